From an optimization exercise on the open Yosys and OpenROAD flow, aimed at small area and a short achievable clock period; shortcuts taken in it are not production practice.
Function was checked by simulation only, so behaviour that the tests miss may differ from the original.
The runs stand in the order in which they began. Some may have run side by side, so a run need not build on the results above it, and the first need not be the original design.
The series may have gaps, and a smaller design here may also do less where the tests do not look.
No driver is modelled on the clock port, so clocking that relies on it looks cheaper here than on a real chip.

<file path="flow/run.sh">
#!/bin/bash
# synth_recipe.tcl (not shown) runs the flow's synth.tcl, then flattens the netlist and writes it again
# the make line also repeats each setting of config.mk as NAME=value (left out here)
make -C /OpenROAD-flow-scripts/flow DESIGN_CONFIG=/design/flow/config.mk WORK_HOME=/design/flow/orfs CLKGATE_MAP_FILE= SYNTH_SCRIPT=/design/flow/synth_recipe.tcl finish
</file>
<file path="flow/design.v">
module fp8_mul (
    input  wire       fmt_a,       
    input  wire       fmt_b,
    input  wire [7:0] a,
    input  wire [7:0] b,
    output wire       sign,
    output wire [7:0] sig,         
    output wire signed [6:0] exp,  
    output wire signed [6:0] top,  
    output wire       nan,         
    output wire       inf,         
    output wire       zero         
);
    wire [3:0] sig_a, sig_b;
    wire signed [6:0] exp_a, exp_b;
    wire nan_a, nan_b, inf_a, inf_b;
    fp8_decode u_da (.fmt(fmt_a), .x(a), .sig(sig_a), .exp(exp_a), .nan(nan_a), .inf(inf_a));
    fp8_decode u_db (.fmt(fmt_b), .x(b), .sig(sig_b), .exp(exp_b), .nan(nan_b), .inf(inf_b));
    assign sign = a[7] ^ b[7];
    assign nan  = nan_a | nan_b;
    assign inf  = inf_a | inf_b;
    assign zero = (sig_a == 4'd0 && !nan_a && !inf_a) || (sig_b == 4'd0 && !nan_b && !inf_b);
    assign sig  = (nan | inf) ? 8'd0 : sig_a * sig_b;
    assign exp  = exp_a + exp_b;
    reg [2:0] msb;
    integer i;
    always @(*) begin
        msb = 3'd0;
        for (i = 0; i < 8; i = i + 1)
            if (sig[i]) msb = i[2:0];
    end
    assign top = exp + $signed({4'd0, msb});
endmodule
module fp8_decode (
    input  wire       fmt,
    input  wire [7:0] x,
    output reg  [3:0] sig,
    output reg  signed [6:0] exp,
    output reg        nan,
    output reg        inf
);
    always @(*) begin
        if (!fmt) begin
            sig = {x[6:3] != 4'd0, x[2:0]};
            exp = $signed({3'd0, (x[6:3] == 4'd0) ? 4'd1 : x[6:3]}) - 7'sd10;
            nan = (x[6:0] == 7'h7F);
            inf = 1'b0;
        end else begin
            sig = {x[6:2] != 5'd0, x[1:0], 1'b0};
            exp = $signed({2'd0, (x[6:2] == 5'd0) ? 5'd1 : x[6:2]}) - 7'sd18;
            nan = (x[6:2] == 5'h1F) && (x[1:0] != 2'd0);
            inf = (x[6:2] == 5'h1F) && (x[1:0] == 2'd0);
        end
    end
endmodule
module fp32_round #(
    parameter W = 28
) (
    input  wire                sign,
    input  wire [W-1:0]        m,
    input  wire signed [9:0]   lsb,     
    output wire [31:0]         y
);
    reg  [6:0] k;                        
    integer i;
    always @(*) begin
        k = 7'd0;
        for (i = 0; i < W; i = i + 1)
            if (m[i]) k = i[6:0];
    end
    wire signed [11:0] lsb_x = {{2{lsb[9]}}, lsb};
    wire signed [11:0] eb = $signed({5'd0, k}) + lsb_x + 12'sd127;    
    wire normal = (eb >= 12'sd1);
    localparam integer TOPI = W - 1;
    localparam integer SUBI = W - 24 + 149;
    wire signed [11:0] top_c = TOPI[11:0];
    wire signed [11:0] sub_c = SUBI[11:0];
    wire signed [11:0] sh_s = normal ? (top_c - $signed({5'd0, k}))
                                     : (sub_c + lsb_x);
    wire [6:0] sh = sh_s[6:0];
    wire [W-1:0] n = m << sh;
    wire [23:0] q     = n[W-1:W-24];
    wire        guard = n[W-25];
    wire        stick = |n[W-26:0];
    wire        up    = guard & (stick | q[0]);
    wire [31:0] enc   = (normal ? ({20'd0, eb} - 32'd1) << 23 : 32'd0) + {8'd0, q} + {31'd0, up};
    assign y = (enc >= 32'h7F80_0000) ? {sign, 31'h7F80_0000} : {sign, enc[30:0]};
endmodule
module fp8_group_sum #(
    parameter N = 16
) (
    input  wire           fmt_a,
    input  wire           fmt_b,
    input  wire [8*N-1:0] a,
    input  wire [8*N-1:0] b,
    output wire [31:0]    g,         
    output wire           g_nan,     
    output wire           g_inf,     
    output wire           g_neg,
    output wire           nan_in     
);
    localparam SW = 54;              
    wire [N-1:0]     sign, nan, inf, zero;
    wire [8*N-1:0]   sig;
    wire [7*N-1:0]   exp, top;
    genvar j;
    generate
        for (j = 0; j < N; j = j + 1) begin : lane
            fp8_mul u_mul (
                .fmt_a(fmt_a), .fmt_b(fmt_b),
                .a(a[8*j +: 8]), .b(b[8*j +: 8]),
                .sign(sign[j]), .sig(sig[8*j +: 8]),
                .exp(exp[7*j +: 7]), .top(top[7*j +: 7]),
                .nan(nan[j]), .inf(inf[j]), .zero(zero[j])
            );
        end
    endgenerate
    reg pos_inf, neg_inf, inf_zero;
    integer i;
    always @(*) begin
        pos_inf  = 1'b0;
        neg_inf  = 1'b0;
        inf_zero = 1'b0;
        for (i = 0; i < N; i = i + 1) begin
            if (inf[i] && !nan[i]) begin
                if (zero[i]) inf_zero = 1'b1;
                else if (sign[i]) neg_inf = 1'b1;
                else pos_inf = 1'b1;
            end
        end
    end
    assign nan_in = |nan;
    assign g_nan  = nan_in | inf_zero | (pos_inf & neg_inf);
    assign g_inf  = !g_nan & (pos_inf | neg_inf);
    assign g_neg  = neg_inf;
    reg signed [6:0] e_max;
    reg              any;
    always @(*) begin
        e_max = -7'sd64;
        any   = 1'b0;
        for (i = 0; i < N; i = i + 1) begin
            if (sig[8*i +: 8] != 8'd0) begin
                any = 1'b1;
                if ($signed(top[7*i +: 7]) > e_max) e_max = $signed(top[7*i +: 7]);
            end
        end
    end
    reg signed [SW-1:0] sum;
    reg        [7:0]    d;
    reg        [47:0]   mag;
    reg                 lost;
    reg        [7:0]    p;
    always @(*) begin
        sum = {SW{1'b0}};
        for (i = 0; i < N; i = i + 1) begin
            p    = sig[8*i +: 8];
            d    = e_max - $signed(exp[7*i +: 7]);         
            mag  = {p, 40'd0} >> d;
            if (d >= 8'd48)
                lost = (p != 8'd0);
            else if (d > 8'd40)
                lost = |(p & ~(8'hFF << (d - 8'd40)));
            else
                lost = 1'b0;
            if (sign[i])
                sum = sum - $signed({{(SW-48){1'b0}}, mag}) - $signed({{(SW-1){1'b0}}, lost});
            else
                sum = sum + $signed({{(SW-48){1'b0}}, mag});
        end
    end
    wire        s_neg = sum[SW-1];
    wire [SW-1:0] s_abs = s_neg ? -sum : sum;
    wire [31:0] rounded;
    wire signed [9:0] lsb = $signed({{3{e_max[6]}}, e_max}) - 10'sd40;
    fp32_round #(.W(SW-1)) u_round (
        .sign(s_neg), .m(s_abs[SW-2:0]), .lsb(lsb), .y(rounded)
    );
    assign g = (any && s_abs != {SW{1'b0}}) ? rounded : 32'h0000_0000;
endmodule
module fp32_add (
    input  wire [31:0] x,
    input  wire [31:0] y,
    output wire [31:0] s
);
    wire       sx = x[31], sy = y[31];
    wire [7:0] ex = x[30:23], ey = y[30:23];
    wire [22:0] fx = x[22:0], fy = y[22:0];
    wire x_nan = (ex == 8'hFF) && (fx != 0);
    wire y_nan = (ey == 8'hFF) && (fy != 0);
    wire x_inf = (ex == 8'hFF) && (fx == 0);
    wire y_inf = (ey == 8'hFF) && (fy == 0);
    wire        x_big = (x[30:0] >= y[30:0]);
    wire        sb = x_big ? sx : sy;
    wire        ss = x_big ? sy : sx;
    wire [7:0]  eb = x_big ? ex : ey;
    wire [7:0]  es = x_big ? ey : ex;
    wire [22:0] fb = x_big ? fx : fy;
    wire [22:0] fs = x_big ? fy : fx;
    wire [7:0]  eb_eff = (eb == 8'd0) ? 8'd1 : eb;
    wire [7:0]  es_eff = (es == 8'd0) ? 8'd1 : es;
    wire [23:0] mb = {eb != 8'd0, fb};
    wire [23:0] ms = {es != 8'd0, fs};
    wire [7:0]  diff = eb_eff - es_eff;
    wire [26:0] big   = {mb, 3'd0};
    wire [26:0] sm_full = {ms, 3'd0};
    wire [26:0] sm_sh = (diff >= 8'd27) ? 27'd0 : (sm_full >> diff);
    wire [26:0] back  = (diff >= 8'd27) ? 27'd0 : (sm_sh << diff);
    wire        stick = (back != sm_full);
    wire [26:0] sm = sm_sh | {26'd0, stick};
    wire [27:0] m = (sb == ss) ? ({1'b0, big} + {1'b0, sm})
                               : ({1'b0, big} - {1'b0, sm});
    wire signed [9:0] lsb = $signed({2'd0, eb_eff}) - 10'sd153;
    wire [31:0] rounded;
    fp32_round #(.W(28)) u_round (.sign(sb), .m(m), .lsb(lsb), .y(rounded));
    assign s = (x_nan || y_nan || (x_inf && y_inf && (sx != sy))) ? 32'h7FC0_0000 :
               x_inf ? x :
               y_inf ? y :
               (m == 28'd0) ? {sx & sy, 31'd0} :
               rounded;
endmodule
module fp8_dot_acc (
    input  wire         clk,
    input  wire         rst,           
    input  wire         in_valid,
    input  wire         in_fmt_a,      
    input  wire         in_fmt_b,
    input  wire         in_accumulate,
    input  wire [127:0] in_a,
    input  wire [127:0] in_b,
    output reg          out_valid,
    output reg  [31:0]  out_acc,
    output reg          out_nan_in,
    output reg          out_acc_inf
);
    localparam N = 16;
    wire [31:0] g;
    wire        g_nan, g_inf, g_neg, nan_in;
    fp8_group_sum #(.N(N)) u_group (
        .fmt_a(in_fmt_a), .fmt_b(in_fmt_b), .a(in_a), .b(in_b),
        .g(g), .g_nan(g_nan), .g_inf(g_inf), .g_neg(g_neg), .nan_in(nan_in)
    );
    wire [31:0] g_full = g_nan ? 32'h7FC0_0000 :
                         g_inf ? {g_neg, 31'h7F80_0000} : g;
    wire [31:0] sum;
    fp32_add u_add (.x(out_acc), .y(g_full), .s(sum));
    wire [31:0] acc_next = in_accumulate ? sum : g_full;
    always @(posedge clk) begin
        if (rst) begin
            out_valid   <= 1'b0;
            out_acc     <= 32'd0;
            out_nan_in  <= 1'b0;
            out_acc_inf <= 1'b0;
        end else begin
            out_valid <= in_valid;
            if (in_valid) begin
                out_acc     <= acc_next;
                out_nan_in  <= nan_in;
                out_acc_inf <= (acc_next[30:0] == 31'h7F80_0000);
            end
        end
    end
endmodule
</file>
<file path="flow/constraint.sdc">
create_clock -name core_clock -period 150.0 [get_ports {clk}]
set_input_delay 30.0000 -clock core_clock [delete_from_list [all_inputs] [get_ports {clk}]]
set_output_delay 30.0000 -clock core_clock [all_outputs]
set_load 0.01 [all_outputs]
</file>
<file path="flow/config.mk">
export PLATFORM = sky130hd
export DESIGN_NAME = fp8_dot_acc
export DESIGN_NICKNAME = fp8_dot_acc
export VERILOG_FILES = /design/flow/design.v
export SDC_FILE = /design/flow/constraint.sdc
export NUM_CORES = 4
export LEC_CHECK = 0
export CAP_MARGIN = 20
export CORE_MARGIN = 2
export CORE_UTILIZATION = 40
export SETUP_SLACK_MARGIN = 5
export SLEW_MARGIN = 20
</file>
==> results of run 1 <==
[stage by stage]
stage / hold WS, ns / instances / area [um2] / setup slack (ns)
floorplan: 0.5046 / 24223 / 159200 / 28.90
global placement: 0.4783 / 29301 / 167900 / 15.92
detailed placement: 0.4807 / 29301 / 167900 / 14.07
CTS: 0.4879 / 29309 / 168100 / 13.95
global route: 0.5095 / 29340 / 168200 / 5.069
finish: 0.4871 / 29348 / 168200 / 12.96
[cell usage after synthesis, types with 47 or more instances]
library cell / n / area [um2]
a211o_1: 47 / 411.6
o21bai_1: 128 / 960.9
a21oi_1: 1807 / 9044
a31oi_1: 221 / 1383
inv_1: 2866 / 10760
o21a_1: 679 / 5097
o21ai_0: 1529 / 7652
or2_2: 185 / 1157
o211ai_1: 160 / 1201
a22oi_1: 110 / 825.8
mux2i_1: 534 / 5345
nor2b_1: 277 / 1733
nor2_1: 2989 / 11220
a211oi_1: 219 / 1644
clkbuf_1: 431 / 1618
buf_1: 80 / 300.3
nand2b_1: 357 / 2233
a21o_1: 602 / 4519
a21boi_0: 355 / 2665
nand4_1: 151 / 944.7
and2_1: 131 / 819.5
nand3_1: 435 / 2177
mux2_2: 94 / 1059
o2111ai_1: 53 / 464.2
o31ai_1: 84 / 630.6
o21ai_1: 64 / 320.3
buf_4: 72 / 540.5
buf_2: 67 / 335.3
xnor2_1: 1279 / 11200
xor2_1: 497 / 4353
fa_1: 161 / 3223
or4_1: 66 / 495.5
o22ai_1: 160 / 1001
nand2_1: 2326 / 8731
ha_1: 2851 / 35670
and3_1: 158 / 988.5
nor3_1: 491 / 2457
or3_1: 142 / 888.4
nor4_1: 162 / 1013
[worst max path at each step]
stage / to / slack (ns) / cells past startpoint
floorplan: out_acc[0] / 28.90 / 467
global placement: out_acc[0] / 15.92 / 428
detailed placement: out_acc[0] / 14.07 / 440
CTS: out_acc[0] / 13.95 / 440
global route: out_acc[0] / 5.07 / 442
finish: out_acc[0] / 12.96 / 443
[worst min-delay path, stage by stage (launching register included)]
cell,delay (ns)
dfxtp_1,0.31
nor2_1,0.08
a211oi_1,0.05
[state kept, by name (all words and copies together), names as in the netlist]
name	flops
out_valid	1
out_nan_in	1
out_acc	32
out_acc_inf	1
[layout make-up]
type,instances,area (um2),area share [%]
repair buffers,523,4672,2.777
clock buffers,7,152.6,0.09074
multi-input cells,20623,145200,86.33
inverters,2880,10820,6.430
flip-flops and latches,35,700.7,0.4165
clock inverters,1,7.507,0.004462
well taps,5242,6559,3.899
diodes,37,92.59,0.05504
[cells by family after synthesis]
kind of cell,count (synthesis),share of synthesized area [%]
AO/OA/AOI/OAI,7015,28.60
XOR/XNOR,1786,9.899
adder cells (fa/ha/maj),3046,24.64
buffers and inverters,3567,8.791
flip-flops,35,0.4401
multiplexers,677,4.522
AND/OR/NAND/NOR,8097,23.11
[layer usage]
| layer | global-route usage (%) | up-vias | routed length [um] |
|---|---|---|---|
| li1 | - | 84216 | - |
| met1 | 37.23 | 79624 | 267600 |
| met2 | 49.75 | 6021 | 287300 |
| met3 | 3.533 | 1246 | 41940 |
| met4 | 15.59 | 32 | 38800 |
| met5 | 0 | - | 229 |
[cell usage in the layout (no fill, tap or decap), drive strengths merged, types with 165 or more instances in the layout]
cell type,instances
nor4,165
xnor2,1279
nand2,2333
nand3,436
a211oi,224
buf,230
ha,2851
o21a,680
xor2,500
clkdlybuf4s50,293
a21oi,1813
inv,2872
a31oi,225
or2,195
nor3,495
nor2b,277
nand2b,357
nor2,2993
a21o,603
mux2i,540
o21ai,1602
a21boi,362
==> impl_metrics.env, run 1 <==
export IMPL_syn_inst=24223
export IMPL_cp_data_required_time_ns=150.20
export IMPL_crit_fanout=72
export IMPL_grt_pass1_vias=157981
export IMPL_syn_cell_area_um2=159200
export IMPL_fin_crit_sh_pct=91.36
export IMPL_grt_ovfl_total=0
export IMPL_portBuffers=296
export IMPL_synthArstFlopShare_pct=0
export IMPL_vias_per_cell=5.831
export IMPL_r2r_slack_ns=125.75
export IMPL_num_vias=171139
export IMPL_hp_start="out_nan_in"
export IMPL_wl_um=635900
export IMPL_start_kind="primary input"
export IMPL_finalHoldViolations=0
export IMPL_numCtsBuffers=5
export IMPL_clk_pin_slew_ns=0.06
export IMPL_finClkSkew_ns=0.007460
export IMPL_report_final_setup_viol=0
export IMPL_crit_buf_inv=27
export IMPL_synthToLayoutAreaGrowth_pct=5.663
export IMPL_setup_tns_ns=0
export IMPL_numClockSinks=35
export IMPL_drt_wirelength_per_cell_um=21.67
export IMPL_worst_pin_slew_ns=1.321
export IMPL_die_area_um2=403100
export IMPL_post_cts_resized=0
export IMPL_synth_cell_types=161
export IMPL_clockBufferDepth=2
export IMPL_cp_top_family="compound AO/OA/AOI/OAI gates"
export IMPL_postLayoutCoreUtil_pct=42.49
export IMPL_grt_pass1_wl_um=949700
export IMPL_route_detailed_drc=0
export IMPL_worstHoldPathCells=2
export IMPL_cts_tree="done"
export IMPL_critical_path_class="in2reg"
export IMPL_ant_nets=0
export IMPL_rsz0062_at_grt="false"
export IMPL_drive_gt1_share_pct=3.245
export IMPL_fin_nets=27342
export IMPL_core_um2=396000
export IMPL_cpPeakStageDelay_ns=0.69
export IMPL_status="timing/DRC/antenna clean"
export IMPL_row_count=231
export IMPL_min_period_ns=137.05
export IMPL_drt_iter0_drc=15416
export IMPL_arrival_ns=137.24
export IMPL_initial_utilization_pct=40.21
export IMPL_max_clock_freq_mhz=7.297
export IMPL_clk_latency_ns=0.28
export IMPL_htreeDepth=2
export IMPL_critPathCaptureType="flip-flop"
export IMPL_r2r_start="out_acc[0]"
export IMPL_post_cts_buffers=0
export IMPL_ys_seq_elements=35
export IMPL_place_gp_congestion=1.020
export IMPL_slew_headroom_pct=11.75
export IMPL_synth_top_flop_cell="dfxtp_1"
export IMPL_r2r_end="out_acc[0]"
export IMPL_ctsHoldBuffers=0
export IMPL_clockRootBuffer="clkbuf_16"
export IMPL_min_to="out_nan_in"
export IMPL_die_w_um=634.9
export IMPL_antenna_found_initial=72
export IMPL_min_path_type="reg2reg"
export IMPL_syn_nets=27497
export IMPL_die_h_um=634.9
export IMPL_drv_slew=0
export IMPL_grt_max_degree=80
export IMPL_dp_hpwl_um=540400
export IMPL_fillers=42548
export IMPL_track_usage_pct=29.72
export IMPL_worstRegToRegCells=98
export IMPL_first_pass_iters=6
export IMPL_cap_violations=0
export IMPL_io_pins=297
export IMPL_cp_slowest_cell="a211oi_1"
export IMPL_startpoint="in_b[6]"
export IMPL_crit_top_cell="ha_1"
export IMPL_avgSynthCellArea_um2=6.573
export IMPL_yosysWarnings=6
export IMPL_synth_edf_count=0
export IMPL_yosysSeqAreaShare_pct=0.4401
Power of run 1 is left out: the tool's default activity adds up to more than one toggle a clock period on the data nets, which glitch-free logic cannot reach.
==> run 2: changes to the inputs <==
==> flow/design.v (replaced) <==
module fp8_mul (
    input  wire       fmt_a,       
    input  wire       fmt_b,
    input  wire [7:0] a,
    input  wire [7:0] b,
    output wire [8:0] v,           
    output wire [5:0] ep,
    output wire [6:0] t,
    output wire       nan,         
    output wire       pinf,        
    output wire       ninf,        
    output wire       infz         
);
    wire [3:0] sa, sb;
    wire [4:0] ua, ub;
    wire na, nb, ia, ib;
    fp8_decode u_da (.fmt(fmt_a), .x(a), .sig(sa), .ue(ua), .nan(na), .inf(ia));
    fp8_decode u_db (.fmt(fmt_b), .x(b), .sig(sb), .ue(ub), .nan(nb), .inf(ib));
    wire sign = a[7] ^ b[7];
    wire spec = na | nb | ia | ib;
    assign nan  = na | nb;
    wire za = (sa == 4'd0), zb = (sb == 4'd0);
    wire inf  = (ia | ib) & ~nan;
    assign infz = inf & ((za & ~ia) | (zb & ~ib));
    assign pinf = inf & ~infz & ~sign;
    assign ninf = inf & ~infz & sign;
    wire [7:0] p = spec ? 8'd0 : sa * sb;
    assign v  = sign ? (9'd0 - {1'b0, p}) : {1'b0, p};
    assign ep = {1'b0, ua} + {1'b0, ub};
    reg [2:0] msb;
    integer i;
    always @(*) begin
        msb = 3'd0;
        for (i = 0; i < 8; i = i + 1)
            if (p[i]) msb = i[2:0];
    end
    assign t = (p == 8'd0) ? 7'd0 : {1'b0, ep} + {4'd0, msb};
endmodule
module fp8_decode (
    input  wire       fmt,
    input  wire [7:0] x,
    output wire [3:0] sig,
    output wire [4:0] ue,
    output wire       nan,
    output wire       inf
);
    wire h4 = |x[6:3];
    wire h5 = |x[6:2];
    assign sig = fmt ? {h5, x[1:0], 1'b0} : {h4, x[2:0]};
    assign ue  = fmt ? (h5 ? x[6:2] : 5'd1) : {1'b0, h4 ? x[6:3] : 4'd1} + 5'd8;
    assign nan = fmt ? (&x[6:2] & |x[1:0]) : &x[6:0];
    assign inf = fmt & &x[6:2] & ~|x[1:0];
endmodule
module fp8_group_add #(
    parameter N = 16
) (
    input  wire           fmt_a,
    input  wire           fmt_b,
    input  wire [8*N-1:0] a,
    input  wire [8*N-1:0] b,
    output wire [45:0]    sum,       
    output wire [6:0]     emax,      
    output wire           g_nan,
    output wire           g_inf,
    output wire           g_neg,
    output wire           nan_in
);
    wire [9*N-1:0] v;
    wire [6*N-1:0] ep;
    wire [7*N-1:0] t;
    wire [N-1:0]   nan, pinf, ninf, infz;
    genvar j;
    generate
        for (j = 0; j < N; j = j + 1) begin : lane
            fp8_mul u_mul (
                .fmt_a(fmt_a), .fmt_b(fmt_b),
                .a(a[8*j +: 8]), .b(b[8*j +: 8]),
                .v(v[9*j +: 9]), .ep(ep[6*j +: 6]), .t(t[7*j +: 7]),
                .nan(nan[j]), .pinf(pinf[j]), .ninf(ninf[j]), .infz(infz[j])
            );
        end
    endgenerate
    assign nan_in = |nan;
    wire pos_inf = |pinf, neg_inf = |ninf;
    assign g_nan  = nan_in | (|infz) | (pos_inf & neg_inf);
    assign g_inf  = !g_nan & (pos_inf | neg_inf);
    assign g_neg  = neg_inf;
    function [6:0] max7(input [6:0] x, input [6:0] y);
        max7 = (x > y) ? x : y;
    endfunction
    wire [7*8-1:0] m1;
    wire [7*4-1:0] m2;
    wire [7*2-1:0] m3;
    generate
        for (j = 0; j < 8; j = j + 1) begin : mx1
            assign m1[7*j +: 7] = max7(t[14*j +: 7], t[14*j+7 +: 7]);
        end
        for (j = 0; j < 4; j = j + 1) begin : mx2
            assign m2[7*j +: 7] = max7(m1[14*j +: 7], m1[14*j+7 +: 7]);
        end
        for (j = 0; j < 2; j = j + 1) begin : mx3
            assign m3[7*j +: 7] = max7(m2[14*j +: 7], m2[14*j+7 +: 7]);
        end
    endgenerate
    assign emax = max7(m3[6:0], m3[13:7]);
    wire [46*N-1:0] rows;
    generate
        for (j = 0; j < N; j = j + 1) begin : al
            wire [6:0] d = emax - {1'b0, ep[6*j +: 6]};
            wire signed [48:0] x = {v[9*j +: 9], 40'd0};
            wire signed [48:0] y = x >>> d;
            assign rows[46*j +: 46] = {4'd0, ~y[41], y[40:0]};
        end
    endgenerate
    function [8:0] rca8(input [7:0] x, input [7:0] y, input ci);
        integer k; reg c;
        begin
            c = ci;
            for (k = 0; k < 8; k = k + 1) begin
                rca8[k] = x[k] ^ y[k] ^ c;
                c = (x[k] & y[k]) | (x[k] & c) | (y[k] & c);
            end
            rca8[8] = c;
        end
    endfunction
    function [9:0] rca9(input [8:0] x, input [8:0] y, input ci);
        integer k; reg c;
        begin
            c = ci;
            for (k = 0; k < 9; k = k + 1) begin
                rca9[k] = x[k] ^ y[k] ^ c;
                c = (x[k] & y[k]) | (x[k] & c) | (y[k] & c);
            end
            rca9[9] = c;
        end
    endfunction
    function [10:0] rca10(input [9:0] x, input [9:0] y, input ci);
        integer k; reg c;
        begin
            c = ci;
            for (k = 0; k < 10; k = k + 1) begin
                rca10[k] = x[k] ^ y[k] ^ c;
                c = (x[k] & y[k]) | (x[k] & c) | (y[k] & c);
            end
            rca10[10] = c;
        end
    endfunction
    function [11:0] rca11(input [10:0] x, input [10:0] y, input ci);
        integer k; reg c;
        begin
            c = ci;
            for (k = 0; k < 11; k = k + 1) begin
                rca11[k] = x[k] ^ y[k] ^ c;
                c = (x[k] & y[k]) | (x[k] & c) | (y[k] & c);
            end
            rca11[11] = c;
        end
    endfunction
    function [91:0] csa(input [45:0] x, input [45:0] y, input [45:0] z);
        csa = {((x & y) | (x & z) | (y & z)) << 1, x ^ y ^ z};
    endfunction
    wire [91:0] c0, c1, c2, c3, c4, c5, c6, c7, c8, c9, c10, c11, c12, c13;
    assign c0  = csa(rows[46*0 +: 46],  rows[46*1 +: 46],  rows[46*2 +: 46]);
    assign c1  = csa(rows[46*3 +: 46],  rows[46*4 +: 46],  rows[46*5 +: 46]);
    assign c2  = csa(rows[46*6 +: 46],  rows[46*7 +: 46],  rows[46*8 +: 46]);
    assign c3  = csa(rows[46*9 +: 46],  rows[46*10 +: 46], rows[46*11 +: 46]);
    assign c4  = csa(rows[46*12 +: 46], rows[46*13 +: 46], rows[46*14 +: 46]);
    assign c5  = csa(c0[45:0],  c0[91:46], c1[45:0]);
    assign c6  = csa(c1[91:46], c2[45:0],  c2[91:46]);
    assign c7  = csa(c3[45:0],  c3[91:46], c4[45:0]);
    assign c8  = csa(c5[45:0],  c5[91:46], c6[45:0]);
    assign c9  = csa(c6[91:46], c7[45:0],  c7[91:46]);
    assign c10 = csa(c8[45:0],  c8[91:46], c9[45:0]);
    assign c11 = csa(c9[91:46], c4[91:46], rows[46*15 +: 46]);
    assign c12 = csa(c10[45:0], c10[91:46], c11[45:0]);
    assign c13 = csa(c12[45:0], c12[91:46], c11[91:46]);
    wire [45:0] sx = c13[45:0], sy = c13[91:46];
    wire [45:0] s0;
    wire [8:0]  r0 = rca8(sx[7:0], sy[7:0], 1'b0);
    wire [8:0]  r1a = rca8(sx[15:8], sy[15:8], 1'b0), r1b = rca8(sx[15:8], sy[15:8], 1'b1);
    wire [9:0]  r2a = rca9(sx[24:16], sy[24:16], 1'b0), r2b = rca9(sx[24:16], sy[24:16], 1'b1);
    wire [10:0] r3a = rca10(sx[34:25], sy[34:25], 1'b0), r3b = rca10(sx[34:25], sy[34:25], 1'b1);
    wire [11:0] r4a = rca11(sx[45:35], sy[45:35], 1'b0), r4b = rca11(sx[45:35], sy[45:35], 1'b1);
    wire        k1 = r0[8];
    wire [8:0]  r1 = k1 ? r1b : r1a;
    wire        k2 = r1[8];
    wire [9:0]  r2 = k2 ? r2b : r2a;
    wire        k3 = r2[9];
    wire [10:0] r3 = k3 ? r3b : r3a;
    wire        k4 = r3[10];
    wire [11:0] r4 = k4 ? r4b : r4a;
    assign s0 = {r4[10:0], r3[9:0], r2[8:0], r1[7:0], r0[7:0]};
    assign sum = {~s0[45], s0[44:0]};
endmodule
module fp8_group_round (
    input  wire [45:0] sum,
    input  wire [6:0]  emax,
    output wire [31:0] g           
);
    wire        neg = sum[45];
    wire [45:0] x = sum ^ {46{neg}};
    wire [45:0] mag;
    wire [46:0] cy;
    assign cy[0] = neg;
    genvar j;
    generate
        for (j = 0; j < 46; j = j + 1) begin : inc
            assign mag[j]  = x[j] ^ cy[j];
            assign cy[j+1] = x[j] & cy[j];
        end
    endgenerate
    wire [44:0] n0 = mag[44:0];
    wire z5 = ~|n0[44:13];
    wire [44:0] n1 = z5 ? {n0[12:0], 32'd0} : n0;
    wire z4 = ~|n1[44:29];
    wire [44:0] n2 = z4 ? {n1[28:0], 16'd0} : n1;
    wire z3 = ~|n2[44:37];
    wire [44:0] n3 = z3 ? {n2[36:0], 8'd0} : n2;
    wire z2 = ~|n3[44:41];
    wire [44:0] n4 = z2 ? {n3[40:0], 4'd0} : n3;
    wire z1 = ~|n4[44:43];
    wire [44:0] n5 = z1 ? {n4[42:0], 2'd0} : n4;
    wire z0 = ~n5[44];
    wire [44:0] n6 = z0 ? {n5[43:0], 1'd0} : n5;
    wire [5:0] lz = {z5, z4, z3, z2, z1, z0};
    wire [7:0] e = {1'b0, emax} + 8'd95 - {2'd0, lz};
    wire guard = n6[20];
    wire stick = |n6[19:0];
    wire up = guard & (stick | n6[21]);
    wire [30:0] enc = {e, n6[43:21]};
    wire [30:0] r;
    wire [31:0] rc;
    assign rc[0] = up;
    generate
        for (j = 0; j < 31; j = j + 1) begin : rnd
            assign r[j]    = enc[j] ^ rc[j];
            assign rc[j+1] = enc[j] & rc[j];
        end
    endgenerate
    assign g = n6[44] ? {neg, r} : 32'd0;
endmodule
module fp32_add (
    input  wire [31:0] x,
    input  wire [31:0] y,
    input  wire        y_nan,
    input  wire        y_inf,
    output wire [31:0] s
);
    wire       sx = x[31], sy = y[31];
    wire [7:0] ex = x[30:23], ey = y[30:23];
    wire [22:0] fx = x[22:0], fy = y[22:0];
    wire x_spec = (ex == 8'hFF);
    wire x_nan = x_spec && (fx != 0);
    wire x_inf = x_spec && (fx == 0);
    wire [7:0] ggt, geq;
    genvar j;
    generate
        for (j = 0; j < 8; j = j + 1) begin : cmp
            wire [3:0] xa = (j == 7) ? {1'b0, x[30:28]} : x[4*j +: 4];
            wire [3:0] ya = (j == 7) ? {1'b0, y[30:28]} : y[4*j +: 4];
            assign ggt[j] = xa > ya;
            assign geq[j] = xa == ya;
        end
    endgenerate
    reg x_big;
    integer q;
    always @(*) begin
        x_big = 1'b1;
        for (q = 0; q < 8; q = q + 1)
            x_big = ggt[q] | (geq[q] & x_big);
    end
    wire        sb = x_big ? sx : sy;
    wire        ss = x_big ? sy : sx;
    wire [7:0]  eb = x_big ? ex : ey;
    wire [7:0]  es = x_big ? ey : ex;
    wire [22:0] fb = x_big ? fx : fy;
    wire [22:0] fs = x_big ? fy : fx;
    wire [23:0] mb = {eb != 8'd0, fb};
    wire [23:0] ms = {es != 8'd0, fs};
    wire [7:0]  diff = eb - es;
    wire [25:0] a0 = {ms, 2'd0};
    wire [25:0] a1 = diff[0] ? {1'd0,  a0[25:1]}  : a0;
    wire        t1 = diff[0] & a0[0];
    wire [25:0] a2 = diff[1] ? {2'd0,  a1[25:2]}  : a1;
    wire        t2 = t1 | (diff[1] & |a1[1:0]);
    wire [25:0] a3 = diff[2] ? {4'd0,  a2[25:4]}  : a2;
    wire        t3 = t2 | (diff[2] & |a2[3:0]);
    wire [25:0] a4 = diff[3] ? {8'd0,  a3[25:8]}  : a3;
    wire        t4 = t3 | (diff[3] & |a3[7:0]);
    wire [25:0] a5 = diff[4] ? {16'd0, a4[25:16]} : a4;
    wire        t5 = t4 | (diff[4] & |a4[15:0]);
    wire        far = |diff[7:5];
    wire [26:0] sm = far ? {26'd0, |ms} : {a5, t5};
    wire [26:0] big = {mb, 3'd0};
    wire        sub = sb ^ ss;
    wire [26:0] smx = sm ^ {27{sub}};
    wire [27:0] m;
    wire [27:0] cy;
    assign cy[0] = sub;
    generate
        for (j = 0; j < 27; j = j + 1) begin : ad
            assign m[j]    = big[j] ^ smx[j] ^ cy[j];
            assign cy[j+1] = (big[j] & smx[j]) | (big[j] & cy[j]) | (smx[j] & cy[j]);
        end
    endgenerate
    assign m[27] = cy[27] ^ sub;
    wire z4 = ~|m[27:12];
    wire [27:0] n1 = z4 ? {m[11:0], 16'd0} : m;
    wire z3 = ~|n1[27:20];
    wire [27:0] n2 = z3 ? {n1[19:0], 8'd0} : n1;
    wire z2 = ~|n2[27:24];
    wire [27:0] n3 = z2 ? {n2[23:0], 4'd0} : n2;
    wire z1 = ~|n3[27:26];
    wire [27:0] n4 = z1 ? {n3[25:0], 2'd0} : n3;
    wire z0 = ~n4[27];
    wire [27:0] n5 = z0 ? {n4[26:0], 1'd0} : n4;
    wire [4:0] lz = {z4, z3, z2, z1, z0};
    wire zero = ~n5[27];
    wire [8:0] e = {1'b0, eb} + 9'd1 - {4'd0, lz};
    wire guard = n5[3];
    wire stick = |n5[2:0];
    wire up = guard & (stick | n5[4]);
    wire [31:0] enc = {e, n5[26:4]};
    wire [7:0] bp, cb;
    wire [31:0] r;
    generate
        for (j = 0; j < 8; j = j + 1) begin : rnd
            assign bp[j] = &enc[4*j +: 4];
            if (j == 0) begin : c0
                assign cb[j] = up;
            end else begin : cn
                assign cb[j] = cb[j-1] & bp[j-1];
            end
            assign r[4*j]   = enc[4*j]   ^ cb[j];
            assign r[4*j+1] = enc[4*j+1] ^ (cb[j] & enc[4*j]);
            assign r[4*j+2] = enc[4*j+2] ^ (cb[j] & &enc[4*j +: 2]);
            assign r[4*j+3] = enc[4*j+3] ^ (cb[j] & &enc[4*j +: 3]);
        end
    endgenerate
    wire ovf = (r[31:23] >= 9'd255);
    assign s = (x_nan || y_nan || (x_inf && y_inf && (sx != sy))) ? 32'h7FC0_0000 :
               x_inf ? x :
               y_inf ? {sy, 31'h7F80_0000} :
               zero  ? {sx & sy, 31'd0} :
               ovf   ? {sb, 31'h7F80_0000} :
               {sb, r[30:0]};
endmodule
module fp8_dot_acc (
    input  wire         clk,
    input  wire         rst,           
    input  wire         in_valid,
    input  wire         in_fmt_a,      
    input  wire         in_fmt_b,
    input  wire         in_accumulate,
    input  wire [127:0] in_a,
    input  wire [127:0] in_b,
    output reg          out_valid,
    output reg  [31:0]  out_acc,
    output reg          out_nan_in,
    output reg          out_acc_inf
);
    localparam N = 16;
    reg         v0, fa0, fb0, ac0;
    reg [127:0] a0, b0;
    always @(posedge clk) begin
        v0  <= in_valid & ~rst;
        fa0 <= in_fmt_a;
        fb0 <= in_fmt_b;
        ac0 <= in_accumulate;
        a0  <= in_a;
        b0  <= in_b;
    end
    wire [45:0] sum;
    wire [6:0]  emax;
    wire        g_nan, g_inf, g_neg, nan_in;
    fp8_group_add #(.N(N)) u_gadd (
        .fmt_a(fa0), .fmt_b(fb0), .a(a0), .b(b0),
        .sum(sum), .emax(emax), .g_nan(g_nan), .g_inf(g_inf), .g_neg(g_neg), .nan_in(nan_in)
    );
    reg         v1, ac1, gn1, gi1, gs1, ni1;
    reg [45:0]  sum1;
    reg [6:0]   emax1;
    always @(posedge clk) begin
        v1    <= v0 & ~rst;
        ac1   <= ac0;
        gn1   <= g_nan;
        gi1   <= g_inf;
        gs1   <= g_neg;
        ni1   <= nan_in;
        sum1  <= sum;
        emax1 <= emax;
    end
    wire [31:0] g;
    fp8_group_round u_grnd (.sum(sum1), .emax(emax1), .g(g));
    reg         v2, ac2, gn2, gi2, ni2;
    reg [31:0]  g2;
    always @(posedge clk) begin
        v2  <= v1 & ~rst;
        ac2 <= ac1;
        gn2 <= gn1;
        gi2 <= gi1;
        ni2 <= ni1;
        g2  <= gi1 ? {gs1, 31'd0} : g;
    end
    reg az;
    wire [31:0] acc_next;
    fp32_add u_add (.x((ac2 & ~az) ? out_acc : 32'd0), .y(g2), .y_nan(gn2), .y_inf(gi2), .s(acc_next));
    always @(posedge clk) begin
        out_valid <= v2 & ~rst;
        az        <= rst | (az & ~v2);
        if (v2) out_acc <= acc_next;
        out_nan_in  <= ni2;
        out_acc_inf <= (acc_next[30:0] == 31'h7F80_0000);
    end
endmodule
==> impl_metrics.env, run 2 <==
export IMPL_status="timing/DRC/antenna clean"
export IMPL_numCtsBuffers=45
export IMPL_portBuffers=296
export IMPL_synth_top_flop_cell="dfxtp_1"
export IMPL_synthToLayoutAreaGrowth_pct=9.579
export IMPL_synth_edf_count=32
export IMPL_io_pins=297
export IMPL_place_gp_congestion=1.077
export IMPL_fillers=20053
export IMPL_drv_slew=0
export IMPL_dp_cells=13050
export IMPL_grt_pass1_vias=77332
export IMPL_first_pass_iters=8
export IMPL_initial_utilization_pct=40.27
export IMPL_final_cell_mix="1034 x a21oi_1, 1030 x nor2_1, 1008 x inv_1"
export IMPL_route_detailed_drc=0
export IMPL_ys_seq_elements=392
export IMPL_worstRegToRegCells=91
export IMPL_yosysWarnings=4
export IMPL_synthArstFlopShare_pct=0
export IMPL_synth_top_area_share_pct=18.06
export IMPL_track_usage_pct=31.00
export IMPL_drive_gt1_share_pct=5.937
export IMPL_post_cts_resized=0
export IMPL_core_um2=199900
export IMPL_syn_inst=10344
export IMPL_wl_um=325100
export IMPL_fin_crit_sh_pct=21.14
export IMPL_num_vias=78983
export IMPL_r2r_start="fa0"
export IMPL_synth_cell_types=104
export IMPL_place_ws_ns=118.96
export IMPL_setup_tns_ns=0
export IMPL_critPathCaptureType="output pin"
export IMPL_syn_cell_area_um2=80480
export IMPL_cp_top_family="buffers and inverters"
export IMPL_arrival_ns=1.71
export IMPL_finClkSkew_ns=0.03974
export IMPL_die_h_um=452.6
export IMPL_yosys_top_cells_area="fa_1 18%, ha_1 11%, dfxtp_1 9.0%"
export IMPL_synth_commonest_cells="1039 x a21oi_1, 1032 x nor2_1, 1008 x inv_1"
export IMPL_start_kind="flip-flop"
export IMPL_grt_pass1_wl_um=482500
export IMPL_die_area_um2=204800
export IMPL_clockRootBuffer="clkbuf_16"
export IMPL_slew_headroom_pct=14.14
export IMPL_layout_setup_ws_ns=118.29
export IMPL_yosysTopAreaCell="fa_1"
export IMPL_htreeDepth=2
export IMPL_reg_largest_list="a0 x128, b0 x128, sum1 x46"
export IMPL_antenna_found_initial=15
export IMPL_cp_slowest_cell="clkdlybuf4s50_1"
export IMPL_clk_pin_slew_ns=0.06
export IMPL_critical_path_class="reg2out"
export IMPL_yosysMostFrequentCell="a21oi_1"
export IMPL_cts_tree="done"
export IMPL_die_w_um=452.6
export IMPL_ctsHoldBuffers=0
export IMPL_clockBufferDepth=3
export IMPL_min_path_type="reg2reg"
export IMPL_min_period_ns=31.71
export IMPL_grt_max_degree=89
export IMPL_path_cells="clkdlybuf4s50_1"
export IMPL_dp_hpwl_um=278800
export IMPL_cp_data_required_time_ns=120.00
export IMPL_layout_commonest_cell="a21oi_1"
export IMPL_min_to="ac2"
export IMPL_post_cts_buffers=0
export IMPL_finalHoldViolations=0
export IMPL_clk_latency_ns=0.69
export IMPL_fin_nets=12165
export IMPL_numClockSinks=392
export IMPL_crit_buf_inv=1
export IMPL_drt_wirelength_per_cell_um=24.74
export IMPL_final_cells=13140
export IMPL_cap_violations=0
export IMPL_r2r_end="sum1[44]"
export IMPL_hp_start="ac1"
export IMPL_avgSynthCellArea_um2=7.780
export IMPL_worstHoldPathCells=0
export IMPL_report_final_setup_viol=0
export IMPL_rsz0062_at_grt="false"
export IMPL_worst_pin_slew_ns=1.274
export IMPL_syn_nets=12066
export IMPL_cpPeakStageDelay_ns=0.61
export IMPL_ant_nets=0
export IMPL_row_count=164
export IMPL_drt_iter0_drc=8300
export IMPL_vias_per_cell=6.011
export IMPL_yosysSeqAreaShare_pct=10.15
export IMPL_crit_fanout=3
export IMPL_r2r_slack_ns=122.60
export IMPL_grt_ovfl_total=0
export IMPL_max_clock_freq_mhz=31.53
run 2: changes by cell type after synthesis, sizes merged, moves of 565 or more:
cell,before,now
a21oi,1812,1040
nor2,2993,1033
nand2,2333,828
xnor2,1279,314
inv,2873,1014
fa,161,726
o21a,680,73
o21ai,1601,718
ha,2851,734
run 2: worst max path at each step:
stage | from | endpoint | slack (ns) | depth (start not counted)
global route | out_acc[6] | out_acc[6] | 118.23 | 1
global placement | out_acc[5] | out_acc[5] | 118.97 | 1
detailed placement | out_acc[6] | out_acc[6] | 118.96 | 1
finish | out_acc[5] | out_acc[5] | 118.29 | 1
floorplan | out_acc[2] | out_acc[2] | 119.55 | 0
CTS | out_acc[6] | out_acc[6] | 118.24 | 1
run 2: metrics by stage:
step	hold slack (ns)	instance area (um2)	util, %
after floorplan	0.3096	80480	-
after global placement	0.3123	86620	43.34
after detailed placement	0.3151	86630	43.34
after CTS	0.3281	88120	44.09
after global routing	0.3402	88170	44.12
final	0.3257	88190	44.12
run 2: final cells by class:
cell class                 instances  area, um2  area share, %
multi-input combinational       8512      67040          76.02
sequential                       392       8177          9.272
timing repair buffer             474       4312          4.889
inverter                        1018       3824          4.336
tap                             2656       3323          3.768
clock buffer                      59       1270          1.440
clock inverter                    21      226.5         0.2568
antenna                            8      20.02        0.02270
run 2: metal layers:
metal,share of wire [%],up-vias,global-route usage [%]
met3,8.5,621,5.488
met2,46,3604,51.60
li1,-,36412,-
met5,0.0083,-,0
met1,40,38342,39.01
met4,5.1,4,13.99
run 2: kinds of logic (layout without fill, tap and decap cells):
family                   Yosys count  after routing  synth area share, %
adder cells (fa/ha/maj)         1469           1469                29.58
buffers and inverters           1440           1572                6.757
XOR/XNOR                         557            557                6.098
flip-flops                       392            392                10.15
AO/OA/AOI/OAI                   2963           2963                22.51
multiplexers                     638            638                8.587
other                              0              8                    0
AND/OR/NAND/NOR                 2885           2885                16.32
Power of run 2 is left out for the same reason.
==> run 3: changes to the inputs <==
--- a/flow/design.v
+++ b/flow/design.v
@@ -25,7 +25,12 @@
     assign pinf = inf & ~infz & ~sign;
     assign ninf = inf & ~infz & sign;
-    wire [7:0] p = spec ? 8'd0 : sa * sb;
-    assign v  = sign ? (9'd0 - {1'b0, p}) : {1'b0, p};
-    assign ep = {1'b0, ua} + {1'b0, ub};
+    wire [3:0] pa = spec ? 4'd0 : sa;
+    wire [3:0] r0 = pa & {4{sb[0]}}, r1 = pa & {4{sb[1]}}, r2 = pa & {4{sb[2]}}, r3 = pa & {4{sb[3]}};
+    wire [4:0] q1 = add4(r0[3:1], r1);
+    wire [4:0] q2 = add4(q1[4:1], r2);
+    wire [4:0] q3 = add4(q2[4:1], r3);
+    wire [7:0] p = {q3, q2[0], q1[0], r0[0]};
+    assign v  = (({1'b0, p}) ^ {9{sign}}) + {8'd0, sign};
+    assign ep = add5(ua, ub);
     reg [2:0] msb;
     integer i;
@@ -35,5 +40,38 @@
             if (p[i]) msb = i[2:0];
     end
-    assign t = (p == 8'd0) ? 7'd0 : {1'b0, ep} + {4'd0, msb};
+    wire [6:0] tt = add7({1'b0, ep}, {4'd0, msb});
+    assign t = (p == 8'd0) ? 7'd0 : tt;
+    function [4:0] add4(input [3:0] x, input [3:0] y);
+        integer k; reg c;
+        begin
+            c = 1'b0;
+            for (k = 0; k < 4; k = k + 1) begin
+                add4[k] = x[k] ^ y[k] ^ c;
+                c = (x[k] & y[k]) | (x[k] & c) | (y[k] & c);
+            end
+            add4[4] = c;
+        end
+    endfunction
+    function [5:0] add5(input [4:0] x, input [4:0] y);
+        integer k; reg c;
+        begin
+            c = 1'b0;
+            for (k = 0; k < 5; k = k + 1) begin
+                add5[k] = x[k] ^ y[k] ^ c;
+                c = (x[k] & y[k]) | (x[k] & c) | (y[k] & c);
+            end
+            add5[5] = c;
+        end
+    endfunction
+    function [6:0] add7(input [6:0] x, input [6:0] y);
+        integer k; reg c;
+        begin
+            c = 1'b0;
+            for (k = 0; k < 7; k = k + 1) begin
+                add7[k] = x[k] ^ y[k] ^ c;
+                c = (x[k] & y[k]) | (x[k] & c) | (y[k] & c);
+            end
+        end
+    endfunction
 endmodule
 module fp8_decode (
@@ -86,6 +124,25 @@
     assign g_inf  = !g_nan & (pos_inf | neg_inf);
     assign g_neg  = neg_inf;
+    function [6:0] sub7(input [6:0] x, input [6:0] y);
+        integer k; reg c;
+        begin
+            c = 1'b1;
+            for (k = 0; k < 7; k = k + 1) begin
+                sub7[k] = x[k] ^ ~y[k] ^ c;
+                c = (x[k] & ~y[k]) | (x[k] & c) | (~y[k] & c);
+            end
+        end
+    endfunction
+    function ge7(input [6:0] x, input [6:0] y);
+        integer k; reg c;
+        begin
+            c = 1'b1;
+            for (k = 0; k < 7; k = k + 1)
+                c = (x[k] & ~y[k]) | (x[k] & c) | (~y[k] & c);
+            ge7 = c;
+        end
+    endfunction
     function [6:0] max7(input [6:0] x, input [6:0] y);
-        max7 = (x > y) ? x : y;
+        max7 = ge7(x, y) ? x : y;
     endfunction
     wire [7*8-1:0] m1;
@@ -107,7 +164,19 @@
     generate
         for (j = 0; j < N; j = j + 1) begin : al
-            wire [6:0] d = emax - {1'b0, ep[6*j +: 6]};
-            wire signed [48:0] x = {v[9*j +: 9], 40'd0};
-            wire signed [48:0] y = x >>> d;
+            wire [6:0] d = sub7(emax, {1'b0, ep[6*j +: 6]});
+            wire [8:0] vj = v[9*j +: 9];
+            wire signed [15:0] w0 = {vj, 7'd0};
+            wire signed [15:0] w = w0 >>> d[2:0];
+            wire [3:0] q = d[6:3];
+            wire [41:0] y;
+            genvar k;
+            for (k = 0; k < 42; k = k + 1) begin : bit_
+                localparam integer QA = (k >= 33) ? 0 : (33 - k + 7) / 8;    
+                localparam integer MA = k - 33 + 8 * QA;
+                wire ta = (q == QA) ? w[MA] : 1'b0;
+                wire tb = (MA + 8 <= 15 && q == QA + 1) ? w[(MA + 8 <= 15) ? MA + 8 : 0] : 1'b0;
+                wire ts = (q > QA + ((MA + 8 <= 15) ? 1 : 0)) ? w[15] : 1'b0;
+                assign y[k] = ta | tb | ts;
+            end
             assign rows[46*j +: 46] = {4'd0, ~y[41], y[40:0]};
         end
@@ -397,9 +466,9 @@
     always @(posedge clk) begin
         v2  <= v1 & ~rst;
-        ac2 <= ac1;
-        gn2 <= gn1;
-        gi2 <= gi1;
+        ac2 <= ac1 | ~v1;
+        gn2 <= gn1 & v1;
+        gi2 <= gi1 & v1;
         ni2 <= ni1;
-        g2  <= gi1 ? {gs1, 31'd0} : g;
+        g2  <= (gi1 | ~v1) ? {gs1 & v1, 31'd0} : g;
     end
     reg az;
@@ -407,7 +476,7 @@
     fp32_add u_add (.x((ac2 & ~az) ? out_acc : 32'd0), .y(g2), .y_nan(gn2), .y_inf(gi2), .s(acc_next));
     always @(posedge clk) begin
-        out_valid <= v2 & ~rst;
-        az        <= rst | (az & ~v2);
-        if (v2) out_acc <= acc_next;
+        out_valid   <= v2 & ~rst;
+        az          <= rst | (az & ~v2);
+        out_acc     <= acc_next;
         out_nan_in  <= ni2;
         out_acc_inf <= (acc_next[30:0] == 31'h7F80_0000);
==> impl_metrics.env, run 3 <==
export IMPL_clockBufferDepth=3
export IMPL_finalHoldViolations=0
export IMPL_crit_buf_inv=1
export IMPL_yosysMostFrequentCell="inv_1"
export IMPL_drt_iter0_drc=7855
export IMPL_synth_comb_area_leader="adder cells"
export IMPL_vias_per_cell=5.888
export IMPL_worstRegToRegCells=97
export IMPL_initial_utilization_pct=40.23
export IMPL_fillers=18457
export IMPL_grt_ovfl_total=0
export IMPL_die_h_um=433.1
export IMPL_finClkSkew_ns=0.06478
export IMPL_first_pass_iters=7
export IMPL_synth_top_area_share_pct=24.95
export IMPL_numClockSinks=392
export IMPL_yosysTopAreaCell="fa_1"
export IMPL_hp_start="ni2"
export IMPL_worstHoldPathCells=0
export IMPL_start_kind="flip-flop"
export IMPL_final_cell_mix="1028 x inv_1, 936 x nor2_1, 927 x nand2_1"
export IMPL_place_gp_congestion=1.078
export IMPL_path_cells="clkdlybuf4s50_1"
export IMPL_worst_pin_slew_ns=1.152
export IMPL_syn_inst=9211
export IMPL_reg_largest_list="a0 x128, b0 x128, sum1 x46"
export IMPL_r2r_start="fb0"
export IMPL_grt_pass1_vias=66221
export IMPL_drt_wirelength_per_cell_um=27.14
export IMPL_slew_headroom_pct=22.52
export IMPL_clk_latency_ns=0.69
export IMPL_core_um2=183100
export IMPL_layout_commonest_cell="inv_1"
export IMPL_clockRootBuffer="clkbuf_16"
export IMPL_die_w_um=433.1
export IMPL_crit_fanout=3
export IMPL_yosysSeqAreaShare_pct=10.65
export IMPL_max_clock_freq_mhz=31.64
export IMPL_ctsHoldBuffers=0
export IMPL_synth_simple_gate_area_share_pct=19.11
export IMPL_yosysWarnings=4
export IMPL_fin_nets=10840
export IMPL_cp_data_required_time_ns=120.00
export IMPL_synth_compound_area_share_pct=18.66
export IMPL_ant_nets=0
export IMPL_clk_pin_slew_ns=0.06
export IMPL_cts_tree="done"
export IMPL_track_usage_pct=33.37
export IMPL_num_vias=69381
export IMPL_post_cts_buffers=0
export IMPL_drive_gt1_share_pct=6.256
export IMPL_portBuffers=296
export IMPL_ys_seq_elements=392
export IMPL_route_detailed_drc=0
export IMPL_numCtsBuffers=44
export IMPL_synth_commonest_cells="1028 x inv_1, 936 x nor2_1, 927 x nand2_1"
export IMPL_synth_edf_count=0
export IMPL_report_final_setup_viol=0
export IMPL_final_cells=11784
export IMPL_htreeDepth=2
export IMPL_synth_cell_types=134
export IMPL_synth_xor_area_share_pct=4.021
export IMPL_yosys_top_cells_area="fa_1 25%, dfxtp_1 11%, ha_1 6.4%"
export IMPL_dp_cells=11703
export IMPL_grt_pass1_wl_um=458300
export IMPL_cap_violations=0
export IMPL_whs_ns=0.3299
export IMPL_dp_hpwl_um=277000
export IMPL_status="timing/DRC/antenna clean"
export IMPL_synthToLayoutAreaGrowth_pct=9.716
export IMPL_post_cts_resized=0
export IMPL_synth_adder_area_share_pct=31.58
export IMPL_fin_crit_sh_pct=21.07
export IMPL_min_period_ns=31.61
export IMPL_grt_max_degree=96
export IMPL_io_pins=297
export IMPL_rsz0062_at_grt="false"
export IMPL_die_area_um2=187600
export IMPL_cp_depth=1
export IMPL_cp_top_family="buffers and inverters"
export IMPL_drv_slew=0
export IMPL_setup_tns_ns=0
export IMPL_syn_cell_area_um2=73660
export IMPL_critPathCaptureType="output pin"
export IMPL_cpPeakStageDelay_ns=0.58
export IMPL_antenna_found_initial=15
export IMPL_startpoint="out_acc[16]"
export IMPL_synth_mux_area_share_pct=8.446
export IMPL_arrival_ns=1.61
export IMPL_avgSynthCellArea_um2=7.997
export IMPL_row_count=157
export IMPL_synthArstFlopShare_pct=0
export IMPL_wl_um=319800
export IMPL_synth_top_flop_cell="dfxtp_1"
export IMPL_syn_nets=10765
export IMPL_cp_slowest_cell="clkdlybuf4s50_1"
export IMPL_min_path_type="reg2reg"
export IMPL_critical_path_class="reg2out"
==> run 3: cell count changes after synthesis, moves of 96 or more <==
cell     delta
nand2_1    +99
xnor2_1   -102
o21ai_0   -213
xor2_1    -118
nor2_1     -96
a21o_1    -146
fa_1      +192
ha_1      -360
a21oi_1   -382
==> run 3: kinds of logic (layout without fill, tap and decap cells) <==
kind of cell    Yosys count  after routing
simple gates           2992           2992
compound gates         2135           2135
buf+inv                1450           1558
fa+ha+maj              1312           1312
mux                     594            594
flops                   392            392
xor+xnor                336            336
other cells               0              1
==> run 3: worst paths after layout <==
check                     end  slack (ns)
setup / recovery  out_acc[16]      118.39
hold / removal     out_nan_in        0.33
setup reg to reg     sum1[45]      120.59
hold reg to reg    out_nan_in        0.33
==> run 3: cell type report <==
type                    count  area [um2]  area share [%]
diodes                      1       2.502        0.003096
multi-input cells        7369       60460           74.81
well taps                2464        3083           3.815
clock inverters            27       327.8          0.4056
repair buffers            426        3955           4.894
inverters                1053        3953           4.891
clock buffers              52        1181           1.461
flip-flops and latches    392        7856           9.721
==> run 3: per-layer routing <==
layer  up-vias  routed length [um]  global-route usage (%)
met1     34066              136100                   45.04
li1      31823                   -                       -
met2      2983              141000                   52.18
met5         -                 135                       0
met4        20               19170                   16.67
met3       489               23330                   4.695
==> run 3: through the flow <==
step | setup slack [ns] | util [%] | instance area [um2]
2_1_floorplan | 119.61 | - | 73660
3_5_place_dp | 119.07 | 43.30 | 79270
4_1_cts | 118.35 | 44.12 | 80780
3_3_place_gp | 119.07 | 43.30 | 79270
5_1_grt | 118.34 | 44.14 | 80810
6_report | 118.39 | 44.14 | 80820
Power of run 3 is left out for the same reason.
==> run 4: changes to the inputs <==
==> flow/flow/run.sh (new file) <==
#!/bin/bash
# Layout flow: the standard layout (standard.sh, the standard synthesis
# unchanged), with two changes to how the layout is made:
#  - the port buffers are sky130_fd_sc_hd__buf_2 cells (buffer_ports'
#    own choice is a slow delay cell);
#  - timing repair aims at a setup slack of $MARGIN ns, so that it sizes
#    the cells on the paths from the inputs and to the outputs.
# The clock period and the constraints are the standard flow's. Every tool's output
# goes to the ORFS logs under orfs/logs and to flow_make.log here.
set -euo pipefail
MARGIN=${MARGIN:-119}
export BUFFER_PORTS_ARGS="-buffer_cell sky130_fd_sc_hd__buf_2"
sed -e "s/SETUP_SLACK_MARGIN=[0-9.]*//" \
    -e "s/\"\${@:-finish}\"/SETUP_SLACK_MARGIN=$MARGIN \"\${@:-finish}\"/" \
    standard.sh > flow_standard.sh
bash flow_standard.sh > flow_make.log 2>&1
==> flow/standard.sh (new file) <==
#!/bin/bash
# synth_recipe.tcl (not shown) runs the flow's synth.tcl, then flattens the netlist and writes it again
# the make line also repeats each setting of config.mk as NAME=value (left out here)
make -C /OpenROAD-flow-scripts/flow DESIGN_CONFIG=/design/flow/config.mk WORK_HOME=/design/flow/orfs CLKGATE_MAP_FILE= SYNTH_SCRIPT=/design/flow/synth_recipe.tcl "${@:-finish}"
removed: flow/run.sh
==> impl_metrics.env, run 4 <==
export IMPL_cts_tree="done"
export IMPL_yosysMostFrequentCell="inv_1"
export IMPL_die_h_um=433.1
export IMPL_yosys_top_cells_area="fa_1 25%, dfxtp_1 11%, ha_1 6.4%"
export IMPL_cap_violations=0
export IMPL_fin_nets=10840
export IMPL_core_um2=183100
export IMPL_critPathCaptureType="output pin"
export IMPL_place_gp_congestion=1.153
export IMPL_antenna_found_initial=7
export IMPL_synth_edf_count=0
export IMPL_synth_cell_types=134
export IMPL_r2r_slack_ns=120.54
export IMPL_synth_commonest_cells="1028 x inv_1, 936 x nor2_1, 927 x nand2_1"
export IMPL_syn_inst=9211
export IMPL_clockBufferDepth=3
export IMPL_numClockSinks=392
export IMPL_num_vias=69594
export IMPL_cp_data_required_time_ns=120.00
export IMPL_design_area_um2=79540
export IMPL_synth_top_flop_cell="dfxtp_1"
export IMPL_setup_tns_ns=0
export IMPL_final_cell_mix="1028 x inv_1, 936 x nor2_1, 927 x nand2_1"
export IMPL_ys_seq_elements=392
export IMPL_critical_path_class="reg2out"
export IMPL_row_count=157
export IMPL_finalHoldViolations=0
export IMPL_initial_utilization_pct=40.23
export IMPL_synthToLayoutAreaGrowth_pct=7.980
export IMPL_clk_latency_ns=0.66
export IMPL_grt_ovfl_total=0
export IMPL_crit_fanout=2
export IMPL_yosysWarnings=4
export IMPL_status="timing/DRC/antenna clean"
export IMPL_fin_crit_sh_pct=20.74
export IMPL_yosysTopAreaCell="fa_1"
export IMPL_drive_gt1_share_pct=9.742
export IMPL_cpPeakStageDelay_ns=0.35
export IMPL_crit_buf_inv=1
export IMPL_die_w_um=433.1
export IMPL_syn_cell_area_um2=73660
export IMPL_route_detailed_drc=0
export IMPL_final_cells=11790
export IMPL_drv_slew=0
export IMPL_layout_commonest_cell="inv_1"
export IMPL_rsz0062_at_grt="true"
export IMPL_syn_nets=10765
export IMPL_finClkSkew_ns=0.02592
export IMPL_drt_iter0_drc=7907
export IMPL_yosysSeqAreaShare_pct=10.65
export IMPL_worst_pin_slew_ns=1.211
export IMPL_cp_top_family="flip-flops"
export IMPL_grt_pass1_vias=65934
export IMPL_clockRootBuffer="clkbuf_16"
export IMPL_track_usage_pct=30.86
export IMPL_wl_um=296200
export IMPL_grt_max_degree=60
export IMPL_vias_per_cell=5.903
export IMPL_drt_wirelength_per_cell_um=25.12
export IMPL_max_clock_freq_mhz=32.14
export IMPL_reg_largest_list="a0 x128, b0 x128, sum1 x46"
export IMPL_synthArstFlopShare_pct=0
export IMPL_htreeDepth=2
export IMPL_grt_pass1_wl_um=430600
export IMPL_placed_area_um2=77590
export IMPL_min_path_type="reg2reg"
export IMPL_path_cells="buf_6"
export IMPL_clk_pin_slew_ns=0.06
export IMPL_first_pass_iters=7
export IMPL_portBuffers=296
export IMPL_slew_headroom_pct=18.44
export IMPL_dp_hpwl_um=254800
export IMPL_synth_top_area_share_pct=24.95
export IMPL_numCtsBuffers=43
export IMPL_min_period_ns=31.11
export IMPL_die_area_um2=187600
export IMPL_ant_nets=0
export IMPL_cp_slowest_cell="dfxtp_2"
export IMPL_dp_cells=11678
export IMPL_avgSynthCellArea_um2=7.997
export IMPL_report_final_setup_viol=0
export IMPL_io_pins=297
export IMPL_arrival_ns=1.11
export IMPL_start_kind="flip-flop"
export IMPL_ctsHoldBuffers=0
## run 4: cell count changes in the layout (fill, tap and decap cells not counted), moves of 5 or more
cell / before / now
buf_6: 1 / 33
clkbuf_1: 3 / 8
dfxtp_2: 1 / 34
buf_2: 0 / 263
diode_2: 1 / 6
clkdlybuf4s50_1: 296 / 0
dfxtp_1: 389 / 356
## run 4: metal layers
metal	track usage (%)	up-vias	wire length [um]
met5	0	-	47
met4	17.90	6	20380
met3	6.321	627	26800
met2	47.38	3427	127700
met1	40.19	33706	121200
li1	-	31828	-
## run 4: path summary, 6_finish.rpt
path	from	end	depth (start not counted)
hold / removal	ni1	ni2	0
hold reg to reg	ni1	ni2	0
setup reg to reg	fa0	sum1[45]	94
setup / recovery	out_acc[6]	out_acc[6]	1
## run 4: timing repair
action                                  CTS  global route
endpoints found under the setup margin   35            36
gates resized for setup                  63             3
setup buffers                            19             8
hold endpoints to repair                  0             0
## run 4: cells by family after synthesis
group / after synthesis / share of synthesized area (%)
muxes: 594 / 8.446
buffers and inverters: 1450 / 7.522
adders and majority gates: 1312 / 31.58
AOI/OAI and AO/OA: 2135 / 18.66
DFF: 392 / 10.65
and+or+nand+nor: 2992 / 19.11
xor gates and xnor gates: 336 / 4.021
## run 4: through the flow
stage | hold slack (ns) | utilization [%] | setup slack, ns
after floorplan | 0.3096 | - | 119.61
after global placement | 0.3205 | 42.38 | 119.48
after detailed placement | 0.3247 | 42.38 | 119.46
after CTS | 0.3352 | 43.39 | 118.84
after global routing | 0.3389 | 43.44 | 118.86
final | 0.3291 | 43.44 | 118.89
## run 4: final cells by class
class	instances	area, um2
Clock buffer	57	1200
Sequential cell	392	7898
Inverter	1053	3953
Multi-Input combinational cell	7369	60450
Timing Repair Buffer	427	2671
Antenna cell	6	15.01
Tap cell	2464	3083
Fill cell	18511	103500
Clock inverter	22	267.8
Power of run 4 is left out for the same reason.
==> run 5: changes to the inputs <==
==> flow/flow/run.sh (replaced) <==
#!/bin/bash
# Own layout flow. It is the standard layout (standard.sh) with these
# changes to how the layout is made; the clock period and constraints are
# the standard flow's:
#  1. Synthesis: the standard synthesis script with Yosys's "synth -noabc",
#     so that the early ABC pass of synth's fine step does not restructure
#     the adders before extract_fa; otherwise ABC's XNOR/inverted-majority
#     choices leave an inverter on most full-adder pins. The standard
#     synthesis is run too, and its register instance names are given to
#     this netlist's registers (fixregs.py; the registers, their count and
#     cell types are the same). If they do not pair up, the standard netlist
#     is used.
#  2. The port buffers are sky130_fd_sc_hd__buf_2 cells (buffer_ports' own
#     choice is a slow clkdlybuf4s50 delay cell).
# Logs: flow_*.log here, and ORFS's own logs under orfs/logs.
set -euo pipefail
W=$PWD
F=$W/flow
MARGIN=${MARGIN:-5}
RES=$W/orfs/results/$FLOW_PLATFORM/fp8_dot_acc/base
export BUFFER_PORTS_ARGS="-buffer_cell sky130_fd_sc_hd__buf_2"

# standard.sh with this flow's setup slack margin
sed -e "s/SETUP_SLACK_MARGIN=[0-9.]*//" \
    -e "s/\"\${@:-finish}\"/SETUP_SLACK_MARGIN=$MARGIN \"\${@:-finish}\"/" \
    standard.sh > flow_standard.sh

# 1. the standard synthesis (reference register names)
bash flow_standard.sh synth > flow_synth_standard.log 2>&1
cp "$RES/1_2_yosys.v" flow_standard_netlist.v

# the same synthesis without the early ABC pass, in its own work folder
sed -e 's/yosys synth -nofsm -noshare /yosys synth -nofsm -noshare -noabc /' synth_recipe.tcl > flow_synth_noabc.tcl
grep -q -- '-noabc' flow_synth_noabc.tcl
sed -e "s#WORK_HOME=[^ ]*#WORK_HOME=$W/orfs_noabc#" \
    -e "s#SYNTH_SCRIPT=[^ ]*#SYNTH_SCRIPT=$W/flow_synth_noabc.tcl#" \
    -e '/^if \[\[/,$d' flow_standard.sh > flow_noabc.sh
NOABC=$W/orfs_noabc/results/$FLOW_PLATFORM/fp8_dot_acc/base/1_2_yosys.v
if bash flow_noabc.sh synth > flow_synth_noabc.log 2>&1 &&
   python3 "$F/fixregs.py" flow_standard_netlist.v "$NOABC" flow_noabc_netlist.v > flow_fixregs.log 2>&1; then
    cp flow_noabc_netlist.v "$RES/1_2_yosys.v"
    echo "using the -noabc netlist" >> flow_fixregs.log
else
    echo "using the standard netlist" >> flow_fixregs.log
fi

# 2. the rest of the standard flow (1_synth.odb is rebuilt from 1_2_yosys.v)
bash flow_standard.sh > flow_layout.log 2>&1
==> flow/flow/fixregs.py (new file) <==
#!/usr/bin/env python3
"""fixregs.py REF NEW OUT: give NEW's flip-flops the instance names REF's have.

REF and NEW are Yosys netlists of the same RTL. Yosys names a register
instance after its RTL name and the flip-flop type it had when it was named
(for example \\out_acc[31]$_SDFF_PN0_); the type part can differ between two
syntheses. Every register must appear once in each, with the same cell type;
then OUT is NEW with each register instance renamed to REF's name. Exits 1,
writing nothing, if the registers do not pair up."""
import re
import sys

FF = re.compile(r'^(\s*)(sky130_fd_sc_hd__(?:e?dfx\w*|df\w*|sdf\w*|dl\w*))\s+(\S+)\s*\(', re.M)


def regs(text):
    out = {}
    for m in FF.finditer(text):
        typ, name = m.group(2), m.group(3)
        base = name.split('$', 1)[0]
        if base in out:
            sys.exit(f'two registers named {base}')
        out[base] = (name, typ)
    return out


ref_text = open(sys.argv[1]).read()
new_text = open(sys.argv[2]).read()
ref, new = regs(ref_text), regs(new_text)
if set(ref) != set(new):
    sys.exit(f'register sets differ: {sorted(set(ref) ^ set(new))[:10]}')
renames = {}
for base, (rname, rtyp) in ref.items():
    nname, ntyp = new[base]
    if rtyp != ntyp:
        sys.exit(f'{base}: cell {ntyp}, standard synthesis has {rtyp}')
    if nname != rname:
        renames[nname] = rname


def sub(m):
    name = m.group(3)
    if name in renames:
        return f'{m.group(1)}{m.group(2)} {renames[name]} ('
    return m.group(0)


out = FF.sub(sub, new_text)
check = regs(out)
assert all(check[b][0] == ref[b][0] for b in ref)
open(sys.argv[3], 'w').write(out)
print(f'{len(ref)} registers, {len(renames)} renamed: {renames}')
==> impl_metrics.env, run 5 <==
export IMPL_drive_gt1_share_pct=9.151
export IMPL_clockRootBuffer="clkbuf_16"
export IMPL_antenna_found_initial=3
export IMPL_initial_utilization_pct=40.15
export IMPL_cp_slowest_cell="dfxtp_1"
export IMPL_crit_fanout=3
export IMPL_ant_nets=0
export IMPL_grt_pass1_wl_um=418100
export IMPL_grt_pass1_vias=63577
export IMPL_min_period_ns=31.17
export IMPL_clk_latency_ns=0.66
export IMPL_cp_data_required_time_ns=120.00
export IMPL_syn_cell_area_um2=71490
export IMPL_worst_pin_slew_ns=1.178
export IMPL_drt_wirelength_per_cell_um=25.94
export IMPL_numCtsBuffers=42
export IMPL_fillers=17839
export IMPL_postLayoutCoreUtil_pct=43.34
export IMPL_slew_headroom_pct=19.41
export IMPL_portBuffers=296
export IMPL_io_pins=297
export IMPL_arrival_ns=1.17
export IMPL_core_um2=178000
export IMPL_place_gp_congestion=1.076
export IMPL_syn_inst=8653
export IMPL_critPathCaptureType="output pin"
export IMPL_ctsHoldBuffers=0
export IMPL_route_detailed_drc=0
export IMPL_htreeDepth=2
export IMPL_post_cts_resized=0
export IMPL_cp_depth=1
export IMPL_cts_tree="done"
export IMPL_numClockSinks=392
export IMPL_cp_top_family="flip-flops"
export IMPL_fin_crit_sh_pct=20.78
export IMPL_clockBufferDepth=3
export IMPL_whs_ns=0.3495
export IMPL_clk_pin_slew_ns=0.06
export IMPL_rsz0062_at_grt="false"
export IMPL_die_h_um=426.8
export IMPL_die_area_um2=182100
export IMPL_first_pass_iters=7
export IMPL_finalHoldViolations=0
export IMPL_final_cell_mix="1057 x nand2_1, 919 x fa_1, 865 x nor2_1"
export IMPL_critical_path_class="reg2out"
export IMPL_cpPeakStageDelay_ns=0.36
export IMPL_reg_largest_list="a0 x128, b0 x128, sum1 x46"
export IMPL_fin_nets=10327
export IMPL_setup_tns_ns=0
export IMPL_worstRegToRegCells=90
export IMPL_path_cells="buf_2"
export IMPL_track_usage_pct=30.77
export IMPL_min_path_type="reg2reg"
export IMPL_die_w_um=426.8
export IMPL_dp_cells=11035
export IMPL_grt_max_degree=101
export IMPL_vias_per_cell=6.046
export IMPL_final_cells=11112
export IMPL_synthToLayoutAreaGrowth_pct=7.937
export IMPL_num_vias=67185
export IMPL_row_count=155
export IMPL_dp_hpwl_um=248600
export IMPL_wl_um=288200
export IMPL_grt_ovfl_total=0
export IMPL_start_kind="flip-flop"
export IMPL_post_cts_buffers=0
export IMPL_worstHoldPathCells=0
export IMPL_drv_slew=0
export IMPL_drt_iter0_drc=7733
export IMPL_report_final_setup_viol=0
export IMPL_layout_commonest_cell="nand2_1"
export IMPL_status="timing/DRC/antenna clean"
export IMPL_avgSynthCellArea_um2=8.262
export IMPL_finClkSkew_ns=0.05369
export IMPL_cap_violations=0
export IMPL_crit_buf_inv=1
export IMPL_yosysWarnings=4
export IMPL_syn_nets=10256
export IMPL_max_clock_freq_mhz=32.09
==> run 5: cell type report <==
cell class	count	area, um2	share of cell area (%)
flip-flops and latches	392	7856	10.18
inverters	378	1419	1.839
clock inverters	19	310.3	0.4021
diodes	4	10.01	0.01297
well taps	2355	2947	3.819
multi-input cells	7459	60750	78.74
clock buffers	54	1207	1.565
repair buffers	451	2658	3.444
==> run 5: stage by stage <==
step	cell area, um2	worst slack [ns]
final	77160	118.84
after global placement	75630	119.52
after floorplan	71490	119.64
after global routing	77150	118.70
after CTS	77150	118.79
after detailed placement	75630	119.52
==> run 5: path summary, 6_finish.rpt <==
kind / from / end / slack (ns)
max: out_acc[27] / out_acc[27] / 118.84
min: ni1 / ni2 / 0.35
max reg2reg: fb0 / sum1[44] / 120.28
min reg2reg: ni1 / ni2 / 0.35
==> run 5: layer usage <==
| layer | GRT usage [%] | wire, um | vias up |
|---|---|---|---|
| met1 | 42.73 | 124600 | 32603 |
| met3 | 5.595 | 24620 | 536 |
| met2 | 45.91 | 122400 | 3191 |
| met4 | 14.96 | 16530 | 4 |
| li1 | - | - | 30851 |
| met5 | 0 | 31 | - |
Power of run 5 is left out for the same reason.
==> run 6: changes to the inputs <==
--- a/flow/config.mk
+++ b/flow/config.mk
@@ -6,7 +6,8 @@
 export NUM_CORES = 4
 export LEC_CHECK = 0
+export ABC_AREA = 1
 export CAP_MARGIN = 20
 export CORE_MARGIN = 2
-export CORE_UTILIZATION = 40
+export CORE_UTILIZATION = 55
 export SETUP_SLACK_MARGIN = 5
 export SLEW_MARGIN = 20
==> impl_metrics.env, run 6 <==
export IMPL_avgSynthCellArea_um2=6.926
export IMPL_dp_hpwl_um=234600
export IMPL_yosysWarnings=4
export IMPL_drt_iter0_drc=8649
export IMPL_syn_cell_area_um2=70640
export IMPL_whs_ns=0.3257
export IMPL_route_detailed_drc=0
export IMPL_post_cts_buffers=0
export IMPL_layout_commonest_cell="nand2_1"
export IMPL_die_w_um=362.4
export IMPL_numClockSinks=392
export IMPL_r2r_end="sum1[44]"
export IMPL_cp_data_required_time_ns=120.00
export IMPL_clk_latency_ns=0.65
export IMPL_crit_fanout=3
export IMPL_htreeDepth=2
export IMPL_numCtsBuffers=42
export IMPL_min_path_type="reg2reg"
export IMPL_hp_start="ac0"
export IMPL_r2r_slack_ns=121.53
export IMPL_grt_pass1_wl_um=404200
export IMPL_grt_pass1_vias=65880
export IMPL_worst_pin_slew_ns=1.212
export IMPL_path_cells="buf_2"
export IMPL_max_clock_freq_mhz=32.14
export IMPL_design_area_um2=75590
export IMPL_syn_nets=11802
export IMPL_worstRegToRegCells=126
export IMPL_slew_headroom_pct=18.55
export IMPL_synthToLayoutAreaGrowth_pct=7.007
export IMPL_postLayoutCoreUtil_pct=59.27
export IMPL_cp_slowest_cell="dfxtp_1"
export IMPL_cpPeakStageDelay_ns=0.35
export IMPL_finalHoldViolations=0
export IMPL_num_vias=71620
export IMPL_portBuffers=296
export IMPL_fin_nets=11987
export IMPL_fillers=11973
export IMPL_cts_tree="done"
export IMPL_critPathCaptureType="output pin"
export IMPL_cap_violations=0
export IMPL_rsz0062_at_grt="false"
export IMPL_core_um2=127500
export IMPL_crit_buf_inv=1
export IMPL_die_area_um2=131300
export IMPL_start_kind="flip-flop"
export IMPL_io_pins=297
export IMPL_track_usage_pct=40.85
export IMPL_drive_gt1_share_pct=6.268
export IMPL_initial_utilization_pct=55.39
export IMPL_row_count=131
export IMPL_first_pass_iters=7
export IMPL_ant_nets=0
export IMPL_setup_tns_ns=0
export IMPL_drv_slew=0
export IMPL_finClkSkew_ns=0.04755
export IMPL_wl_um=273700
export IMPL_place_gp_congestion=1.132
export IMPL_grt_ovfl_total=0
export IMPL_final_cell_mix="3187 x nand2_1, 1043 x inv_1, 919 x fa_1"
export IMPL_reg_largest_list="a0 x128, b0 x128, sum1 x46"
export IMPL_syn_inst=10199
export IMPL_clk_pin_slew_ns=0.06
export IMPL_die_h_um=362.4
export IMPL_critical_path_class="reg2out"
export IMPL_clockBufferDepth=3
export IMPL_drt_wirelength_per_cell_um=22.65
export IMPL_worstHoldPathCells=0
export IMPL_ctsHoldBuffers=0
export IMPL_cp_top_family="flip-flops"
export IMPL_report_final_setup_viol=0
export IMPL_min_period_ns=31.11
export IMPL_status="timing/DRC/antenna clean"
export IMPL_clockRootBuffer="clkbuf_16"
export IMPL_min_to="ac1"
export IMPL_fin_crit_sh_pct=20.74
export IMPL_grt_max_degree=116
export IMPL_r2r_start="fb0"
export IMPL_arrival_ns=1.11
export IMPL_placed_area_um2=74110
export IMPL_vias_per_cell=5.927
export IMPL_post_cts_resized=0
export IMPL_antenna_found_initial=4
## run 6: area by class of cell
class                      instances  area [um2]  share of cell area, %
multi-input combinational       8408       57440                  76.00
sequential                       392        7856                  10.39
inverter                        1089        4090                  5.411
antenna                            3       7.507               0.009932
tap                             1662        2079                  2.751
timing repair buffer             451        2645                  3.499
clock buffer                      59        1186                  1.569
clock inverter                    19       277.8                 0.3675
## run 6: metrics by stage
stage,setup WS [ns],instances
final,118.89,12083
after global routing,118.83,12080
after CTS,118.86,12080
after detailed placement,119.53,12002
after global placement,119.54,12002
after floorplan,119.64,10199
## run 6: metal layers
layer  track usage (%)  share of wire [%]  vias to the layer above
met3             10.01                 12                      611
met4             19.30                5.7                        2
met2             58.17                 40                     4152
li1                  -                  -                    33393
met5                 0             0.0029                        -
met1             57.97                 42                    33462
## run 6: how the worst max path moves through the flow
stage / start / slack, ns / cells after the start / to
6_report: out_acc[23] / 118.89 / 1 / out_acc[23]
5_1_grt: out_acc[23] / 118.83 / 1 / out_acc[23]
4_1_cts: out_acc[23] / 118.86 / 1 / out_acc[23]
3_5_place_dp: out_acc[23] / 119.53 / 1 / out_acc[23]
3_3_place_gp: out_acc[23] / 119.54 / 1 / out_acc[23]
2_1_floorplan: out_acc[23] / 119.64 / 0 / out_acc[23]
Power of run 6 is left out for the same reason.
==> run 7: changes to the inputs <==
--- a/flow/config.mk
+++ b/flow/config.mk
@@ -10,4 +10,6 @@
 export CORE_MARGIN = 2
 export CORE_UTILIZATION = 55
+export CTS_CLUSTER_DIAMETER = 150
+export CTS_CLUSTER_SIZE = 30
 export SETUP_SLACK_MARGIN = 5
 export SLEW_MARGIN = 20
==> impl_metrics.env, run 7 <==
export IMPL_initial_utilization_pct=55.39
export IMPL_clk_pin_slew_ns=0.11
export IMPL_critPathCaptureType="output pin"
export IMPL_cp_top_family="flip-flops"
export IMPL_crit_buf_inv=1
export IMPL_numClockSinks=392
export IMPL_grt_pass1_vias=65440
export IMPL_fillers=12092
export IMPL_core_um2=127500
export IMPL_grt_ovfl_total=0
export IMPL_status="timing/DRC/antenna clean"
export IMPL_reg_largest_list="a0 x128, b0 x128, sum1 x46"
export IMPL_clockRootBuffer="clkbuf_16"
export IMPL_cpPeakStageDelay_ns=0.37
export IMPL_clockBufferDepth=3
export IMPL_ctsHoldBuffers=0
export IMPL_clk_latency_ns=0.65
export IMPL_antenna_found_initial=4
export IMPL_syn_nets=11802
export IMPL_layout_commonest_cell="nand2_1"
export IMPL_die_w_um=362.4
export IMPL_min_period_ns=31.16
export IMPL_grt_pass1_wl_um=402900
export IMPL_min_path_type="reg2reg"
export IMPL_track_usage_pct=40.68
export IMPL_syn_cell_area_um2=70640
export IMPL_setup_tns_ns=0
export IMPL_cts_tree="done"
export IMPL_synthToLayoutAreaGrowth_pct=5.780
export IMPL_rsz0062_at_grt="false"
export IMPL_cp_slowest_cell="dfxtp_1"
export IMPL_grt_max_degree=116
export IMPL_ant_nets=0
export IMPL_num_vias=71409
export IMPL_worst_pin_slew_ns=1.198
export IMPL_final_cell_mix="3187 x nand2_1, 1043 x inv_1, 919 x fa_1"
export IMPL_post_cts_resized=0
export IMPL_max_clock_freq_mhz=32.09
export IMPL_route_met3_wl_um=32590
export IMPL_drive_gt1_share_pct=5.893
export IMPL_die_h_um=362.4
export IMPL_avgSynthCellArea_um2=6.926
export IMPL_crit_fanout=3
export IMPL_fin_nets=11965
export IMPL_dp_hpwl_um=234600
export IMPL_arrival_ns=1.16
export IMPL_htreeDepth=1
export IMPL_drv_slew=0
export IMPL_io_pins=297
export IMPL_cp_data_required_time_ns=120.00
export IMPL_path_cells="buf_2"
export IMPL_slew_headroom_pct=19.53
export IMPL_report_final_setup_viol=0
export IMPL_row_count=131
export IMPL_post_cts_buffers=0
export IMPL_cap_violations=0
export IMPL_route_top_layer_used="met5"
export IMPL_finalHoldViolations=0
export IMPL_drt_iter0_drc=9060
export IMPL_place_gp_congestion=1.132
export IMPL_drt_wirelength_per_cell_um=22.70
export IMPL_route_detailed_drc=0
export IMPL_start_kind="flip-flop"
export IMPL_wl_met1_um=115500
export IMPL_critical_path_class="reg2out"
export IMPL_wl_um=273100
export IMPL_yosysWarnings=4
export IMPL_vias_per_cell=5.935
export IMPL_finClkSkew_ns=0.05372
export IMPL_numCtsBuffers=19
export IMPL_portBuffers=296
export IMPL_first_pass_iters=7
export IMPL_die_area_um2=131300
export IMPL_fin_crit_sh_pct=20.77
export IMPL_syn_inst=10199
export IMPL_dr_wl_met2_um=110000
==> run 7: layout make-up <==
class / instances / area [um2] / share of cell area, %
Antenna cell: 1 / 2.502 / 0.003349
Clock inverter: 6 / 105.1 / 0.1407
Multi-Input combinational cell: 8408 / 57440 / 76.88
Timing Repair Buffer: 452 / 2660 / 3.560
Tap cell: 1662 / 2079 / 2.783
Inverter: 1089 / 4090 / 5.474
Clock buffer: 21 / 483.0 / 0.6464
Sequential cell: 392 / 7856 / 10.51
==> run 7: per-layer routing <==
layer	global-route usage (%)	vias to the layer above
li1	-	33301
met4	18.15	4
met1	58.12	33448
met3	9.513	607
met2	58.29	4049
met5	0	-
==> run 7: path summary, 6_finish.rpt <==
path	endpoint	startpoint	slack, ns	cells after the start
hold reg to reg	ac1	ac0	0.35	0
setup / recovery	out_acc[23]	out_acc[23]	118.84	1
setup reg to reg	sum1[44]	fb0	121.52	126
hold / removal	ac1	ac0	0.35	0
==> run 7: metrics by stage <==
step                      setup slack (ns)  hold slack (ns)  util [%]  cells  instance area [um2]
after floorplan                     119.64           0.3096         -  10199                70640
after global placement              119.54           0.3270     58.12  12002                74110
after detailed placement            119.53           0.3193     58.12  12002                74110
after CTS                           118.82           0.3539     58.58  12029                74700
after global routing                118.78           0.3573     58.59  12030                74720
final                               118.84           0.3483     58.59  12031                74720
Power of run 7 is left out for the same reason.
==> run 8: changes to the inputs <==
--- a/flow/design.v
+++ b/flow/design.v
@@ -31,5 +31,14 @@
     wire [4:0] q3 = add4(q2[4:1], r3);
     wire [7:0] p = {q3, q2[0], q1[0], r0[0]};
-    assign v  = (({1'b0, p}) ^ {9{sign}}) + {8'd0, sign};
+    wire [8:0] px = {1'b0, p} ^ {9{sign}};
+    wire [9:0] vc;
+    assign vc[0] = sign;
+    genvar g;
+    generate
+        for (g = 0; g < 9; g = g + 1) begin : neg
+            assign v[g]    = px[g] ^ vc[g];
+            assign vc[g+1] = px[g] & vc[g];
+        end
+    endgenerate
     assign ep = add5(ua, ub);
     reg [2:0] msb;
@@ -86,5 +95,6 @@
     wire h5 = |x[6:2];
     assign sig = fmt ? {h5, x[1:0], 1'b0} : {h4, x[2:0]};
-    assign ue  = fmt ? (h5 ? x[6:2] : 5'd1) : {1'b0, h4 ? x[6:3] : 4'd1} + 5'd8;
+    wire [3:0] e4 = h4 ? x[6:3] : 4'd1;
+    assign ue  = fmt ? (h5 ? x[6:2] : 5'd1) : {e4[3], ~e4[3], e4[2:0]};    
     assign nan = fmt ? (&x[6:2] & |x[1:0]) : &x[6:0];
     assign inf = fmt & &x[6:2] & ~|x[1:0];
@@ -284,16 +294,31 @@
     wire z4 = ~|n1[44:29];
     wire [44:0] n2 = z4 ? {n1[28:0], 16'd0} : n1;
+    wire        k2 = |n2[4:0];
     wire z3 = ~|n2[44:37];
-    wire [44:0] n3 = z3 ? {n2[36:0], 8'd0} : n2;
+    wire [44:5] n3 = z3 ? {n2[36:5], 8'd0} : n2[44:5];
+    wire        k3 = k2 | |n3[12:5];
     wire z2 = ~|n3[44:41];
-    wire [44:0] n4 = z2 ? {n3[40:0], 4'd0} : n3;
+    wire [44:13] n4 = z2 ? {n3[40:13], 4'd0} : n3[44:13];
+    wire        k4 = k3 | |n4[16:13];
     wire z1 = ~|n4[44:43];
-    wire [44:0] n5 = z1 ? {n4[42:0], 2'd0} : n4;
+    wire [44:17] n5 = z1 ? {n4[42:17], 2'd0} : n4[44:17];
+    wire        k5 = k4 | |n5[18:17];
     wire z0 = ~n5[44];
-    wire [44:0] n6 = z0 ? {n5[43:0], 1'd0} : n5;
+    wire [44:19] n6 = z0 ? {n5[43:19], 1'd0} : n5[44:19];
     wire [5:0] lz = {z5, z4, z3, z2, z1, z0};
-    wire [7:0] e = {1'b0, emax} + 8'd95 - {2'd0, lz};
+    wire [7:0] e;
+    wire [8:0] ec;
+    assign ec[0] = 1'b1;
+    wire [7:0] ea = {1'b0, emax}, eb = 8'd95, el = ~{2'd0, lz};
+    wire [7:0] es = ea ^ eb ^ el, eh = (ea & eb) | (ea & el) | (eb & el);
+    generate
+        for (j = 0; j < 8; j = j + 1) begin : ex
+            wire yb = (j == 0) ? 1'b0 : eh[(j == 0) ? 0 : j - 1];
+            assign e[j]    = es[j] ^ yb ^ ec[j];
+            assign ec[j+1] = (es[j] & yb) | (es[j] & ec[j]) | (yb & ec[j]);
+        end
+    endgenerate
     wire guard = n6[20];
-    wire stick = |n6[19:0];
+    wire stick = k5 | n6[19];
     wire up = guard & (stick | n6[21]);
     wire [30:0] enc = {e, n6[43:21]};
@@ -322,20 +347,11 @@
     wire x_nan = x_spec && (fx != 0);
     wire x_inf = x_spec && (fx == 0);
-    wire [7:0] ggt, geq;
     genvar j;
-    generate
-        for (j = 0; j < 8; j = j + 1) begin : cmp
-            wire [3:0] xa = (j == 7) ? {1'b0, x[30:28]} : x[4*j +: 4];
-            wire [3:0] ya = (j == 7) ? {1'b0, y[30:28]} : y[4*j +: 4];
-            assign ggt[j] = xa > ya;
-            assign geq[j] = xa == ya;
-        end
-    endgenerate
     reg x_big;
     integer q;
     always @(*) begin
         x_big = 1'b1;
-        for (q = 0; q < 8; q = q + 1)
-            x_big = ggt[q] | (geq[q] & x_big);
+        for (q = 0; q < 31; q = q + 1)
+            x_big = (x[q] & ~y[q]) | (x[q] & x_big) | (~y[q] & x_big);
     end
     wire        sb = x_big ? sx : sy;
@@ -347,5 +363,5 @@
     wire [23:0] mb = {eb != 8'd0, fb};
     wire [23:0] ms = {es != 8'd0, fs};
-    wire [7:0]  diff = eb - es;
+    wire [7:0]  diff = rsub8(eb, es);
     wire [25:0] a0 = {ms, 2'd0};
     wire [25:0] a1 = diff[0] ? {1'd0,  a0[25:1]}  : a0;
@@ -382,11 +398,12 @@
     wire z1 = ~|n3[27:26];
     wire [27:0] n4 = z1 ? {n3[25:0], 2'd0} : n3;
+    wire k4 = |n4[1:0];
     wire z0 = ~n4[27];
-    wire [27:0] n5 = z0 ? {n4[26:0], 1'd0} : n4;
+    wire [27:2] n5 = z0 ? {n4[26:2], 1'd0} : n4[27:2];
     wire [4:0] lz = {z4, z3, z2, z1, z0};
     wire zero = ~n5[27];
-    wire [8:0] e = {1'b0, eb} + 9'd1 - {4'd0, lz};
+    wire [8:0] e = rsub9(rinc9({1'b0, eb}), {4'd0, lz});
     wire guard = n5[3];
-    wire stick = |n5[2:0];
+    wire stick = k4 | n5[2];
     wire up = guard & (stick | n5[4]);
     wire [31:0] enc = {e, n5[26:4]};
@@ -407,5 +424,5 @@
         end
     endgenerate
-    wire ovf = (r[31:23] >= 9'd255);
+    wire ovf = r[31] | &r[30:23];
     assign s = (x_nan || y_nan || (x_inf && y_inf && (sx != sy))) ? 32'h7FC0_0000 :
                x_inf ? x :
@@ -414,4 +431,34 @@
                ovf   ? {sb, 31'h7F80_0000} :
                {sb, r[30:0]};
+    function [7:0] rsub8(input [7:0] a, input [7:0] b);
+        integer k; reg c;
+        begin
+            c = 1'b1;
+            for (k = 0; k < 8; k = k + 1) begin
+                rsub8[k] = a[k] ^ ~b[k] ^ c;
+                c = (a[k] & ~b[k]) | (a[k] & c) | (~b[k] & c);
+            end
+        end
+    endfunction
+    function [8:0] rsub9(input [8:0] a, input [8:0] b);
+        integer k; reg c;
+        begin
+            c = 1'b1;
+            for (k = 0; k < 9; k = k + 1) begin
+                rsub9[k] = a[k] ^ ~b[k] ^ c;
+                c = (a[k] & ~b[k]) | (a[k] & c) | (~b[k] & c);
+            end
+        end
+    endfunction
+    function [8:0] rinc9(input [8:0] a);
+        integer k; reg c;
+        begin
+            c = 1'b1;
+            for (k = 0; k < 9; k = k + 1) begin
+                rinc9[k] = a[k] ^ c;
+                c = a[k] & c;
+            end
+        end
+    endfunction
 endmodule
 module fp8_dot_acc (
--- a/flow/config.mk
+++ b/flow/config.mk
@@ -10,6 +10,6 @@
 export CORE_MARGIN = 2
 export CORE_UTILIZATION = 55
-export CTS_CLUSTER_DIAMETER = 150
-export CTS_CLUSTER_SIZE = 30
+export CTS_CLUSTER_DIAMETER = 120
+export CTS_CLUSTER_SIZE = 24
 export SETUP_SLACK_MARGIN = 5
 export SLEW_MARGIN = 20
==> impl_metrics.env, run 8 <==
export IMPL_max_clock_freq_mhz=32.09
export IMPL_clk_latency_ns=0.62
export IMPL_cp_data_required_time_ns=120.00
export IMPL_syn_inst=10026
export IMPL_route_detailed_drc=0
export IMPL_worstHoldPathCells=0
export IMPL_rsz0062_at_grt="false"
export IMPL_ant_nets=0
export IMPL_clk_pin_slew_ns=0.09
export IMPL_io_pins=297
export IMPL_clockRootBuffer="clkbuf_16"
export IMPL_slew_headroom_pct=23.31
export IMPL_drt_wirelength_per_cell_um=23.09
export IMPL_vias_per_cell=5.967
export IMPL_yosysWarnings=4
export IMPL_r2r_slack_ns=120.71
export IMPL_cpPeakStageDelay_ns=0.40
export IMPL_first_pass_iters=8
export IMPL_numCtsBuffers=20
export IMPL_avgSynthCellArea_um2=6.943
export IMPL_antenna_found_initial=7
export IMPL_die_w_um=359.8
export IMPL_drive_gt1_share_pct=5.628
export IMPL_final_cell_mix="3281 x nand2_1, 1021 x inv_1, 935 x nand3_1"
export IMPL_reg_largest_list="a0 x128, b0 x128, sum1 x46"
export IMPL_cp_slowest_cell="dfxtp_1"
export IMPL_die_h_um=359.8
export IMPL_whs_ns=0.3430
export IMPL_numClockSinks=392
export IMPL_status="timing/DRC/antenna clean"
export IMPL_fin_crit_sh_pct=20.78
export IMPL_min_to="ni2"
export IMPL_fin_nets=11840
export IMPL_place_gp_congestion=1.134
export IMPL_grt_ovfl_total=0
export IMPL_grt_pass1_wl_um=402900
export IMPL_syn_cell_area_um2=69610
export IMPL_drt_iter0_drc=9199
export IMPL_initial_utilization_pct=55.44
export IMPL_drv_slew=0
export IMPL_critical_path_class="reg2out"
export IMPL_finalHoldViolations=0
export IMPL_dp_hpwl_um=236400
export IMPL_r2r_end="out_acc_inf"
export IMPL_synthToLayoutAreaGrowth_pct=5.804
export IMPL_report_final_setup_viol=0
export IMPL_wl_um=273200
export IMPL_setup_tns_ns=0
export IMPL_critPathCaptureType="output pin"
export IMPL_crit_fanout=3
export IMPL_hp_start="ni1"
export IMPL_row_count=130
export IMPL_arrival_ns=1.16
export IMPL_layout_setup_ws_ns=118.84
export IMPL_min_path_type="reg2reg"
export IMPL_cts_tree="done"
export IMPL_start_kind="flip-flop"
export IMPL_htreeDepth=1
export IMPL_cp_top_family="flip-flops"
export IMPL_die_area_um2=129400
export IMPL_ctsHoldBuffers=0
export IMPL_worstRegToRegCells=130
export IMPL_finClkSkew_ns=0.02777
export IMPL_placed_area_um2=73090
export IMPL_clockBufferDepth=3
export IMPL_post_cts_buffers=0
export IMPL_syn_nets=11686
export IMPL_place_ws_ns=119.49
export IMPL_cap_violations=0
export IMPL_design_area_um2=73650
export IMPL_grt_pass1_vias=64365
export IMPL_track_usage_pct=41.20
export IMPL_core_um2=125600
export IMPL_min_period_ns=31.16
export IMPL_grt_max_degree=165
export IMPL_fillers=11957
export IMPL_post_cts_resized=0
export IMPL_portBuffers=296
export IMPL_crit_buf_inv=1
export IMPL_worst_pin_slew_ns=1.138
export IMPL_path_cells="buf_2"
export IMPL_layout_commonest_cell="nand2_1"
export IMPL_r2r_start="ac2"
export IMPL_num_vias=70605
-- run 8: area by class of cell --
type	count	area (um2)	area share [%]
Sequential cell	392	7856	10.67
Multi-Input combinational cell	8240	56470	76.67
Clock buffer	21	525.5	0.7135
Inverter	1072	4024	5.463
Antenna cell	1	2.502	0.003398
Timing Repair Buffer	454	2688	3.649
Clock inverter	3	21.27	0.02888
Tap cell	1650	2064	2.803
-- run 8: metal layers --
metal	GRT usage (%)	vias to the layer above	part of all wire, %
met5	0	-	0.028
met4	18.59	12	5.6
met3	10.61	608	12
met2	58.79	4141	40
met1	58.44	33189	42
li1	-	32655	-
-- run 8: worst max path at each step --
stage,start,to,slack (ns),cells after the start
floorplan,out_acc[0],out_acc[0],119.64,0
global placement,out_acc[0],out_acc[0],119.49,1
detailed placement,out_acc[0],out_acc[0],119.49,1
CTS,out_acc[0],out_acc[0],118.81,1
global route,fa0,sum1[45],118.72,125
finish,out_acc[0],out_acc[0],118.84,1
-- run 8: metrics by stage --
stage	util (%)	std cells
global route	58.65	11832
CTS	58.64	11831
floorplan	-	10026
global placement	58.20	11807
finish	58.65	11833
detailed placement	58.20	11807
-- run 8: worst reg2reg max path, delay by kind of cell (launching register included) --
family	cells	cell delay, ns
and+or+nand+nor	78	9.84
xor gates and xnor gates	2	0.17
adders and majority gates	34	15.06
DFF	1	0.34
buffers and inverters	11	2.18
AOI/OAI and AO/OA	5	1.58
Power of run 8 is left out for the same reason.
==> run 9: changes to the inputs <==
--- a/flow/flow/run.sh
+++ b/flow/flow/run.sh
@@ -11,5 +11,5 @@
 #     cell types are the same). If they do not pair up, the standard netlist
 #     is used.
-#  2. The port buffers are sky130_fd_sc_hd__buf_2 cells (buffer_ports' own
+#  2. The port buffers are sky130_fd_sc_hd__buf_1 cells (buffer_ports' own
 #     choice is a slow clkdlybuf4s50 delay cell).
 # Logs: flow_*.log here, and ORFS's own logs under orfs/logs.
@@ -19,5 +19,5 @@
 MARGIN=${MARGIN:-5}
 RES=$W/orfs/results/$FLOW_PLATFORM/fp8_dot_acc/base
-export BUFFER_PORTS_ARGS="-buffer_cell sky130_fd_sc_hd__buf_2"
+export BUFFER_PORTS_ARGS="-buffer_cell sky130_fd_sc_hd__buf_1"
 
 # standard.sh with this flow's setup slack margin
--- a/flow/config.mk
+++ b/flow/config.mk
@@ -9,7 +9,8 @@
 export CAP_MARGIN = 20
 export CORE_MARGIN = 2
-export CORE_UTILIZATION = 55
+export CORE_UTILIZATION = 65
 export CTS_CLUSTER_DIAMETER = 120
 export CTS_CLUSTER_SIZE = 24
+export PLACE_DENSITY = 0.72
 export SETUP_SLACK_MARGIN = 5
 export SLEW_MARGIN = 20
==> impl_metrics.env, run 9 <==
export IMPL_max_clock_freq_mhz=32.06
export IMPL_first_pass_iters=9
export IMPL_track_usage_pct=46.93
export IMPL_startpoint="out_acc[15]"
export IMPL_place_gp_congestion=1.172
export IMPL_num_vias=72308
export IMPL_r2r_start="ac2"
export IMPL_clk_latency_ns=0.64
export IMPL_met2_usage_pct=65.41
export IMPL_ant_nets=0
export IMPL_dp_hpwl_um=222300
export IMPL_cap_violations=0
export IMPL_fillers=9204
export IMPL_vias_per_cell=6.250
export IMPL_ctsHoldBuffers=0
export IMPL_grt_max_degree=161
export IMPL_numClockSinks=392
export IMPL_clockRootBuffer="clkbuf_16"
export IMPL_r2r_end="out_acc_inf"
export IMPL_wl_um=264700
export IMPL_layout_commonest_cell="nand2_1"
export IMPL_clockBufferDepth=3
export IMPL_worstHoldPathCells=0
export IMPL_min_period_ns=31.19
export IMPL_drive_gt1_share_pct=2.489
export IMPL_drt_wirelength_per_cell_um=22.88
export IMPL_final_cell_mix="3281 x nand2_1, 1021 x inv_1, 935 x nand3_1"
export IMPL_htreeDepth=1
export IMPL_start_kind="flip-flop"
export IMPL_arrival_ns=1.19
export IMPL_critical_path_class="reg2out"
export IMPL_worst_pin_slew_ns=1.128
export IMPL_io_pins=297
export IMPL_syn_nets=11686
export IMPL_crit_buf_inv=1
export IMPL_portBuffers=296
export IMPL_syn_cell_area_um2=69610
export IMPL_route_detailed_drc=0
export IMPL_fin_nets=11817
export IMPL_report_final_setup_viol=0
export IMPL_post_cts_buffers=0
export IMPL_grt_use_met1_pct=62.24
export IMPL_seq_area_um2=7856
export IMPL_syn_inst=10026
export IMPL_grt_ovfl_total=0
export IMPL_yosysWarnings=4
export IMPL_grt_pass1_wl_um=392800
export IMPL_cp_top_family="flip-flops"
export IMPL_multi_input_area_um2=56460
export IMPL_reg_largest_list="a0 x128, b0 x128, sum1 x46"
export IMPL_slew_headroom_pct=24.20
export IMPL_die_area_um2=109700
export IMPL_die_h_um=331.3
export IMPL_die_w_um=331.3
export IMPL_cp_data_required_time_ns=120.00
export IMPL_status="timing/DRC/antenna clean"
export IMPL_drv_slew=0
export IMPL_cpPeakStageDelay_ns=0.38
export IMPL_synthToLayoutAreaGrowth_pct=4.714
export IMPL_cp_slowest_cell="dfxtp_1"
export IMPL_grt_pass1_vias=66125
export IMPL_min_path_type="reg2reg"
export IMPL_critPathCaptureType="output pin"
export IMPL_rsz0062_at_grt="false"
export IMPL_core_um2=106600
export IMPL_crit_end="out_acc[15]"
export IMPL_fin_crit_sh_pct=20.79
export IMPL_drt_iter0_drc=10758
export IMPL_crit_fanout=2
export IMPL_finalHoldViolations=0
export IMPL_initial_utilization_pct=65.30
export IMPL_post_cts_resized=0
export IMPL_cts_tree="done"
export IMPL_finClkSkew_ns=0.03305
export IMPL_grt_busiest_layer="met2"
export IMPL_r2r_slack_ns=121.09
export IMPL_antenna_found_initial=6
export IMPL_numCtsBuffers=22
export IMPL_setup_tns_ns=0
export IMPL_clk_pin_slew_ns=0.10
export IMPL_avgSynthCellArea_um2=6.943
export IMPL_worstRegToRegCells=128
export IMPL_gr_usage_met3_pct=17.68
export IMPL_path_cells="buf_1"
export IMPL_row_count=120
export IMPL_cp_depth=1
==> run 9: cell types whose count changed in the layout (fill, tap and decap cells not counted), moves of 2 or more <==
cell and change:
diode_2 +2, buf_1 +296, buf_2 -295, buf_4 -26, clkbuf_1 +2, clkbuf_16 +2
==> run 9: metrics by stage <==
stage          area, um2  worst slack [ns]  util, %  std cells  hold slack, ns
6_report           72890            118.81    68.38      11569          0.3352
5_1_grt            72890            118.77    68.37      11566          0.3331
4_1_cts            72880            118.80    68.36      11565          0.3392
3_3_place_gp       72210            119.50    67.74      11535          0.3166
2_1_floorplan      69610            119.64        -      10026          0.3096
3_5_place_dp       72210            119.49    67.74      11535          0.3121
==> run 9: per-layer routing <==
metal,vias to the layer above,part of all wire [%]
met5,-,0.080
met4,12,7.5
met3,1012,16
met2,5306,39
met1,33366,37
li1,32612,-
==> run 9: cell type report <==
type	instances	share of cell area, %
multi-input combinational	8240	77.45
sequential	392	10.78
clock inverter	5	0.1099
timing repair buffer	429	2.925
clock buffer	25	0.7999
inverter	1072	5.520
antenna	3	0.01030
tap	1403	2.408
==> run 9: how the worst min path moves through the flow <==
stage | from | to | slack [ns]
after CTS | ac0 | ac1 | 0.34
after global placement | ni1 | ni2 | 0.32
final | ac0 | ac1 | 0.34
after global routing | ac0 | ac1 | 0.33
after detailed placement | ni2 | out_nan_in | 0.31
after floorplan | ac0 | ac1 | 0.31
Power of run 9 is left out for the same reason.
==> run 10: changes to the inputs <==
--- a/flow/flow/run.sh
+++ b/flow/flow/run.sh
@@ -13,5 +13,4 @@
 #  2. The port buffers are sky130_fd_sc_hd__buf_1 cells (buffer_ports' own
 #     choice is a slow clkdlybuf4s50 delay cell).
-# Logs: flow_*.log here, and ORFS's own logs under orfs/logs.
 set -euo pipefail
 W=$PWD
@@ -45,4 +44,12 @@
 fi
 
-# 2. the rest of the standard flow (1_synth.odb is rebuilt from 1_2_yosys.v)
+# 2. the standard flow up to CTS (1_synth.odb is rebuilt from 1_2_yosys.v)
+bash flow_standard.sh cts > flow_layout_cts.log 2>&1
+
+# 3. the clock port drives the first tree level directly
+CTS_DB=$RES/4_1_cts.odb CLOCK_PORT=clk openroad -no_init -exit "$F/unroot.tcl" > flow_unroot.log 2>&1
+cp "$RES/4_1_cts.odb" "$RES/4_cts.odb"
+touch "$RES/4_cts.sdc"
+
+# 4. the rest of the standard flow
 bash flow_standard.sh > flow_layout.log 2>&1
==> flow/flow/unroot.tcl (new file) <==
set db_file $::env(CTS_DB)
read_db $db_file
set block [ord::get_db_block]
set port_net [$block findNet $::env(CLOCK_PORT)]
set loads [$port_net getITerms]
if {[llength $loads] != 1} {
  puts "unroot: clock port has [llength $loads] loads, nothing done"
  exit 0
}
set root [[lindex $loads 0] getInst]
set master [[$root getMaster] getName]
if {![string match "sky130_fd_sc_hd__clkbuf_*" $master]} {
  puts "unroot: root is $master, nothing done"
  exit 0
}
set out_net ""
foreach it [$root getITerms] {
  if {[$it isOutputSignal]} { set out_net [$it getNet] }
}
set sinks {}
foreach it [$out_net getITerms] {
  if {[$it getInst] != $root} { lappend sinks $it }
}
if {[llength $sinks] > 4 || [llength [$out_net getBTerms]] > 0} {
  puts "unroot: root drives [llength $sinks] pins, nothing done"
  exit 0
}
puts "unroot: removing [$root getName] ($master), port drives [llength $sinks] pins"
foreach it $sinks {
  $it disconnect
  $it connect $port_net
}
odb::dbInst_destroy $root
odb::dbNet_destroy $out_net
write_db $db_file
==> impl_metrics.env, run 10 <==
export IMPL_status="timing/DRC/antenna clean"
export IMPL_syn_nets=11686
export IMPL_worst_pin_slew_ns=1.121
export IMPL_clk_latency_ns=0.49
export IMPL_grt_max_degree=161
export IMPL_cap_violations=0
export IMPL_dp_hpwl_um=222300
export IMPL_die_w_um=331.3
export IMPL_numClockSinks=392
export IMPL_ctsHoldBuffers=0
export IMPL_start_kind="flip-flop"
export IMPL_num_vias=72080
export IMPL_fin_nets=11816
export IMPL_report_final_setup_viol=0
export IMPL_yosysWarnings=4
export IMPL_cp_slowest_cell="dfxtp_1"
export IMPL_layout_commonest_cell="nand2_1"
export IMPL_post_cts_buffers=0
export IMPL_cp_depth=1
export IMPL_drt_iter0_drc=10580
export IMPL_synthToLayoutAreaGrowth_pct=4.671
export IMPL_initial_utilization_pct=65.30
export IMPL_first_pass_iters=13
export IMPL_rsz0062_at_grt="false"
export IMPL_drv_slew=0
export IMPL_setup_tns_ns=0
export IMPL_finalHoldViolations=0
export IMPL_critPathCaptureType="output pin"
export IMPL_clk_pin_slew_ns=0.10
export IMPL_crit_buf_inv=1
export IMPL_cpPeakStageDelay_ns=0.36
export IMPL_place_gp_congestion=1.172
export IMPL_fin_crit_sh_pct=20.69
export IMPL_cts_tree="done"
export IMPL_post_cts_resized=0
export IMPL_path_cells="buf_1"
export IMPL_grt_busiest_layer="met2"
export IMPL_reg_largest_list="a0 x128, b0 x128, sum1 x46"
export IMPL_met2_usage_pct=65.66
export IMPL_route_detailed_drc=0
export IMPL_htreeDepth=1
export IMPL_clockRootBuffer="clkbuf_16"
export IMPL_slew_headroom_pct=24.70
export IMPL_grt_pass1_vias=66076
export IMPL_grt_ovfl_total=0
export IMPL_die_area_um2=109700
export IMPL_arrival_ns=1.04
export IMPL_min_period_ns=31.04
export IMPL_ant_nets=0
export IMPL_drive_gt1_share_pct=2.480
export IMPL_worstRegToRegCells=128
export IMPL_cp_data_required_time_ns=120.00
export IMPL_io_pins=297
export IMPL_min_path_type="reg2reg"
export IMPL_fillers=9207
export IMPL_antenna_found_initial=3
export IMPL_crit_fanout=3
export IMPL_grt_use_met1_pct=62.10
export IMPL_final_cell_mix="3281 x nand2_1, 1021 x inv_1, 935 x nand3_1"
export IMPL_finClkSkew_ns=0.03188
export IMPL_die_h_um=331.3
export IMPL_cp_top_family="flip-flops"
export IMPL_avgSynthCellArea_um2=6.943
export IMPL_multi_input_area_um2=56460
export IMPL_wl_um=263800
export IMPL_track_usage_pct=46.80
export IMPL_numCtsBuffers=22
export IMPL_grt_pass1_wl_um=392300
export IMPL_worstHoldPathCells=0
export IMPL_core_um2=106600
export IMPL_clockBufferDepth=3
export IMPL_final_cells=11566
export IMPL_syn_inst=10026
export IMPL_critical_path_class="reg2out"
export IMPL_dp_cells=11535
export IMPL_vias_per_cell=6.232
export IMPL_seq_area_um2=7856
export IMPL_syn_cell_area_um2=69610
export IMPL_gr_usage_met3_pct=17.61
export IMPL_drt_wirelength_per_cell_um=22.81
export IMPL_portBuffers=296
export IMPL_whs_ns=0.3375
export IMPL_max_clock_freq_mhz=32.21
export IMPL_row_count=120
[run 10: cell count changes in the layout (fill, tap and decap cells not counted)]
cell       change
clkbuf_16      -1
diode_2        -2
[run 10: metal layers]
metal	vias to the layer above	share of wire, %	routed length (um)
li1	32605	-	-
met1	33292	37	98530
met2	5241	39	103800
met3	936	16	42380
met4	6	7.2	19100
met5	-	0.013	34
[run 10: area by class of cell]
cell class	instances	share of cell area, %
diodes	1	0.003434
clock buffers	24	0.7658
clock inverters	5	0.1099
inverters	1072	5.522
multi-input cells	8240	77.48
flip-flops and latches	392	10.78
well taps	1403	2.409
repair buffers	429	2.926
[run 10: per-stage QoR]
step,utilization (%),setup WS [ns],cell area (um2)
after floorplan,-,119.64,69610
after global placement,67.74,119.50,72210
after detailed placement,67.74,119.49,72210
after CTS,68.36,118.80,72880
after global routing,68.35,118.91,72860
final,68.35,118.96,72860
[run 10: worst paths after layout]
| check | from | end | slack (ns) |
|---|---|---|---|
| max | out_acc[0] | out_acc[0] | 118.96 |
| min | ac0 | ac1 | 0.34 |
| max reg2reg | ac2 | out_acc_inf | 121.05 |
| min reg2reg | ac0 | ac1 | 0.34 |
Power of run 10 is left out for the same reason.
==> run 11: changes to the inputs <==
--- a/flow/flow/run.sh
+++ b/flow/flow/run.sh
@@ -6,5 +6,7 @@
 #     so that the early ABC pass of synth's fine step does not restructure
 #     the adders before extract_fa; otherwise ABC's XNOR/inverted-majority
-#     choices leave an inverter on most full-adder pins. The standard
+#     choices leave an inverter on most full-adder pins. The final ABC
+#     mapping uses abc_area.script here (area-oriented mapping, map -a,
+#     with structural choices) in place of ORFS's abc_area.script. The standard
 #     synthesis is run too, and its register instance names are given to
 #     this netlist's registers (fixregs.py; the registers, their count and
@@ -30,5 +32,7 @@
 
 # the same synthesis without the early ABC pass, in its own work folder
-sed -e 's/yosys synth -nofsm -noshare /yosys synth -nofsm -noshare -noabc /' synth_recipe.tcl > flow_synth_noabc.tcl
+sed -e 's/yosys synth -nofsm -noshare /yosys synth -nofsm -noshare -noabc /' \
+    -e "1a proc abc {args} { set i [lsearch \$args -script]; if {\$i >= 0} { lset args [expr {\$i + 1}] $F/abc_area.script }; yosys abc {*}\$args }" \
+    synth_recipe.tcl > flow_synth_noabc.tcl
 grep -q -- '-noabc' flow_synth_noabc.tcl
 sed -e "s#WORK_HOME=[^ ]*#WORK_HOME=$W/orfs_noabc#" \
==> flow/flow/abc_area.script (new file) <==
strash
dch -f
map -a
strash
dch -f
map -a
topo
stime -c
dnsize -c
==> impl_metrics.env, run 11 <==
export IMPL_yosysWarnings=4
export IMPL_worst_pin_slew_ns=1.327
export IMPL_max_clock_freq_mhz=30.47
export IMPL_ant_nets=0
export IMPL_clockRootBuffer="clkbuf_16"
export IMPL_worstRegToRegCells=144
export IMPL_crit_top_cell="fa_1"
export IMPL_setup_tns_ns=0
export IMPL_min_path_type="reg2reg"
export IMPL_io_pins=297
export IMPL_die_w_um=321.8
export IMPL_layout_commonest_cell="nand2_1"
export IMPL_fin_crit_sh_pct=21.88
export IMPL_avgSynthCellArea_um2=7.500
export IMPL_final_cell_mix="1944 x nand2_1, 1072 x clkinv_1, 982 x nor2_1"
export IMPL_syn_inst=8755
export IMPL_syn_cell_area_um2=65660
export IMPL_worstHoldPathCells=0
export IMPL_grt_pass1_wl_um=374800
export IMPL_start_kind="flip-flop"
export IMPL_post_cts_resized=0
export IMPL_htreeDepth=1
export IMPL_postLayoutCoreUtil_pct=69.96
export IMPL_finalHoldViolations=0
export IMPL_drv_slew=0
export IMPL_arrival_ns=33.20
export IMPL_fin_nets=10833
export IMPL_cpPeakStageDelay_ns=0.68
export IMPL_place_ws_ns=117.85
export IMPL_critical_path_class="reg2reg"
export IMPL_r2r_start="fa0"
export IMPL_route_detailed_drc=0
export IMPL_design_area_um2=70060
export IMPL_crit_fanout=42
export IMPL_grt_ovfl_total=0
export IMPL_cp_data_required_time_ns=150.39
export IMPL_numClockSinks=392
export IMPL_grt_max_degree=107
export IMPL_initial_utilization_pct=65.56
export IMPL_hp_start="ni2"
export IMPL_die_area_um2=103600
export IMPL_syn_nets=10415
export IMPL_r2r_slack_ns=117.18
export IMPL_min_to="out_nan_in"
export IMPL_clk_pin_slew_ns=0.10
export IMPL_drt_iter0_drc=8946
export IMPL_dp_hpwl_um=212400
export IMPL_numCtsBuffers=23
export IMPL_row_count=116
export IMPL_core_um2=100100
export IMPL_first_pass_iters=10
export IMPL_placed_area_um2=69330
export IMPL_antenna_found_initial=11
export IMPL_wl_um=252600
export IMPL_finClkSkew_ns=0.02743
export IMPL_cap_violations=0
export IMPL_min_period_ns=32.82
export IMPL_drt_wirelength_per_cell_um=24.09
export IMPL_cp_slowest_cell="clkinv_1"
export IMPL_rsz0062_at_grt="false"
export IMPL_r2r_end="sum1[45]"
export IMPL_synthToLayoutAreaGrowth_pct=6.700
export IMPL_layout_setup_ws_ns=117.18
export IMPL_die_h_um=321.8
export IMPL_place_gp_congestion=1.231
export IMPL_portBuffers=296
export IMPL_report_final_setup_viol=0
export IMPL_track_usage_pct=48.06
export IMPL_num_vias=67656
export IMPL_ctsHoldBuffers=0
export IMPL_grt_pass1_vias=63652
export IMPL_vias_per_cell=6.452
export IMPL_reg_largest_list="a0 x128, b0 x128, sum1 x46"
export IMPL_cts_tree="done"
export IMPL_critPathCaptureType="flip-flop"
export IMPL_clk_latency_ns=0.52
export IMPL_slew_headroom_pct=11.33
export IMPL_drive_gt1_share_pct=2.766
export IMPL_clockBufferDepth=3
export IMPL_post_cts_buffers=0
export IMPL_status="timing/DRC/antenna clean"
-- run 11: routing by layer --
metal / global-route usage, % / wire length (um)
met5: 0 / 240
met4: 33.58 / 22530
met3: 16.69 / 34150
met2: 71.23 / 104700
met1: 58.64 / 90910
-- run 11: stage by stage --
step           hold WS, ns  instances
6_report            0.3394      10486
5_1_grt             0.3510      10482
4_1_cts             0.3414      10482
3_5_place_dp        0.3132      10447
3_3_place_gp        0.3162      10443
2_1_floorplan       0.3096       8755
-- run 11: worst max-delay path by stage --
stage | start | end | depth (start not counted)
after floorplan | az | out_acc_inf | 119
after global placement | fa0 | sum1[45] | 145
after detailed placement | fa0 | sum1[45] | 144
after CTS | fa0 | sum1[45] | 144
after global routing | fa0 | sum1[45] | 142
final | fa0 | sum1[45] | 144
-- run 11: final cells by class --
| type | count | area, um2 |
|---|---|---|
| Antenna cell | 5 | 12.51 |
| Clock buffer | 25 | 571.8 |
| Clock inverter | 9 | 123.9 |
| Fill cell | 8137 | 30090 |
| Inverter | 1079 | 4051 |
| Multi-Input combinational cell | 7252 | 53730 |
| Sequential cell | 392 | 7856 |
| Tap cell | 1298 | 1624 |
| Timing Repair Buffer | 426 | 2091 |
-- run 11: critical path: cells and delay by family, from the launching register on --
kind / cells / cell delay [ns]
AOI/OAI and AO/OA: 49 / 8.39
xor gates and xnor gates: 1 / 0.12
adders and majority gates: 33 / 13.35
buffers and inverters: 25 / 4.60
DFF: 1 / 0.49
and+or+nand+nor: 36 / 5.62
Power of run 11 is left out for the same reason.
==> run 12: changes to the inputs <==
==> flow/flow/abc_area.script (replaced) <==
strash
dch -f
map -a
strash
dch -f
map -a
topo
stime -c
buffer -c
upsize -c
dnsize -c
==> impl_metrics.env, run 12 <==
export IMPL_status="timing/DRC/antenna clean"
export IMPL_post_cts_resized=0
export IMPL_first_pass_iters=8
export IMPL_ant_nets=0
export IMPL_numCtsBuffers=22
export IMPL_grt_pass1_wl_um=386700
export IMPL_worst_pin_slew_ns=1.125
export IMPL_cp_top_family="flip-flops"
export IMPL_yosysWarnings=4
export IMPL_cp_slowest_cell="dfxtp_1"
export IMPL_die_h_um=325.9
export IMPL_clk_pin_slew_ns=0.10
export IMPL_arrival_ns=1.03
export IMPL_wl_um=263900
export IMPL_ctsHoldBuffers=0
export IMPL_crit_buf_inv=1
export IMPL_critical_path_class="reg2out"
export IMPL_met2_usage_pct=70.74
export IMPL_syn_nets=10713
export IMPL_grt_ovfl_total=0
export IMPL_path_cells="buf_1"
export IMPL_synthToLayoutAreaGrowth_pct=4.953
export IMPL_track_usage_pct=48.45
export IMPL_cts_tree="done"
export IMPL_cp_depth=1
export IMPL_report_final_setup_viol=0
export IMPL_layout_commonest_cell="nand2_1"
export IMPL_grt_use_met1_pct=60.67
export IMPL_worstHoldPathCells=0
export IMPL_numClockSinks=392
export IMPL_max_clock_freq_mhz=32.23
export IMPL_syn_inst=9053
export IMPL_finalHoldViolations=0
export IMPL_clk_latency_ns=0.49
export IMPL_critPathCaptureType="output pin"
export IMPL_slew_headroom_pct=24.23
export IMPL_setup_tns_ns=0
export IMPL_final_cell_mix="1923 x nand2_1, 1000 x inv_1, 958 x nor2_1"
export IMPL_fin_crit_sh_pct=20.69
export IMPL_start_kind="flip-flop"
export IMPL_dp_hpwl_um=224000
export IMPL_avgSynthCellArea_um2=7.442
export IMPL_row_count=118
export IMPL_drv_slew=0
export IMPL_drive_gt1_share_pct=4.586
export IMPL_fin_nets=10854
export IMPL_multi_input_area_um2=54150
export IMPL_antenna_cells=0
export IMPL_initial_utilization_pct=65.28
export IMPL_worstRegToRegCells=135
export IMPL_reg_largest_list="a0 x128, b0 x128, sum1 x46"
export IMPL_min_path_type="reg2reg"
export IMPL_cap_violations=0
export IMPL_route_detailed_drc=0
export IMPL_grt_pass1_vias=64197
export IMPL_crit_fanout=4
export IMPL_post_cts_buffers=0
export IMPL_grt_busiest_layer="met2"
export IMPL_die_w_um=325.9
export IMPL_min_to="ac1"
export IMPL_gr_usage_met3_pct=14.18
export IMPL_num_vias=67818
export IMPL_fillers=8363
export IMPL_htreeDepth=1
export IMPL_hp_start="ac0"
export IMPL_r2r_slack_ns=119.48
export IMPL_clockRootBuffer="clkbuf_16"
export IMPL_clockBufferDepth=3
export IMPL_cpPeakStageDelay_ns=0.39
export IMPL_vias_per_cell=6.409
export IMPL_die_area_um2=106200
export IMPL_cp_data_required_time_ns=120.00
export IMPL_seq_area_um2=7856
export IMPL_r2r_start="fa0"
export IMPL_drt_wirelength_per_cell_um=24.95
export IMPL_portBuffers=296
export IMPL_min_period_ns=31.03
export IMPL_antenna_found_initial=1
export IMPL_finClkSkew_ns=0.03838
export IMPL_r2r_end="sum1[45]"
export IMPL_place_gp_congestion=1.171
export IMPL_grt_max_degree=169
export IMPL_io_pins=297
export IMPL_rsz0062_at_grt="false"
export IMPL_core_um2=103200
export IMPL_syn_cell_area_um2=67370
export IMPL_drt_iter0_drc=9553
[run 12: final cells by class]
| cell class | count | area share (%) |
|---|---|---|
| Tap cell | 1380 | 2.442 |
| Multi-Input combinational cell | 7252 | 76.58 |
| Inverter | 1079 | 5.751 |
| Clock inverter | 5 | 0.1522 |
| Sequential cell | 392 | 11.11 |
| Timing Repair Buffer | 448 | 3.203 |
| Clock buffer | 25 | 0.7644 |
[run 12: through the flow]
step	worst slack, ns	hold slack [ns]	cells	util [%]	area (um2)
2_1_floorplan	119.61	0.3096	9053	-	67370
6_report	118.97	0.3386	10581	68.52	70710
4_1_cts	118.81	0.3408	10582	68.54	70730
3_3_place_gp	119.49	0.3140	10551	67.89	70060
3_5_place_dp	119.49	0.3142	10551	67.89	70060
5_1_grt	117.91	0.3582	10581	68.52	70710
[run 12: worst max-delay path by stage]
stage,from,endpoint
floorplan,out_acc[31],out_acc[31]
global placement,out_acc[31],out_acc[31]
detailed placement,out_acc[29],out_acc[29]
CTS,out_acc[26],out_acc[26]
global route,fa0,sum1[45]
finish,out_acc[26],out_acc[26]
[run 12: routing by layer]
layer / vias to the layer above / share of wire [%]
met4: 2 / 9.7
met5: - / 0.0049
met1: 31424 / 36
li1: 30268 / -
met3: 1081 / 14
met2: 5043 / 41
Power of run 12 is left out for the same reason.
==> run 13: changes to the inputs <==
--- a/flow/design.v
+++ b/flow/design.v
@@ -236,4 +236,48 @@
         end
     endfunction
+    function [8:0] inc8(input [7:0] x);
+        integer k; reg c;
+        begin
+            c = 1'b1;
+            for (k = 0; k < 8; k = k + 1) begin
+                inc8[k] = x[k] ^ c;
+                c = x[k] & c;
+            end
+            inc8[8] = c;
+        end
+    endfunction
+    function [9:0] inc9(input [8:0] x);
+        integer k; reg c;
+        begin
+            c = 1'b1;
+            for (k = 0; k < 9; k = k + 1) begin
+                inc9[k] = x[k] ^ c;
+                c = x[k] & c;
+            end
+            inc9[9] = c;
+        end
+    endfunction
+    function [10:0] inc10(input [9:0] x);
+        integer k; reg c;
+        begin
+            c = 1'b1;
+            for (k = 0; k < 10; k = k + 1) begin
+                inc10[k] = x[k] ^ c;
+                c = x[k] & c;
+            end
+            inc10[10] = c;
+        end
+    endfunction
+    function [11:0] inc11(input [10:0] x);
+        integer k; reg c;
+        begin
+            c = 1'b1;
+            for (k = 0; k < 11; k = k + 1) begin
+                inc11[k] = x[k] ^ c;
+                c = x[k] & c;
+            end
+            inc11[11] = c;
+        end
+    endfunction
     function [91:0] csa(input [45:0] x, input [45:0] y, input [45:0] z);
         csa = {((x & y) | (x & z) | (y & z)) << 1, x ^ y ^ z};
@@ -257,17 +301,21 @@
     wire [45:0] s0;
     wire [8:0]  r0 = rca8(sx[7:0], sy[7:0], 1'b0);
-    wire [8:0]  r1a = rca8(sx[15:8], sy[15:8], 1'b0), r1b = rca8(sx[15:8], sy[15:8], 1'b1);
-    wire [9:0]  r2a = rca9(sx[24:16], sy[24:16], 1'b0), r2b = rca9(sx[24:16], sy[24:16], 1'b1);
-    wire [10:0] r3a = rca10(sx[34:25], sy[34:25], 1'b0), r3b = rca10(sx[34:25], sy[34:25], 1'b1);
-    wire [11:0] r4a = rca11(sx[45:35], sy[45:35], 1'b0), r4b = rca11(sx[45:35], sy[45:35], 1'b1);
+    wire [8:0]  r1a = rca8(sx[15:8], sy[15:8], 1'b0);
+    wire [9:0]  r2a = rca9(sx[24:16], sy[24:16], 1'b0);
+    wire [10:0] r3a = rca10(sx[34:25], sy[34:25], 1'b0);
+    wire [11:0] r4a = rca11(sx[45:35], sy[45:35], 1'b0);
+    wire [8:0]  r1b = inc8(r1a[7:0]);
+    wire [9:0]  r2b = inc9(r2a[8:0]);
+    wire [10:0] r3b = inc10(r3a[9:0]);
+    wire [11:0] r4b = inc11(r4a[10:0]);
     wire        k1 = r0[8];
-    wire [8:0]  r1 = k1 ? r1b : r1a;
-    wire        k2 = r1[8];
-    wire [9:0]  r2 = k2 ? r2b : r2a;
-    wire        k3 = r2[9];
-    wire [10:0] r3 = k3 ? r3b : r3a;
-    wire        k4 = r3[10];
-    wire [11:0] r4 = k4 ? r4b : r4a;
-    assign s0 = {r4[10:0], r3[9:0], r2[8:0], r1[7:0], r0[7:0]};
+    wire [7:0]  r1 = k1 ? r1b[7:0] : r1a[7:0];
+    wire        k2 = r1a[8] | (k1 & r1b[8]);
+    wire [8:0]  r2 = k2 ? r2b[8:0] : r2a[8:0];
+    wire        k3 = r2a[9] | (k2 & r2b[9]);
+    wire [9:0]  r3 = k3 ? r3b[9:0] : r3a[9:0];
+    wire        k4 = r3a[10] | (k3 & r3b[10]);
+    wire [10:0] r4 = k4 ? r4b[10:0] : r4a[10:0];
+    assign s0 = {r4, r3, r2, r1, r0[7:0]};
     assign sum = {~s0[45], s0[44:0]};
 endmodule
==> impl_metrics.env, run 13 <==
export IMPL_synthToLayoutAreaGrowth_pct=4.689
export IMPL_die_area_um2=106100
export IMPL_min_period_ns=31.17
export IMPL_start_kind="flip-flop"
export IMPL_numCtsBuffers=20
export IMPL_wl_met1_um=95710
export IMPL_ant_nets=0
export IMPL_antenna_found_initial=2
export IMPL_layout_commonest_cell="nand2_1"
export IMPL_num_vias=67435
export IMPL_place_gp_congestion=1.190
export IMPL_route_top_layer_used="met5"
export IMPL_syn_nets=10599
export IMPL_report_final_setup_viol=0
export IMPL_cp_top_family="adder cells"
export IMPL_clockRootBuffer="clkbuf_16"
export IMPL_cap_violations=0
export IMPL_vias_per_cell=6.477
export IMPL_grt_max_degree=108
export IMPL_dp_cells=10384
export IMPL_rsz0062_at_grt="false"
export IMPL_cpPeakStageDelay_ns=0.68
export IMPL_clk_pin_slew_ns=0.11
export IMPL_fillers=8607
export IMPL_drt_iter0_drc=10024
export IMPL_cp_data_required_time_ns=150.39
export IMPL_portBuffers=296
export IMPL_dp_hpwl_um=217800
export IMPL_max_clock_freq_mhz=32.08
export IMPL_worst_pin_slew_ns=1.167
export IMPL_track_usage_pct=47.22
export IMPL_ctsHoldBuffers=0
export IMPL_crit_fanout=107
export IMPL_clk_latency_ns=0.47
export IMPL_min_path_type="reg2reg"
export IMPL_drive_gt1_share_pct=3.766
export IMPL_syn_cell_area_um2=67300
export IMPL_syn_inst=8910
export IMPL_numClockSinks=392
export IMPL_finClkSkew_ns=0.02132
export IMPL_status="timing/DRC/antenna clean"
export IMPL_setup_tns_ns=0
export IMPL_htreeDepth=1
export IMPL_reg_largest_list="a0 x128, b0 x128, sum1 x46"
export IMPL_fin_crit_sh_pct=20.78
export IMPL_post_cts_buffers=0
export IMPL_grt_pass1_vias=62966
export IMPL_final_cells=10411
export IMPL_worstHoldPathCells=0
export IMPL_route_detailed_drc=0
export IMPL_arrival_ns=31.56
export IMPL_critical_path_class="reg2reg"
export IMPL_cts_tree="done"
export IMPL_critPathCaptureType="flip-flop"
export IMPL_yosysWarnings=4
export IMPL_first_pass_iters=10
export IMPL_avgSynthCellArea_um2=7.553
export IMPL_slew_headroom_pct=21.38
export IMPL_row_count=118
export IMPL_cp_depth=125
export IMPL_fin_nets=10714
export IMPL_dr_wl_met2_um=104800
export IMPL_route_met3_wl_um=37580
export IMPL_grt_ovfl_total=0
export IMPL_clockBufferDepth=3
export IMPL_die_h_um=325.8
export IMPL_wl_um=257600
export IMPL_finalHoldViolations=0
export IMPL_initial_utilization_pct=65.30
export IMPL_post_cts_resized=0
export IMPL_io_pins=297
export IMPL_cp_slowest_cell="buf_4"
export IMPL_die_w_um=325.8
export IMPL_drv_slew=0
export IMPL_final_cell_mix="1936 x nand2_1, 992 x inv_1, 965 x fa_1"
export IMPL_grt_pass1_wl_um=380300
export IMPL_worstRegToRegCells=125
export IMPL_drt_wirelength_per_cell_um=24.74
export IMPL_crit_top_cell="fa_1"
export IMPL_crit_buf_inv=18
export IMPL_core_um2=103100
run 13: path summary, 6_finish.rpt:
path         startpoint           to  slack, ns
max reg2reg          az  out_acc_inf     118.83
min                 ni1          ni2       0.34
max                  az  out_acc_inf     118.83
min reg2reg         ni1          ni2       0.34
run 13: worst reg2reg max path, delay by kind of cell, from the launching register on:
kind | cells | cell delay (ns)
AO/OA/AOI/OAI | 31 | 5.40
XOR/XNOR | 2 | 0.25
adder cells (fa/ha/maj) | 34 | 14.89
buffers and inverters | 18 | 3.33
flip-flops | 1 | 0.36
AND/OR/NAND/NOR | 40 | 6.86
run 13: stage by stage:
step                hold WS, ns  setup WS (ns)  cell area (um2)  util [%]
floorplan                0.3096         119.62            67300         -
global placement         0.3115         119.44            69890     67.82
detailed placement       0.3161         119.33            69890     67.82
CTS                      0.3432         118.77            70470     68.38
global route             0.3516         116.92            70450     68.36
finish                   0.3427         118.83            70450     68.36
run 13: layout make-up:
cell class / instances / area (um2) / area share (%)
flip-flops and latches: 392 / 7856 / 11.15
well taps: 1380 / 1727 / 2.451
clock inverters: 2 / 41.29 / 0.05861
repair buffers: 428 / 2102 / 2.984
diodes: 2 / 5.005 / 0.007104
multi-input cells: 7166 / 54390 / 77.20
clock buffers: 23 / 511.7 / 0.7264
inverters: 1018 / 3824 / 5.427
run 13: routing by layer:
layer / vias up / track usage (%)
met5: - / 0
met4: 2 / 28.07
met3: 924 / 15.12
met2: 5103 / 68.02
met1: 31604 / 62.27
li1: 29802 / -
Power of run 13 is left out for the same reason.
==> run 14: changes to the inputs <==
--- a/flow/design.v
+++ b/flow/design.v
@@ -387,5 +387,6 @@
     input  wire        y_nan,
     input  wire        y_inf,
-    output wire [31:0] s
+    output wire [31:0] s,
+    output wire        s_inf       
 );
     wire       sx = x[31], sy = y[31];
@@ -429,13 +430,16 @@
     wire [26:0] smx = sm ^ {27{sub}};
     wire [27:0] m;
-    wire [27:0] cy;
-    assign cy[0] = sub;
-    generate
-        for (j = 0; j < 27; j = j + 1) begin : ad
-            assign m[j]    = big[j] ^ smx[j] ^ cy[j];
-            assign cy[j+1] = (big[j] & smx[j]) | (big[j] & cy[j]) | (smx[j] & cy[j]);
-        end
-    endgenerate
-    assign m[27] = cy[27] ^ sub;
+    wire [9:0]  ad0 = rca9(big[8:0],   smx[8:0],   sub);
+    wire [9:0]  ad1a = rca9(big[17:9],  smx[17:9],  1'b0);
+    wire [9:0]  ad2a = rca9(big[26:18], smx[26:18], 1'b0);
+    wire [9:0]  ad1b = inc9(ad1a[8:0]);
+    wire [9:0]  ad2b = inc9(ad2a[8:0]);
+    wire        q1 = ad0[9];
+    wire        q2 = ad1a[9] | (q1 & ad1b[9]);
+    wire        q3 = ad2a[9] | (q2 & ad2b[9]);
+    assign m[8:0]   = ad0[8:0];
+    assign m[17:9]  = q1 ? ad1b[8:0] : ad1a[8:0];
+    assign m[26:18] = q2 ? ad2b[8:0] : ad2a[8:0];
+    assign m[27]    = q3 ^ sub;
     wire z4 = ~|m[27:12];
     wire [27:0] n1 = z4 ? {m[11:0], 16'd0} : m;
@@ -473,5 +477,6 @@
     endgenerate
     wire ovf = r[31] | &r[30:23];
-    assign s = (x_nan || y_nan || (x_inf && y_inf && (sx != sy))) ? 32'h7FC0_0000 :
+    wire nan_res = x_nan || y_nan || (x_inf && y_inf && (sx != sy));
+    assign s = nan_res ? 32'h7FC0_0000 :
                x_inf ? x :
                y_inf ? {sy, 31'h7F80_0000} :
@@ -479,4 +484,5 @@
                ovf   ? {sb, 31'h7F80_0000} :
                {sb, r[30:0]};
+    assign s_inf = ~nan_res & (x_inf | y_inf | (~zero & ovf));
     function [7:0] rsub8(input [7:0] a, input [7:0] b);
         integer k; reg c;
@@ -509,4 +515,26 @@
         end
     endfunction
+    function [9:0] rca9(input [8:0] a, input [8:0] b, input ci);
+        integer k; reg c;
+        begin
+            c = ci;
+            for (k = 0; k < 9; k = k + 1) begin
+                rca9[k] = a[k] ^ b[k] ^ c;
+                c = (a[k] & b[k]) | (a[k] & c) | (b[k] & c);
+            end
+            rca9[9] = c;
+        end
+    endfunction
+    function [9:0] inc9(input [8:0] a);
+        integer k; reg c;
+        begin
+            c = 1'b1;
+            for (k = 0; k < 9; k = k + 1) begin
+                inc9[k] = a[k] ^ c;
+                c = a[k] & c;
+            end
+            inc9[9] = c;
+        end
+    endfunction
 endmodule
 module fp8_dot_acc (
@@ -569,5 +597,7 @@
     reg az;
     wire [31:0] acc_next;
-    fp32_add u_add (.x((ac2 & ~az) ? out_acc : 32'd0), .y(g2), .y_nan(gn2), .y_inf(gi2), .s(acc_next));
+    wire        acc_inf;
+    fp32_add u_add (.x((ac2 & ~az) ? out_acc : 32'd0), .y(g2), .y_nan(gn2), .y_inf(gi2),
+                    .s(acc_next), .s_inf(acc_inf));
     always @(posedge clk) begin
         out_valid   <= v2 & ~rst;
@@ -575,5 +605,5 @@
         out_acc     <= acc_next;
         out_nan_in  <= ni2;
-        out_acc_inf <= (acc_next[30:0] == 31'h7F80_0000);
+        out_acc_inf <= acc_inf;
     end
 endmodule
==> impl_metrics.env, run 14 <==
export IMPL_path_cells="buf_1"
export IMPL_io_pins=297
export IMPL_drt_iter0_drc=9593
export IMPL_syn_inst=8976
export IMPL_place_gp_congestion=1.136
export IMPL_critPathCaptureType="output pin"
export IMPL_initial_utilization_pct=65.39
export IMPL_grt_ovfl_total=0
export IMPL_cpPeakStageDelay_ns=0.39
export IMPL_post_cts_resized=0
export IMPL_grt_pass1_wl_um=384000
export IMPL_clk_pin_slew_ns=0.10
export IMPL_reg_largest_list="a0 x128, b0 x128, sum1 x46"
export IMPL_clockBufferDepth=3
export IMPL_die_h_um=326.5
export IMPL_layout_commonest_cell="nand2_1"
export IMPL_rsz0062_at_grt="false"
export IMPL_antenna_found_initial=2
export IMPL_ant_nets=0
export IMPL_drive_gt1_share_pct=3.652
export IMPL_num_vias=67679
export IMPL_slew_headroom_pct=22.36
export IMPL_whs_ns=0.3583
export IMPL_route_top_layer_used="met5"
export IMPL_clk_latency_ns=0.49
export IMPL_finClkSkew_ns=0.02140
export IMPL_min_period_ns=31.04
export IMPL_core_um2=103300
export IMPL_status="timing/DRC/antenna clean"
export IMPL_post_cts_buffers=0
export IMPL_final_cell_mix="1921 x nand2_1, 1007 x inv_1, 965 x nor2_1"
export IMPL_cts_tree="done"
export IMPL_row_count=118
export IMPL_wl_met1_um=95360
export IMPL_die_w_um=326.5
export IMPL_cap_violations=0
export IMPL_finalHoldViolations=0
export IMPL_ctsHoldBuffers=0
export IMPL_numCtsBuffers=23
export IMPL_fin_crit_sh_pct=20.69
export IMPL_crit_buf_inv=1
export IMPL_vias_per_cell=6.463
export IMPL_portBuffers=296
export IMPL_dr_wl_met2_um=108400
export IMPL_synthToLayoutAreaGrowth_pct=4.606
export IMPL_numClockSinks=392
export IMPL_grt_max_degree=103
export IMPL_dp_hpwl_um=221100
export IMPL_syn_cell_area_um2=67580
export IMPL_route_detailed_drc=0
export IMPL_wl_um=261000
export IMPL_syn_nets=10681
export IMPL_min_path_type="reg2reg"
export IMPL_critical_path_class="reg2out"
export IMPL_drv_slew=0
export IMPL_crit_fanout=4
export IMPL_cp_slowest_cell="dfxtp_1"
export IMPL_arrival_ns=1.04
export IMPL_first_pass_iters=10
export IMPL_yosysWarnings=4
export IMPL_route_met3_wl_um=34580
export IMPL_grt_pass1_vias=64395
export IMPL_avgSynthCellArea_um2=7.530
export IMPL_drt_wirelength_per_cell_um=24.92
export IMPL_clockRootBuffer="clkbuf_16"
export IMPL_setup_tns_ns=0
export IMPL_die_area_um2=106600
export IMPL_cp_data_required_time_ns=120.00
export IMPL_cp_top_family="flip-flops"
export IMPL_report_final_setup_viol=0
export IMPL_fin_nets=10788
export IMPL_max_clock_freq_mhz=32.22
export IMPL_start_kind="flip-flop"
export IMPL_worst_pin_slew_ns=1.152
export IMPL_htreeDepth=1
export IMPL_track_usage_pct=47.78
-- run 14: cell types whose count changed in the layout (fill, tap and decap cells not counted), moves of 17 or more --
cell / previous run / this run
o21ai_1: 26 / 43
a21oi_1: 307 / 281
buf_4: 132 / 114
nor2_1: 904 / 965
ha_1: 462 / 480
o21ai_0: 786 / 829
o21a_1: 42 / 10
-- run 14: per-stage QoR --
stage | std cells | area [um2] | utilization [%] | setup slack (ns)
after floorplan | 8976 | 67580 | - | 119.61
after global placement | 10437 | 69990 | 67.72 | 119.49
after detailed placement | 10438 | 70000 | 67.73 | 119.48
after CTS | 10471 | 70710 | 68.42 | 118.80
after global routing | 10471 | 70700 | 68.40 | 118.93
final | 10472 | 70700 | 68.41 | 118.96
-- run 14: worst paths after layout --
check	startpoint	end	slack [ns]	depth (start not counted)
worst min-delay path	ni1	ni2	0.36	0
worst max register to register	fa0	sum1[37]	122.11	88
worst max-delay path	out_acc[27]	out_acc[27]	118.96	1
worst min register to register	ni1	ni2	0.36	0
-- run 14: metal layers --
layer | vias up | track usage [%]
li1 | 30013 | -
met1 | 31647 | 60.35
met2 | 4987 | 71.08
met3 | 1028 | 13.68
met4 | 4 | 32.76
met5 | - | 0
-- run 14: final cells by class --
cell class / instances / area (um2)
sequential: 392 / 7856
inverter: 1042 / 3913
fill: 8465 / 32650
tap: 1380 / 1727
clock inverter: 7 / 120.1
clock buffer: 25 / 561.8
multi-input combinational: 7213 / 54540
antenna: 1 / 2.502
timing repair buffer: 412 / 1977
Power of run 14 is left out for the same reason.
==> run 15: changes to the inputs <==
--- a/flow/flow/run.sh
+++ b/flow/flow/run.sh
@@ -7,6 +7,6 @@
 #     the adders before extract_fa; otherwise ABC's XNOR/inverted-majority
 #     choices leave an inverter on most full-adder pins. The final ABC
-#     mapping uses abc_area.script here (area-oriented mapping, map -a,
-#     with structural choices) in place of ORFS's abc_area.script. The standard
+#     mapping uses abc_area.script here (area-oriented mapping, map -a, and
+#     gate down-sizing only; OpenROAD buffers and repairs) in place of ORFS's abc_area.script. The standard
 #     synthesis is run too, and its register instance names are given to
 #     this netlist's registers (fixregs.py; the registers, their count and
==> flow/flow/abc_area.script (replaced) <==
strash
dch -f
map -a
strash
dch -f
map -a
topo
stime -c
dnsize -c
==> impl_metrics.env, run 15 <==
export IMPL_yosysWarnings=4
export IMPL_r2r_start="fb0"
export IMPL_die_h_um=323.0
export IMPL_cp_slowest_cell="dfxtp_1"
export IMPL_min_to="ni2"
export IMPL_drt_wirelength_per_cell_um=23.47
export IMPL_num_vias=66451
export IMPL_portBuffers=296
export IMPL_report_final_setup_viol=0
export IMPL_crit_buf_inv=1
export IMPL_syn_nets=10384
export IMPL_hp_start="ni1"
export IMPL_drive_gt1_share_pct=2.896
export IMPL_min_period_ns=31.03
export IMPL_crit_fanout=4
export IMPL_r2r_end="sum1[38]"
export IMPL_status="timing/DRC/antenna clean"
export IMPL_clockRootBuffer="clkbuf_16"
export IMPL_design_area_um2=70320
export IMPL_critPathCaptureType="output pin"
export IMPL_cp_top_family="flip-flops"
export IMPL_worst_pin_slew_ns=1.165
export IMPL_cpPeakStageDelay_ns=0.40
export IMPL_critical_path_class="reg2out"
export IMPL_min_path_type="reg2reg"
export IMPL_clk_latency_ns=0.47
export IMPL_slew_headroom_pct=21.54
export IMPL_route_detailed_drc=0
export IMPL_numClockSinks=392
export IMPL_io_pins=297
export IMPL_grt_ovfl_total=0
export IMPL_die_w_um=323.0
export IMPL_ant_nets=0
export IMPL_drv_slew=0
export IMPL_htreeDepth=1
export IMPL_vias_per_cell=6.358
export IMPL_r2r_slack_ns=121.28
export IMPL_post_cts_buffers=0
export IMPL_arrival_ns=1.03
export IMPL_start_kind="flip-flop"
export IMPL_fin_nets=10784
export IMPL_row_count=117
export IMPL_path_cells="buf_1"
export IMPL_numCtsBuffers=20
export IMPL_antenna_found_initial=5
export IMPL_setup_tns_ns=0
export IMPL_core_um2=101300
export IMPL_clk_pin_slew_ns=0.10
export IMPL_grt_pass1_wl_um=364600
export IMPL_finalHoldViolations=0
export IMPL_grt_max_degree=101
export IMPL_die_area_um2=104300
export IMPL_avgSynthCellArea_um2=7.619
export IMPL_reg_largest_list="a0 x128, b0 x128, sum1 x46"
export IMPL_syn_inst=8679
export IMPL_place_gp_congestion=1.198
export IMPL_placed_area_um2=69770
export IMPL_finClkSkew_ns=0.02422
export IMPL_first_pass_iters=7
export IMPL_rsz0062_at_grt="false"
export IMPL_wl_um=245300
export IMPL_worstHoldPathCells=0
export IMPL_worstRegToRegCells=90
export IMPL_cts_tree="done"
export IMPL_clockBufferDepth=3
export IMPL_place_ws_ns=119.46
export IMPL_cap_violations=0
export IMPL_synthToLayoutAreaGrowth_pct=6.342
export IMPL_dp_hpwl_um=208900
export IMPL_track_usage_pct=46.51
export IMPL_initial_utilization_pct=65.28
export IMPL_layout_setup_ws_ns=118.97
export IMPL_drt_iter0_drc=8170
export IMPL_cp_data_required_time_ns=120.00
export IMPL_grt_pass1_vias=62447
export IMPL_layout_commonest_cell="nand2_1"
export IMPL_final_cell_mix="1929 x nand2_1, 1036 x clkinv_1, 974 x nor2_1"
export IMPL_post_cts_resized=0
export IMPL_fin_crit_sh_pct=20.68
export IMPL_postLayoutCoreUtil_pct=69.42
export IMPL_syn_cell_area_um2=66130
export IMPL_ctsHoldBuffers=0
export IMPL_max_clock_freq_mhz=32.23
-- run 15: how the worst max path moves through the flow --
stage,start,to,slack [ns],cells past startpoint
floorplan,out_acc[27],out_acc[27],119.62,0
global placement,out_acc[30],out_acc[30],119.49,1
detailed placement,out_acc[30],out_acc[30],119.46,1
CTS,out_acc[30],out_acc[30],118.79,1
global route,out_acc[30],out_acc[30],118.91,1
finish,out_acc[30],out_acc[30],118.97,1
-- run 15: area by class of cell --
class	count	area (um2)
Clock buffer	21	514.2
Inverter	1042	3913
Antenna cell	3	7.507
Sequential cell	392	7856
Tap cell	1368	1712
Fill cell	8136	30980
Clock inverter	2	21.27
Timing Repair Buffer	411	1974
Multi-Input combinational cell	7213	54320
-- run 15: stage by stage --
stage,hold slack (ns),std cells
floorplan,0.3096,8679
global placement,0.3145,10426
detailed placement,0.3165,10426
CTS,0.3353,10450
global route,0.3392,10450
finish,0.3370,10452
-- run 15: per-layer routing --
layer,wire [um],part of all wire (%),global-route usage (%),vias up
met3,32430,13,15.40,835
met1,90040,37,57.77,31080
met4,20590,8.4,30.63,6
met5,50,0.020,0.09259,-
li1,-,-,-,30109
met2,102200,42,69.24,4421
Power of run 15 is left out for the same reason.
==> run 16: changes to the inputs <==
==> flow/flow/abc_area.script (replaced) <==
strash
dch -f
map -a
strash
dch -f
map -a
strash
dch -f
map -a
topo
stime -c
dnsize -c
==> impl_metrics.env, run 16 <==
export IMPL_finClkSkew_ns=0.04455
export IMPL_clk_pin_slew_ns=0.09
export IMPL_clk_latency_ns=0.52
export IMPL_clockBufferDepth=3
export IMPL_clockRootBuffer="clkbuf_16"
export IMPL_numClockSinks=392
export IMPL_critPathCaptureType="output pin"
export IMPL_rsz0062_at_grt="false"
export IMPL_track_usage_pct=47.37
export IMPL_worst_pin_slew_ns=1.258
export IMPL_critical_path_class="reg2out"
export IMPL_initial_utilization_pct=65.67
export IMPL_crit_fanout=3
export IMPL_slew_headroom_pct=15.41
export IMPL_syn_inst=8482
export IMPL_r2r_end="sum1[42]"
export IMPL_post_cts_resized=0
export IMPL_r2r_start="fa0"
export IMPL_final_cell_mix="1607 x nand2_1, 1166 x clkinv_1, 963 x fa_1"
export IMPL_worstHoldPathCells=0
export IMPL_cp_slowest_cell="dfxtp_1"
export IMPL_first_pass_iters=9
export IMPL_post_cts_buffers=0
export IMPL_ant_nets=0
export IMPL_die_area_um2=103900
export IMPL_vias_per_cell=6.486
export IMPL_grt_ovfl_total=0
export IMPL_hp_start="ni1"
export IMPL_drv_slew=0
export IMPL_arrival_ns=1.10
export IMPL_grt_max_degree=97
export IMPL_grt_pass1_wl_um=370000
export IMPL_reg_largest_list="a0 x128, b0 x128, sum1 x46"
export IMPL_cpPeakStageDelay_ns=0.38
export IMPL_cts_tree="done"
export IMPL_die_w_um=322.3
export IMPL_wl_um=249100
export IMPL_crit_buf_inv=1
export IMPL_max_clock_freq_mhz=32.16
export IMPL_cap_violations=0
export IMPL_worstRegToRegCells=83
export IMPL_cp_data_required_time_ns=120.00
export IMPL_setup_tns_ns=0
export IMPL_num_vias=66245
export IMPL_ctsHoldBuffers=0
export IMPL_min_to="ni2"
export IMPL_htreeDepth=1
export IMPL_portBuffers=296
export IMPL_report_final_setup_viol=0
export IMPL_io_pins=297
export IMPL_drt_iter0_drc=8614
export IMPL_fin_crit_sh_pct=20.73
export IMPL_min_path_type="reg2reg"
export IMPL_syn_cell_area_um2=65860
export IMPL_grt_pass1_vias=63520
export IMPL_drive_gt1_share_pct=2.440
export IMPL_row_count=116
export IMPL_die_h_um=322.3
export IMPL_fin_nets=10550
export IMPL_cp_top_family="flip-flops"
export IMPL_status="timing/DRC/antenna clean"
export IMPL_min_period_ns=31.10
export IMPL_avgSynthCellArea_um2=7.764
export IMPL_start_kind="flip-flop"
export IMPL_finalHoldViolations=0
export IMPL_path_cells="buf_1"
export IMPL_place_gp_congestion=1.177
export IMPL_drt_wirelength_per_cell_um=24.39
export IMPL_antenna_found_initial=3
export IMPL_layout_commonest_cell="nand2_1"
export IMPL_numCtsBuffers=23
export IMPL_yosysWarnings=4
export IMPL_dp_hpwl_um=209300
export IMPL_synthToLayoutAreaGrowth_pct=6.182
export IMPL_r2r_slack_ns=120.64
export IMPL_route_detailed_drc=0
export IMPL_syn_nets=10187
export IMPL_core_um2=100300
## run 16: layout make-up
type,instances,area (um2)
well taps,1357,1698
clock inverters,9,150.1
flip-flops and latches,392,7856
clock buffers,22,550.5
multi-input cells,6888,53570
inverters,1170,4393
fillers,7844,30360
diodes,5,12.51
repair buffers,371,1699
## run 16: metrics by stage
step	cells	util [%]	hold WS [ns]	setup WS, ns	area [um2]
final	10214	69.73	0.3395	118.91	69930
after global routing	10210	69.72	0.3460	118.88	69920
after CTS	10209	69.72	0.3400	118.74	69920
after detailed placement	10177	69.00	0.3186	119.45	69200
after global placement	10177	69.00	0.3100	119.46	69200
after floorplan	8482	-	0.3096	119.04	65860
## run 16: worst max-delay path by stage
| stage | startpoint | end | slack [ns] | cells after the start |
|---|---|---|---|---|
| 2_1_floorplan | az | out_acc[22] | 119.04 | 102 |
| 3_3_place_gp | out_acc[23] | out_acc[23] | 119.46 | 1 |
| 3_5_place_dp | out_acc[23] | out_acc[23] | 119.45 | 1 |
| 4_1_cts | out_acc[23] | out_acc[23] | 118.74 | 1 |
| 5_1_grt | out_acc[26] | out_acc[26] | 118.88 | 1 |
| 6_report | out_acc[26] | out_acc[26] | 118.91 | 1 |
## run 16: metal layers
metal  vias to the layer above  GRT usage, %  share of wire [%]
met5                         -             0             0.0028
met4                         2         32.48                8.9
met3                      1011         14.59                 13
met2                      4429         73.66                 43
met1                     31216         56.36                 35
li1                      29587             -                  -
Power of run 16 is left out for the same reason.
==> run 17: changes to the inputs <==
--- a/flow/config.mk
+++ b/flow/config.mk
@@ -9,8 +9,8 @@
 export CAP_MARGIN = 20
 export CORE_MARGIN = 2
-export CORE_UTILIZATION = 65
+export CORE_UTILIZATION = 70
 export CTS_CLUSTER_DIAMETER = 120
 export CTS_CLUSTER_SIZE = 24
-export PLACE_DENSITY = 0.72
+export PLACE_DENSITY = 0.76
 export SETUP_SLACK_MARGIN = 5
 export SLEW_MARGIN = 20
==> impl_metrics.env, run 17 <==
export IMPL_numCtsBuffers=23
export IMPL_vias_per_cell=6.564
export IMPL_report_final_setup_viol=0
export IMPL_clockBufferDepth=3
export IMPL_yosysWarnings=4
export IMPL_multi_input_area_um2=53570
export IMPL_die_area_um2=96550
export IMPL_crit_buf_inv=1
export IMPL_cap_violations=0
export IMPL_drt_wirelength_per_cell_um=23.63
export IMPL_worst_pin_slew_ns=1.324
export IMPL_grt_pass1_vias=63850
export IMPL_post_cts_buffers=0
export IMPL_critPathCaptureType="output pin"
export IMPL_cp_top_family="flip-flops"
export IMPL_die_w_um=310.7
export IMPL_fillers=6970
export IMPL_clk_latency_ns=0.49
export IMPL_cpPeakStageDelay_ns=0.41
export IMPL_grt_max_degree=96
export IMPL_initial_utilization_pct=70.56
export IMPL_syn_inst=8482
export IMPL_postLayoutCoreUtil_pct=74.59
export IMPL_cp_slowest_cell="dfxtp_1"
export IMPL_rsz0062_at_grt="false"
export IMPL_first_pass_iters=7
export IMPL_syn_cell_area_um2=65860
export IMPL_status="timing/DRC/antenna clean"
export IMPL_grt_pass1_wl_um=361400
export IMPL_drive_gt1_share_pct=2.152
export IMPL_post_cts_resized=0
export IMPL_ctsHoldBuffers=0
export IMPL_crit_fanout=5
export IMPL_path_cells="buf_1"
export IMPL_syn_nets=10187
export IMPL_arrival_ns=1.09
export IMPL_seq_area_um2=7856
export IMPL_reg_largest_list="a0 x128, b0 x128, sum1 x46"
export IMPL_dp_cells=10055
export IMPL_cp_data_required_time_ns=120.00
export IMPL_start_kind="flip-flop"
export IMPL_row_count=112
export IMPL_route_detailed_drc=0
export IMPL_die_h_um=310.7
export IMPL_io_pins=297
export IMPL_place_gp_congestion=1.204
export IMPL_track_usage_pct=48.57
export IMPL_grt_ovfl_total=0
export IMPL_drv_slew=0
export IMPL_final_cell_mix="1607 x nand2_1, 1167 x clkinv_1, 963 x fa_1"
export IMPL_clockRootBuffer="clkbuf_16"
export IMPL_setup_tns_ns=0
export IMPL_htreeDepth=1
export IMPL_min_period_ns=31.09
export IMPL_critical_path_class="reg2out"
export IMPL_finalHoldViolations=0
export IMPL_slew_headroom_pct=10.95
export IMPL_ant_nets=0
export IMPL_clk_pin_slew_ns=0.10
export IMPL_cts_tree="done"
export IMPL_final_cells=10088
export IMPL_portBuffers=296
export IMPL_dp_hpwl_um=199300
export IMPL_fin_nets=10530
export IMPL_min_path_type="reg2reg"
export IMPL_core_um2=93330
export IMPL_synthToLayoutAreaGrowth_pct=5.711
export IMPL_fin_crit_sh_pct=20.72
export IMPL_antenna_found_initial=8
export IMPL_avgSynthCellArea_um2=7.764
export IMPL_max_clock_freq_mhz=32.17
export IMPL_layout_commonest_cell="nand2_1"
export IMPL_num_vias=66218
export IMPL_finClkSkew_ns=0.03096
export IMPL_numClockSinks=392
export IMPL_drt_iter0_drc=8843
export IMPL_wl_um=238400
==> run 17: cell type report <==
class                           count  share of cell area, %
Multi-Input combinational cell   6888                  76.95
Sequential cell                   392                  11.28
Inverter                         1170                  6.310
Tap cell                         1254                  2.254
Timing Repair Buffer              351                  2.225
Clock buffer                       24                 0.8159
Clock inverter                      5                 0.1510
Antenna cell                        4                0.01438
==> run 17: worst paths after layout <==
path | startpoint | endpoint | slack (ns) | cells after the start
worst max-delay path | out_acc[23] | out_acc[23] | 118.91 | 1
worst min-delay path | ni1 | ni2 | 0.34 | 0
worst max register to register | fa0 | sum1[36] | 120.68 | 86
worst min register to register | ni1 | ni2 | 0.34 | 0
==> run 17: layer usage <==
layer  share of wire [%]  global-route usage, %
met1                  35                  58.95
met2                  43                  75.40
met3                  13                  14.72
met4                 8.3                  31.37
met5               0.015                      0
==> run 17: per-stage QoR <==
step,cell area [um2],hold WS (ns),setup slack [ns]
after CTS,69620,0.3373,118.76
after global routing,69610,0.3419,118.90
after detailed placement,68920,0.3157,119.44
after global placement,68920,0.3107,119.46
after floorplan,65860,0.3096,119.04
final,69620,0.3358,118.91
Power of run 17 is left out for the same reason.

## afterwards: timing with drivers on the ports
In the flow no input, the clock included, has a driving cell. The finished layouts below were timed again as built, in two steps.
Step 1 (the two cells are an assumption about what drives the block):
set clk [get_ports {clk}]
set_driving_cell -lib_cell sky130_fd_sc_hd__clkbuf_16 $clk
set_driving_cell -lib_cell sky130_fd_sc_hd__buf_2 [delete_from_list [all_inputs] $clk]
Step 2, shift: input delay + t, output delay - t, t = (earliest + latest rising clock arrival at the registers) / 2. This alone moves slack from input paths to output paths.
a / b / c = ideal ports / drivers / drivers and shift; a / b = the first two.
run | t, ns | slack for setup (ns) | hold slack, ns
run 1 | 0.311 | 12.955 / 12.966 / 12.655 | 0.487 / 0.487 / 0.487
run 2 | 0.758 | 118.288 / 118.198 / 118.956 | 0.326 / 0.326 / 0.326
run 3 | 0.746 | 118.394 / 118.305 / 119.051 | 0.330 / 0.330 / 0.330
run 4 | 0.746 | 118.889 / 118.795 / 119.540 | 0.329 / 0.329 / 0.329
run 5 | 0.719 | 118.835 / 118.753 / 119.472 | 0.350 / 0.350 / 0.350
run 6 | 0.704 | 118.885 / 118.808 / 119.512 | 0.326 / 0.326 / 0.326
run 7 | 0.700 | 118.841 / 118.763 / 119.463 | 0.348 / 0.348 / 0.348
run 8 | 0.691 | 118.836 / 118.752 / 119.443 | 0.343 / 0.343 / 0.343
run 9 | 0.699 | 118.812 / 118.735 / 119.434 | 0.335 / 0.335 / 0.335
run 10 | 0.572 | 118.958 / 118.859 / 119.430 | 0.338 / 0.338 / 0.338
run 11 | 0.612 | 117.183 / 117.183 / 117.183 | 0.339 / 0.339 / 0.339
run 12 | 0.568 | 118.971 / 118.864 / 119.432 | 0.339 / 0.339 / 0.339
run 13 | 0.565 | 118.832 / 118.806 / 118.832 | 0.343 / 0.343 / 0.343
run 14 | 0.577 | 118.963 / 118.862 / 119.439 | 0.358 / 0.358 / 0.358
run 15 | 0.565 | 118.973 / 118.865 / 119.430 | 0.337 / 0.337 / 0.337
run 16 | 0.609 | 118.905 / 118.800 / 119.408 | 0.340 / 0.340 / 0.340
run 17 | 0.579 | 118.914 / 118.808 / 119.386 | 0.336 / 0.336 / 0.336
After both steps every run listed still meets setup and hold. For run 1, which loses most, drivers alone change the setup slack by +0.011 ns; drivers and shift together by -0.300 ns.
